This design comes from an exercise in tuning for small area on the open sky130 flow, not from production work. At most, simulation tests tie the RTL to the original design; equivalence was not proved. The runs stand in the order in which they began. Some may have run side by side, so a run need not build on the results above it, and the first need not be the original design. The series may have gaps, and a smaller design here may also do less where the tests do not look. Only the layout flow was run in run 2; the RTL was not checked for function there. Power and IR drop assume default switching activity. The flow treats the clock pin as an ideal source, which a real chip does not have.

--- design.v ---
module cfl_queue (
    input  wire        clk,
    input  wire        rst,           
    input  wire        in_valid,      
    input  wire [63:0] in_msg,        
    input  wire        pop,           
    input  wire        clr_drop,      
    output wire        head_valid,
    output wire [63:0] head_msg,
    output wire [6:0]  count,
    output wire [15:0] drop_count,
    output wire        queue_lost,
    output wire        sev_pending,
    output wire        rec_pending
);
    localparam N    = 64;    
    localparam NGEN = 56;    
    localparam [1:0] CL_NOTICE = 2'd0;
    localparam [1:0] CL_RECOV  = 2'd1;
    reg [63:0] q [0:N-1];
    reg [6:0]  cnt;
    reg [15:0] drops;
    reg        lost;
    wire       pop_eff = pop && (cnt != 7'd0);
    wire [6:0] pcnt    = cnt - {6'd0, pop_eff};
    reg [63:0] p [0:N-1];
    integer i;
    always @* begin
        for (i = 0; i < N; i = i + 1) begin
            if (pop_eff)
                p[i] = (i < N - 1) ? q[i + 1] : 64'd0;
            else
                p[i] = q[i];
        end
    end
    reg       any_not, any_rec;
    reg [5:0] first_not, first_rec, last_rec;
    always @* begin
        any_not   = 1'b0;
        any_rec   = 1'b0;
        first_not = 6'd0;
        first_rec = 6'd0;
        last_rec  = 6'd0;
        for (i = N - 1; i >= 0; i = i - 1) begin
            if (i < pcnt && p[i][49:48] == CL_NOTICE) begin
                any_not   = 1'b1;
                first_not = i[5:0];
            end
            if (i < pcnt && p[i][49:48] == CL_RECOV) begin
                any_rec   = 1'b1;
                first_rec = i[5:0];
            end
        end
        for (i = 0; i < N; i = i + 1) begin
            if (i < pcnt && p[i][49:48] == CL_RECOV)
                last_rec = i[5:0];
        end
    end
    wire [1:0] in_cls   = in_msg[49:48];
    wire       in_sev   = in_cls[1];            
    wire       full_gen = (pcnt >= NGEN);
    wire       full_all = (pcnt == N);
    reg       append;       
    reg       rem_en;       
    reg [5:0] rem_idx;
    reg       drop_inc;     
    reg       lost_now;     
    always @* begin
        append   = 1'b0;
        rem_en   = 1'b0;
        rem_idx  = 6'd0;
        drop_inc = 1'b0;
        lost_now = 1'b0;
        if (in_valid) begin
            if (!in_sev) begin
                if (!full_gen) begin
                    append = 1'b1;
                end else if (any_not) begin
                    rem_en   = 1'b1;
                    rem_idx  = first_not;
                    append   = 1'b1;
                    drop_inc = 1'b1;
                end else if (in_cls == CL_NOTICE) begin
                    drop_inc = 1'b1;               
                end else if (any_rec) begin
                    rem_en   = 1'b1;               
                    rem_idx  = last_rec;
                    append   = 1'b1;
                    lost_now = 1'b1;
                end else begin
                    lost_now = 1'b1;               
                end
            end else begin
                if (!full_all) begin
                    append = 1'b1;
                end else if (any_not) begin
                    rem_en   = 1'b1;
                    rem_idx  = first_not;
                    append   = 1'b1;
                    drop_inc = 1'b1;
                end else if (any_rec) begin
                    rem_en   = 1'b1;
                    rem_idx  = first_rec;
                    append   = 1'b1;
                end else begin
                    lost_now = 1'b1;               
                end
            end
        end
    end
    wire [6:0] rcnt = pcnt - {6'd0, rem_en};
    reg [63:0] r [0:N-1];
    always @* begin
        for (i = 0; i < N; i = i + 1) begin
            if (rem_en && i >= rem_idx)
                r[i] = (i < N - 1) ? p[i + 1] : 64'd0;
            else
                r[i] = p[i];
        end
    end
    always @(posedge clk) begin
        for (i = 0; i < N; i = i + 1) begin
            if (append && i == rcnt)
                q[i] <= in_msg;
            else
                q[i] <= r[i];
        end
    end
    always @(posedge clk) begin
        if (rst) begin
            cnt   <= 7'd0;
            drops <= 16'd0;
            lost  <= 1'b0;
        end else begin
            cnt  <= rcnt + {6'd0, append};
            lost <= lost_now;
            if (clr_drop)
                drops <= {15'd0, drop_inc};
            else if (drop_inc && drops != 16'hFFFF)
                drops <= drops + 16'd1;
        end
    end
    reg sev_any, rec_any;
    always @* begin
        sev_any = 1'b0;
        rec_any = 1'b0;
        for (i = 0; i < N; i = i + 1) begin
            if (i < cnt && q[i][49])
                sev_any = 1'b1;
            if (i < cnt && q[i][49:48] == CL_RECOV)
                rec_any = 1'b1;
        end
    end
    assign head_valid  = (cnt != 7'd0);
    assign head_msg    = q[0];
    assign count       = cnt;
    assign drop_count  = drops;
    assign queue_lost  = lost;
    assign sev_pending = sev_any;
    assign rec_pending = rec_any;
endmodule
--- run.sh ---
#!/bin/bash
# synth_recipe.tcl (not shown) runs the flow's synth.tcl, then flattens the netlist and writes it again
# the make line also repeats each setting of config.mk as NAME=value (left out here)
make -C /OpenROAD-flow-scripts/flow DESIGN_CONFIG=/design/flow/config.mk WORK_HOME=/design/flow/orfs CLKGATE_MAP_FILE= SYNTH_SCRIPT=/design/flow/synth_recipe.tcl finish
--- config.mk ---
export PLATFORM = sky130hd
export DESIGN_NAME = cfl_queue
export DESIGN_NICKNAME = cfl_queue
export VERILOG_FILES = /design/flow/design.v
export SDC_FILE = /design/flow/constraint.sdc
export NUM_CORES = 8
export LEC_CHECK = 0
export CAP_MARGIN = 20
export CORE_MARGIN = 2
export CORE_UTILIZATION = 30
export SLEW_MARGIN = 20
--- constraint.sdc ---
create_clock -name core_clock -period 12.0 [get_ports {clk}]
set_input_delay 2.4000 -clock core_clock [delete_from_list [all_inputs] [get_ports {clk}]]
set_output_delay 2.4000 -clock core_clock [all_outputs]
set_load 0.01 [all_outputs]
==> results of run 1 <==
-- layout make-up --
cell class                 instances  share of cell area [%]
multi-input combinational      17959                   46.07
sequential                      4120                   37.19
clock buffer                     688                   5.936
timing repair buffer            1008                   4.855
tap                             8642                   4.839
clock inverter                   132                  0.8186
inverter                         118                  0.2016
antenna                           82                 0.09183
-- logic make-up after synthesis --
group / count (synthesis) / share of synthesized area, %
multiplexers: 274 / 1.430
XOR/XNOR: 82 / 0.3978
flip-flops: 4120 / 42.47
AND/OR/NAND/NOR: 8369 / 17.55
buffers and inverters: 2877 / 5.824
adder cells (fa/ha/maj): 9 / 0.05499
AO/OA/AOI/OAI: 9225 / 32.27
-- worst min path at each step --
stage	from	end	slack, ps	depth (start not counted)
6_report	q[35][31]$_DFF_P_	q[34][31]$_DFF_P_	440	2
5_1_grt	q[35][31]$_DFF_P_	q[34][31]$_DFF_P_	460	2
4_1_cts	q[35][63]$_DFF_P_	q[34][63]$_DFF_P_	440	2
3_5_place_dp	q[38][7]$_DFF_P_	q[38][7]$_DFF_P_	470	2
3_3_place_gp	q[38][7]$_DFF_P_	q[38][7]$_DFF_P_	460	2
2_1_floorplan	q[38][62]$_DFF_P_	q[38][62]$_DFF_P_	440	2
-- layer usage --
metal | wire length [µm] | vias to the layer above | GRT usage (%) | part of all wire, %
li1 | - | 90043 | - | -
met1 | 382200 | 99364 | 35.66 | 41
met2 | 397400 | 11574 | 39.84 | 43
met3 | 87800 | 2332 | 4.863 | 9.5
met4 | 58430 | 14 | 14.57 | 6.3
met5 | 97 | - | 0 | 0.010
-- registers in the layout, summed over array words and instances, names as in the netlist --
signal  count
cnt         7
lost        1
drops      16
q        4096
-- critical path, cell delays in order --
cell and delay, ps:
sky130_fd_sc_hd__clkdlybuf4s50_1 740, sky130_fd_sc_hd__o21ai_4 180, sky130_fd_sc_hd__inv_8 210, sky130_fd_sc_hd__ha_1 280, sky130_fd_sc_hd__or3b_1 480, sky130_fd_sc_hd__nor4_2 730
sky130_fd_sc_hd__o211ai_1 430, sky130_fd_sc_hd__buf_4 300, sky130_fd_sc_hd__o311ai_1 550, sky130_fd_sc_hd__nand2b_1 270, sky130_fd_sc_hd__and3_1 220, sky130_fd_sc_hd__nor3b_1 520
sky130_fd_sc_hd__o211ai_1 470, sky130_fd_sc_hd__a211oi_1 990, sky130_fd_sc_hd__o311ai_1 270, sky130_fd_sc_hd__a22oi_4 240, sky130_fd_sc_hd__buf_4 240, sky130_fd_sc_hd__and2_0 650
sky130_fd_sc_hd__buf_4 330, sky130_fd_sc_hd__o211ai_2 150, sky130_fd_sc_hd__xnor2_1 270, sky130_fd_sc_hd__nand2_2 100, sky130_fd_sc_hd__buf_12 180, sky130_fd_sc_hd__o221a_2 320
-- stage by stage --
step	setup slack (ps)	instance area, µm²	cells	hold slack (ps)	util, %
floorplan	42.50	195700	24956	440.4	-
global placement	340.8	208100	31846	459.3	32.04
detailed placement	618.5	208200	31847	466.2	32.04
CTS	1613	223200	32667	441.1	34.37
global route	1163	223400	32738	457.8	34.39
finish	1205	223500	32749	442.9	34.40
-- cell usage in the layout, fill, tap and decap left out, drive strengths merged, types with 82 or more instances in the layout --
cell | Yosys | routed
a211oi | 95 | 95
a21o | 83 | 83
a21oi | 1888 | 1888
a221o | 308 | 308
a221oi | 580 | 580
a22o | 254 | 254
a22oi | 509 | 509
a311oi | 130 | 130
a31oi | 839 | 839
buf | 486 | 914
clkbuf | 2273 | 688
clkdlybuf4s50 | 0 | 94
clkinv | 2 | 86
dfxtp | 4058 | 4058
diode | 0 | 82
inv | 116 | 127
mux2i | 230 | 230
nand2 | 3279 | 3279
nand2b | 95 | 95
nand3 | 288 | 288
nand4 | 85 | 85
nor2 | 3536 | 3536
nor3 | 709 | 709
nor4 | 90 | 90
o21ai | 1014 | 1014
o221a | 249 | 249
o221ai | 420 | 420
o22a | 192 | 192
o22ai | 1708 | 1708
o2bb2ai | 125 | 125
o31ai | 573 | 573
==> results.txt, run 1 <==
----------------------------------------------------
[Drt]
  Routed Antenna Nets ... 0
  DRC violation count after routing ... 0
  Vias per cell ... 6.209
  Drt initial violations ... 27557
  Final wirelength ... 926000 µm
  Count of TritonRoute iterations in the first routing pass ... 9
  Routed wirelength normalized by instance count ... 28.28 µm
  Via count of the routed design ... 203327

[Die]
  I/O Pins ... 160
  Overall die area ... 0.6587 mm²
  Core region area ... 0.6496 mm²
  Die Span Y ... 811.6 µm
  Number of rows in the core area ... 296
  Initial standard-cell utilization of the core ... 30.12%
  Die Span X ... 811.6 µm

[Synth]
  Top cells by area, synth ... sky130_fd_sc_hd__dfxtp_1, sky130_fd_sc_hd__nor2_1, sky130_fd_sc_hd__nand2_1, sky130_fd_sc_hd__o22ai_1, sky130_fd_sc_hd__a21oi_1
  Number of enable-type register cells in the synthesized netlist ... 62
  Distinct cell type count after synthesis ... 120
  Post-Synthesis Mean Instance Area ... 7.840 µm²
  Leading register cell type out of synthesis ... sky130_fd_sc_hd__dfxtp_1
  Count of yosys warnings during synthesis ... 4
  Biggest area consumer among synthesized cells ... sky130_fd_sc_hd__dfxtp_1
  Number of standard cells after synthesis ... 24956
  FF+latch count, synth ... 4120
  Most common cell in the netlist ... sky130_fd_sc_hd__dfxtp_1
  Ys async rst share ... 0%
  Area of the mapped netlist ... 0.1957 mm²
  Synth cell count leaders ... sky130_fd_sc_hd__dfxtp_1, sky130_fd_sc_hd__nor2_1, sky130_fd_sc_hd__nand2_1, sky130_fd_sc_hd__clkbuf_1, sky130_fd_sc_hd__a21oi_1
  Share of synthesized area occupied by flip-flops and latches ... 42.47%
  Area share of the leading cell type in the synthesized netlist ... 41.52%

[Setup path]
  Worst setup path startpoint ... pop
  Setup slack, reg-to-reg ... 2050 ps
  Largest fanout on the critical path ... 62
  Capture point of the critical path ... q[16][38]$_DFF_P_
  Worst path arrival time ... 11680 ps
  Data required time of the worst path ... 12890 ps
  Worst Reg2Reg Path Length in Cells ... 27
  Critical Path Sink Type ... register
  CP startpoint kind ... primary input
  R2r startpoint ... cnt[3]$_SDFF_PP0_
  Reg2reg end ... q[22][5]$_DFF_P_
  Worst Path Class, Setup ... primary input to register

[Layout]
  Storage cell area ... 0.08310 mm²
  Total area of multi-input combinational cells ... 0.1029 mm²
  # nets final ... 23733
  Share of layout cells above drive strength 1 ... 9.211%
  Fill cell total of the finished layout ... 67346
  Layout Area Growth over Synthesis ... 14.21%

[Timing]
  Slew headroom ... 16.36%
  Unrepaired setup endpoints after global routing ... no
  Final Max Tran Viols ... 0
  Total negative setup slack ... 0 ps
  Final setup vio count ... 0
  Max frequency ... 0.09263 GHz
  Largest clock skew in the final design ... 134.8 ps
  Min cycle time layout ... 10800 ps
  Final worst path period share ... 89.96%
  Worst Tran Pin Value ... 1243 ps
  Final hold violation count ... 0

[Clock network]
  Total setup buffers inserted after CTS ... 0
  Number of levels in the clock H-tree ... 5
  Clock sink count ... 4120
  Worst-Skew Late Latency ... 1120 ps
  Post_cts resized ... 0
  Clock Pin Slew Worst Setup and Hold Paths ... 60 ps
  Number of buffers between clock root and the deepest sink ... 4
  CTS Hold Bufs ... 0
  Number of clock buffers inserted by TritonCTS ... 450
  CTS tree ... done
  Clock root cell ... sky130_fd_sc_hd__clkbuf_16

[Global route]
  GRT Total Usage ... 26.46%
  First-pass GRT wire length ... 1334000 µm
  Largest net degree at the start of global routing ... 190
  Initial antenna violation count ... 43
  Gr ovfl total ... 0
  Via count of the first global-routing pass ... 186191

[Place]
  Detailed Place HPWL ... 643800 µm
  Routability Congestion ... 1.051
  Number of input and output port buffers inserted ... 159

[Min path]
  Path category of the worst min-delay check ... register to register

[Status]
  Result of the run ... complete, no violations

[Job]
  Max-cap violation count ... 0

----------------------------------------------------
Power of run 1 is not shown: the default activity estimate is doubtful for this run.
==> run 2, diff against run 1 <==
==> design.v (replaced) <==
module cfl_queue (
    input  wire        clk,
    input  wire        rst,           
    input  wire        in_valid,      
    input  wire [63:0] in_msg,        
    input  wire        pop,           
    input  wire        clr_drop,      
    output wire        head_valid,
    output wire [63:0] head_msg,
    output wire [6:0]  count,
    output wire [15:0] drop_count,
    output wire        queue_lost,
    output wire        sev_pending,
    output wire        rec_pending
);
    localparam N    = 64;    
    localparam NGEN = 56;    
    reg [61:0]  d [0:N-1];    
    reg [N-1:0] v;
    reg [6:0]   cnt;
    reg [15:0]  drops;
    reg         lost;
    integer i;
    reg [N-1:0] hsel;
    reg         above;
    always @* begin
        above = 1'b0;
        for (i = N - 1; i >= 0; i = i - 1) begin
            hsel[i] = v[i] & ~above;
            above   = above | v[i];
        end
    end
    wire        pop_eff = pop && (cnt != 7'd0);
    wire [6:0]  pcnt    = cnt - {6'd0, pop_eff};
    wire [N-1:0] v1     = v & ~(hsel & {N{pop_eff}});
    reg [N-1:0] isn, isr;
    always @* begin
        for (i = 0; i < N; i = i + 1) begin
            isn[i] = v1[i] & ~c[i][1] & ~c[i][0];
            isr[i] = v1[i] & ~c[i][1] &  c[i][0];
        end
    end
    wire any_not = |isn;
    wire any_rec = |isr;
    wire [N-1:0] tgt = any_not ? isn : isr;
    reg  [N-1:0] t_old, t_new;
    reg          a1, a2;
    always @* begin
        a1 = 1'b0;
        for (i = N - 1; i >= 0; i = i - 1) begin
            t_old[i] = tgt[i] & ~a1;
            a1       = a1 | tgt[i];
        end
        a2 = 1'b0;
        for (i = 0; i < N; i = i + 1) begin
            t_new[i] = tgt[i] & ~a2;
            a2       = a2 | tgt[i];
        end
    end
    wire [1:0] in_cls   = in_msg[49:48];
    wire       in_sev   = in_cls[1];            
    wire       in_not   = (in_cls == 2'd0);
    wire       full_gen = (pcnt >= NGEN);
    wire       full_all = pcnt[6];
    wire       full     = in_sev ? full_all : full_gen;
    wire       rem_en   = in_valid & full & (any_not | (any_rec & ~in_not));
    wire       append   = in_valid & (~full | rem_en);
    wire       drop_inc = in_valid & full & (any_not | in_not);
    wire       lost_now = in_valid & full & ~any_not & ~in_not & (~in_sev | ~any_rec);
    wire       use_new  = ~any_not & ~in_sev;
    wire [N-1:0] rem    = {N{rem_en}} & (use_new ? t_new : t_old);
    wire [N-1:0] v2 = v1 & ~rem;
    reg [N-1:0] sh;           
    reg         run;
    always @* begin
        run = append;
        for (i = 0; i < N; i = i + 1) begin
            sh[i] = run;
            run   = run & v2[i];
        end
    end
    reg pol;
    always @(posedge clk)
        pol <= rst ? 1'b0 : ~pol;
    wire [61:0] in_p = {in_msg[63:50], in_msg[47:0]} ^ {62{pol}};
    wire [61:0] d_nxt [0:N-1];
    genvar gs, gb;
    generate
        for (gs = 0; gs < N; gs = gs + 1) begin : g_slot
            wire        nsh   = ~sh[gs];
            wire [61:0] below = (gs == 0) ? in_p : d[gs == 0 ? 0 : gs - 1];
            for (gb = 0; gb < 62; gb = gb + 1) begin : g_bit
                cfl_queue_bit u_bit (
                    .sh   (sh[gs]),
                    .nsh  (nsh),
                    .below(below[gb]),
                    .own  (d[gs][gb]),
                    .nxt  (d_nxt[gs][gb]));
            end
        end
    endgenerate
    always @(posedge clk)
        for (i = 0; i < N; i = i + 1)
            d[i] <= d_nxt[i];
    reg [1:0] c [0:N-1];
    always @(posedge clk) begin
        if (sh[0])
            c[0] <= in_msg[49:48];
        for (i = 1; i < N; i = i + 1)
            if (sh[i])
                c[i] <= c[i - 1];
    end
    always @(posedge clk) begin
        if (rst) begin
            v     <= {N{1'b0}};
            cnt   <= 7'd0;
            drops <= 16'd0;
            lost  <= 1'b0;
        end else begin
            v    <= v2 | sh;
            cnt  <= pcnt - {6'd0, rem_en} + {6'd0, append};
            lost <= lost_now;
            if (clr_drop)
                drops <= {15'd0, drop_inc};
            else if (drop_inc && drops != 16'hFFFF)
                drops <= drops + 16'd1;
        end
    end
    wire [61:0] hsto;
    wire [1:0]  hcls;
    genvar gr;
    generate
        for (gr = 0; gr < 64; gr = gr + 1) begin : g_rd
            wire [N-1:0] col;
            for (gs = 0; gs < N; gs = gs + 1) begin : g_c
                if (gr < 62) begin : g_d
                    assign col[gs] = d[gs][gr];
                end else begin : g_k
                    assign col[gs] = c[gs][gr - 62];
                end
            end
            if (gr < 62) begin : g_od
                cfl_queue_rd u_rd (.sel(hsel), .col(col), .y(hsto[gr]));
            end else begin : g_ok
                cfl_queue_rd u_rd (.sel(hsel), .col(col), .y(hcls[gr - 62]));
            end
        end
    endgenerate
    reg sev_any, rec_any;
    always @* begin
        sev_any = 1'b0;
        rec_any = 1'b0;
        for (i = 0; i < N; i = i + 1) begin
            sev_any = sev_any | (v[i] & c[i][1]);
            rec_any = rec_any | (v[i] & ~c[i][1] & c[i][0]);
        end
    end
    wire [61:0] hdat = hsto ^ {62{pol}};
    wire [63:0] hmsg = {hdat[61:48], hcls, hdat[47:0]};
    assign head_valid  = (cnt != 7'd0);
    assign head_msg    = hmsg;
    assign count       = cnt;
    assign drop_count  = drops;
    assign queue_lost  = lost;
    assign sev_pending = sev_any;
    assign rec_pending = rec_any;
endmodule
module cfl_queue_bit (
    input  wire sh,
    input  wire nsh,    
    input  wire below,
    input  wire own,
    output wire nxt
);
    assign nxt = ~((sh | own) & (nsh | below));
endmodule
module cfl_queue_rd (
    input  wire [63:0] sel,
    input  wire [63:0] col,
    output wire        y
);
    wire [21:0] g_n;    
    genvar k;
    generate
        for (k = 0; k < 21; k = k + 1) begin : g_grp
            cfl_queue_aoi3 u_aoi (.s(sel[3*k+2:3*k]), .d(col[3*k+2:3*k]), .y_n(g_n[k]));
        end
    endgenerate
    assign g_n[21] = ~(sel[63] & col[63]);
    assign y = ~&g_n;
endmodule
module cfl_queue_aoi3 (
    input  wire [2:0] s,
    input  wire [2:0] d,
    output wire       y_n
);
    assign y_n = ~|(s & d);
endmodule
--- a/config.mk
+++ b/config.mk
@@ -7,5 +7,8 @@
 export LEC_CHECK = 0
 export CAP_MARGIN = 20
 export CORE_MARGIN = 2
-export CORE_UTILIZATION = 30
+export CORE_UTILIZATION = 60
+export CTS_CLUSTER_DIAMETER = 80
+export CTS_CLUSTER_SIZE = 30
 export SLEW_MARGIN = 20
+export SYNTH_HIERARCHICAL = 1
==> results.txt, run 2 <==
----------------------------------------------------
[Clock network]
  Clock sink count ... 4185 (+1.6%)
  Worst-Skew Late Latency ... 950 ps (-170 ps)
  CTS Hold Bufs ... 0 (unchanged)
  CTS tree ... done
  Number of clock buffers inserted by TritonCTS ... 168 (-63%)
  Post_cts resized ... 0 (unchanged)
  Number of levels in the clock H-tree ... 4 (-1)
  Number of buffers between clock root and the deepest sink ... 3 (-1)
  Total setup buffers inserted after CTS ... 0 (unchanged)
  Clock root cell ... sky130_fd_sc_hd__clkbuf_16
  Clock Pin Slew Worst Setup and Hold Paths ... 110 ps (+50 ps)

[Die]
  Die Span Y ... 484.3 µm (-40%)
  Overall die area ... 0.2345 mm² (-64%)
  Initial standard-cell utilization of the core ... 60.26% (+30 points)
  I/O Pins ... 160 (unchanged)
  Number of rows in the core area ... 176 (-41%)
  Core region area ... 0.2297 mm² (-65%)
  Die Span X ... 484.3 µm (-40%)

[Place]
  Number of input and output port buffers inserted ... 159 (unchanged)
  Routability Congestion ... 1.077 (+2.5%)
  Detailed Place HPWL ... 447000 µm (-31%)

[Power and ir drop]
  Leakage Power ... 55.29 nW
  Highest ir drop seen on vdd ... 0.1567 mV
  Power density relative to cell area ... 152.5 mW/mm²

[Synth]
  Distinct cell type count after synthesis ... 96 (-20%)
  Share of synthesized area occupied by flip-flops and latches ... 61.46% (+19 points)
  Count of yosys warnings during synthesis ... 11 (+7)
  Area share of the leading cell type in the synthesized netlist ... 58.68% (+17 points)
  Post-Synthesis Mean Instance Area ... 11.50 µm² (+47%)
  Ys async rst share ... 0% (unchanged)
  Biggest area consumer among synthesized cells ... sky130_fd_sc_hd__dfxtp_1
  Number of standard cells after synthesis ... 12039 (-52%)
  FF+latch count, synth ... 4185 (+1.6%)
  Synth cell count leaders ... sky130_fd_sc_hd__dfxtp_1, sky130_fd_sc_hd__o22ai_1, sky130_fd_sc_hd__a222oi_1, sky130_fd_sc_hd__nand4_1, sky130_fd_sc_hd__nand2_1
  Leading register cell type out of synthesis ... sky130_fd_sc_hd__dfxtp_1
  Area of the mapped netlist ... 0.1384 mm² (-29%)
  Most common cell in the netlist ... sky130_fd_sc_hd__dfxtp_1
  Number of enable-type register cells in the synthesized netlist ... 128 (+110%)
  Top cells by area, synth ... sky130_fd_sc_hd__dfxtp_1, sky130_fd_sc_hd__o22ai_1, sky130_fd_sc_hd__a222oi_1, sky130_fd_sc_hd__edfxtp_1, sky130_fd_sc_hd__nand4_1

[Layout]
  Core Util, Final ... 67.34% (+33 points)
  Most frequent cells in the layout ... sky130_fd_sc_hd__dfxtp_1, sky130_fd_sc_hd__o22ai_1, sky130_fd_sc_hd__a222oi_1, sky130_fd_sc_hd__buf_4, sky130_fd_sc_hd__nand4_1
  Largest registers ... d: 3968 flops, c: 128 flops, v: 64 flops
  Largest register FFs ... 3968 (-3.1%)
  Leading cell type in the layout, fill and taps excluded ... sky130_fd_sc_hd__dfxtp_1
  Layout Area Growth over Synthesis ... 11.74%
  Top register by number of flip-flops ... d
  Share of layout cells above drive strength 1 ... 7.743% (-1.5 points)
  # nets final ... 12857 (-46%)

[Setup path]
  Setup slack, reg-to-reg ... 2590 ps (+540 ps)
  Worst stage delay on the critical path ... 770 ps (-220 ps)
  Critical Path Sink Type ... register
  R2r startpoint ... v[39]$_SDFF_PP0_
  Worst Reg2Reg Path Length in Cells ... 21 (-22%)
  Slowest cell on crit path ... sky130_fd_sc_hd__o311ai_0
  Reg2reg end ... c[49][0]$_DFFE_PP_
  CP startpoint kind ... primary input
  Worst path arrival time ... 11010 ps (-670 ps)
  Crit path max-delay family ... simple AND/OR/NAND/NOR gates
  Largest fanout on the critical path ... 40 (-35%)
  Worst Path Class, Setup ... primary input to register
  Worst setup path startpoint ... pop
  CP dominant cell by count ... sky130_fd_sc_hd__buf_4
  Data required time of the worst path ... 12600 ps (-290 ps)
  Critical Path Stages ... 22 (-8.3%)
  Capture point of the critical path ... c[49][0]$_DFFE_PP_
  Count of buffering cells on the critical path with inverters included ... 7 (+1)
  Crit path cell chain ... clkdlybuf4s50_1 -> or3b_2 -> or4_1 -> nor3_4 -> buf_4 -> a41o_1 -> and4_1 -> nand3_1 -> or3_4 -> o311ai_0 -> nor2_1 -> a2bb2oi_1 -> o21ai_0 -> nor4_2 -> nand3_1 -> buf_4 -> or4_2 -> buf_12 -> or4_2 -> buf_4 -> inv_2 -> buf_12

[Timing]
  Final Max Tran Viols ... 0 (unchanged)
  Final worst path period share ... 86.72% (-3.2 points)
  Total negative setup slack ... 0 ps (unchanged)
  Largest clock skew in the final design ... 84.42 ps (-50.41 ps)
  Final hold violation count ... 0 (unchanged)
  Worst Tran Pin Value ... 1391 ps (+147.8 ps)
  Final setup vio count ... 0 (unchanged)
  Unrepaired setup endpoints after global routing ... no
  Max frequency ... 0.09610 GHz (+3.7%)
  Slew headroom ... 7.276% (-9.1 points)
  Min cycle time layout ... 10410 ps (-388.9 ps)

[Drt]
  Routed wirelength normalized by instance count ... 43.72 µm (+55%)
  Final wirelength ... 694800 µm (-25%)
  Via count of the routed design ... 140076 (-31%)
  DRC violation count after routing ... 0 (unchanged)
  Drt initial violations ... 36847 (+34%)
  Count of TritonRoute iterations in the first routing pass ... 22 (+13)
  Routed Antenna Nets ... 0 (unchanged)
  Vias per cell ... 8.814 (+42%)

[Global route]
  Via count of the first global-routing pass ... 129412 (-30%)
  Most used routing layer ... met2
  First-pass GRT wire length ... 967100 µm (-27%)
  Largest net degree at the start of global routing ... 67 (-65%)
  GRT Total Usage ... 56.62% (+30 points)
  Initial antenna violation count ... 56 (+30%)
  Met2 Track Usage GR ... 78.28% (+38 points)
  Global-route met1 utilization ... 64.26% (+29 points)
  Met3 routing resource usage after global routing ... 25.25% (+20 points)
  Gr ovfl total ... 0 (unchanged)

[Status]
  Result of the run ... complete, no violations

[Min path]
  Path category of the worst min-delay check ... register to register

[Job]
  Max-cap violation count ... 0 (unchanged)

----------------------------------------------------
-- run 2: worst min path at each step --
stage / depth (start not counted) / slack, ps / startpoint / endpoint
after floorplan: 1 / 440 / d[63][0]$_DFF_P_ / d[63][0]$_DFF_P_
after global placement: 1 / 440 / d[63][39]$_DFF_P_ / d[63][39]$_DFF_P_
after detailed placement: 1 / 450 / d[63][59]$_DFF_P_ / d[63][59]$_DFF_P_
after CTS: 1 / 460 / d[58][42]$_DFF_P_ / d[59][42]$_DFF_P_
after global routing: 1 / 480 / d[63][14]$_DFF_P_ / d[63][14]$_DFF_P_
final: 1 / 460 / d[58][42]$_DFF_P_ / d[59][42]$_DFF_P_
-- run 2: cells by family after synthesis --
logic type / synth area share, %
flops: 61.46
other cells: 0.002709
buf+inv: 0.7223
xor+xnor: 0.9175
compound gates: 31.06
fa+ha+maj: 0.1320
mux: 0.007232
simple gates: 5.707
-- run 2: worst reg2reg max path: cells and delay by family, from the launching register on --
| family | cells | cell delay (ps) |
|---|---|---|
| flops | 1 | 590 |
| buf+inv | 6 | 1310 |
| simple gates | 10 | 5180 |
| compound gates | 5 | 2050 |
-- run 2: per-module statistics from Yosys (local to each module, per instance) --
module | area, µm² | flip-flops and latches | copies in the design
cfl_queue_bit | 6.256 | 0 | 3968
cfl_queue_aoi3 | 10.01 | 0 | 1344
cfl_queue_rd | 51.30 | 0 | 64
cfl_queue | 96850 | 4185 | 1
-- run 2: per-stage QoR --
stage               hold slack, ps  setup WS, ps  instances  power [mW]  instance area (µm²)
finish                       464.0          1594      15892       23.59               154700
global route                 481.1          1592      15853       24.01               154600
CTS                          456.6          1830      15835       23.34               154400
detailed placement           449.7         957.5      15615       16.48               149400
global placement             441.1         940.1      15613       16.43               149400
floorplan                    435.2         -6791      12040       15.60               138700
-- run 2: metal layers --
| layer | routed length (µm) | part of all wire [%] |
|---|---|---|
| met5 | 450 | 0.065 |
| met4 | 90890 | 13 |
| met3 | 119300 | 17 |
| met2 | 272200 | 39 |
| met1 | 212000 | 31 |
-- run 2: cell type report --
| type | count | area, µm² |
|---|---|---|
| sequential | 4185 | 85070 |
| fill | 17033 | 75010 |
| multi-input combinational | 7602 | 52980 |
| timing repair buffer | 682 | 7161 |
| clock buffer | 185 | 4373 |
| tap | 3026 | 3786 |
| clock inverter | 35 | 624.3 |
| inverter | 135 | 570.5 |
| antenna | 42 | 105.1 |
-- run 2: where the power goes --
group          switching, mW  internal (mW)  total, mW
Combinational           1.05          0.650       1.70
Sequential             0.382           14.2       14.6
Clock                   4.49           2.79       7.28
==> run 3, diff against run 2 <==
==> design.v (replaced) <==
module cfl_queue (
    input  wire        clk,
    input  wire        rst,           
    input  wire        in_valid,      
    input  wire [63:0] in_msg,        
    input  wire        pop,           
    input  wire        clr_drop,      
    output wire        head_valid,
    output wire [63:0] head_msg,
    output wire [6:0]  count,
    output wire [15:0] drop_count,
    output wire        queue_lost,
    output wire        sev_pending,
    output wire        rec_pending
);
    localparam N    = 64;    
    localparam NGEN = 56;    
    reg [61:0]  d [0:N-1];    
    reg [1:0]   c [0:N-1];    
    reg [6:0]   cnt;
    reg [15:0]  drops;
    reg         lost;
    integer i;
    reg [N:0] occ;            
    always @* begin
        for (i = 0; i <= N; i = i + 1)
            occ[i] = (i < cnt);
    end
    wire [N-1:0] hsel    = occ[N-1:0] & ~occ[N:1];    
    wire         pop_eff = pop & occ[0];
    wire [6:0]   pcnt    = cnt - {6'd0, pop_eff};
    wire [N-1:0] v1      = occ[N-1:0] & ~(hsel & {N{pop_eff}});    
    reg [N-1:0] isn, isr;
    always @* begin
        for (i = 0; i < N; i = i + 1) begin
            isn[i] = v1[i] & ~c[i][1] & ~c[i][0];
            isr[i] = v1[i] & ~c[i][1] &  c[i][0];
        end
    end
    wire any_not = |isn;
    wire any_rec = |isr;
    wire [N-1:0] tgt = any_not ? isn : isr;
    reg  [N-1:0] to_old, to_new;
    reg          a1, a2;
    always @* begin
        a1 = 1'b0;
        for (i = N - 1; i >= 0; i = i - 1) begin
            a1        = a1 | tgt[i];
            to_old[i] = a1;
        end
        a2 = 1'b0;
        for (i = 0; i < N; i = i + 1) begin
            to_new[i] = ~a2;
            a2        = a2 | tgt[i];
        end
    end
    wire [1:0] in_cls   = in_msg[49:48];
    wire       in_sev   = in_cls[1];            
    wire       in_not   = (in_cls == 2'd0);
    wire       full_gen = (pcnt >= NGEN);
    wire       full_all = pcnt[6];
    wire       full     = in_sev ? full_all : full_gen;
    wire       rem_en   = in_valid & full & (any_not | (any_rec & ~in_not));
    wire       append   = in_valid & (~full | rem_en);
    wire       drop_inc = in_valid & full & (any_not | in_not);
    wire       lost_now = in_valid & full & ~any_not & ~in_not & (~in_sev | ~any_rec);
    wire       use_new  = ~any_not & ~in_sev;
    wire [N-1:0] to_top = {v1[N-2:0], 1'b1};    
    wire [N-1:0] sh = {N{append}} &
                      (rem_en ? (use_new ? to_new : to_old) : to_top);
    reg pol;
    always @(posedge clk)
        pol <= rst ? 1'b0 : ~pol;
    wire [61:0] in_p = {in_msg[63:50], in_msg[47:0]} ^ {62{pol}};
    wire [61:0] d_nxt [0:N-1];
    genvar gs, gb;
    generate
        for (gs = 0; gs < N; gs = gs + 1) begin : g_slot
            wire        nsh   = ~sh[gs];
            wire [61:0] below = (gs == 0) ? in_p : d[gs == 0 ? 0 : gs - 1];
            for (gb = 0; gb < 11; gb = gb + 1) begin : g_grp
                localparam W = (gb < 10) ? 6 : 2;
                cfl_queue_mux #(.W(W)) u_mux (
                    .sh   (sh[gs]),
                    .nsh  (nsh),
                    .below(below[6*gb+W-1:6*gb]),
                    .own  (d[gs][6*gb+W-1:6*gb]),
                    .nxt  (d_nxt[gs][6*gb+W-1:6*gb]));
            end
        end
    endgenerate
    always @(posedge clk)
        for (i = 0; i < N; i = i + 1)
            d[i] <= d_nxt[i];
    always @(posedge clk) begin
        if (sh[0])
            c[0] <= in_msg[49:48];
        for (i = 1; i < N; i = i + 1)
            if (sh[i])
                c[i] <= c[i - 1];
    end
    always @(posedge clk) begin
        if (rst) begin
            cnt   <= 7'd0;
            drops <= 16'd0;
            lost  <= 1'b0;
        end else begin
            cnt  <= pcnt - {6'd0, rem_en} + {6'd0, append};
            lost <= lost_now;
            if (clr_drop)
                drops <= {15'd0, drop_inc};
            else if (drop_inc && drops != 16'hFFFF)
                drops <= drops + 16'd1;
        end
    end
    wire [63:0] hraw;
    genvar gr;
    generate
        for (gr = 0; gr < 8; gr = gr + 1) begin : g_rd
            wire [8*N-1:0] cols;
            for (gs = 0; gs < N; gs = gs + 1) begin : g_c
                if (gr < 7) begin : g_d
                    assign cols[8*gs+7:8*gs] = d[gs][8*gr+7:8*gr];
                end else begin : g_k
                    assign cols[8*gs+7:8*gs] = {c[gs], d[gs][61:56]};
                end
            end
            cfl_queue_rd u_rd (.sel(hsel), .cols(cols), .y(hraw[8*gr+7:8*gr]));
        end
    endgenerate
    wire [61:0] hsto = hraw[61:0];
    wire [1:0]  hcls = hraw[63:62];
    reg sev_any, rec_any;
    always @* begin
        sev_any = 1'b0;
        rec_any = 1'b0;
        for (i = 0; i < N; i = i + 1) begin
            sev_any = sev_any | (occ[i] & c[i][1]);
            rec_any = rec_any | (occ[i] & ~c[i][1] & c[i][0]);
        end
    end
    wire [61:0] hdat = hsto ^ {62{pol}};
    wire [63:0] hmsg = {hdat[61:48], hcls, hdat[47:0]};
    assign head_valid  = (cnt != 7'd0);
    assign head_msg    = hmsg;
    assign count       = cnt;
    assign drop_count  = drops;
    assign queue_lost  = lost;
    assign sev_pending = sev_any;
    assign rec_pending = rec_any;
endmodule
module cfl_queue_mux #(parameter W = 6) (
    input  wire         sh,
    input  wire         nsh,    
    input  wire [W-1:0] below,
    input  wire [W-1:0] own,
    output wire [W-1:0] nxt
);
    assign nxt = ~(({W{sh}} | own) & ({W{nsh}} | below));
endmodule
module cfl_queue_rd (
    input  wire [63:0]  sel,
    input  wire [511:0] cols,
    output wire [7:0]   y
);
    wire [8*22-1:0] g_n;    
    genvar k;
    generate
        for (k = 0; k < 21; k = k + 1) begin : g_grp
            cfl_queue_aoi3 u_aoi (
                .s  (sel[3*k+2:3*k]),
                .d0 (cols[8*(3*k)+7:8*(3*k)]),
                .d1 (cols[8*(3*k+1)+7:8*(3*k+1)]),
                .d2 (cols[8*(3*k+2)+7:8*(3*k+2)]),
                .y_n(g_n[8*k+7:8*k]));
        end
    endgenerate
    assign g_n[8*21+7:8*21] = ~(cols[511:504] & {8{sel[63]}});
    genvar b;
    generate
        for (b = 0; b < 8; b = b + 1) begin : g_b
            wire [21:0] t;
            for (k = 0; k < 22; k = k + 1) begin : g_t
                assign t[k] = g_n[8*k+b];
            end
            assign y[b] = ~&t;
        end
    endgenerate
endmodule
module cfl_queue_aoi3 (
    input  wire [2:0] s,
    input  wire [7:0] d0, d1, d2,
    output wire [7:0] y_n
);
    assign y_n = ~((d0 & {8{s[0]}}) | (d1 & {8{s[1]}}) | (d2 & {8{s[2]}}));
endmodule
--- a/config.mk
+++ b/config.mk
@@ -7,7 +7,7 @@
 export LEC_CHECK = 0
 export CAP_MARGIN = 20
 export CORE_MARGIN = 2
-export CORE_UTILIZATION = 60
+export CORE_UTILIZATION = 55
 export CTS_CLUSTER_DIAMETER = 80
 export CTS_CLUSTER_SIZE = 30
 export SLEW_MARGIN = 20
==> results.txt, run 3 <==
----------------------------------------------------
[Layout]
  # nets final ... 12417 (-3.4%)
  Most frequent cells in the layout ... sky130_fd_sc_hd__dfxtp_1, sky130_fd_sc_hd__o22ai_1, sky130_fd_sc_hd__a222oi_1, sky130_fd_sc_hd__buf_4, sky130_fd_sc_hd__nand4_1
  Leading cell type in the layout, fill and taps excluded ... sky130_fd_sc_hd__dfxtp_1
  Top register by number of flip-flops ... d
  Largest register FFs ... 3968 (unchanged)
  Share of layout cells above drive strength 1 ... 8.153% (+0.41 points)
  Layout Area Growth over Synthesis ... 11.06%
  Largest registers ... d: 3968 flops, c: 128 flops, drops: 16 flops

[Drt]
  Vias per cell ... 8.448 (-4.2%)
  Drt initial violations ... 32115 (-13%)
  Routed Antenna Nets ... 0 (unchanged)
  Routed wirelength normalized by instance count ... 42.20 µm (-3.5%)
  DRC violation count after routing ... 0 (unchanged)
  Count of TritonRoute iterations in the first routing pass ... 15 (-32%)
  Final wirelength ... 664600 µm (-4.4%)
  Via count of the routed design ... 133038 (-5.0%)

[Setup path]
  Worst Path Class, Setup ... primary input to register
  Worst Reg2Reg Path Length in Cells ... 17 (-19%)
  Data required time of the worst path ... 12760 ps (+160 ps)
  Setup slack, reg-to-reg ... 2860 ps (+270 ps)
  Critical Path Sink Type ... register
  Reg2reg end ... d[4][4]$_DFF_P_
  CP startpoint kind ... primary input
  Crit path cell chain ... clkdlybuf4s50_1 -> buf_4 -> o21ai_1 -> inv_1 -> buf_4 -> ha_1 -> ha_1 -> nand2_1 -> xnor2_1 -> ha_1 -> nand4_1 -> a21oi_1 -> nand2b_1 -> nand2_1 -> a311oi_2 -> nor2_2 -> buf_4 -> nor4_1 -> or3_2 -> buf_12 -> o22ai_1
  Worst path arrival time ... 10820 ps (-190 ps)
  Slowest cell on crit path ... sky130_fd_sc_hd__nor4_1
  Largest fanout on the critical path ... 39 (-2.5%)
  R2r startpoint ... cnt[6]$_SDFF_PP0_
  Worst stage delay on the critical path ... 890 ps (+120 ps)

[Clock network]
  Total setup buffers inserted after CTS ... 0 (unchanged)
  Number of buffers between clock root and the deepest sink ... 3 (unchanged)
  CTS Hold Bufs ... 0 (unchanged)
  Clock sink count ... 4121 (-1.5%)
  Clock root cell ... sky130_fd_sc_hd__clkbuf_16
  Number of levels in the clock H-tree ... 4 (unchanged)
  Post_cts resized ... 0 (unchanged)
  Clock Pin Slew Worst Setup and Hold Paths ... 120 ps (about the same)
  Number of clock buffers inserted by TritonCTS ... 171 (+1.8%)
  Worst-Skew Late Latency ... 930 ps (-20 ps)
  CTS tree ... done

[Timing]
  Min cycle time layout ... 10070 ps (-338.4 ps)
  Worst Tran Pin Value ... 1563 ps (+172.2 ps)
  Fin Hold WS ... 444.8 ps (-19.20 ps)
  Max frequency ... 0.09933 GHz (+3.4%)
  Final setup vio count ... 0 (unchanged)
  Final Max Tran Viols ... 1 (+1)
  Total negative setup slack ... 0 ps (unchanged)
  Unrepaired setup endpoints after global routing ... no
  Largest clock skew in the final design ... 100.6 ps (+16.18 ps)
  Final worst path period share ... 83.90% (-2.8 points)
  Final hold violation count ... 0 (unchanged)
  Slew headroom ... -4.205% (-11 points)

[Die]
  Overall die area ... 0.2530 mm² (+7.9%)
  Core region area ... 0.2482 mm² (+8.1%)
  Die Span X ... 503.0 µm (+3.9%)
  Number of rows in the core area ... 183 (+4.0%)
  Initial standard-cell utilization of the core ... 55.17% (-5.1 points)
  I/O Pins ... 160 (unchanged)
  Die Span Y ... 503.0 µm (+3.9%)

[Place]
  Detailed Place HPWL ... 436500 µm (-2.3%)
  Number of input and output port buffers inserted ... 159 (unchanged)
  Routability Congestion ... 1.071 (-0.63%)

[Min path]
  Hold-critical path depth ... 1 (unchanged)
  Hold Startpoint ... d[23][46]$_DFF_P_
  Path category of the worst min-delay check ... register to register
  Hold Path Sink ... d[24][46]$_DFF_P_

[Global route]
  Largest net degree at the start of global routing ... 65 (-3.0%)
  Via count of the first global-routing pass ... 118962 (-8.1%)
  Initial antenna violation count ... 52 (-7.1%)
  GRT Total Usage ... 49.97% (-6.6 points)
  Gr ovfl total ... 0 (unchanged)
  First-pass GRT wire length ... 918200 µm (-5.0%)

[Job]
  Max-cap violation count ... 0 (unchanged)

[Synth]
  Area of the mapped netlist ... 0.1369 mm² (-1.1%)
  Post-Synthesis Mean Instance Area ... 11.46 µm² (-0.29%)
  Synth cell count leaders ... sky130_fd_sc_hd__dfxtp_1, sky130_fd_sc_hd__o22ai_1, sky130_fd_sc_hd__a222oi_1, sky130_fd_sc_hd__clkbuf_2, sky130_fd_sc_hd__nand4_1
  FF+latch count, synth ... 4121 (-1.5%)
  Most common cell in the netlist ... sky130_fd_sc_hd__dfxtp_1
  Area share of the leading cell type in the synthesized netlist ... 58.38% (-0.30 points)
  Top cells by area, synth ... sky130_fd_sc_hd__dfxtp_1, sky130_fd_sc_hd__o22ai_1, sky130_fd_sc_hd__a222oi_1, sky130_fd_sc_hd__edfxtp_1, sky130_fd_sc_hd__nand4_1
  Number of standard cells after synthesis ... 11945 (-0.78%)
  Count of yosys warnings during synthesis ... 11 (unchanged)
  Leading register cell type out of synthesis ... sky130_fd_sc_hd__dfxtp_1
  Distinct cell type count after synthesis ... 103 (+7.3%)
  Number of enable-type register cells in the synthesized netlist ... 128 (unchanged)
  Biggest area consumer among synthesized cells ... sky130_fd_sc_hd__dfxtp_1
  Share of synthesized area occupied by flip-flops and latches ... 61.18% (-0.27 points)
  Ys async rst share ... 0% (unchanged)

[Status]
  Result of the run ... failed layout checks
  Failing layout criteria ..... max-slew violations

----------------------------------------------------
==> run 3: area by class of cell <==
class                   count  area [µm²]
diodes                     18       45.04
clock buffers             193        4508
clock inverters            46       820.8
fillers                 20109       96120
inverters                  59       227.7
multi-input cells        7305       51860
flip-flops and latches   4121       83790
well taps                3330        4167
repair buffers            676        6663
==> run 3: metrics by stage <==
stage,cell area (µm²),utilization [%],setup WS [ps],std cells
floorplan,136900,-,720.5,11946
global placement,146500,59.01,975.4,15458
detailed placement,146600,59.06,1545,15477
CTS,151900,61.21,2477,15716
global route,152000,61.26,1915,15734
finish,152100,61.27,1932,15748
==> run 3: per-layer routing <==
layer  part of all wire [%]  global-route usage (%)  vias to the layer above
met5                   0.10                  0.9897                        -
met3                     20                   28.81                     2178
met1                     37                   67.03                    65427
met4                    4.8                   16.79                       56
met2                     38                   66.28                    12770
li1                       -                       -                    52607
==> run 3: modules after synthesis, one instance, submodules excluded, a selection <==
module	cell area, µm²	copies in the design	flip-flops and latches
cfl_queue_rd	421.7	8	0
cfl_queue_aoi3	90.09	168	0
cfl_queue	93600	1	4121
==> run 3: kinds of logic after synthesis <==
| logic type | count (synthesis) | synth area share, % |
|---|---|---|
| AND/OR/NAND/NOR | 1211 | 4.744 |
| buffers and inverters | 520 | 1.850 |
| adder cells (fa/ha/maj) | 15 | 0.1407 |
| flip-flops | 4121 | 61.18 |
| XOR/XNOR | 145 | 0.9274 |
| AO/OA/AOI/OAI | 5931 | 31.15 |
| other | 1 | 0.002738 |
| multiplexers | 1 | 0.007310 |
==> run 3: critical path: cells and delay by family <==
family	cells	cell delay, ps
and+or+nand+nor	7	3470
buffers and inverters	6	2230
xor gates and xnor gates	1	330
adders and majority gates	3	720
AOI/OAI and AO/OA	4	1520
==> run 3: worst max path at each step <==
stage	from	endpoint	depth (start not counted)	slack (ps)
3_5_place_dp	pop	d[32][33]$_DFF_P_	21	1550
3_3_place_gp	pop	d[32][35]$_DFF_P_	21	980
2_1_floorplan	pop	d[11][0]$_DFF_P_	18	720
4_1_cts	pop	d[31][15]$_DFF_P_	21	2480
5_1_grt	pop	d[31][14]$_DFF_P_	21	1920
6_report	pop	d[31][54]$_DFF_P_	21	1930
Power of run 3 is not shown: default switching activity piles up to over one toggle a cycle in this logic, so the estimate is an artifact.
==> run 4, diff against run 3 <==
==> config.mk (replaced) <==
export PLATFORM = sky130hd
export DESIGN_NAME = cfl_queue
export DESIGN_NICKNAME = cfl_queue
export VERILOG_FILES = /design/flow/design.v
export SDC_FILE = /design/flow/constraint.sdc
export NUM_CORES = 8
export LEC_CHECK = 0
export CAP_MARGIN = 10
export CORE_MARGIN = 2
export CORE_UTILIZATION = 60
export CTS_CLUSTER_DIAMETER = 60
export CTS_CLUSTER_SIZE = 24
export SLEW_MARGIN = 10
export SYNTH_HIERARCHICAL = 1
==> results.txt, run 4 <==
----------------------------------------------------
[Global route]
  Largest net degree at the start of global routing ... 65 (unchanged)
  GRT Total Usage ... 51.90% (+1.9 points)
  Initial antenna violation count ... 54 (+3.8%)
  Gr ovfl total ... 0 (unchanged)
  Via count of the first global-routing pass ... 120680 (+1.4%)
  First-pass GRT wire length ... 885200 µm (-3.6%)

[Layout]
  Share of layout cells above drive strength 1 ... 8.126% (-0.027 points)
  Leading cell type in the layout, fill and taps excluded ... sky130_fd_sc_hd__dfxtp_1
  Design area ... 0.1518 mm² (-0.20%)
  Largest register FFs ... 3968 (unchanged)
  Layout Area Growth over Synthesis ... 10.83%
  # nets final ... 12405 (-0.097%)
  Most frequent cells in the layout ... sky130_fd_sc_hd__dfxtp_1, sky130_fd_sc_hd__o22ai_1, sky130_fd_sc_hd__a222oi_1, sky130_fd_sc_hd__buf_4, sky130_fd_sc_hd__nand4_1
  Top register by number of flip-flops ... d
  Largest registers ... d: 3968 flops, c: 128 flops, drops: 16 flops

[Timing]
  Final worst path period share ... 82.60% (-1.3 points)
  Final hold violation count ... 0 (unchanged)
  Min cycle time layout ... 9912 ps (-156.3 ps)
  Worst Tran Pin Value ... 1554 ps (-9.001 ps)
  Final setup vio count ... 0 (unchanged)
  Total negative setup slack ... 0 ps (unchanged)
  Largest clock skew in the final design ... 64.06 ps (-36.54 ps)
  Max frequency ... 0.1009 GHz (+1.6%)
  Unrepaired setup endpoints after global routing ... no
  Final Max Tran Viols ... 7 (+6)
  Slew headroom ... -3.605% (+0.60 points)

[Synth]
  Post-Synthesis Mean Instance Area ... 11.46 µm² (unchanged)
  Leading register cell type out of synthesis ... sky130_fd_sc_hd__dfxtp_1
  Distinct cell type count after synthesis ... 103 (unchanged)
  Share of synthesized area occupied by flip-flops and latches ... 61.18% (unchanged)
  Ys async rst share ... 0% (unchanged)
  FF+latch count, synth ... 4121 (unchanged)
  Area share of the leading cell type in the synthesized netlist ... 58.38% (unchanged)
  Count of yosys warnings during synthesis ... 11 (unchanged)
  Area of the mapped netlist ... 0.1369 mm² (unchanged)
  Biggest area consumer among synthesized cells ... sky130_fd_sc_hd__dfxtp_1
  Number of enable-type register cells in the synthesized netlist ... 128 (unchanged)
  Number of standard cells after synthesis ... 11945 (unchanged)
  Synth cell count leaders ... sky130_fd_sc_hd__dfxtp_1, sky130_fd_sc_hd__o22ai_1, sky130_fd_sc_hd__a222oi_1, sky130_fd_sc_hd__clkbuf_2, sky130_fd_sc_hd__nand4_1
  Most common cell in the netlist ... sky130_fd_sc_hd__dfxtp_1
  Top cells by area, synth ... sky130_fd_sc_hd__dfxtp_1, sky130_fd_sc_hd__o22ai_1, sky130_fd_sc_hd__a222oi_1, sky130_fd_sc_hd__edfxtp_1, sky130_fd_sc_hd__nand4_1

[Setup path]
  Count of buffering cells on the critical path with inverters included ... 3 (-3)
  Critical Path Sink Type ... output port
  R2r startpoint ... cnt[1]$_SDFF_PP0_
  Worst Path Class, Setup ... register to output port
  Data required time of the worst path ... 9600 ps (-3160 ps)
  Crit path cell chain ... buf_4 -> nand2_1 -> o21ai_0 -> nor2_4 -> buf_4 -> a222oi_1 -> nand4_1 -> nor4_1 -> nand2_1 -> xor2_1 -> clkdlybuf4s50_1
  Reg2reg end ... d[6][26]$_DFF_P_
  Worst path arrival time ... 7510 ps (-3310 ps)
  CP startpoint kind ... register
  Worst Reg2Reg Path Length in Cells ... 21 (+4)
  Worst stage delay on the critical path ... 1130 ps (+240 ps)
  Slowest cell on crit path ... sky130_fd_sc_hd__o21ai_0
  Crit path max-delay family ... compound AO/OA/AOI/OAI gates
  Largest fanout on the critical path ... 37 (-5.1%)
  Setup slack, reg-to-reg ... 3160 ps (+300 ps)

[Drt]
  Final wirelength ... 632600 µm (-4.8%)
  Routed wirelength normalized by instance count ... 40.99 µm (-2.9%)
  Count of TritonRoute iterations in the first routing pass ... 13 (-2)
  Vias per cell ... 8.593 (+1.7%)
  Drt initial violations ... 30684 (-4.5%)
  DRC violation count after routing ... 0 (unchanged)
  Routed Antenna Nets ... 0 (unchanged)
  Via count of the routed design ... 132626 (-0.31%)

[Die]
  Overall die area ... 0.2321 mm² (-8.3%)
  Core region area ... 0.2271 mm² (-8.5%)
  Die Span X ... 481.7 µm (-4.2%)
  Die Span Y ... 481.7 µm (-4.2%)
  Number of rows in the core area ... 175 (-4.4%)
  I/O Pins ... 160 (unchanged)
  Initial standard-cell utilization of the core ... 60.31% (+5.1 points)

[Place]
  Number of input and output port buffers inserted ... 159 (unchanged)
  Cell area after placement ... 0.1453 mm² (-0.88%)
  Detailed Place HPWL ... 409100 µm (-6.3%)
  Routability Congestion ... 1.145 (+6.9%)

[Status]
  Result of the run ... failed layout checks
  Failing layout criteria ..... max-capacitance violations, max-slew violations

[Clock network]
  Clock sink count ... 4121 (unchanged)
  Clock root cell ... sky130_fd_sc_hd__clkbuf_16
  Number of levels in the clock H-tree ... 4 (unchanged)
  Clock Pin Slew Worst Setup and Hold Paths ... 90 ps (-30 ps)
  Worst-Skew Late Latency ... 950 ps (+20 ps)
  Post_cts resized ... 0 (unchanged)
  CTS tree ... done
  Number of buffers between clock root and the deepest sink ... 3 (unchanged)
  CTS Hold Bufs ... 0 (unchanged)
  Total setup buffers inserted after CTS ... 0 (unchanged)
  Number of clock buffers inserted by TritonCTS ... 206 (+20%)

[Min path]
  Hold-critical path depth ... 1 (unchanged)
  Hold Path Sink ... d[18][4]$_DFF_P_
  Path category of the worst min-delay check ... register to register
  Hold Startpoint ... d[17][4]$_DFF_P_

[Job]
  Max-cap violation count ... 2 (+2)

----------------------------------------------------
[run 4: logic make-up (layout without fill, tap and decap cells)]
logic type	count (synthesis)	count (layout)	share of synthesized area [%]
fa+ha+maj	15	15	0.1407
simple gates	1211	1211	4.744
xor+xnor	145	145	0.9274
other cells	1	23	0.002738
mux	1	1	0.007310
buf+inv	520	979	1.850
compound gates	5931	5931	31.15
flops	4121	4121	61.18
[run 4: cell type report]
cell class	count	area [µm²]
Antenna cell	21	52.55
Fill cell	17158	75290
Timing Repair Buffer	629	5831
Clock buffer	234	5381
Clock inverter	57	865.8
Tap cell	3009	3765
Multi-Input combinational cell	7305	51860
Inverter	59	222.7
Sequential cell	4121	83790
[run 4: per-module statistics from Yosys, one instance, submodules excluded, excerpt]
module / flops+latches / cells / area (µm²)
cfl_queue: 4121 / 5713 / 93600
cfl_queue_aoi3: 0 / 10 / 90.09
cfl_queue_rd: 0 / 73 / 421.7
[run 4: per-layer routing]
metal | wire length [µm] | track usage [%]
met1 | 225500 | 67.69
met2 | 240700 | 68.86
met3 | 131900 | 32.05
met4 | 33520 | 18.99
met5 | 975 | 1.305
[run 4: per-stage QoR]
stage	setup WS (ps)	util, %	instances	hold slack, ps
after global routing	2295	66.82	15417	459.8
after floorplan	720.5	-	11946	422.5
after detailed placement	2110	63.99	15102	438.6
after global placement	1645	63.98	15100	428.1
after CTS	2336	66.74	15393	434.3
final	2088	66.84	15435	445.3
[run 4: worst max path at each step]
stage | start | endpoint | slack, ps | cells after the start
2_1_floorplan | pop | d[11][0]$_DFF_P_ | 720 | 18
3_3_place_gp | pop | d[6][12]$_DFF_P_ | 1640 | 21
3_5_place_dp | pop | d[42][27]$_DFF_P_ | 2110 | 23
4_1_cts | cnt[3]$_SDFF_PP0_ | head_msg[58] | 2340 | 13
5_1_grt | cnt[3]$_SDFF_PP0_ | head_msg[0] | 2290 | 12
6_report | cnt[2]$_SDFF_PP0_ | head_msg[8] | 2090 | 11
Power of run 4 is left out for the same reason.
==> run 5, diff against run 4 <==
==> flow/run.sh (new file) <==
#!/bin/bash
# The standard layout (standard.sh: ORFS synthesis to final), with two
# changes passed to ORFS through its own variables:
#  - the port buffers are the smallest buffer cell, sky130_fd_sc_hd__buf_1
#    (ORFS otherwise picks sky130_fd_sc_hd__clkdlybuf4s50_1);
#  - clock tree synthesis clusters up to 28 sinks within 70 um per leaf
#    buffer and inserts no dummy loads.
# The make output goes to flow.log in this folder; ORFS keeps each step's
# full log under orfs/logs/.
set -euo pipefail
cd "$(dirname "$0")/.."
export BUFFER_PORTS_ARGS="-buffer_cell sky130_fd_sc_hd__buf_1"
export CTS_ARGS="-sink_clustering_enable -repair_clock_nets -dont_use_dummy_load -sink_clustering_size 28 -sink_clustering_max_diameter 70"
bash standard.sh finish > flow.log 2>&1
==> standard.sh (new file) <==
#!/bin/bash
# synth_recipe.tcl (not shown) runs the flow's synth.tcl, then flattens the netlist and writes it again
# the make line also repeats each setting of config.mk as NAME=value (left out here)
make -C /OpenROAD-flow-scripts/flow DESIGN_CONFIG=/design/flow/config.mk WORK_HOME=/design/flow/orfs CLKGATE_MAP_FILE= SYNTH_SCRIPT=/design/flow/synth_recipe.tcl "${@:-finish}"
==> config.mk (replaced) <==
export PLATFORM = sky130hd
export DESIGN_NAME = cfl_queue
export DESIGN_NICKNAME = cfl_queue
export VERILOG_FILES = /design/flow/design.v
export SDC_FILE = /design/flow/constraint.sdc
export NUM_CORES = 8
export LEC_CHECK = 0
export CAP_MARGIN = 20
export CORE_MARGIN = 2
export CORE_UTILIZATION = 60
export SLEW_MARGIN = 35
export SYNTH_HIERARCHICAL = 1
removed: run.sh
==> results.txt, run 5 <==
----------------------------------------------------
[Status]
  Result of the run ... complete, no violations

[Timing]
  Final setup vio count ... 0 (unchanged)
  Total negative setup slack ... 0 ps (unchanged)
  Min cycle time layout ... 9849 ps (-62.56 ps)
  Fin Hold WS ... 426.8 ps (-18.48 ps)
  Largest clock skew in the final design ... 134.9 ps (+70.84 ps)
  Worst Tran Pin Value ... 1176 ps (-378.1 ps)
  Slew headroom ... 21.60% (+25 points)
  Max frequency ... 0.1015 GHz (+0.64%)
  Setup slack after layout ... 2151 ps (+62.56 ps)
  Unrepaired setup endpoints after global routing ... no
  Final worst path period share ... 82.08% (-0.52 points)
  Final Max Tran Viols ... 0 (-7)
  Final hold violation count ... 0 (unchanged)

[Die]
  Die Span Y ... 481.7 µm (unchanged)
  I/O Pins ... 160 (unchanged)
  Core region area ... 0.2271 mm² (unchanged)
  Overall die area ... 0.2321 mm² (unchanged)
  Die Span X ... 481.7 µm (unchanged)
  Initial standard-cell utilization of the core ... 60.31% (unchanged)
  Number of rows in the core area ... 175 (unchanged)

[Place]
  Routability Congestion ... 1.153 (+0.73%)
  Detailed Place HPWL ... 412800 µm (+0.91%)
  Worst-case setup slack after placement ... 2087 ps (-23.17 ps)
  Number of input and output port buffers inserted ... 159 (unchanged)

[Global route]
  Global-route met1 utilization ... 68.82% (+1.1 points)
  GRT Total Usage ... 52.11% (+0.21 points)
  First-pass GRT wire length ... 884400 µm (about the same)
  Met3 routing resource usage after global routing ... 31.60% (-0.46 points)
  Gr ovfl total ... 0 (unchanged)
  Initial antenna violation count ... 59 (+9.3%)
  Via count of the first global-routing pass ... 119329 (-1.1%)
  Most used routing layer ... met1
  Met2 Track Usage GR ... 68.30% (-0.56 points)
  Largest net degree at the start of global routing ... 66 (+1.5%)

[Synth]
  Share of synthesized area occupied by flip-flops and latches ... 61.18% (unchanged)
  Area of the mapped netlist ... 0.1369 mm² (unchanged)
  Post-Synthesis Mean Instance Area ... 11.46 µm² (unchanged)
  Biggest area consumer among synthesized cells ... sky130_fd_sc_hd__dfxtp_1
  Ys async rst share ... 0% (unchanged)
  Area share of the leading cell type in the synthesized netlist ... 58.38% (unchanged)
  Synth cell count leaders ... sky130_fd_sc_hd__dfxtp_1, sky130_fd_sc_hd__o22ai_1, sky130_fd_sc_hd__a222oi_1, sky130_fd_sc_hd__clkbuf_2, sky130_fd_sc_hd__nand4_1
  Count of yosys warnings during synthesis ... 11 (unchanged)
  Number of standard cells after synthesis ... 11945 (unchanged)
  Leading register cell type out of synthesis ... sky130_fd_sc_hd__dfxtp_1
  Distinct cell type count after synthesis ... 103 (unchanged)
  FF+latch count, synth ... 4121 (unchanged)
  Top cells by area, synth ... sky130_fd_sc_hd__dfxtp_1, sky130_fd_sc_hd__o22ai_1, sky130_fd_sc_hd__a222oi_1, sky130_fd_sc_hd__edfxtp_1, sky130_fd_sc_hd__nand4_1
  Most common cell in the netlist ... sky130_fd_sc_hd__dfxtp_1
  Number of enable-type register cells in the synthesized netlist ... 128 (unchanged)

[Drt]
  Final wirelength ... 637600 µm (+0.79%)
  Via count of the routed design ... 133057 (+0.32%)
  Drt initial violations ... 30967 (+0.92%)
  DRC violation count after routing ... 0 (unchanged)
  Routed wirelength normalized by instance count ... 41.50 µm (+1.2%)
  Count of TritonRoute iterations in the first routing pass ... 15 (+2)
  Vias per cell ... 8.660 (+0.78%)
  Routed Antenna Nets ... 0 (unchanged)

[Layout]
  Layout Area Growth over Synthesis ... 9.351%
  Top register by number of flip-flops ... d
  Core Util, Final ... 65.95% (-0.89 points)
  Largest registers ... d: 3968 flops, c: 128 flops, drops: 16 flops
  Most frequent cells in the layout ... sky130_fd_sc_hd__dfxtp_1, sky130_fd_sc_hd__o22ai_1, sky130_fd_sc_hd__a222oi_1, sky130_fd_sc_hd__buf_4, sky130_fd_sc_hd__nand4_1
  Share of layout cells above drive strength 1 ... 7.820% (-0.31 points)
  # nets final ... 12412 (+0.056%)
  Leading cell type in the layout, fill and taps excluded ... sky130_fd_sc_hd__dfxtp_1
  Largest register FFs ... 3968 (unchanged)
  Fill cell total of the finished layout ... 17299 (+0.82%)

[Clock network]
  Number of clock buffers inserted by TritonCTS ... 181 (-12%)
  Number of buffers between clock root and the deepest sink ... 3 (unchanged)
  Clock root cell ... sky130_fd_sc_hd__clkbuf_16
  Post_cts resized ... 0 (unchanged)
  Number of levels in the clock H-tree ... 4 (unchanged)
  Worst-Skew Late Latency ... 920 ps (-30 ps)
  CTS Hold Bufs ... 0 (unchanged)
  Clock sink count ... 4121 (unchanged)
  Clock Pin Slew Worst Setup and Hold Paths ... 100 ps (about the same)
  Total setup buffers inserted after CTS ... 0 (unchanged)
  CTS tree ... done

[Setup path]
  CP startpoint kind ... primary input
  Worst Path Class, Setup ... primary input to register
  Data required time of the worst path ... 12710 ps (+3110 ps)
  Critical Path Sink Type ... register
  Largest fanout on the critical path ... 40 (+8.1%)
  R2r startpoint ... cnt[4]$_SDFF_PP0_
  Worst setup path startpoint ... pop
  Worst path arrival time ... 10560 ps (+3050 ps)

[Min path]
  Hold Startpoint ... d[48][40]$_DFF_P_
  Path category of the worst min-delay check ... register to register

[Job]
  Max-cap violation count ... 0 (-2)

----------------------------------------------------
==> run 5: cell counts after synthesis <==
Identical to the previous run, type by type.
==> run 5: layout make-up <==
cell class,count,area (µm²),share of cell area (%)
Antenna cell,29,72.57,0.04846
Clock buffer,181,4529,3.025
Inverter,59,227.7,0.1521
Multi-Input combinational cell,7305,52040,34.75
Sequential cell,4121,83790,55.96
Tap cell,3009,3765,2.514
Timing Repair Buffer,661,5314,3.549
==> run 5: cell families after synthesis <==
| kind of cell | Yosys count | share of synthesized area (%) |
|---|---|---|
| xor+xnor | 145 | 0.9274 |
| mux | 1 | 0.007310 |
| other cells | 1 | 0.002738 |
| flops | 4121 | 61.18 |
| simple gates | 1211 | 4.744 |
| compound gates | 5931 | 31.15 |
| buf+inv | 520 | 1.850 |
| fa+ha+maj | 15 | 0.1407 |
==> run 5: modules after synthesis (local to each module, per instance), excerpt <==
module,times used,flops+latches,cells inside,area [µm²]
cfl_queue,1,4121,5713,93600
cfl_queue_aoi3,168,0,10,90.09
cfl_queue_rd,8,0,73,421.7
==> run 5: worst paths after layout <==
| kind | to | slack (ps) | cells after the start |
|---|---|---|---|
| max | d[62][12]$_DFF_P_ | 2150 | 20 |
| min | d[49][40]$_DFF_P_ | 430 | 1 |
| max reg2reg | d[62][12]$_DFF_P_ | 2460 | 21 |
| min reg2reg | d[49][40]$_DFF_P_ | 430 | 1 |
==> run 5: stage by stage <==
step	std cells	cell area, µm²
floorplan	11946	136900
global placement	15084	144100
detailed placement	15132	144700
CTS	15313	149200
global route	15338	149700
finish	15365	149700
==> run 5: layer usage <==
layer	wire length (µm)	up-vias
li1	-	52503
met1	227200	64718
met2	239700	13124
met3	133300	2654
met4	36200	58
met5	1220	-
==> run 5: worst max-delay path: stages <==
cell and delay, ps:
sky130_fd_sc_hd__buf_1 60, sky130_fd_sc_hd__buf_4 500, sky130_fd_sc_hd__o21ai_1 440, sky130_fd_sc_hd__inv_1 130, sky130_fd_sc_hd__buf_4 270, sky130_fd_sc_hd__ha_1 260
sky130_fd_sc_hd__ha_1 260, sky130_fd_sc_hd__nand2_1 90, sky130_fd_sc_hd__xnor2_1 330, sky130_fd_sc_hd__ha_1 210, sky130_fd_sc_hd__nand4_1 120, sky130_fd_sc_hd__a21oi_1 200
sky130_fd_sc_hd__nand2b_1 820, sky130_fd_sc_hd__nand2_1 460, sky130_fd_sc_hd__a311o_1 500, sky130_fd_sc_hd__or4_1 820, sky130_fd_sc_hd__nor2_1 660, sky130_fd_sc_hd__or3_2 920
sky130_fd_sc_hd__buf_4 710, sky130_fd_sc_hd__o22ai_1 210
Power of run 5 is left out for the same reason.
==> run 6, diff against run 5 <==
==> run.sh (new file) <==
#!/bin/bash
# synth_recipe.tcl (not shown) runs the flow's synth.tcl, then flattens the netlist and writes it again
# the make line also repeats each setting of config.mk as NAME=value (left out here)
make -C /OpenROAD-flow-scripts/flow DESIGN_CONFIG=/design/flow/config.mk WORK_HOME=/design/flow/orfs CLKGATE_MAP_FILE= SYNTH_SCRIPT=/design/flow/synth_recipe.tcl finish
--- a/config.mk
+++ b/config.mk
@@ -8,5 +8,7 @@
 export CAP_MARGIN = 20
 export CORE_MARGIN = 2
 export CORE_UTILIZATION = 60
+export CTS_CLUSTER_DIAMETER = 70
+export CTS_CLUSTER_SIZE = 28
 export SLEW_MARGIN = 35
 export SYNTH_HIERARCHICAL = 1
removed: flow/run.sh
removed: standard.sh
==> results.txt, run 6 <==
----------------------------------------------------
[Status]
  Result of the run ... complete, no violations

[Drt]
  Routed Antenna Nets ... 0 (unchanged)
  Via count of the routed design ... 133141 (+0.063%)
  Metal3 WL ... 130600 µm (-2.0%)
  Final wirelength ... 634200 µm (-0.54%)
  DRC violation count after routing ... 0 (unchanged)
  Top routing layer used ... met5
  Vias per cell ... 8.614 (-0.53%)
  Count of TritonRoute iterations in the first routing pass ... 14 (-1)
  Drt initial violations ... 31059 (+0.30%)
  Wire length on met1 ... 227600 µm (+0.17%)
  Met2 wire length ... 242200 µm (+1.1%)
  Routed wirelength normalized by instance count ... 41.03 µm (-1.1%)

[Layout]
  # nets final ... 12427 (+0.12%)
  Number of cells in the finished layout apart from fillers ... 15457 (+0.60%)
  Share of layout cells above drive strength 1 ... 8.381% (+0.56 points)
  Most frequent cells in the layout ... sky130_fd_sc_hd__dfxtp_1, sky130_fd_sc_hd__o22ai_1, sky130_fd_sc_hd__a222oi_1, sky130_fd_sc_hd__buf_4, sky130_fd_sc_hd__nand4_1
  Largest registers ... d: 3968 flops, c: 128 flops, drops: 16 flops
  Largest register FFs ... 3968 (unchanged)
  Layout Area Growth over Synthesis ... 10.87%
  Core Util, Final ... 66.86% (+0.91 points)
  Leading cell type in the layout, fill and taps excluded ... sky130_fd_sc_hd__dfxtp_1
  Top register by number of flip-flops ... d

[Die]
  Core region area ... 0.2271 mm² (unchanged)
  Die Span Y ... 481.7 µm (unchanged)
  Die Span X ... 481.7 µm (unchanged)
  Initial standard-cell utilization of the core ... 60.31% (unchanged)
  Number of rows in the core area ... 175 (unchanged)
  I/O Pins ... 160 (unchanged)
  Overall die area ... 0.2321 mm² (unchanged)

[Clock network]
  Clock root cell ... sky130_fd_sc_hd__clkbuf_16
  Number of clock buffers inserted by TritonCTS ... 179 (-1.1%)
  Number of buffers between clock root and the deepest sink ... 3 (unchanged)
  Worst-Skew Late Latency ... 910 ps (about the same)
  CTS Hold Bufs ... 0 (unchanged)
  Clock Pin Slew Worst Setup and Hold Paths ... 100 ps (about the same)
  Post_cts resized ... 0 (unchanged)
  Number of levels in the clock H-tree ... 4 (unchanged)
  Clock sink count ... 4121 (unchanged)
  Total setup buffers inserted after CTS ... 0 (unchanged)
  CTS tree ... done

[Synth]
  Biggest area consumer among synthesized cells ... sky130_fd_sc_hd__dfxtp_1
  Top cells by area, synth ... sky130_fd_sc_hd__dfxtp_1, sky130_fd_sc_hd__o22ai_1, sky130_fd_sc_hd__a222oi_1, sky130_fd_sc_hd__edfxtp_1, sky130_fd_sc_hd__nand4_1
  Post-synthesis simple-gate area fraction ... 4.744% (unchanged)
  Mux contribution to synthesized area ... 0.007310% (unchanged)
  Area of the mapped netlist ... 0.1369 mm² (unchanged)
  FF+latch count, synth ... 4121 (unchanged)
  Synthesized-area fraction occupied by xor and xnor cells ... 0.9274% (unchanged)
  Share of synthesized cell area in full adder, half adder and majority cells ... 0.1407% (unchanged)
  Most common cell in the netlist ... sky130_fd_sc_hd__dfxtp_1
  Number of standard cells after synthesis ... 11945 (unchanged)
  Post-Synthesis Mean Instance Area ... 11.46 µm² (unchanged)
  Complex-gate fraction of the synthesized area ... 31.15% (unchanged)
  Count of yosys warnings during synthesis ... 11 (unchanged)
  Number of enable-type register cells in the synthesized netlist ... 128 (unchanged)
  Distinct cell type count after synthesis ... 103 (unchanged)
  Area share of the leading cell type in the synthesized netlist ... 58.38% (unchanged)
  Synth cell count leaders ... sky130_fd_sc_hd__dfxtp_1, sky130_fd_sc_hd__o22ai_1, sky130_fd_sc_hd__a222oi_1, sky130_fd_sc_hd__clkbuf_2, sky130_fd_sc_hd__nand4_1
  Main combinational cell family by area after synthesis ... compound AO/OA/AOI/OAI gates
  Leading register cell type out of synthesis ... sky130_fd_sc_hd__dfxtp_1
  Share of synthesized area occupied by flip-flops and latches ... 61.18% (unchanged)
  Ys async rst share ... 0% (unchanged)

[Place]
  Total instance count after detailed placement ... 15153 (+0.14%)
  Number of input and output port buffers inserted ... 159 (unchanged)
  Detailed Place HPWL ... 410500 µm (-0.57%)
  Routability Congestion ... 1.145 (-0.72%)

[Setup path]
  Critical Path Sink Type ... output port
  Data required time of the worst path ... 9600 ps (-3110 ps)
  Worst Path Class, Setup ... register to output port
  Crit path max-delay family ... buffers and inverters
  Crit path cell chain ... buf_4 -> or4bb_1 -> o21ai_0 -> nor2_4 -> buf_4 -> buf_4 -> a222oi_1 -> nand4_1 -> nor4_1 -> nand2_1 -> xor2_1 -> clkdlybuf4s50_1
  Largest fanout on the critical path ... 37 (-7.5%)
  CP dominant cell by count ... sky130_fd_sc_hd__buf_4
  Slowest cell on crit path ... sky130_fd_sc_hd__dfxtp_2
  Worst path arrival time ... 7310 ps (-3250 ps)
  Worst stage delay on the critical path ... 870 ps (-50 ps)
  CP startpoint kind ... register
  Count of buffering cells on the critical path with inverters included ... 4 (-1)

[Timing]
  Final Max Tran Viols ... 0 (unchanged)
  Slew headroom ... 22.16% (+0.56 points)
  Total negative setup slack ... 0 ps (unchanged)
  Final setup vio count ... 0 (unchanged)
  Fin Hold WS ... 443.2 ps (+16.36 ps)
  Final hold violation count ... 0 (unchanged)
  Worst Tran Pin Value ... 1157 ps (-19.14 ps)
  Unrepaired setup endpoints after global routing ... no
  Final worst path period share ... 80.95% (-1.1 points)
  Max frequency ... 0.1029 GHz (+1.4%)
  Largest clock skew in the final design ... 49.15 ps (-85.75 ps)
  Min cycle time layout ... 9714 ps (-134.7 ps)

[Global route]
  GRT Total Usage ... 51.96% (-0.15 points)
  Initial antenna violation count ... 57 (-3.4%)
  Gr ovfl total ... 0 (unchanged)
  Largest net degree at the start of global routing ... 65 (-1.5%)
  Via count of the first global-routing pass ... 120579 (+1.0%)
  First-pass GRT wire length ... 886500 µm (+0.24%)

[Job]
  Max-cap violation count ... 0 (unchanged)

[Min path]
  Path category of the worst min-delay check ... register to register

----------------------------------------------------
run 6: changes by cell type in the layout (fill, tap and decap cells not counted), moves of 5 or more:
cell,previous run,this run
sky130_fd_sc_hd__buf_4,366,381
sky130_fd_sc_hd__clkinv_2,1,6
sky130_fd_sc_hd__clkinv_16,0,9
sky130_fd_sc_hd__buf_2,41,49
sky130_fd_sc_hd__clkbuf_8,0,14
sky130_fd_sc_hd__buf_1,159,0
sky130_fd_sc_hd__nor4_1,81,86
sky130_fd_sc_hd__clkdlybuf4s50_1,0,158
sky130_fd_sc_hd__inv_6,0,7
sky130_fd_sc_hd__clkinv_8,0,8
sky130_fd_sc_hd__buf_6,24,18
sky130_fd_sc_hd__clkbuf_1,0,13
sky130_fd_sc_hd__buf_16,13,6
sky130_fd_sc_hd__buf_12,55,62
run 6: final cells by class:
type                    count  area [µm²]
fillers                 17188       75240
inverters                  59       227.7
diodes                     27       67.56
clock buffers             210        4821
multi-input cells        7305       52010
repair buffers            678        6326
well taps                3009        3765
flip-flops and latches   4121       83790
clock inverters            48       808.3
run 6: logic make-up (layout without fill, tap and decap cells):
group / count (synthesis) / in the layout
other cells: 1 / 29
buf+inv: 520 / 995
compound gates: 5931 / 5931
mux: 1 / 1
xor+xnor: 145 / 145
simple gates: 1211 / 1211
fa+ha+maj: 15 / 15
flops: 4121 / 4121
run 6: final timing paths:
path	start	end	slack [ps]	depth (start not counted)
worst min register to register	d[61][7]$_DFF_P_	d[62][7]$_DFF_P_	440	1
worst max register to register	cnt[3]$_SDFF_PP0_	d[22][13]$_DFF_P_	3400	16
worst min-delay path	d[61][7]$_DFF_P_	d[62][7]$_DFF_P_	440	1
worst max-delay path	cnt[3]$_SDFF_PP0_	head_msg[0]	2290	12
run 6: metal layers:
layer | global-route usage [%] | vias up
met5 | 0.9735 | -
met4 | 18.95 | 64
met3 | 30.06 | 2578
met2 | 69.22 | 13067
met1 | 68.89 | 64886
li1 | - | 52546
run 6: modules after synthesis (local to each module, per instance), a selection:
| module | cell area (µm²) | cells inside | copies in the design | flops+latches |
|---|---|---|---|---|
| cfl_queue_rd | 421.7 | 73 | 8 | 0 |
| cfl_queue | 93600 | 5713 | 1 | 4121 |
| cfl_queue_aoi3 | 90.09 | 10 | 168 | 0 |
run 6: stage by stage:
| step | cell area, µm² | setup slack [ps] |
|---|---|---|
| 6_report | 151800 | 2286 |
| 5_1_grt | 151800 | 2527 |
| 4_1_cts | 151500 | 2606 |
| 3_5_place_dp | 145800 | 2263 |
| 3_3_place_gp | 145300 | 1645 |
| 2_1_floorplan | 136900 | 720.5 |
Power of run 6 is left out for the same reason.
==> run 7, diff against run 6 <==
==> flow/run.sh (new file) <==
#!/bin/bash
# The standard layout (standard.sh: ORFS synthesis to final), with three
# changes passed to ORFS through its own variables:
#  - the port buffers are the smallest buffer cell, sky130_fd_sc_hd__buf_1
#    (ORFS otherwise picks sky130_fd_sc_hd__clkdlybuf4s50_1);
#  - the buffers synthesis left are removed at floorplan, without the
#    floorplan-stage timing repair (ORFS REMOVE_ABC_BUFFERS);
#  - clock tree synthesis clusters up to 28 sinks within 70 um per leaf
#    buffer and inserts no dummy loads.
# The make output goes to flow.log in this folder; ORFS keeps each step's
# full log under orfs/logs/.
set -euo pipefail
cd "$(dirname "$0")/.."
export BUFFER_PORTS_ARGS="-buffer_cell sky130_fd_sc_hd__buf_1"
export REMOVE_ABC_BUFFERS=1
export CTS_ARGS="-sink_clustering_enable -repair_clock_nets -dont_use_dummy_load -sink_clustering_size 28 -sink_clustering_max_diameter 70"
bash standard.sh finish > flow.log 2>&1
==> standard.sh (new file) <==
#!/bin/bash
# synth_recipe.tcl (not shown) runs the flow's synth.tcl, then flattens the netlist and writes it again
# the make line also repeats each setting of config.mk as NAME=value (left out here)
make -C /OpenROAD-flow-scripts/flow DESIGN_CONFIG=/design/flow/config.mk WORK_HOME=/design/flow/orfs CLKGATE_MAP_FILE= SYNTH_SCRIPT=/design/flow/synth_recipe.tcl "${@:-finish}"
--- a/config.mk
+++ b/config.mk
@@ -7,8 +7,6 @@
 export LEC_CHECK = 0
 export CAP_MARGIN = 20
 export CORE_MARGIN = 2
-export CORE_UTILIZATION = 60
-export CTS_CLUSTER_DIAMETER = 70
-export CTS_CLUSTER_SIZE = 28
+export CORE_UTILIZATION = 65
 export SLEW_MARGIN = 35
 export SYNTH_HIERARCHICAL = 1
removed: run.sh
==> results.txt, run 7 <==
----------------------------------------------------
[Status]
  Result of the run ... complete, no violations

[Setup path]
  Largest fanout on the critical path ... 35 (-5.4%)
  Worst Path Class, Setup ... register to output port
  R2r startpoint ... cnt[5]$_SDFF_PP0_
  Worst path arrival time ... 7140 ps (-170 ps)
  Data required time of the worst path ... 9600 ps (about the same)
  Setup slack, reg-to-reg ... 3090 ps (-310 ps)
  Worst Reg2Reg Path Length in Cells ... 18 (+2)
  Critical Path Sink Type ... output port
  Reg2reg end ... d[62][37]$_DFF_P_
  CP startpoint kind ... register

[Clock network]
  Worst-Skew Late Latency ... 940 ps (+30 ps)
  CTS tree ... done
  CTS Hold Bufs ... 0 (unchanged)
  Post_cts resized ... 0 (unchanged)
  Number of buffers between clock root and the deepest sink ... 3 (unchanged)
  Clock sink count ... 4121 (unchanged)
  Number of clock buffers inserted by TritonCTS ... 181 (+1.1%)
  Number of levels in the clock H-tree ... 4 (unchanged)
  Clock Pin Slew Worst Setup and Hold Paths ... 100 ps (about the same)
  Clock root cell ... sky130_fd_sc_hd__clkbuf_16
  Total setup buffers inserted after CTS ... 0 (unchanged)

[Die]
  Overall die area ... 0.2144 mm² (-7.6%)
  Initial standard-cell utilization of the core ... 65.34% (+5.0 points)
  Number of rows in the core area ... 168 (-4.0%)
  Core region area ... 0.2096 mm² (-7.7%)
  I/O Pins ... 160 (unchanged)
  Die Span Y ... 463.0 µm (-3.9%)
  Die Span X ... 463.0 µm (-3.9%)

[Drt]
  Count of TritonRoute iterations in the first routing pass ... 22 (+8)
  Routed Antenna Nets ... 0 (unchanged)
  Final wirelength ... 645000 µm (+1.7%)
  DRC violation count after routing ... 0 (unchanged)
  Via count of the routed design ... 137335 (+3.2%)
  Vias per cell ... 9.032 (+4.9%)
  Routed wirelength normalized by instance count ... 42.42 µm (+3.4%)
  Drt initial violations ... 36259 (+17%)

[Min path]
  Hold Path Sink ... d[40][28]$_DFF_P_
  Hold Startpoint ... d[39][28]$_DFF_P_
  Path category of the worst min-delay check ... register to register
  Hold-critical path depth ... 1 (unchanged)

[Timing]
  Final setup vio count ... 0 (unchanged)
  Largest clock skew in the final design ... 123.3 ps (+74.18 ps)
  Fin Hold WS ... 408.2 ps (-34.98 ps)
  Unrepaired setup endpoints after global routing ... no
  Final hold violation count ... 0 (unchanged)
  Final worst path period share ... 79.49% (-1.5 points)
  Worst Tran Pin Value ... 1270 ps (+113.0 ps)
  Slew headroom ... 15.34% (-6.8 points)
  Max frequency ... 0.1048 GHz (+1.8%)
  Final Max Tran Viols ... 0 (unchanged)
  Min cycle time layout ... 9539 ps (-175.3 ps)

[Global route]
  Gr ovfl total ... 0 (unchanged)
  Largest net degree at the start of global routing ... 75 (+15%)
  Initial antenna violation count ... 83 (+46%)
  Via count of the first global-routing pass ... 124654 (+3.4%)
  Most used routing layer ... met2
  First-pass GRT wire length ... 900300 µm (+1.5%)
  Met3 routing resource usage after global routing ... 38.62% (+8.6 points)
  Global-route met1 utilization ... 71.08% (+2.2 points)
  Met2 Track Usage GR ... 74.03% (+4.8 points)
  GRT Total Usage ... 56.67% (+4.7 points)

[Synth]
  Post-Synthesis Mean Instance Area ... 11.46 µm² (unchanged)
  Biggest area consumer among synthesized cells ... sky130_fd_sc_hd__dfxtp_1
  Count of yosys warnings during synthesis ... 11 (unchanged)
  Number of enable-type register cells in the synthesized netlist ... 128 (unchanged)
  Ys async rst share ... 0% (unchanged)
  Synth cell count leaders ... sky130_fd_sc_hd__dfxtp_1, sky130_fd_sc_hd__o22ai_1, sky130_fd_sc_hd__a222oi_1, sky130_fd_sc_hd__clkbuf_2, sky130_fd_sc_hd__nand4_1
  FF+latch count, synth ... 4121 (unchanged)
  Top cells by area, synth ... sky130_fd_sc_hd__dfxtp_1, sky130_fd_sc_hd__o22ai_1, sky130_fd_sc_hd__a222oi_1, sky130_fd_sc_hd__edfxtp_1, sky130_fd_sc_hd__nand4_1
  Most common cell in the netlist ... sky130_fd_sc_hd__dfxtp_1
  Number of standard cells after synthesis ... 11945 (unchanged)
  Area of the mapped netlist ... 0.1369 mm² (unchanged)
  Share of synthesized area occupied by flip-flops and latches ... 61.18% (unchanged)
  Area share of the leading cell type in the synthesized netlist ... 58.38% (unchanged)
  Distinct cell type count after synthesis ... 103 (unchanged)
  Leading register cell type out of synthesis ... sky130_fd_sc_hd__dfxtp_1

[Place]
  Detailed Place HPWL ... 419300 µm (+2.1%)
  Cell area after placement ... 0.1447 mm² (-0.80%)
  Routability Congestion ... 1.074 (-6.2%)
  Number of input and output port buffers inserted ... 159 (unchanged)

[Layout]
  Fill cell total of the finished layout ... 14179 (-18%)
  Share of layout cells above drive strength 1 ... 8.051% (-0.33 points)
  Total area of multi-input combinational cells ... 0.05195 mm² (-0.12%)
  Top register by number of flip-flops ... d
  Layout Area Growth over Synthesis ... 9.428%
  Storage cell area ... 0.08379 mm² (unchanged)
  Largest registers ... d: 3968 flops, c: 128 flops, drops: 16 flops
  Design area ... 0.1498 mm² (-1.3%)
  Leading cell type in the layout, fill and taps excluded ... sky130_fd_sc_hd__dfxtp_1
  # nets final ... 12444 (+0.14%)
  Most frequent cells in the layout ... sky130_fd_sc_hd__dfxtp_1, sky130_fd_sc_hd__o22ai_1, sky130_fd_sc_hd__a222oi_1, sky130_fd_sc_hd__buf_4, sky130_fd_sc_hd__nand4_1
  Largest register FFs ... 3968 (unchanged)

[Job]
  Max-cap violation count ... 0 (unchanged)

----------------------------------------------------
-- run 7: per-layer routing --
metal / routed length (µm) / up-vias / part of all wire (%)
li1: - / 52584 / -
met1: 217700 / 64986 / 34
met2: 234700 / 15312 / 36
met3: 141700 / 4357 / 22
met4: 48410 / 96 / 7.5
met5: 2438 / - / 0.38
-- run 7: logic make-up (layout without fill, tap and decap cells) --
kind of cell             after synthesis  after routing  synth area share [%]
AO/OA/AOI/OAI                       5931           5931                 31.15
XOR/XNOR                             145            145                0.9274
adder cells (fa/ha/maj)               15             15                0.1407
buffers and inverters                520            933                 1.850
flip-flops                          4121           4121                 61.18
multiplexers                           1              1              0.007310
other                                  1             43              0.002738
AND/OR/NAND/NOR                     1211           1211                 4.744
-- run 7: per-stage QoR --
stage | utilization [%] | TNS, ps | worst slack, ps | instances
finish | 71.50 | 0 | 2461 | 15205
global route | 71.46 | 0 | 2665 | 15171
CTS | 71.19 | 0 | 2886 | 15124
detailed placement | 69.03 | 0 | 1977 | 14943
global placement | 68.75 | 0 | 1851 | 14897
floorplan | - | -26610 | -447.0 | 11485
-- run 7: how the worst max path moves through the flow --
stage | start | to | depth (start not counted)
2_1_floorplan | cnt[3]$_SDFF_PP0_ | c[29][0]$_DFFE_PP_ | 10
3_3_place_gp | pop | c[23][1]$_DFFE_PP_ | 15
3_5_place_dp | pop | d[13][40]$_DFF_P_ | 16
4_1_cts | pop | d[13][4]$_DFF_P_ | 16
5_1_grt | pop | d[1][59]$_DFF_P_ | 21
6_report | cnt[5]$_SDFF_PP0_ | head_msg[50] | 12
-- run 7: layout make-up --
class / instances / share of cell area [%]
Antenna cell: 41 / 0.06847
Clock buffer: 181 / 3.023
Inverter: 59 / 0.1503
Multi-Input combinational cell: 7305 / 34.67
Sequential cell: 4121 / 55.92
Tap cell: 2805 / 2.342
Timing Repair Buffer: 693 / 3.831
-- run 7: worst max-delay path, cell delays in order (launching register included) --
cell and delay (ps):
sky130_fd_sc_hd__dfxtp_1 960, sky130_fd_sc_hd__buf_12 300, sky130_fd_sc_hd__or4bb_1 630, sky130_fd_sc_hd__o21ai_0 540, sky130_fd_sc_hd__nor2_4 250, sky130_fd_sc_hd__buf_4 390
sky130_fd_sc_hd__buf_4 360, sky130_fd_sc_hd__a222oi_1 760, sky130_fd_sc_hd__nand4_1 400, sky130_fd_sc_hd__nor4_1 340, sky130_fd_sc_hd__nand2_1 150, sky130_fd_sc_hd__xor2_1 810
sky130_fd_sc_hd__buf_1 220
-- run 7: Yosys stat by module, one instance, submodules excluded, excerpt --
module          area [µm²]  flip-flops and latches
cfl_queue_aoi3       90.09                       0
cfl_queue            93600                    4121
cfl_queue_rd         421.7                       0
Power of run 7 is left out for the same reason.
==> run 8, diff against run 7 <==
==> flow/run.sh (replaced) <==
#!/bin/bash
# The standard layout (standard.sh: ORFS synthesis to final), with three
# changes passed to ORFS through its own variables:
#  - the port buffers are the smallest buffer cell, sky130_fd_sc_hd__buf_1
#    (ORFS otherwise picks sky130_fd_sc_hd__clkdlybuf4s50_1);
#  - the buffers synthesis left are removed at floorplan, without the
#    floorplan-stage timing repair (ORFS REMOVE_ABC_BUFFERS);
#  - clock tree synthesis clusters up to 30 sinks within 80 um per leaf
#    buffer and inserts no dummy loads.
# The make output goes to flow.log in this folder; ORFS keeps each step's
# full log under orfs/logs/.
set -euo pipefail
cd "$(dirname "$0")/.."
export BUFFER_PORTS_ARGS="-buffer_cell sky130_fd_sc_hd__buf_1"
export REMOVE_ABC_BUFFERS=1
export CTS_ARGS="-sink_clustering_enable -repair_clock_nets -dont_use_dummy_load -sink_clustering_size 30 -sink_clustering_max_diameter 80"
bash standard.sh finish > flow.log 2>&1
--- a/config.mk
+++ b/config.mk
@@ -7,6 +7,6 @@
 export LEC_CHECK = 0
 export CAP_MARGIN = 20
 export CORE_MARGIN = 2
-export CORE_UTILIZATION = 65
+export CORE_UTILIZATION = 60
 export SLEW_MARGIN = 35
 export SYNTH_HIERARCHICAL = 1
==> results.txt, run 8 <==
----------------------------------------------------
[Setup path]
  Count of buffering cells on the critical path with inverters included ... 4 (unchanged)
  Data required time of the worst path ... 9600 ps (about the same)
  Critical Path Stages ... 12 (unchanged)
  CP dominant cell by count ... sky130_fd_sc_hd__buf_4
  Crit path max-delay family ... compound AO/OA/AOI/OAI gates
  Worst Path Class, Setup ... register to output port
  Worst Reg2Reg Path Length in Cells ... 16 (-2)
  Slowest cell on crit path ... sky130_fd_sc_hd__dfxtp_1
  Critical Path Sink Type ... output port
  Crit path cell chain ... buf_4 -> a21oi_2 -> buf_4 -> a21oi_1 -> a21oi_4 -> buf_4 -> a222oi_1 -> nand4_1 -> a211oi_1 -> nand2_1 -> xor2_1 -> buf_1
  Largest fanout on the critical path ... 50 (+43%)
  Worst path arrival time ... 7270 ps (+130 ps)
  CP startpoint kind ... register
  Worst stage delay on the critical path ... 1050 ps (+90 ps)

[Drt]
  DRC violation count after routing ... 0 (unchanged)
  Vias per cell ... 8.660 (-4.1%)
  Final wirelength ... 636300 µm (-1.3%)
  Routed Antenna Nets ... 0 (unchanged)
  Count of TritonRoute iterations in the first routing pass ... 15 (-32%)
  Routed wirelength normalized by instance count ... 41.61 µm (-1.9%)
  Via count of the routed design ... 132426 (-3.6%)
  Drt initial violations ... 31233 (-14%)

[Min path]
  Path category of the worst min-delay check ... register to register
  Hold-critical path depth ... 1 (unchanged)

[Global route]
  Gr ovfl total ... 0 (unchanged)
  Via count of the first global-routing pass ... 119075 (-4.5%)
  First-pass GRT wire length ... 883500 µm (-1.9%)
  GRT Total Usage ... 52.07% (-4.6 points)
  Largest net degree at the start of global routing ... 68 (-9.3%)
  Initial antenna violation count ... 62 (-25%)

[Layout]
  Top register by number of flip-flops ... d
  # nets final ... 12345 (-0.80%)
  Largest register FFs ... 3968 (unchanged)
  Layout Area Growth over Synthesis ... 8.754%
  Share of layout cells above drive strength 1 ... 7.276% (-0.78 points)
  Leading cell type in the layout, fill and taps excluded ... sky130_fd_sc_hd__dfxtp_1
  Most frequent cells in the layout ... sky130_fd_sc_hd__dfxtp_1, sky130_fd_sc_hd__o22ai_1, sky130_fd_sc_hd__a222oi_1, sky130_fd_sc_hd__buf_4, sky130_fd_sc_hd__nand4_1
  Largest registers ... d: 3968 flops, c: 128 flops, drops: 16 flops
  Core Util, Final ... 65.59% (-5.9 points)

[Timing]
  Final hold violation count ... 0 (unchanged)
  Setup slack after layout ... 2327 ps (-133.6 ps)
  Final worst path period share ... 80.61% (+1.1 points)
  Slew headroom ... 8.838% (-6.5 points)
  Final Max Tran Viols ... 0 (unchanged)
  Unrepaired setup endpoints after global routing ... no
  Fin Hold WS ... 421.4 ps (+13.23 ps)
  Max frequency ... 0.1034 GHz (-1.4%)
  Largest clock skew in the final design ... 140.9 ps (+17.57 ps)
  Min cycle time layout ... 9673 ps (+133.6 ps)
  Final setup vio count ... 0 (unchanged)
  Worst Tran Pin Value ... 1363 ps (+92.92 ps)

[Synth]
  Top cells by area, synth ... sky130_fd_sc_hd__dfxtp_1, sky130_fd_sc_hd__o22ai_1, sky130_fd_sc_hd__a222oi_1, sky130_fd_sc_hd__edfxtp_1, sky130_fd_sc_hd__nand4_1
  Ys async rst share ... 0% (unchanged)
  Area share of the leading cell type in the synthesized netlist ... 58.38% (unchanged)
  Area of the mapped netlist ... 0.1369 mm² (unchanged)
  Leading register cell type out of synthesis ... sky130_fd_sc_hd__dfxtp_1
  Number of standard cells after synthesis ... 11945 (unchanged)
  Share of synthesized area occupied by flip-flops and latches ... 61.18% (unchanged)
  Count of yosys warnings during synthesis ... 11 (unchanged)
  Number of enable-type register cells in the synthesized netlist ... 128 (unchanged)
  Synth cell count leaders ... sky130_fd_sc_hd__dfxtp_1, sky130_fd_sc_hd__o22ai_1, sky130_fd_sc_hd__a222oi_1, sky130_fd_sc_hd__clkbuf_2, sky130_fd_sc_hd__nand4_1
  Post-Synthesis Mean Instance Area ... 11.46 µm² (unchanged)
  Distinct cell type count after synthesis ... 103 (unchanged)
  Biggest area consumer among synthesized cells ... sky130_fd_sc_hd__dfxtp_1
  FF+latch count, synth ... 4121 (unchanged)
  Most common cell in the netlist ... sky130_fd_sc_hd__dfxtp_1

[Die]
  Die Span Y ... 481.7 µm (+4.0%)
  Number of rows in the core area ... 175 (+4.2%)
  I/O Pins ... 160 (unchanged)
  Core region area ... 0.2271 mm² (+8.3%)
  Die Span X ... 481.7 µm (+4.0%)
  Overall die area ... 0.2321 mm² (+8.3%)
  Initial standard-cell utilization of the core ... 60.31% (-5.0 points)

[Job]
  Max-cap violation count ... 0 (unchanged)

[Clock network]
  CTS Hold Bufs ... 0 (unchanged)
  Number of clock buffers inserted by TritonCTS ... 165 (-8.8%)
  Number of buffers between clock root and the deepest sink ... 3 (unchanged)
  Number of levels in the clock H-tree ... 4 (unchanged)
  Worst-Skew Late Latency ... 930 ps (about the same)
  Total setup buffers inserted after CTS ... 0 (unchanged)
  Clock Pin Slew Worst Setup and Hold Paths ... 110 ps (about the same)
  Post_cts resized ... 0 (unchanged)
  CTS tree ... done
  Clock sink count ... 4121 (unchanged)
  Clock root cell ... sky130_fd_sc_hd__clkbuf_16

[Place]
  Worst-case setup slack after placement ... 2353 ps (+376.4 ps)
  Routability Congestion ... 1.145 (+6.6%)
  Number of input and output port buffers inserted ... 159 (unchanged)
  Detailed Place HPWL ... 413300 µm (-1.4%)

[Status]
  Result of the run ... complete, no violations

----------------------------------------------------
[run 8: cell counts after synthesis]
Identical to the previous run, type by type.
[run 8: cell families after synthesis]
kind of cell	Yosys count	share of synthesized area [%]
and+or+nand+nor	1211	4.744
buffers and inverters	520	1.850
AOI/OAI and AO/OA	5931	31.15
other	1	0.002738
DFF	4121	61.18
xor gates and xnor gates	145	0.9274
muxes	1	0.007310
adders and majority gates	15	0.1407
[run 8: cell type report]
| class | instances | area (µm²) |
|---|---|---|
| inverter | 59 | 226.5 |
| multi-input combinational | 7305 | 52000 |
| antenna | 23 | 57.56 |
| timing repair buffer | 610 | 4952 |
| clock buffer | 165 | 4129 |
| fill | 17321 | 78140 |
| sequential | 4121 | 83790 |
| tap | 3009 | 3765 |
[run 8: per-module statistics from Yosys, one instance, submodules excluded, a selection]
module / times used / cells
cfl_queue: 1 / 5713
cfl_queue_rd: 8 / 73
cfl_queue_aoi3: 168 / 10
[run 8: final timing paths]
path              slack, ps              start                end
setup / recovery       2330  cnt[0]$_SDFF_PP0_       head_msg[14]
hold / removal          420   d[7][33]$_DFF_P_   d[8][33]$_DFF_P_
hold reg to reg         420   d[7][33]$_DFF_P_   d[8][33]$_DFF_P_
setup reg to reg       3460  cnt[0]$_SDFF_PP0_  d[29][60]$_DFF_P_
[run 8: metrics by stage]
step                      TNS [ps]  instances  cell area, µm²
final                            0      15292          148900
after global routing             0      15275          148900
after CTS                        0      15230          148300
after detailed placement         0      15065          144200
after global placement           0      15023          143600
after floorplan             -26610      11485          134600
[run 8: layer usage]
metal | track usage (%) | vias to the layer above | wire length, µm
li1 | - | 52400 | -
met4 | 17.47 | 64 | 31530
met2 | 70.11 | 12870 | 243900
met3 | 31.32 | 2468 | 132800
met1 | 68.06 | 64624 | 226800
met5 | 2.610 | - | 1312
Power of run 8 is left out for the same reason.
==> run 9, diff against run 8 <==
--- a/design.v
+++ b/design.v
@@ -18,6 +18,8 @@
     reg [61:0]  d [0:N-1];    
     reg [1:0]   c [0:N-1];    
     reg [6:0]   cnt;
+    reg [6:0]   n_not;        
+    reg [6:0]   n_rec;        
     reg [15:0]  drops;
     reg         lost;
     integer i;
@@ -37,8 +39,10 @@
             isr[i] = v1[i] & ~c[i][1] &  c[i][0];
         end
     end
-    wire any_not = |isn;
-    wire any_rec = |isr;
+    wire pop_not = pop_eff & (hcls == 2'd0);
+    wire pop_rec = pop_eff & (hcls == 2'd1);
+    wire any_not = (n_not != {6'd0, pop_not});
+    wire any_rec = (n_rec != {6'd0, pop_rec});
     wire [N-1:0] tgt = any_not ? isn : isr;
     reg  [N-1:0] to_old, to_new;
     reg          a1, a2;
@@ -102,10 +106,16 @@
     always @(posedge clk) begin
         if (rst) begin
             cnt   <= 7'd0;
+            n_not <= 7'd0;
+            n_rec <= 7'd0;
             drops <= 16'd0;
             lost  <= 1'b0;
         end else begin
             cnt  <= pcnt - {6'd0, rem_en} + {6'd0, append};
+            n_not <= n_not - {6'd0, pop_not} - {6'd0, rem_en & any_not}
+                           + {6'd0, append & in_not};
+            n_rec <= n_rec - {6'd0, pop_rec} - {6'd0, rem_en & ~any_not}
+                           + {6'd0, append & (in_cls == 2'd1)};
             lost <= lost_now;
             if (clr_drop)
                 drops <= {15'd0, drop_inc};
@@ -130,15 +140,8 @@
     endgenerate
     wire [61:0] hsto = hraw[61:0];
     wire [1:0]  hcls = hraw[63:62];
-    reg sev_any, rec_any;
-    always @* begin
-        sev_any = 1'b0;
-        rec_any = 1'b0;
-        for (i = 0; i < N; i = i + 1) begin
-            sev_any = sev_any | (occ[i] & c[i][1]);
-            rec_any = rec_any | (occ[i] & ~c[i][1] & c[i][0]);
-        end
-    end
+    wire sev_any = (cnt != n_not + n_rec);
+    wire rec_any = (n_rec != 7'd0);
     wire [61:0] hdat = hsto ^ {62{pol}};
     wire [63:0] hmsg = {hdat[61:48], hcls, hdat[47:0]};
     assign head_valid  = (cnt != 7'd0);
==> results.txt, run 9 <==
----------------------------------------------------
[Status]
  Result of the run ... complete, no violations

[Synth]
  Biggest area consumer among synthesized cells ... sky130_fd_sc_hd__dfxtp_1
  Number of standard cells after synthesis ... 11855 (-0.75%)
  Distinct cell type count after synthesis ... 96 (-6.8%)
  Area of the mapped netlist ... 0.1369 mm² (about the same)
  Synth cell count leaders ... sky130_fd_sc_hd__dfxtp_1, sky130_fd_sc_hd__o22ai_1, sky130_fd_sc_hd__a222oi_1, sky130_fd_sc_hd__clkbuf_2, sky130_fd_sc_hd__nand4_1
  Post-Synthesis Mean Instance Area ... 11.55 µm² (+0.77%)
  Top cells by area, synth ... sky130_fd_sc_hd__dfxtp_1, sky130_fd_sc_hd__o22ai_1, sky130_fd_sc_hd__a222oi_1, sky130_fd_sc_hd__edfxtp_1, sky130_fd_sc_hd__clkbuf_2
  Ys async rst share ... 0% (unchanged)
  Number of enable-type register cells in the synthesized netlist ... 128 (unchanged)
  Leading register cell type out of synthesis ... sky130_fd_sc_hd__dfxtp_1
  Area share of the leading cell type in the synthesized netlist ... 58.58% (+0.20 points)
  FF+latch count, synth ... 4135 (+0.34%)
  Most common cell in the netlist ... sky130_fd_sc_hd__dfxtp_1
  Count of yosys warnings during synthesis ... 11 (unchanged)
  Share of synthesized area occupied by flip-flops and latches ... 61.38% (+0.20 points)

[Timing]
  Max frequency ... 0.09857 GHz (-4.7%)
  Final worst path period share ... 84.55% (+3.9 points)
  Final hold violation count ... 0 (unchanged)
  Final Max Tran Viols ... 0 (unchanged)
  Slew headroom ... 22.42% (+14 points)
  Unrepaired setup endpoints after global routing ... no
  Min cycle time layout ... 10150 ps (+472.8 ps)
  Largest clock skew in the final design ... 118.1 ps (-22.76 ps)
  Final setup vio count ... 0 (unchanged)
  Worst Tran Pin Value ... 1164 ps (-199.0 ps)

[Min path]
  Hold-critical path depth ... 1 (unchanged)
  Path category of the worst min-delay check ... register to register
  Hold Path Sink ... d[23][34]$_DFF_P_
  Hold Startpoint ... d[22][34]$_DFF_P_

[Die]
  Initial standard-cell utilization of the core ... 60.31% (about the same)
  Die Span Y ... 481.7 µm (about the same)
  Overall die area ... 0.2321 mm² (about the same)
  Core region area ... 0.2271 mm² (unchanged)
  I/O Pins ... 160 (unchanged)
  Number of rows in the core area ... 175 (unchanged)
  Die Span X ... 481.7 µm (about the same)

[Layout]
  Number of cells in the finished layout apart from fillers ... 15128 (-1.1%)
  Layout Area Growth over Synthesis ... 8.372%
  Share of layout cells above drive strength 1 ... 6.565% (-0.71 points)
  Leading cell type in the layout, fill and taps excluded ... sky130_fd_sc_hd__dfxtp_1
  Largest register FFs ... 3968 (unchanged)
  Largest registers ... d: 3968 flops, c: 128 flops, drops: 16 flops
  # nets final ... 12208 (-1.1%)
  Fill cell total of the finished layout ... 17447 (+0.73%)
  Top register by number of flip-flops ... d
  Most frequent cells in the layout ... sky130_fd_sc_hd__dfxtp_1, sky130_fd_sc_hd__o22ai_1, sky130_fd_sc_hd__a222oi_1, sky130_fd_sc_hd__buf_4, sky130_fd_sc_hd__nand4_1

[Clock network]
  Number of buffers between clock root and the deepest sink ... 3 (unchanged)
  Number of levels in the clock H-tree ... 4 (unchanged)
  Clock sink count ... 4135 (+0.34%)
  Post_cts resized ... 0 (unchanged)
  Worst-Skew Late Latency ... 900 ps (-30 ps)
  Clock Pin Slew Worst Setup and Hold Paths ... 120 ps (about the same)
  Total setup buffers inserted after CTS ... 0 (unchanged)
  Clock root cell ... sky130_fd_sc_hd__clkbuf_16
  CTS tree ... done
  Number of clock buffers inserted by TritonCTS ... 167 (+1.2%)
  CTS Hold Bufs ... 0 (unchanged)

[Drt]
  Count of TritonRoute iterations in the first routing pass ... 14 (-1)
  Routed Antenna Nets ... 0 (unchanged)
  Routed wirelength normalized by instance count ... 38.51 µm (-7.4%)
  DRC violation count after routing ... 0 (unchanged)
  Drt initial violations ... 28744 (-8.0%)
  Final wirelength ... 582600 µm (-8.4%)
  Vias per cell ... 8.417 (-2.8%)
  Via count of the routed design ... 127330 (-3.8%)

[Place]
  Total instance count after detailed placement ... 14924 (-0.94%)
  Routability Congestion ... 1.029 (-10%)
  Detailed Place HPWL ... 374700 µm (-9.3%)
  Number of input and output port buffers inserted ... 159 (unchanged)

[Global route]
  Initial antenna violation count ... 44 (-29%)
  Gr ovfl total ... 0 (unchanged)
  Largest net degree at the start of global routing ... 66 (-2.9%)
  First-pass GRT wire length ... 817900 µm (-7.4%)
  GRT Total Usage ... 47.51% (-4.6 points)
  Via count of the first global-routing pass ... 114471 (-3.9%)

[Setup path]
  Setup slack, reg-to-reg ... 1850 ps (-1610 ps)
  Largest fanout on the critical path ... 33 (-34%)
  Data required time of the worst path ... 12710 ps (+3110 ps)
  Worst Reg2Reg Path Length in Cells ... 18 (+2)
  Critical Path Sink Type ... register
  CP startpoint kind ... register
  Worst Path Class, Setup ... register to register
  Worst path arrival time ... 10850 ps (+3580 ps)
  R2r startpoint ... cnt[5]$_SDFF_PP0_
  Reg2reg end ... d[2][14]$_DFF_P_

[Job]
  Max-cap violation count ... 0 (unchanged)

----------------------------------------------------
## run 9: changes by cell type in the layout (fill, tap and decap cells not counted), sizes merged, moves of 19 or more
cell,change
xnor2,+49
inv,+28
mux2i,+19
a21oi,-24
ha,+24
or3,-22
nand2,-40
buf,-76
## run 9: cell type report
class	instances	area [µm²]	area share, %
Sequential cell	4135	84070	56.65
Inverter	86	322.8	0.2175
Tap cell	3009	3765	2.537
Multi-Input combinational cell	7175	51700	34.83
Timing Repair Buffer	531	4312	2.905
Clock buffer	167	4179	2.816
Antenna cell	25	62.56	0.04215
## run 9: metal layers
metal	share of wire, %	track usage [%]
met2	39	65.35
met4	5.4	18.63
met1	36	62.75
met5	0.14	1.823
met3	19	24.21
## run 9: cell families (layout without fill, tap and decap cells)
| family | after synthesis | in the layout | synth area share, % |
|---|---|---|---|
| AO/OA/AOI/OAI | 5825 | 5825 | 30.61 |
| adder cells (fa/ha/maj) | 43 | 43 | 0.4258 |
| multiplexers | 26 | 26 | 0.2010 |
| XOR/XNOR | 199 | 199 | 1.273 |
| buffers and inverters | 545 | 784 | 1.883 |
| AND/OR/NAND/NOR | 1080 | 1080 | 4.217 |
| other | 2 | 27 | 0.005484 |
| flip-flops | 4135 | 4135 | 61.38 |
## run 9: per-stage QoR
step / hold WS, ps / setup slack [ps] / setup TNS [ps] / cell area (µm²) / utilization (%)
after floorplan: 422.5 / -4027 / -5552110 / 134700 / -
after global placement: 427.9 / 2410 / 0 / 143400 / 63.18
after detailed placement: 438.7 / 2362 / 0 / 144000 / 63.41
after CTS: 420.9 / 2298 / 0 / 148200 / 65.25
after global routing: 442.5 / 1949 / 0 / 148400 / 65.34
final: 421.5 / 1855 / 0 / 148400 / 65.36
## run 9: Yosys stat by module (local to each module, per instance), excerpt
module | cells inside | copies in the design | flops+latches | cell area (µm²)
cfl_queue_aoi3 | 10 | 168 | 0 | 90.09
cfl_queue_rd | 73 | 8 | 0 | 421.7
cfl_queue | 5623 | 1 | 4135 | 93610
## run 9: how the worst max path moves through the flow
stage	slack (ps)	depth (start not counted)	startpoint	to
2_1_floorplan	-4030	17	cnt[6]$_SDFF_PP0_	d[10][10]$_DFF_P_
3_3_place_gp	2410	20	cnt[2]$_SDFF_PP0_	d[2][4]$_DFF_P_
3_5_place_dp	2360	18	cnt[5]$_SDFF_PP0_	d[2][14]$_DFF_P_
4_1_cts	2300	18	cnt[5]$_SDFF_PP0_	d[2][22]$_DFF_P_
5_1_grt	1950	20	cnt[2]$_SDFF_PP0_	d[2][13]$_DFF_P_
6_report	1850	18	cnt[5]$_SDFF_PP0_	d[2][14]$_DFF_P_
## run 9: critical path, cell delays in order (launching register included)
cell	delay (ps)
sky130_fd_sc_hd__dfxtp_2	880
sky130_fd_sc_hd__or2_2	640
sky130_fd_sc_hd__or3_1	520
sky130_fd_sc_hd__nor2_4	280
sky130_fd_sc_hd__a222oi_1	590
sky130_fd_sc_hd__nand4_1	500
sky130_fd_sc_hd__nor4_1	460
sky130_fd_sc_hd__nand2_1	200
sky130_fd_sc_hd__a2111oi_4	760
sky130_fd_sc_hd__mux2_4	560
sky130_fd_sc_hd__buf_4	520
sky130_fd_sc_hd__mux2_2	330
sky130_fd_sc_hd__o221ai_1	370
sky130_fd_sc_hd__nand3b_1	580
sky130_fd_sc_hd__or2_1	560
sky130_fd_sc_hd__nor4_4	690
sky130_fd_sc_hd__o22a_2	630
sky130_fd_sc_hd__buf_4	560
sky130_fd_sc_hd__o22ai_1	160
Power of run 9 is not shown: the default activity estimate is doubtful for this run.
==> run 10, diff against run 9 <==
--- a/design.v
+++ b/design.v
@@ -76,17 +76,17 @@
     always @(posedge clk)
         pol <= rst ? 1'b0 : ~pol;
     wire [61:0] in_p = {in_msg[63:50], in_msg[47:0]} ^ {62{pol}};
+    wire [N-1:0] nsh = ~sh;
     wire [61:0] d_nxt [0:N-1];
     genvar gs, gb;
     generate
         for (gs = 0; gs < N; gs = gs + 1) begin : g_slot
-            wire        nsh   = ~sh[gs];
             wire [61:0] below = (gs == 0) ? in_p : d[gs == 0 ? 0 : gs - 1];
             for (gb = 0; gb < 11; gb = gb + 1) begin : g_grp
                 localparam W = (gb < 10) ? 6 : 2;
                 cfl_queue_mux #(.W(W)) u_mux (
                     .sh   (sh[gs]),
-                    .nsh  (nsh),
+                    .nsh  (nsh[gs]),
                     .below(below[6*gb+W-1:6*gb]),
                     .own  (d[gs][6*gb+W-1:6*gb]),
                     .nxt  (d_nxt[gs][6*gb+W-1:6*gb]));
@@ -96,13 +96,20 @@
     always @(posedge clk)
         for (i = 0; i < N; i = i + 1)
             d[i] <= d_nxt[i];
-    always @(posedge clk) begin
-        if (sh[0])
-            c[0] <= in_msg[49:48];
-        for (i = 1; i < N; i = i + 1)
-            if (sh[i])
-                c[i] <= c[i - 1];
-    end
+    wire [1:0] c_nxt [0:N-1];
+    generate
+        for (gs = 0; gs < N; gs = gs + 1) begin : g_cls
+            cfl_queue_keep u_keep (
+                .sh   (sh[gs]),
+                .nsh  (nsh[gs]),
+                .below(gs == 0 ? in_msg[49:48] : c[gs == 0 ? 0 : gs - 1]),
+                .own  (c[gs]),
+                .nxt  (c_nxt[gs]));
+        end
+    endgenerate
+    always @(posedge clk)
+        for (i = 0; i < N; i = i + 1)
+            c[i] <= c_nxt[i];
     always @(posedge clk) begin
         if (rst) begin
             cnt   <= 7'd0;
@@ -161,6 +168,15 @@
 );
     assign nxt = ~(({W{sh}} | own) & ({W{nsh}} | below));
 endmodule
+module cfl_queue_keep (
+    input  wire       sh,
+    input  wire       nsh,    
+    input  wire [1:0] below,
+    input  wire [1:0] own,
+    output wire [1:0] nxt
+);
+    assign nxt = ({2{sh}} | own) & ({2{nsh}} | below);
+endmodule
 module cfl_queue_rd (
     input  wire [63:0]  sel,
     input  wire [511:0] cols,
==> results.txt, run 10 <==
----------------------------------------------------
[Status]
  Result of the run ... complete, no violations

[Drt]
  Count of TritonRoute iterations in the first routing pass ... 17 (+3)
  DRC violation count after routing ... 0 (unchanged)
  Via count of the routed design ... 134537 (+5.7%)
  Routed wirelength normalized by instance count ... 43.02 µm (+12%)
  Drt initial violations ... 33009 (+15%)
  Vias per cell ... 8.786 (+4.4%)
  Routed Antenna Nets ... 0 (unchanged)
  Final wirelength ... 658800 µm (+13%)

[Layout]
  Most frequent cells in the layout ... sky130_fd_sc_hd__dfxtp_1, sky130_fd_sc_hd__o22ai_1, sky130_fd_sc_hd__a222oi_1, sky130_fd_sc_hd__buf_4, sky130_fd_sc_hd__nand4_1
  Fill cell total of the finished layout ... 17624 (+1.0%)
  Number of cells in the finished layout apart from fillers ... 15312 (+1.2%)
  Leading cell type in the layout, fill and taps excluded ... sky130_fd_sc_hd__dfxtp_1
  Largest registers ... d: 3968 flops, c: 128 flops, drops: 16 flops
  Largest register FFs ... 3968 (unchanged)
  Share of layout cells above drive strength 1 ... 6.786% (+0.22 points)
  Top register by number of flip-flops ... d
  # nets final ... 12330 (+1.0%)
  Layout Area Growth over Synthesis ... 8.806%

[Setup path]
  CP startpoint kind ... register
  Worst Path Class, Setup ... register to register
  Capture point of the critical path ... d[39][39]$_DFF_P_
  Largest fanout on the critical path ... 64 (+94%)
  Worst Reg2Reg Path Length in Cells ... 20 (+2)
  Reg2reg end ... d[39][39]$_DFF_P_
  Critical Path Sink Type ... register
  Worst setup path startpoint ... cnt[3]$_SDFF_PP0_
  Data required time of the worst path ... 12730 ps (+20 ps)
  R2r startpoint ... cnt[3]$_SDFF_PP0_
  Setup slack, reg-to-reg ... 1810 ps (-40 ps)
  Worst path arrival time ... 10920 ps (+70 ps)

[Timing]
  Total negative setup slack ... 0 ps (unchanged)
  Final setup vio count ... 0 (unchanged)
  Min cycle time layout ... 10190 ps (+39.76 ps)
  Final worst path period share ... 84.88% (+0.33 points)
  Slew headroom ... 9.367% (-13 points)
  Largest clock skew in the final design ... 117.5 ps (-0.6660 ps)
  Max frequency ... 0.09818 GHz (-0.39%)
  Final Max Tran Viols ... 0 (unchanged)
  Unrepaired setup endpoints after global routing ... no
  Final hold violation count ... 0 (unchanged)
  Worst Tran Pin Value ... 1355 ps (+191.7 ps)

[Clock network]
  Worst-Skew Late Latency ... 920 ps (+20 ps)
  Clock sink count ... 4135 (unchanged)
  Clock root cell ... sky130_fd_sc_hd__clkbuf_16
  CTS tree ... done
  CTS Hold Bufs ... 0 (unchanged)
  Number of levels in the clock H-tree ... 4 (unchanged)
  Post_cts resized ... 0 (unchanged)
  Number of clock buffers inserted by TritonCTS ... 164 (-1.8%)
  Total setup buffers inserted after CTS ... 0 (unchanged)
  Clock Pin Slew Worst Setup and Hold Paths ... 110 ps (about the same)
  Number of buffers between clock root and the deepest sink ... 3 (unchanged)

[Global route]
  Gr ovfl total ... 0 (unchanged)
  Initial antenna violation count ... 77 (+75%)
  First-pass GRT wire length ... 909600 µm (+11%)
  Largest net degree at the start of global routing ... 67 (+1.5%)
  GRT Total Usage ... 54.11% (+6.6 points)
  Via count of the first global-routing pass ... 121140 (+5.8%)

[Synth]
  Synth cell count leaders ... sky130_fd_sc_hd__dfxtp_1, sky130_fd_sc_hd__o22ai_1, sky130_fd_sc_hd__a222oi_1, sky130_fd_sc_hd__clkbuf_2, sky130_fd_sc_hd__nand4_1
  Mux contribution to synthesized area ... 0.2849% (+0.084 points)
  Biggest area consumer among synthesized cells ... sky130_fd_sc_hd__dfxtp_1
  Number of enable-type register cells in the synthesized netlist ... 0 (-100%)
  Count of yosys warnings during synthesis ... 11 (unchanged)
  Distinct cell type count after synthesis ... 92 (-4.2%)
  Post-Synthesis Mean Instance Area ... 11.44 µm² (-1.0%)
  Complex-gate fraction of the synthesized area ... 31.49% (+0.88 points)
  Synthesized-area fraction occupied by xor and xnor cells ... 1.212% (-0.061 points)
  Share of synthesized cell area in full adder, half adder and majority cells ... 0.4269% (+0.0012 points)
  Top cells by area, synth ... sky130_fd_sc_hd__dfxtp_1, sky130_fd_sc_hd__o22ai_1, sky130_fd_sc_hd__a222oi_1, sky130_fd_sc_hd__nand4_1, sky130_fd_sc_hd__clkbuf_2
  Area of the mapped netlist ... 0.1366 mm² (-0.28%)
  Ys async rst share ... 0% (unchanged)
  Most common cell in the netlist ... sky130_fd_sc_hd__dfxtp_1
  FF+latch count, synth ... 4135 (unchanged)
  Area share of the leading cell type in the synthesized netlist ... 60.62% (+2.0 points)
  Post-synthesis simple-gate area fraction ... 4.096% (-0.12 points)
  Leading register cell type out of synthesis ... sky130_fd_sc_hd__dfxtp_1
  Main combinational cell family by area after synthesis ... compound AO/OA/AOI/OAI gates
  Number of standard cells after synthesis ... 11942 (+0.73%)
  Share of synthesized area occupied by flip-flops and latches ... 60.62% (-0.77 points)

[Die]
  Overall die area ... 0.2314 mm² (-0.28%)
  Core region area ... 0.2268 mm² (about the same)
  I/O Pins ... 160 (unchanged)
  Die Span Y ... 481.1 µm (-0.14%)
  Number of rows in the core area ... 175 (unchanged)
  Die Span X ... 481.1 µm (-0.14%)
  Initial standard-cell utilization of the core ... 60.20% (-0.11 points)

[Place]
  Routability Congestion ... 1.040 (+1.1%)
  Detailed Place HPWL ... 406500 µm (+8.5%)
  Number of input and output port buffers inserted ... 159 (unchanged)
  Total instance count after detailed placement ... 15031 (+0.72%)

[Job]
  Max-cap violation count ... 0 (unchanged)

[Min path]
  Path category of the worst min-delay check ... register to register

----------------------------------------------------
[run 10: changes by cell type in the layout (fill, tap and decap cells not counted), moves of 12 or more]
cell                       previous run  this run
sky130_fd_sc_hd__buf_4              272       300
sky130_fd_sc_hd__edfxtp_1           128         0
sky130_fd_sc_hd__buf_8                2        14
sky130_fd_sc_hd__dfxtp_1           4001      4129
sky130_fd_sc_hd__o22a_1               3       128
sky130_fd_sc_hd__nand2_1            222       243
sky130_fd_sc_hd__nor2_1             135       107
sky130_fd_sc_hd__buf_12              46        66
sky130_fd_sc_hd__a21oi_1            108        87
sky130_fd_sc_hd__diode_2             25        87
[run 10: critical path: stages, from the launching register on]
cell and delay [ps]:
sky130_fd_sc_hd__dfxtp_2 840, sky130_fd_sc_hd__inv_1 620, sky130_fd_sc_hd__nand3_1 780, sky130_fd_sc_hd__nor3_2 70
sky130_fd_sc_hd__buf_4 340, sky130_fd_sc_hd__a222oi_1 470, sky130_fd_sc_hd__nand4_1 290, sky130_fd_sc_hd__a211oi_1 320
sky130_fd_sc_hd__nand2_1 210, sky130_fd_sc_hd__a2111oi_4 490, sky130_fd_sc_hd__mux2i_4 840, sky130_fd_sc_hd__buf_4 390
sky130_fd_sc_hd__mux2i_1 440, sky130_fd_sc_hd__nand4_1 160, sky130_fd_sc_hd__buf_4 210, sky130_fd_sc_hd__nor3_2 750
sky130_fd_sc_hd__nand2_1 450, sky130_fd_sc_hd__nor4_1 450, sky130_fd_sc_hd__or3_4 730, sky130_fd_sc_hd__buf_4 820
sky130_fd_sc_hd__o22ai_1 220
[run 10: Yosys stat by module (local to each module, per instance), a selection]
| module | times used | flip-flops and latches | cells inside | cell area (µm²) |
|---|---|---|---|---|
| cfl_queue | 1 | 4135 | 5582 | 92110 |
| cfl_queue_rd | 8 | 0 | 73 | 421.7 |
| cfl_queue_aoi3 | 168 | 0 | 10 | 90.09 |
| cfl_queue_keep | 64 | 0 | 2 | 17.52 |
[run 10: layout make-up]
| cell class | instances | area [µm²] | share of cell area (%) |
|---|---|---|---|
| Multi-Input combinational cell | 7262 | 52590 | 35.39 |
| Clock buffer | 164 | 4104 | 2.762 |
| Inverter | 84 | 315.3 | 0.2122 |
| Antenna cell | 87 | 217.7 | 0.1465 |
| Tap cell | 3009 | 3765 | 2.534 |
| Sequential cell | 4135 | 82790 | 55.72 |
| Timing Repair Buffer | 571 | 4803 | 3.233 |
[run 10: worst min path at each step]
stage / from / to / slack, ps / cells after the start
after detailed placement: d[63][49]$_DFF_P_ / d[63][49]$_DFF_P_ / 440 / 1
after CTS: d[13][58]$_DFF_P_ / d[14][58]$_DFF_P_ / 410 / 1
final: d[13][28]$_DFF_P_ / d[14][28]$_DFF_P_ / 420 / 1
after global routing: d[13][58]$_DFF_P_ / d[14][58]$_DFF_P_ / 430 / 1
after floorplan: d[63][11]$_DFF_P_ / d[63][11]$_DFF_P_ / 420 / 1
after global placement: d[10][46]$_DFF_P_ / d[11][46]$_DFF_P_ / 430 / 1
[run 10: kinds of logic after synthesis]
family          after synthesis
compound gates             5942
xor+xnor                    189
fa+ha+maj                    43
buf+inv                     545
flops                      4135
mux                          37
other cells                   2
simple gates               1049
[run 10: metrics by stage]
| stage | hold slack [ps] | util [%] | area (µm²) | setup slack [ps] |
|---|---|---|---|---|
| 2_1_floorplan | 422.5 | - | 134300 | -8600 |
| 3_3_place_gp | 427.3 | 63.26 | 143500 | 2482 |
| 3_5_place_dp | 438.8 | 63.38 | 143800 | 2438 |
| 4_1_cts | 413.4 | 65.18 | 147900 | 2440 |
| 5_1_grt | 434.4 | 65.47 | 148500 | 1798 |
| 6_report | 417.6 | 65.50 | 148600 | 1815 |
[run 10: per-layer routing]
| layer | wire [µm] | track usage [%] | vias to the layer above | part of all wire, % |
|---|---|---|---|---|
| met3 | 127800 | 32.04 | 3471 | 19 |
| met1 | 220700 | 65.00 | 65256 | 34 |
| met2 | 245900 | 70.13 | 13453 | 37 |
| li1 | - | - | 52284 | - |
| met5 | 3669 | 14.62 | - | 0.56 |
| met4 | 60720 | 36.82 | 73 | 9.2 |
Power of run 10 is not shown: the default activity estimate is doubtful for this run.
==> run 11, diff against run 10 <==
--- a/design.v
+++ b/design.v
@@ -76,17 +76,17 @@
     always @(posedge clk)
         pol <= rst ? 1'b0 : ~pol;
     wire [61:0] in_p = {in_msg[63:50], in_msg[47:0]} ^ {62{pol}};
-    wire [N-1:0] nsh = ~sh;
     wire [61:0] d_nxt [0:N-1];
     genvar gs, gb;
     generate
         for (gs = 0; gs < N; gs = gs + 1) begin : g_slot
+            wire        nsh   = ~sh[gs];
             wire [61:0] below = (gs == 0) ? in_p : d[gs == 0 ? 0 : gs - 1];
             for (gb = 0; gb < 11; gb = gb + 1) begin : g_grp
                 localparam W = (gb < 10) ? 6 : 2;
                 cfl_queue_mux #(.W(W)) u_mux (
                     .sh   (sh[gs]),
-                    .nsh  (nsh[gs]),
+                    .nsh  (nsh),
                     .below(below[6*gb+W-1:6*gb]),
                     .own  (d[gs][6*gb+W-1:6*gb]),
                     .nxt  (d_nxt[gs][6*gb+W-1:6*gb]));
@@ -96,20 +96,13 @@
     always @(posedge clk)
         for (i = 0; i < N; i = i + 1)
             d[i] <= d_nxt[i];
-    wire [1:0] c_nxt [0:N-1];
-    generate
-        for (gs = 0; gs < N; gs = gs + 1) begin : g_cls
-            cfl_queue_keep u_keep (
-                .sh   (sh[gs]),
-                .nsh  (nsh[gs]),
-                .below(gs == 0 ? in_msg[49:48] : c[gs == 0 ? 0 : gs - 1]),
-                .own  (c[gs]),
-                .nxt  (c_nxt[gs]));
-        end
-    endgenerate
-    always @(posedge clk)
-        for (i = 0; i < N; i = i + 1)
-            c[i] <= c_nxt[i];
+    always @(posedge clk) begin
+        if (sh[0])
+            c[0] <= in_msg[49:48];
+        for (i = 1; i < N; i = i + 1)
+            if (sh[i])
+                c[i] <= c[i - 1];
+    end
     always @(posedge clk) begin
         if (rst) begin
             cnt   <= 7'd0;
@@ -168,15 +161,6 @@
 );
     assign nxt = ~(({W{sh}} | own) & ({W{nsh}} | below));
 endmodule
-module cfl_queue_keep (
-    input  wire       sh,
-    input  wire       nsh,    
-    input  wire [1:0] below,
-    input  wire [1:0] own,
-    output wire [1:0] nxt
-);
-    assign nxt = ({2{sh}} | own) & ({2{nsh}} | below);
-endmodule
 module cfl_queue_rd (
     input  wire [63:0]  sel,
     input  wire [511:0] cols,
--- a/config.mk
+++ b/config.mk
@@ -7,6 +7,6 @@
 export LEC_CHECK = 0
 export CAP_MARGIN = 20
 export CORE_MARGIN = 2
-export CORE_UTILIZATION = 60
+export CORE_UTILIZATION = 57
 export SLEW_MARGIN = 35
 export SYNTH_HIERARCHICAL = 1
==> results.txt, run 11 <==
----------------------------------------------------
[Layout]
  Share of layout cells above drive strength 1 ... 6.777% (-0.0095 points)
  Fill cell total of the finished layout ... 19149 (+8.7%)
  Most frequent cells in the layout ... sky130_fd_sc_hd__dfxtp_1, sky130_fd_sc_hd__o22ai_1, sky130_fd_sc_hd__a222oi_1, sky130_fd_sc_hd__nand4_1, sky130_fd_sc_hd__buf_4
  Leading cell type in the layout, fill and taps excluded ... sky130_fd_sc_hd__dfxtp_1
  Top register by number of flip-flops ... d
  Largest registers ... d: 3968 flops, c: 128 flops, drops: 16 flops
  Core Util, Final ... 62.65% (-2.9 points)
  Layout Area Growth over Synthesis ... 9.020%
  Number of cells in the finished layout apart from fillers ... 15304 (-0.052%)
  Largest register FFs ... 3968 (unchanged)
  # nets final ... 12229 (-0.82%)

[Setup path]
  Critical Path Sink Type ... register
  Slowest cell on crit path ... sky130_fd_sc_hd__and3_1
  Worst Path Class, Setup ... register to register
  CP startpoint kind ... register
  Data required time of the worst path ... 12720 ps (about the same)
  Worst stage delay on the critical path ... 890 ps (+50 ps)
  CP dominant cell by count ... sky130_fd_sc_hd__buf_4
  Crit path cell chain ... buf_4 -> nor2_2 -> buf_4 -> nand2_1 -> nor2_4 -> buf_4 -> a222oi_1 -> nand4_1 -> a211oi_1 -> nand2_1 -> a2111oi_4 -> mux2_4 -> buf_12 -> a221oi_1 -> o2111a_1 -> nor2b_1 -> and3_1 -> nand4b_1 -> o211ai_1 -> buf_6 -> o22ai_1
  Worst path arrival time ... 10890 ps (-30 ps)
  Largest fanout on the critical path ... 64 (unchanged)

[Clock network]
  Worst-Skew Late Latency ... 940 ps (+20 ps)
  CTS tree ... done
  Number of clock buffers inserted by TritonCTS ... 170 (+3.7%)
  Number of levels in the clock H-tree ... 4 (unchanged)
  Clock root cell ... sky130_fd_sc_hd__clkbuf_16
  Clock sink count ... 4135 (unchanged)
  Clock Pin Slew Worst Setup and Hold Paths ... 110 ps (about the same)
  CTS Hold Bufs ... 0 (unchanged)
  Post_cts resized ... 0 (unchanged)
  Number of buffers between clock root and the deepest sink ... 3 (unchanged)
  Total setup buffers inserted after CTS ... 0 (unchanged)

[Drt]
  Wire length on met1 ... 215100 µm (-2.6%)
  Metal3 WL ... 104000 µm (-19%)
  Count of TritonRoute iterations in the first routing pass ... 17 (unchanged)
  Via count of the routed design ... 129455 (-3.8%)
  Top routing layer used ... met5
  DRC violation count after routing ... 0 (unchanged)
  Met2 wire length ... 254700 µm (+3.6%)
  Final wirelength ... 645600 µm (-2.0%)
  Drt initial violations ... 29187 (-12%)
  Vias per cell ... 8.459 (-3.7%)
  Routed wirelength normalized by instance count ... 42.18 µm (-1.9%)
  Routed Antenna Nets ... 0 (unchanged)

[Synth]
  Area of the mapped netlist ... 0.1369 mm² (+0.28%)
  Number of enable-type register cells in the synthesized netlist ... 128 (+128)
  Most common cell in the netlist ... sky130_fd_sc_hd__dfxtp_1
  Leading register cell type out of synthesis ... sky130_fd_sc_hd__dfxtp_1
  Ys async rst share ... 0% (unchanged)
  Synth cell count leaders ... sky130_fd_sc_hd__dfxtp_1, sky130_fd_sc_hd__o22ai_1, sky130_fd_sc_hd__a222oi_1, sky130_fd_sc_hd__clkbuf_2, sky130_fd_sc_hd__nand4_1
  Top cells by area, synth ... sky130_fd_sc_hd__dfxtp_1, sky130_fd_sc_hd__o22ai_1, sky130_fd_sc_hd__a222oi_1, sky130_fd_sc_hd__edfxtp_1, sky130_fd_sc_hd__clkbuf_2
  FF+latch count, synth ... 4135 (unchanged)
  Biggest area consumer among synthesized cells ... sky130_fd_sc_hd__dfxtp_1
  Number of standard cells after synthesis ... 11855 (-0.73%)
  Count of yosys warnings during synthesis ... 11 (unchanged)
  Area share of the leading cell type in the synthesized netlist ... 58.58% (-2.0 points)
  Share of synthesized area occupied by flip-flops and latches ... 61.38% (+0.77 points)
  Post-Synthesis Mean Instance Area ... 11.55 µm² (+1.0%)
  Distinct cell type count after synthesis ... 96 (+4.3%)

[Timing]
  Max frequency ... 0.09830 GHz (+0.12%)
  Final setup vio count ... 0 (unchanged)
  Worst Tran Pin Value ... 1114 ps (-241.8 ps)
  Largest clock skew in the final design ... 132.5 ps (+15.04 ps)
  Unrepaired setup endpoints after global routing ... no
  Final Max Tran Viols ... 0 (unchanged)
  Final hold violation count ... 0 (unchanged)
  Final worst path period share ... 84.78% (-0.10 points)
  Min cycle time layout ... 10170 ps (-12.14 ps)
  Slew headroom ... 25.54% (+16 points)

[Place]
  Number of input and output port buffers inserted ... 159 (unchanged)
  Routability Congestion ... 1.021 (-1.8%)
  Total instance count after detailed placement ... 15086 (+0.37%)
  Detailed Place HPWL ... 418400 µm (+2.9%)

[Global route]
  First-pass GRT wire length ... 895200 µm (-1.6%)
  Largest net degree at the start of global routing ... 66 (-1.5%)
  Gr ovfl total ... 0 (unchanged)
  GRT Total Usage ... 50.47% (-3.6 points)
  Via count of the first global-routing pass ... 118711 (-2.0%)
  Initial antenna violation count ... 36 (-53%)

[Min path]
  Path category of the worst min-delay check ... register to register

[Die]
  I/O Pins ... 160 (unchanged)
  Die Span Y ... 494.2 µm (+2.7%)
  Number of rows in the core area ... 179 (+2.3%)
  Die Span X ... 494.2 µm (+2.7%)
  Core region area ... 0.2383 mm² (+5.1%)
  Initial standard-cell utilization of the core ... 57.47% (-2.7 points)
  Overall die area ... 0.2442 mm² (+5.5%)

[Job]
  Max-cap violation count ... 0 (unchanged)

[Status]
  Result of the run ... complete, no violations

----------------------------------------------------
run 11: worst paths after layout:
| kind | start | to | slack [ps] | cells past startpoint |
|---|---|---|---|---|
| setup reg to reg | cnt[6]$_SDFF_PP0_ | d[39][2]$_DFF_P_ | 1830 | 21 |
| hold / removal | d[9][56]$_DFF_P_ | d[10][56]$_DFF_P_ | 400 | 1 |
| hold reg to reg | d[9][56]$_DFF_P_ | d[10][56]$_DFF_P_ | 400 | 1 |
| setup / recovery | cnt[6]$_SDFF_PP0_ | d[39][2]$_DFF_P_ | 1830 | 21 |
run 11: stage by stage:
step | setup TNS (ps) | instance area [µm²] | worst slack, ps | hold WS (ps)
floorplan | -5552110 | 134700 | -4027 | 422.5
global placement | 0 | 143500 | 2133 | 427.8
detailed placement | 0 | 144500 | 2072 | 439.1
CTS | 0 | 148700 | 2103 | 404.2
global route | 0 | 149200 | 1703 | 426.0
finish | 0 | 149300 | 1827 | 404.5
run 11: final cells by class:
cell class	instances	area, µm²	area share [%]
well taps	3167	3963	2.654
inverters	86	325.3	0.2179
multi-input cells	7175	51830	34.72
flip-flops and latches	4135	84070	56.31
clock buffers	170	4254	2.849
diodes	22	55.05	0.03687
repair buffers	549	4801	3.216
run 11: per-module statistics from Yosys, one instance, submodules excluded, excerpt:
module	area [µm²]	cells inside	times used
cfl_queue_rd	421.7	73	8
cfl_queue_aoi3	90.09	10	168
cfl_queue	93610	5623	1
run 11: per-layer routing:
layer | global-route usage [%] | up-vias
met5 | 1.879 | -
met4 | 43.63 | 28
met3 | 21.02 | 2793
met2 | 69.44 | 11802
met1 | 60.32 | 63156
li1 | - | 51676
run 11: worst max-delay path: cells and delay by family (launching register included):
family | cells | cell delay [ps]
DFF | 1 | 770
and+or+nand+nor | 8 | 3360
muxes | 1 | 580
buffers and inverters | 5 | 1970
AOI/OAI and AO/OA | 7 | 3080
run 11: cells by family (layout without fill, tap and decap cells):
logic type,after synthesis,in the layout,share of synthesized area (%)
compound gates,5825,5825,30.61
xor+xnor,199,199,1.273
fa+ha+maj,43,43,0.4258
buf+inv,545,805,1.883
flops,4135,4135,61.38
mux,26,26,0.2010
other cells,2,24,0.005484
simple gates,1080,1080,4.217
Power of run 11 is not shown: the default activity estimate is doubtful for this run.
==> run 12, diff against run 11 <==
--- a/config.mk
+++ b/config.mk
@@ -7,6 +7,6 @@
 export LEC_CHECK = 0
 export CAP_MARGIN = 20
 export CORE_MARGIN = 2
-export CORE_UTILIZATION = 57
+export CORE_UTILIZATION = 63
 export SLEW_MARGIN = 35
 export SYNTH_HIERARCHICAL = 1
==> results.txt, run 12 <==
----------------------------------------------------
[Setup path]
  Worst Reg2Reg Path Length in Cells ... 19 (-9.5%)
  CP startpoint kind ... register
  Critical Path Sink Type ... register
  Largest fanout on the critical path ... 54 (-16%)
  Reg2reg end ... d[22][0]$_DFF_P_
  R2r startpoint ... cnt[6]$_SDFF_PP0_
  Worst stage delay on the critical path ... 950 ps (+60 ps)
  Slowest cell on crit path ... sky130_fd_sc_hd__nor2b_1
  Data required time of the worst path ... 12750 ps (+30 ps)
  Worst path arrival time ... 11180 ps (+290 ps)
  Setup slack, reg-to-reg ... 1570 ps (-250 ps)
  Crit path cell chain ... clkinv_1 -> nand2_1 -> nor3_2 -> buf_4 -> a222oi_1 -> nand2_1 -> a211oi_1 -> nand2_1 -> a2111oi_4 -> mux2_4 -> buf_4 -> a221oi_1 -> o2111a_1 -> nor2b_1 -> nand3_1 -> nor2b_1 -> a211o_4 -> buf_4 -> o22ai_1
  Worst Path Class, Setup ... register to register

[Global route]
  Via count of the first global-routing pass ... 120821 (+1.8%)
  Initial antenna violation count ... 55 (+53%)
  GRT Total Usage ... 56.38% (+5.9 points)
  First-pass GRT wire length ... 907800 µm (+1.4%)
  Largest net degree at the start of global routing ... 80 (+21%)
  Gr ovfl total ... 0 (unchanged)

[Layout]
  Storage cell area ... 0.08407 mm² (about the same)
  Leading cell type in the layout, fill and taps excluded ... sky130_fd_sc_hd__dfxtp_1
  Layout Area Growth over Synthesis ... 8.637%
  Fill cell total of the finished layout ... 16158 (-16%)
  Core Util, Final ... 68.71% (+6.1 points)
  Total area of multi-input combinational cells ... 0.05182 mm² (about the same)
  Largest registers ... d: 3968 flops, c: 128 flops, drops: 16 flops
  Most frequent cells in the layout ... sky130_fd_sc_hd__dfxtp_1, sky130_fd_sc_hd__o22ai_1, sky130_fd_sc_hd__a222oi_1, sky130_fd_sc_hd__buf_4, sky130_fd_sc_hd__nand4_1
  Design area ... 0.1488 mm² (-0.35%)
  Share of layout cells above drive strength 1 ... 7.023% (+0.25 points)
  Top register by number of flip-flops ... d
  # nets final ... 12260 (+0.25%)
  Largest register FFs ... 3968 (unchanged)

[Place]
  Number of input and output port buffers inserted ... 159 (unchanged)
  Detailed Place HPWL ... 411900 µm (-1.5%)
  Routability Congestion ... 1.052 (+3.0%)
  Cell area after placement ... 0.1439 mm² (-0.40%)

[Min path]
  Hold-critical path depth ... 1 (unchanged)
  Hold Startpoint ... d[1][58]$_DFF_P_
  Path category of the worst min-delay check ... register to register
  Hold Path Sink ... d[2][58]$_DFF_P_

[Die]
  Number of rows in the core area ... 171 (-4.5%)
  Initial standard-cell utilization of the core ... 63.25% (+5.8 points)
  I/O Pins ... 160 (unchanged)
  Overall die area ... 0.2211 mm² (-9.4%)
  Die Span Y ... 470.2 µm (-4.8%)
  Core region area ... 0.2165 mm² (-9.1%)
  Die Span X ... 470.2 µm (-4.8%)

[Timing]
  Final worst path period share ... 86.89% (+2.1 points)
  Final hold violation count ... 0 (unchanged)
  Final setup vio count ... 0 (unchanged)
  Slew headroom ... 13.52% (-12 points)
  Max frequency ... 0.09591 GHz (-2.4%)
  Worst Tran Pin Value ... 1293 ps (+179.7 ps)
  Min cycle time layout ... 10430 ps (+253.7 ps)
  Final Max Tran Viols ... 0 (unchanged)
  Unrepaired setup endpoints after global routing ... no
  Largest clock skew in the final design ... 153.5 ps (+20.97 ps)

[Drt]
  Routed Antenna Nets ... 0 (unchanged)
  DRC violation count after routing ... 0 (unchanged)
  Routed wirelength normalized by instance count ... 43.56 µm (+3.3%)
  Final wirelength ... 655900 µm (+1.6%)
  Vias per cell ... 8.894 (+5.1%)
  Via count of the routed design ... 133940 (+3.5%)
  Count of TritonRoute iterations in the first routing pass ... 31 (+14)
  Drt initial violations ... 35982 (+23%)

[Synth]
  Area share of the leading cell type in the synthesized netlist ... 58.58% (unchanged)
  Number of standard cells after synthesis ... 11855 (unchanged)
  Number of enable-type register cells in the synthesized netlist ... 128 (unchanged)
  Most common cell in the netlist ... sky130_fd_sc_hd__dfxtp_1
  Share of synthesized area occupied by flip-flops and latches ... 61.38% (unchanged)
  FF+latch count, synth ... 4135 (unchanged)
  Distinct cell type count after synthesis ... 96 (unchanged)
  Biggest area consumer among synthesized cells ... sky130_fd_sc_hd__dfxtp_1
  Top cells by area, synth ... sky130_fd_sc_hd__dfxtp_1, sky130_fd_sc_hd__o22ai_1, sky130_fd_sc_hd__a222oi_1, sky130_fd_sc_hd__edfxtp_1, sky130_fd_sc_hd__clkbuf_2
  Ys async rst share ... 0% (unchanged)
  Synth cell count leaders ... sky130_fd_sc_hd__dfxtp_1, sky130_fd_sc_hd__o22ai_1, sky130_fd_sc_hd__a222oi_1, sky130_fd_sc_hd__clkbuf_2, sky130_fd_sc_hd__nand4_1
  Post-Synthesis Mean Instance Area ... 11.55 µm² (unchanged)
  Leading register cell type out of synthesis ... sky130_fd_sc_hd__dfxtp_1
  Area of the mapped netlist ... 0.1369 mm² (unchanged)
  Count of yosys warnings during synthesis ... 11 (unchanged)

[Clock network]
  Number of clock buffers inserted by TritonCTS ... 164 (-3.5%)
  Number of levels in the clock H-tree ... 4 (unchanged)
  CTS tree ... done
  Worst-Skew Late Latency ... 970 ps (+30 ps)
  Clock root cell ... sky130_fd_sc_hd__clkbuf_16
  Number of buffers between clock root and the deepest sink ... 3 (unchanged)
  Total setup buffers inserted after CTS ... 0 (unchanged)
  Clock Pin Slew Worst Setup and Hold Paths ... 120 ps (about the same)
  Post_cts resized ... 0 (unchanged)
  CTS Hold Bufs ... 0 (unchanged)
  Clock sink count ... 4135 (unchanged)

[Job]
  Max-cap violation count ... 0 (unchanged)

[Status]
  Result of the run ... complete, no violations

----------------------------------------------------
[run 12: cell counts after synthesis]
Identical to the previous run, type by type.
[run 12: cell families after synthesis]
group | Yosys count | share of synthesized area (%)
compound gates | 5825 | 30.61
flops | 4135 | 61.38
simple gates | 1080 | 4.217
buf+inv | 545 | 1.883
xor+xnor | 199 | 1.273
fa+ha+maj | 43 | 0.4258
mux | 26 | 0.2010
other cells | 2 | 0.005484
[run 12: worst max-delay path by stage]
stage	start	to	slack (ps)
2_1_floorplan	cnt[6]$_SDFF_PP0_	d[10][10]$_DFF_P_	-4030
3_3_place_gp	cnt[6]$_SDFF_PP0_	d[44][54]$_DFF_P_	2330
3_5_place_dp	cnt[6]$_SDFF_PP0_	d[44][9]$_DFF_P_	2030
4_1_cts	cnt[6]$_SDFF_PP0_	d[44][38]$_DFF_P_	2020
5_1_grt	cnt[6]$_SDFF_PP0_	d[22][56]$_DFF_P_	1490
6_report	cnt[6]$_SDFF_PP0_	d[22][0]$_DFF_P_	1570
[run 12: routing by layer]
metal	vias to the layer above	routed length [µm]	track usage [%]
li1	51777	-	-
met1	64197	209700	66.50
met2	14043	247400	74.97
met3	3869	123800	30.04
met4	54	72130	44.37
met5	-	2907	9.929
[run 12: final cells by class]
type / instances / share of cell area, %
inverter: 86 / 0.2170
tap: 2854 / 2.400
multi-input combinational: 7175 / 34.83
antenna: 59 / 0.09924
sequential: 4135 / 56.51
clock buffer: 164 / 2.759
timing repair buffer: 586 / 3.184
[run 12: through the flow]
step | instances | setup TNS, ps | hold WS, ps | worst slack [ps]
after floorplan | 11396 | -5552110 | 422.5 | -4027
after global placement | 14759 | 0 | 426.9 | 2325
after detailed placement | 14793 | 0 | 437.9 | 2032
after CTS | 14957 | 0 | 422.3 | 2018
after global routing | 15019 | 0 | 431.6 | 1488
final | 15059 | 0 | 407.7 | 1573
[run 12: per-module statistics from Yosys (local to each module, per instance), a selection]
module / cell area [µm²] / flip-flops and latches
cfl_queue: 93610 / 4135
cfl_queue_aoi3: 90.09 / 0
cfl_queue_rd: 421.7 / 0
[run 12: worst max-delay path: cells and delay by family, from the launching register on]
family	cells	cell delay [ps]
muxes	1	540
DFF	1	890
AOI/OAI and AO/OA	7	3400
buffers and inverters	4	1970
and+or+nand+nor	7	3360
Power of run 12 is not shown: the default activity estimate is doubtful for this run.
==> run 13, diff against run 12 <==
--- a/config.mk
+++ b/config.mk
@@ -7,6 +7,6 @@
 export LEC_CHECK = 0
 export CAP_MARGIN = 20
 export CORE_MARGIN = 2
-export CORE_UTILIZATION = 63
-export SLEW_MARGIN = 35
+export CORE_UTILIZATION = 60
+export SLEW_MARGIN = 28
 export SYNTH_HIERARCHICAL = 1
==> results.txt, run 13 <==
----------------------------------------------------
[Die]
  Initial standard-cell utilization of the core ... 60.31% (-2.9 points)
  Overall die area ... 0.2321 mm² (+5.0%)
  I/O Pins ... 160 (unchanged)
  Die Span Y ... 481.7 µm (+2.4%)
  Number of rows in the core area ... 175 (+2.3%)
  Core region area ... 0.2271 mm² (+4.9%)
  Die Span X ... 481.7 µm (+2.4%)

[Place]
  Worst-case setup slack after placement ... 2348 ps (+316.3 ps)
  Detailed Place HPWL ... 373900 µm (-9.2%)
  Number of input and output port buffers inserted ... 159 (unchanged)
  Routability Congestion ... 1.029 (-2.2%)

[Clock network]
  Number of buffers between clock root and the deepest sink ... 3 (unchanged)
  Clock root cell ... sky130_fd_sc_hd__clkbuf_16
  Clock sink count ... 4135 (unchanged)
  Number of levels in the clock H-tree ... 4 (unchanged)
  CTS tree ... done
  Post_cts resized ... 0 (unchanged)
  CTS Hold Bufs ... 0 (unchanged)
  Total setup buffers inserted after CTS ... 0 (unchanged)
  Clock Pin Slew Worst Setup and Hold Paths ... 110 ps (about the same)
  Worst-Skew Late Latency ... 910 ps (-60 ps)
  Number of clock buffers inserted by TritonCTS ... 167 (+1.8%)

[Global route]
  Via count of the first global-routing pass ... 115224 (-4.6%)
  GRT Total Usage ... 47.53% (-8.9 points)
  First-pass GRT wire length ... 818300 µm (-9.9%)
  Initial antenna violation count ... 37 (-33%)
  Gr ovfl total ... 0 (unchanged)
  Largest net degree at the start of global routing ... 66 (-18%)

[Drt]
  Vias per cell ... 8.437 (-5.1%)
  DRC violation count after routing ... 0 (unchanged)
  Via count of the routed design ... 127468 (-4.8%)
  Final wirelength ... 582500 µm (-11%)
  Routed wirelength normalized by instance count ... 38.55 µm (-11%)
  Routed Antenna Nets ... 0 (unchanged)
  Drt initial violations ... 28358 (-21%)
  Count of TritonRoute iterations in the first routing pass ... 14 (-55%)

[Setup path]
  Worst path arrival time ... 10930 ps (-250 ps)
  Largest fanout on the critical path ... 33 (-39%)
  Data required time of the worst path ... 12680 ps (-70 ps)
  CP startpoint kind ... register
  Critical Path Sink Type ... register
  Setup slack, reg-to-reg ... 1740 ps (+170 ps)
  Worst Reg2Reg Path Length in Cells ... 18 (-1)
  Reg2reg end ... d[2][43]$_DFF_P_
  Worst setup path startpoint ... cnt[5]$_SDFF_PP0_
  Worst stage delay on the critical path ... 860 ps (-90 ps)
  Slowest cell on crit path ... sky130_fd_sc_hd__dfxtp_2
  Worst Path Class, Setup ... register to register
  Crit path cell chain ... or2_2 -> or3_1 -> nor2_4 -> a222oi_1 -> nand4_1 -> nor4_1 -> nand2_1 -> a2111oi_4 -> mux2_4 -> buf_4 -> mux2_2 -> o221ai_1 -> nand3b_1 -> or2_1 -> nor4_4 -> o22a_2 -> buf_4 -> o22ai_1
  R2r startpoint ... cnt[5]$_SDFF_PP0_
  CP dominant cell by count ... sky130_fd_sc_hd__buf_4

[Timing]
  Largest clock skew in the final design ... 121.7 ps (-31.74 ps)
  Max frequency ... 0.09749 GHz (+1.7%)
  Final setup vio count ... 0 (unchanged)
  Min cycle time layout ... 10260 ps (-169.6 ps)
  Unrepaired setup endpoints after global routing ... no
  Setup slack after layout ... 1743 ps (+169.6 ps)
  Final hold violation count ... 0 (unchanged)
  Slew headroom ... 18.50% (+5.0 points)
  Worst Tran Pin Value ... 1223 ps (-70.78 ps)
  Final worst path period share ... 85.48% (-1.4 points)
  Final Max Tran Viols ... 0 (unchanged)

[Synth]
  Area of the mapped netlist ... 0.1369 mm² (unchanged)
  Post-Synthesis Mean Instance Area ... 11.55 µm² (unchanged)
  Count of yosys warnings during synthesis ... 11 (unchanged)
  Distinct cell type count after synthesis ... 96 (unchanged)
  Number of enable-type register cells in the synthesized netlist ... 128 (unchanged)
  Share of synthesized area occupied by flip-flops and latches ... 61.38% (unchanged)
  Ys async rst share ... 0% (unchanged)
  Synth cell count leaders ... sky130_fd_sc_hd__dfxtp_1, sky130_fd_sc_hd__o22ai_1, sky130_fd_sc_hd__a222oi_1, sky130_fd_sc_hd__clkbuf_2, sky130_fd_sc_hd__nand4_1
  FF+latch count, synth ... 4135 (unchanged)
  Top cells by area, synth ... sky130_fd_sc_hd__dfxtp_1, sky130_fd_sc_hd__o22ai_1, sky130_fd_sc_hd__a222oi_1, sky130_fd_sc_hd__edfxtp_1, sky130_fd_sc_hd__clkbuf_2
  Most common cell in the netlist ... sky130_fd_sc_hd__dfxtp_1
  Number of standard cells after synthesis ... 11855 (unchanged)
  Biggest area consumer among synthesized cells ... sky130_fd_sc_hd__dfxtp_1
  Leading register cell type out of synthesis ... sky130_fd_sc_hd__dfxtp_1
  Area share of the leading cell type in the synthesized netlist ... 58.58% (unchanged)

[Min path]
  Path category of the worst min-delay check ... register to register
  Hold-critical path depth ... 1 (unchanged)
  Hold Startpoint ... d[22][34]$_DFF_P_
  Hold Path Sink ... d[23][34]$_DFF_P_

[Layout]
  Top register by number of flip-flops ... d
  Most frequent cells in the layout ... sky130_fd_sc_hd__dfxtp_1, sky130_fd_sc_hd__o22ai_1, sky130_fd_sc_hd__a222oi_1, sky130_fd_sc_hd__buf_4, sky130_fd_sc_hd__nand4_1
  Largest registers ... d: 3968 flops, c: 128 flops, drops: 16 flops
  Share of layout cells above drive strength 1 ... 6.441% (-0.58 points)
  # nets final ... 12193 (-0.55%)
  Core Util, Final ... 65.20% (-3.5 points)
  Leading cell type in the layout, fill and taps excluded ... sky130_fd_sc_hd__dfxtp_1
  Largest register FFs ... 3968 (unchanged)
  Layout Area Growth over Synthesis ... 8.100%

[Status]
  Result of the run ... complete, no violations

[Job]
  Max-cap violation count ... 0 (unchanged)

----------------------------------------------------
==> run 13: cell counts after synthesis <==
Identical to the previous run, type by type.
==> run 13: worst max path at each step <==
stage,to,slack [ps]
6_report,d[2][43]$_DFF_P_,1740
5_1_grt,d[2][43]$_DFF_P_,1900
4_1_cts,d[2][43]$_DFF_P_,2270
3_5_place_dp,d[2][43]$_DFF_P_,2350
3_3_place_gp,d[2][4]$_DFF_P_,2410
2_1_floorplan,d[10][10]$_DFF_P_,-4030
==> run 13: cell families (layout without fill, tap and decap cells) <==
| group | Yosys count | after routing | share of synthesized area (%) |
|---|---|---|---|
| buffers and inverters | 545 | 769 | 1.883 |
| other | 2 | 22 | 0.005484 |
| AND/OR/NAND/NOR | 1080 | 1080 | 4.217 |
| AO/OA/AOI/OAI | 5825 | 5825 | 30.61 |
| multiplexers | 26 | 26 | 0.2010 |
| flip-flops | 4135 | 4135 | 61.38 |
| XOR/XNOR | 199 | 199 | 1.273 |
| adder cells (fa/ha/maj) | 43 | 43 | 0.4258 |
==> run 13: modules after synthesis (local to each module, per instance), a selection <==
module / cells / copies in the design / flip-flops and latches / cell area (µm²)
cfl_queue: 5623 / 1 / 4135 / 93610
cfl_queue_aoi3: 10 / 168 / 0 / 90.09
cfl_queue_rd: 73 / 8 / 0 / 421.7
==> run 13: critical path: cells and delay by family (launching register included) <==
kind / cells / cell delay [ps]
and+or+nand+nor: 9 / 4530
buffers and inverters: 2 / 1080
DFF: 1 / 860
AOI/OAI and AO/OA: 5 / 2470
muxes: 2 / 900
==> run 13: per-stage QoR <==
stage | area (µm²) | setup TNS, ps | std cells | hold WS, ps
floorplan | 134700 | -5552110 | 11396 | 422.5
global placement | 143400 | 0 | 14901 | 427.9
detailed placement | 143700 | 0 | 14909 | 438.8
CTS | 147800 | 0 | 15076 | 414.8
global route | 148000 | 0 | 15089 | 428.3
finish | 148000 | 0 | 15108 | 413.8
==> run 13: final cells by class <==
type                       count  area, µm²
multi-input combinational   7175      51690
inverter                      86      322.8
clock buffer                 167       4179
timing repair buffer         516       3963
antenna                       20      50.05
tap                         3009       3765
sequential                  4135      84070
fill                       17430      79020
==> run 13: per-layer routing <==
| metal | vias to the layer above | global-route usage (%) | wire length [µm] | share of wire, % |
|---|---|---|---|---|
| met5 | - | 2.258 | 926 | 0.16 |
| met4 | 38 | 19.57 | 31820 | 5.5 |
| met3 | 2189 | 24.36 | 107800 | 19 |
| met2 | 11132 | 65.12 | 229800 | 39 |
| met1 | 62431 | 62.48 | 212100 | 36 |
| li1 | 51678 | - | - | - |
Power of run 13 is not shown: the default activity estimate is doubtful for this run.
==> run 14, diff against run 13 <==
--- a/flow/run.sh
+++ b/flow/run.sh
@@ -6,12 +6,13 @@
 #  - the buffers synthesis left are removed at floorplan, without the
 #    floorplan-stage timing repair (ORFS REMOVE_ABC_BUFFERS);
 #  - clock tree synthesis clusters up to 30 sinks within 80 um per leaf
-#    buffer and inserts no dummy loads.
+#    buffer, with sky130_fd_sc_hd__clkbuf_8 above the leaves, and inserts no
+#    dummy loads.
 # The make output goes to flow.log in this folder; ORFS keeps each step's
 # full log under orfs/logs/.
 set -euo pipefail
 cd "$(dirname "$0")/.."
 export BUFFER_PORTS_ARGS="-buffer_cell sky130_fd_sc_hd__buf_1"
 export REMOVE_ABC_BUFFERS=1
-export CTS_ARGS="-sink_clustering_enable -repair_clock_nets -dont_use_dummy_load -sink_clustering_size 30 -sink_clustering_max_diameter 80"
+export CTS_ARGS="-sink_clustering_enable -repair_clock_nets -dont_use_dummy_load -sink_clustering_size 30 -sink_clustering_max_diameter 80 -tree_buf sky130_fd_sc_hd__clkbuf_8"
 bash standard.sh finish > flow.log 2>&1
--- a/config.mk
+++ b/config.mk
@@ -8,5 +8,5 @@
 export CAP_MARGIN = 20
 export CORE_MARGIN = 2
 export CORE_UTILIZATION = 60
-export SLEW_MARGIN = 28
+export SLEW_MARGIN = 35
 export SYNTH_HIERARCHICAL = 1
==> results.txt, run 14 <==
----------------------------------------------------
[Min path]
  Path category of the worst min-delay check ... register to register

[Clock network]
  Total setup buffers inserted after CTS ... 0 (unchanged)
  CTS Hold Bufs ... 0 (unchanged)
  CTS tree ... done
  Post_cts resized ... 0 (unchanged)
  Worst-Skew Late Latency ... 970 ps (+60 ps)
  Number of clock buffers inserted by TritonCTS ... 167 (unchanged)
  Clock Pin Slew Worst Setup and Hold Paths ... 110 ps (about the same)
  Number of buffers between clock root and the deepest sink ... 3 (unchanged)
  Number of levels in the clock H-tree ... 4 (unchanged)
  Clock root cell ... sky130_fd_sc_hd__clkbuf_16
  Clock sink count ... 4135 (unchanged)

[Layout]
  Leading cell type in the layout, fill and taps excluded ... sky130_fd_sc_hd__dfxtp_1
  Layout Area Growth over Synthesis ... 8.256%
  Largest register FFs ... 3968 (unchanged)
  Fill cell total of the finished layout ... 17471 (+0.24%)
  # nets final ... 12210 (+0.14%)
  Share of layout cells above drive strength 1 ... 6.581% (+0.14 points)
  Total area of multi-input combinational cells ... 0.05170 mm² (about the same)
  Most frequent cells in the layout ... sky130_fd_sc_hd__dfxtp_1, sky130_fd_sc_hd__o22ai_1, sky130_fd_sc_hd__a222oi_1, sky130_fd_sc_hd__buf_4, sky130_fd_sc_hd__nand4_1
  Top register by number of flip-flops ... d
  Storage cell area ... 0.08407 mm² (unchanged)
  Number of cells in the finished layout apart from fillers ... 15130 (+0.15%)
  Largest registers ... d: 3968 flops, c: 128 flops, drops: 16 flops

[Setup path]
  Worst path arrival time ... 11060 ps (+130 ps)
  Slowest cell on crit path ... sky130_fd_sc_hd__dfxtp_2
  Data required time of the worst path ... 12760 ps (+80 ps)
  Crit path max-delay family ... simple AND/OR/NAND/NOR gates
  CP dominant cell by count ... sky130_fd_sc_hd__buf_4
  Worst Path Class, Setup ... register to register
  Worst stage delay on the critical path ... 900 ps (+40 ps)
  Count of buffering cells on the critical path with inverters included ... 2 (unchanged)
  Crit path cell chain ... or2_2 -> or3_1 -> nor2_4 -> a222oi_1 -> nand4_1 -> nor4_1 -> nand2_1 -> a2111oi_4 -> mux2_4 -> buf_4 -> mux2_2 -> o221ai_1 -> nand3b_1 -> or2_1 -> nor4_4 -> o22a_2 -> buf_4 -> o22ai_1
  Critical Path Sink Type ... register
  Largest fanout on the critical path ... 33 (unchanged)
  CP startpoint kind ... register

[Global route]
  Largest net degree at the start of global routing ... 66 (unchanged)
  First-pass GRT wire length ... 817600 µm (about the same)
  Via count of the first global-routing pass ... 114517 (-0.61%)
  Initial antenna violation count ... 40 (+8.1%)
  GRT Total Usage ... 47.50% (about the same)
  Gr ovfl total ... 0 (unchanged)

[Job]
  Max-cap violation count ... 0 (unchanged)

[Timing]
  Max frequency ... 0.09708 GHz (-0.42%)
  Unrepaired setup endpoints after global routing ... no
  Largest clock skew in the final design ... 163.3 ps (+41.57 ps)
  Setup slack after layout ... 1699 ps (-43.50 ps)
  Final Max Tran Viols ... 0 (unchanged)
  Worst Tran Pin Value ... 1120 ps (-102.7 ps)
  Total negative setup slack ... 0 ps (unchanged)
  Min cycle time layout ... 10300 ps (+43.50 ps)
  Final setup vio count ... 0 (unchanged)
  Fin Hold WS ... 408.4 ps (-5.417 ps)
  Final hold violation count ... 0 (unchanged)
  Slew headroom ... 25.35% (+6.8 points)
  Final worst path period share ... 85.84% (+0.36 points)

[Synth]
  Distinct cell type count after synthesis ... 96 (unchanged)
  Most common cell in the netlist ... sky130_fd_sc_hd__dfxtp_1
  Number of enable-type register cells in the synthesized netlist ... 128 (unchanged)
  Leading register cell type out of synthesis ... sky130_fd_sc_hd__dfxtp_1
  FF+latch count, synth ... 4135 (unchanged)
  Complex-gate fraction of the synthesized area ... 30.61% (unchanged)
  Area of the mapped netlist ... 0.1369 mm² (unchanged)
  Synth cell count leaders ... sky130_fd_sc_hd__dfxtp_1, sky130_fd_sc_hd__o22ai_1, sky130_fd_sc_hd__a222oi_1, sky130_fd_sc_hd__clkbuf_2, sky130_fd_sc_hd__nand4_1
  Mux contribution to synthesized area ... 0.2010% (unchanged)
  Main combinational cell family by area after synthesis ... compound AO/OA/AOI/OAI gates
  Synthesized-area fraction occupied by xor and xnor cells ... 1.273% (unchanged)
  Area share of the leading cell type in the synthesized netlist ... 58.58% (unchanged)
  Ys async rst share ... 0% (unchanged)
  Count of yosys warnings during synthesis ... 11 (unchanged)
  Share of synthesized area occupied by flip-flops and latches ... 61.38% (unchanged)
  Share of synthesized cell area in full adder, half adder and majority cells ... 0.4258% (unchanged)
  Post-synthesis simple-gate area fraction ... 4.217% (unchanged)
  Top cells by area, synth ... sky130_fd_sc_hd__dfxtp_1, sky130_fd_sc_hd__o22ai_1, sky130_fd_sc_hd__a222oi_1, sky130_fd_sc_hd__edfxtp_1, sky130_fd_sc_hd__clkbuf_2
  Post-Synthesis Mean Instance Area ... 11.55 µm² (unchanged)
  Number of standard cells after synthesis ... 11855 (unchanged)
  Biggest area consumer among synthesized cells ... sky130_fd_sc_hd__dfxtp_1

[Place]
  Total instance count after detailed placement ... 14924 (+0.10%)
  Number of input and output port buffers inserted ... 159 (unchanged)
  Routability Congestion ... 1.029 (unchanged)
  Detailed Place HPWL ... 374700 µm (+0.21%)
  Worst-case setup slack after placement ... 2362 ps (+14.06 ps)

[Drt]
  Final wirelength ... 582400 µm (about the same)
  Via count of the routed design ... 127541 (+0.057%)
  DRC violation count after routing ... 0 (unchanged)
  Routed wirelength normalized by instance count ... 38.49 µm (-0.16%)
  Drt initial violations ... 28263 (-0.34%)
  Vias per cell ... 8.430 (about the same)
  Routed Antenna Nets ... 0 (unchanged)
  Count of TritonRoute iterations in the first routing pass ... 17 (+3)

[Die]
  I/O Pins ... 160 (unchanged)
  Core region area ... 0.2271 mm² (unchanged)
  Initial standard-cell utilization of the core ... 60.31% (unchanged)
  Die Span Y ... 481.7 µm (unchanged)
  Overall die area ... 0.2321 mm² (unchanged)
  Die Span X ... 481.7 µm (unchanged)
  Number of rows in the core area ... 175 (unchanged)

[Status]
  Result of the run ... complete, no violations

----------------------------------------------------
[run 14: area by class of cell]
class / count / share of cell area (%)
flip-flops and latches: 4135 / 56.71
multi-input cells: 7175 / 34.87
repair buffers: 533 / 2.923
clock buffers: 167 / 2.697
well taps: 3009 / 2.540
inverters: 86 / 0.2177
diodes: 25 / 0.04220
[run 14: path summary, 6_finish.rpt]
kind | end | from | slack (ps) | cells past startpoint
min reg2reg | d[14][34]$_DFF_P_ | d[13][34]$_DFF_P_ | 410 | 1
min | d[14][34]$_DFF_P_ | d[13][34]$_DFF_P_ | 410 | 1
max | d[2][14]$_DFF_P_ | cnt[5]$_SDFF_PP0_ | 1700 | 18
max reg2reg | d[2][14]$_DFF_P_ | cnt[5]$_SDFF_PP0_ | 1700 | 18
[run 14: cell families (layout without fill, tap and decap cells)]
group / count (synthesis) / count (layout)
flip-flops: 4135 / 4135
buffers and inverters: 545 / 786
AO/OA/AOI/OAI: 5825 / 5825
XOR/XNOR: 199 / 199
AND/OR/NAND/NOR: 1080 / 1080
adder cells (fa/ha/maj): 43 / 43
multiplexers: 26 / 26
other: 2 / 27
[run 14: routing by layer]
layer,vias to the layer above,track usage [%],routed length (µm)
li1,51723,-,-
met1,62106,62.65,211100
met2,11464,65.18,228900
met3,2212,24.53,109400
met4,36,18.74,32190
met5,-,1.553,795
[run 14: per-stage QoR]
step	cell area, µm²	util [%]
after floorplan	134700	-
after global routing	148200	65.27
after detailed placement	144000	63.41
after CTS	148000	65.17
final	148300	65.29
after global placement	143400	63.18
[run 14: modules after synthesis, one instance, submodules excluded, a selection]
module / flops+latches / cells / cell area (µm²)
cfl_queue_rd: 0 / 73 / 421.7
cfl_queue: 4135 / 5623 / 93610
cfl_queue_aoi3: 0 / 10 / 90.09
Power of run 14 is not shown: the default activity estimate is doubtful for this run.
==> run 15, diff against run 14 <==
--- a/config.mk
+++ b/config.mk
@@ -8,5 +8,5 @@
 export CAP_MARGIN = 20
 export CORE_MARGIN = 2
 export CORE_UTILIZATION = 60
-export SLEW_MARGIN = 35
+export SLEW_MARGIN = 28
 export SYNTH_HIERARCHICAL = 1
==> results.txt, run 15 <==
----------------------------------------------------
[Min path]
  Hold Path Sink ... d[15][52]$_DFF_P_
  Hold-critical path depth ... 1 (unchanged)
  Path category of the worst min-delay check ... register to register
  Hold Startpoint ... d[14][52]$_DFF_P_

[Die]
  Die Span X ... 481.7 µm (unchanged)
  Core region area ... 0.2271 mm² (unchanged)
  I/O Pins ... 160 (unchanged)
  Overall die area ... 0.2321 mm² (unchanged)
  Die Span Y ... 481.7 µm (unchanged)
  Number of rows in the core area ... 175 (unchanged)
  Initial standard-cell utilization of the core ... 60.31% (unchanged)

[Layout]
  Top register by number of flip-flops ... d
  Fill cell total of the finished layout ... 17453 (-0.10%)
  Total area of multi-input combinational cells ... 0.05169 mm² (about the same)
  Core Util, Final ... 65.12% (-0.17 points)
  Design area ... 0.1479 mm² (-0.26%)
  Layout Area Growth over Synthesis ... 7.971%
  Share of layout cells above drive strength 1 ... 6.433% (-0.15 points)
  Most frequent cells in the layout ... sky130_fd_sc_hd__dfxtp_1, sky130_fd_sc_hd__o22ai_1, sky130_fd_sc_hd__a222oi_1, sky130_fd_sc_hd__buf_4, sky130_fd_sc_hd__nand4_1
  Leading cell type in the layout, fill and taps excluded ... sky130_fd_sc_hd__dfxtp_1
  Largest register FFs ... 3968 (unchanged)
  # nets final ... 12192 (-0.15%)
  Number of cells in the finished layout apart from fillers ... 15103 (-0.18%)
  Largest registers ... d: 3968 flops, c: 128 flops, drops: 16 flops
  Storage cell area ... 0.08407 mm² (unchanged)

[Place]
  Routability Congestion ... 1.029 (unchanged)
  Total instance count after detailed placement ... 14909 (-0.10%)
  Cell area after placement ... 0.1437 mm² (-0.22%)
  Detailed Place HPWL ... 373900 µm (-0.21%)
  Number of input and output port buffers inserted ... 159 (unchanged)

[Clock network]
  Number of buffers between clock root and the deepest sink ... 3 (unchanged)
  Number of clock buffers inserted by TritonCTS ... 167 (unchanged)
  CTS Hold Bufs ... 0 (unchanged)
  Clock Pin Slew Worst Setup and Hold Paths ... 110 ps (about the same)
  CTS tree ... done
  Number of levels in the clock H-tree ... 4 (unchanged)
  Worst-Skew Late Latency ... 950 ps (-20 ps)
  Clock sink count ... 4135 (unchanged)
  Clock root cell ... sky130_fd_sc_hd__clkbuf_16
  Post_cts resized ... 0 (unchanged)
  Total setup buffers inserted after CTS ... 0 (unchanged)

[Global route]
  Largest net degree at the start of global routing ... 66 (unchanged)
  Met3 routing resource usage after global routing ... 24.83% (+0.30 points)
  First-pass GRT wire length ... 818600 µm (+0.12%)
  Met2 Track Usage GR ... 65.11% (-0.068 points)
  Most used routing layer ... met2
  Initial antenna violation count ... 50 (+25%)
  GRT Total Usage ... 47.52% (about the same)
  Via count of the first global-routing pass ... 115122 (+0.53%)
  Global-route met1 utilization ... 62.20% (-0.45 points)
  Gr ovfl total ... 0 (unchanged)

[Synth]
  Share of synthesized area occupied by flip-flops and latches ... 61.38% (unchanged)
  Ys async rst share ... 0% (unchanged)
  Synth cell count leaders ... sky130_fd_sc_hd__dfxtp_1, sky130_fd_sc_hd__o22ai_1, sky130_fd_sc_hd__a222oi_1, sky130_fd_sc_hd__clkbuf_2, sky130_fd_sc_hd__nand4_1
  Leading register cell type out of synthesis ... sky130_fd_sc_hd__dfxtp_1
  Distinct cell type count after synthesis ... 96 (unchanged)
  Biggest area consumer among synthesized cells ... sky130_fd_sc_hd__dfxtp_1
  Most common cell in the netlist ... sky130_fd_sc_hd__dfxtp_1
  Area share of the leading cell type in the synthesized netlist ... 58.58% (unchanged)
  Number of enable-type register cells in the synthesized netlist ... 128 (unchanged)
  Post-Synthesis Mean Instance Area ... 11.55 µm² (unchanged)
  Top cells by area, synth ... sky130_fd_sc_hd__dfxtp_1, sky130_fd_sc_hd__o22ai_1, sky130_fd_sc_hd__a222oi_1, sky130_fd_sc_hd__edfxtp_1, sky130_fd_sc_hd__clkbuf_2
  FF+latch count, synth ... 4135 (unchanged)
  Area of the mapped netlist ... 0.1369 mm² (unchanged)
  Count of yosys warnings during synthesis ... 11 (unchanged)
  Number of standard cells after synthesis ... 11855 (unchanged)

[Drt]
  Via count of the routed design ... 127495 (-0.036%)
  Vias per cell ... 8.442 (+0.14%)
  Routed Antenna Nets ... 0 (unchanged)
  DRC violation count after routing ... 0 (unchanged)
  Count of TritonRoute iterations in the first routing pass ... 15 (-2)
  Drt initial violations ... 28688 (+1.5%)
  Routed wirelength normalized by instance count ... 38.56 µm (+0.18%)
  Final wirelength ... 582400 µm (about the same)

[Timing]
  Final hold violation count ... 0 (unchanged)
  Worst Tran Pin Value ... 1236 ps (+116.3 ps)
  Fin Hold WS ... 403.5 ps (-4.890 ps)
  Final worst path period share ... 85.70% (-0.13 points)
  Slew headroom ... 17.59% (-7.8 points)
  Largest clock skew in the final design ... 155.9 ps (-7.394 ps)
  Min cycle time layout ... 10280 ps (-16.18 ps)
  Unrepaired setup endpoints after global routing ... no
  Final setup vio count ... 0 (unchanged)
  Final Max Tran Viols ... 0 (unchanged)
  Max frequency ... 0.09723 GHz (+0.16%)

[Setup path]
  Data required time of the worst path ... 12700 ps (-60 ps)
  Reg2reg end ... d[2][43]$_DFF_P_
  Worst stage delay on the critical path ... 880 ps (-20 ps)
  Largest fanout on the critical path ... 33 (unchanged)
  Critical Path Sink Type ... register
  Worst path arrival time ... 10990 ps (-70 ps)
  Crit path max-delay family ... simple AND/OR/NAND/NOR gates
  Crit path cell chain ... or2_2 -> or3_1 -> nor2_4 -> a222oi_1 -> nand4_1 -> nor4_1 -> nand2_1 -> a2111oi_4 -> mux2_4 -> buf_4 -> mux2_2 -> o221ai_1 -> nand3b_1 -> or2_1 -> nor4_4 -> o22a_2 -> buf_4 -> o22ai_1
  CP startpoint kind ... register
  R2r startpoint ... cnt[5]$_SDFF_PP0_
  Count of buffering cells on the critical path with inverters included ... 2 (unchanged)
  Worst Reg2Reg Path Length in Cells ... 18 (unchanged)
  Worst Path Class, Setup ... register to register
  CP dominant cell by count ... sky130_fd_sc_hd__buf_4
  Setup slack, reg-to-reg ... 1720 ps (+20 ps)
  Slowest cell on crit path ... sky130_fd_sc_hd__dfxtp_2

[Job]
  Max-cap violation count ... 0 (unchanged)

[Status]
  Result of the run ... complete, no violations

----------------------------------------------------
-- run 15: cell counts after synthesis --
No cell type changed its count.
-- run 15: worst reg2reg max path: stages (launching register included) --
cell                        delay (ps)
sky130_fd_sc_hd__dfxtp_2           880
sky130_fd_sc_hd__or2_2             680
sky130_fd_sc_hd__or3_1             530
sky130_fd_sc_hd__nor2_4            280
sky130_fd_sc_hd__a222oi_1          590
sky130_fd_sc_hd__nand4_1           540
sky130_fd_sc_hd__nor4_1            430
sky130_fd_sc_hd__nand2_1           200
sky130_fd_sc_hd__a2111oi_4         750
sky130_fd_sc_hd__mux2_4            570
sky130_fd_sc_hd__buf_4             530
sky130_fd_sc_hd__mux2_2            380
sky130_fd_sc_hd__o221ai_1          370
sky130_fd_sc_hd__nand3b_1          610
sky130_fd_sc_hd__or2_1             580
sky130_fd_sc_hd__nor4_4            690
sky130_fd_sc_hd__o22a_2            650
sky130_fd_sc_hd__buf_4             580
sky130_fd_sc_hd__o22ai_1           230
-- run 15: worst max path at each step --
stage | slack, ps | cells after the start | startpoint | to
final | 1720 | 18 | cnt[5]$_SDFF_PP0_ | d[2][43]$_DFF_P_
after detailed placement | 2350 | 18 | cnt[5]$_SDFF_PP0_ | d[2][43]$_DFF_P_
after global routing | 1850 | 20 | cnt[2]$_SDFF_PP0_ | d[2][43]$_DFF_P_
after floorplan | -4030 | 17 | cnt[6]$_SDFF_PP0_ | d[10][10]$_DFF_P_
after global placement | 2410 | 20 | cnt[2]$_SDFF_PP0_ | d[2][4]$_DFF_P_
after CTS | 2240 | 18 | cnt[5]$_SDFF_PP0_ | d[2][43]$_DFF_P_
-- run 15: per-layer routing --
metal / share of wire, % / vias to the layer above / wire length, µm
met3: 19 / 2222 / 109000
li1: - / 51692 / -
met2: 39 / 11065 / 229600
met4: 5.5 / 60 / 31990
met1: 36 / 62456 / 211100
met5: 0.13 / - / 731
-- run 15: cell type report --
| type | instances | share of cell area, % |
|---|---|---|
| antenna | 16 | 0.02708 |
| clock buffer | 167 | 2.704 |
| inverter | 86 | 0.2183 |
| multi-input combinational | 7175 | 34.96 |
| sequential | 4135 | 56.86 |
| tap | 3009 | 2.546 |
| timing repair buffer | 515 | 2.689 |
-- run 15: kinds of logic after synthesis --
group                    count (synthesis)  share of synthesized area, %
AO/OA/AOI/OAI                         5825                         30.61
flip-flops                            4135                         61.38
AND/OR/NAND/NOR                       1080                         4.217
buffers and inverters                  545                         1.883
XOR/XNOR                               199                         1.273
adder cells (fa/ha/maj)                 43                        0.4258
multiplexers                            26                        0.2010
other                                    2                      0.005484
-- run 15: per-module statistics from Yosys, one instance, submodules excluded, a selection --
module / flops+latches / times used
cfl_queue_aoi3: 0 / 168
cfl_queue: 4135 / 1
cfl_queue_rd: 0 / 8
-- run 15: through the flow --
step           setup TNS (ps)  setup slack [ps]
2_1_floorplan        -5552110             -4027
3_3_place_gp                0              2410
3_5_place_dp                0              2348
4_1_cts                     0              2243
5_1_grt                     0              1852
6_report                    0              1716
Power of run 15 is not shown: the default activity estimate is doubtful for this run.
==> run 16, diff against run 15 <==
--- a/config.mk
+++ b/config.mk
@@ -8,5 +8,5 @@
 export CAP_MARGIN = 20
 export CORE_MARGIN = 2
 export CORE_UTILIZATION = 60
-export SLEW_MARGIN = 28
+export SLEW_MARGIN = 22
 export SYNTH_HIERARCHICAL = 1
==> results.txt, run 16 <==
----------------------------------------------------
[Drt]
  Final wirelength ... 581400 µm (-0.16%)
  Vias per cell ... 8.426 (-0.19%)
  Via count of the routed design ... 127212 (-0.22%)
  Drt initial violations ... 29253 (+2.0%)
  Routed Antenna Nets ... 0 (unchanged)
  Routed wirelength normalized by instance count ... 38.51 µm (-0.13%)
  Count of TritonRoute iterations in the first routing pass ... 12 (-3)
  DRC violation count after routing ... 0 (unchanged)

[Die]
  I/O Pins ... 160 (unchanged)
  Core region area ... 0.2271 mm² (unchanged)
  Overall die area ... 0.2321 mm² (unchanged)
  Die Span Y ... 481.7 µm (unchanged)
  Number of rows in the core area ... 175 (unchanged)
  Initial standard-cell utilization of the core ... 60.31% (unchanged)
  Die Span X ... 481.7 µm (unchanged)

[Clock network]
  Clock Pin Slew Worst Setup and Hold Paths ... 110 ps (about the same)
  CTS tree ... done
  Number of clock buffers inserted by TritonCTS ... 167 (unchanged)
  Post_cts resized ... 0 (unchanged)
  Total setup buffers inserted after CTS ... 0 (unchanged)
  Clock sink count ... 4135 (unchanged)
  Worst-Skew Late Latency ... 960 ps (about the same)
  Number of buffers between clock root and the deepest sink ... 3 (unchanged)
  CTS Hold Bufs ... 0 (unchanged)
  Number of levels in the clock H-tree ... 4 (unchanged)
  Clock root cell ... sky130_fd_sc_hd__clkbuf_16

[Synth]
  Biggest area consumer among synthesized cells ... sky130_fd_sc_hd__dfxtp_1
  Count of yosys warnings during synthesis ... 11 (unchanged)
  Share of synthesized area occupied by flip-flops and latches ... 61.38% (unchanged)
  Synth cell count leaders ... sky130_fd_sc_hd__dfxtp_1, sky130_fd_sc_hd__o22ai_1, sky130_fd_sc_hd__a222oi_1, sky130_fd_sc_hd__clkbuf_2, sky130_fd_sc_hd__nand4_1
  Number of standard cells after synthesis ... 11855 (unchanged)
  Leading register cell type out of synthesis ... sky130_fd_sc_hd__dfxtp_1
  Area share of the leading cell type in the synthesized netlist ... 58.58% (unchanged)
  FF+latch count, synth ... 4135 (unchanged)
  Top cells by area, synth ... sky130_fd_sc_hd__dfxtp_1, sky130_fd_sc_hd__o22ai_1, sky130_fd_sc_hd__a222oi_1, sky130_fd_sc_hd__edfxtp_1, sky130_fd_sc_hd__clkbuf_2
  Post-Synthesis Mean Instance Area ... 11.55 µm² (unchanged)
  Number of enable-type register cells in the synthesized netlist ... 128 (unchanged)
  Ys async rst share ... 0% (unchanged)
  Area of the mapped netlist ... 0.1369 mm² (unchanged)
  Distinct cell type count after synthesis ... 96 (unchanged)
  Most common cell in the netlist ... sky130_fd_sc_hd__dfxtp_1

[Job]
  Max-cap violation count ... 0 (unchanged)

[Layout]
  Top register by number of flip-flops ... d
  Largest register FFs ... 3968 (unchanged)
  Most frequent cells in the layout ... sky130_fd_sc_hd__dfxtp_1, sky130_fd_sc_hd__o22ai_1, sky130_fd_sc_hd__a222oi_1, sky130_fd_sc_hd__buf_4, sky130_fd_sc_hd__nand4_1
  Leading cell type in the layout, fill and taps excluded ... sky130_fd_sc_hd__dfxtp_1
  Largest registers ... d: 3968 flops, c: 128 flops, drops: 16 flops
  Layout Area Growth over Synthesis ... 7.815%
  Share of layout cells above drive strength 1 ... 6.340% (-0.094 points)
  # nets final ... 12181 (-0.090%)

[Timing]
  Final Max Tran Viols ... 0 (unchanged)
  Largest clock skew in the final design ... 159.2 ps (+3.311 ps)
  Max frequency ... 0.09818 GHz (+0.98%)
  Slew headroom ... 1.814% (-16 points)
  Unrepaired setup endpoints after global routing ... no
  Min cycle time layout ... 10190 ps (-99.43 ps)
  Worst Tran Pin Value ... 1473 ps (+236.7 ps)
  Final hold violation count ... 0 (unchanged)
  Setup slack after layout ... 1815 ps (+99.43 ps)
  Final worst path period share ... 84.88% (-0.83 points)
  Final setup vio count ... 0 (unchanged)

[Setup path]
  CP startpoint kind ... register
  Data required time of the worst path ... 12720 ps (+20 ps)
  Critical Path Sink Type ... register
  Worst path arrival time ... 10900 ps (-90 ps)
  Worst Path Class, Setup ... register to register
  Largest fanout on the critical path ... 37 (+12%)

[Global route]
  Initial antenna violation count ... 45 (-10%)
  First-pass GRT wire length ... 817000 µm (-0.20%)
  GRT Total Usage ... 47.49% (about the same)
  Gr ovfl total ... 0 (unchanged)
  Via count of the first global-routing pass ... 114973 (-0.13%)
  Largest net degree at the start of global routing ... 66 (unchanged)

[Status]
  Result of the run ... complete, no violations

[Min path]
  Path category of the worst min-delay check ... register to register

[Place]
  Number of input and output port buffers inserted ... 159 (unchanged)
  Detailed Place HPWL ... 372200 µm (-0.46%)
  Worst-case setup slack after placement ... 2388 ps (+39.25 ps)
  Routability Congestion ... 1.029 (unchanged)

----------------------------------------------------
-- run 16: Yosys stat by module, one instance, submodules excluded, excerpt --
| module | cells inside | times used | cell area, µm² |
|---|---|---|---|
| cfl_queue_rd | 73 | 8 | 421.7 |
| cfl_queue | 5623 | 1 | 93610 |
| cfl_queue_aoi3 | 10 | 168 | 90.09 |
-- run 16: kinds of logic after synthesis --
kind of cell,after synthesis,share of synthesized area [%]
DFF,4135,61.38
muxes,26,0.2010
buffers and inverters,545,1.883
adders and majority gates,43,0.4258
AOI/OAI and AO/OA,5825,30.61
xor gates and xnor gates,199,1.273
other,2,0.005484
and+or+nand+nor,1080,4.217
-- run 16: worst paths after layout --
| kind | slack, ps | from | cells after the start | endpoint |
|---|---|---|---|---|
| max | 1810 | cnt[2]$_SDFF_PP0_ | 20 | d[2][14]$_DFF_P_ |
| min | 330 | d[37][52]$_DFF_P_ | 1 | d[38][52]$_DFF_P_ |
| max reg2reg | 1810 | cnt[2]$_SDFF_PP0_ | 20 | d[2][14]$_DFF_P_ |
| min reg2reg | 330 | d[37][52]$_DFF_P_ | 1 | d[38][52]$_DFF_P_ |
-- run 16: final cells by class --
cell class	instances	area (µm²)
clock buffer	167	3999
inverter	86	322.8
sequential	4135	84070
antenna	22	55.05
tap	3009	3765
fill	17620	79410
timing repair buffer	504	3752
multi-input combinational	7175	51680
-- run 16: metal layers --
layer  wire length, µm  global-route usage, %  share of wire [%]  vias up
met1            210700                  62.15                 36    62151
met5               737                  1.533               0.13        -
met4             32700                  20.16                5.6       50
met2            227600                  64.79                 39    11144
li1                  -                      -                  -    51676
met3            109600                  24.92                 19     2191
-- run 16: critical path, stage by stage, from the launching register on --
cell                        delay, ps
sky130_fd_sc_hd__dfxtp_2          610
sky130_fd_sc_hd__buf_4            390
sky130_fd_sc_hd__nor4_1           780
sky130_fd_sc_hd__and3_2           660
sky130_fd_sc_hd__nor3_2           100
sky130_fd_sc_hd__buf_4            260
sky130_fd_sc_hd__a222oi_1         380
sky130_fd_sc_hd__nand4_1          360
sky130_fd_sc_hd__nor4_1           380
sky130_fd_sc_hd__nand2_1          190
sky130_fd_sc_hd__a2111oi_4        710
sky130_fd_sc_hd__mux2_4           540
sky130_fd_sc_hd__buf_4            520
sky130_fd_sc_hd__mux2_2           340
sky130_fd_sc_hd__o221ai_1         390
sky130_fd_sc_hd__nand3b_1         620
sky130_fd_sc_hd__or2_1            580
sky130_fd_sc_hd__nor4_4           680
sky130_fd_sc_hd__o22a_2           640
sky130_fd_sc_hd__buf_4            580
sky130_fd_sc_hd__o22ai_1          150
-- run 16: stage by stage --
stage               area (µm²)  hold WS, ps  instances  util, %  setup TNS (ps)
floorplan               134700        422.5      11396        -        -5552110
global placement        143400        427.9      14901    63.18               0
CTS                     147500        325.7      15071    64.98               0
finish                  147600        333.9      15098    65.02               0
global route            147600        317.4      15082    65.01               0
detailed placement      143500        439.5      14904    63.22               0
Power of run 16 is not shown: the default activity estimate is doubtful for this run.
==> run 17, diff against run 16 <==
--- a/config.mk
+++ b/config.mk
@@ -8,5 +8,5 @@
 export CAP_MARGIN = 20
 export CORE_MARGIN = 2
 export CORE_UTILIZATION = 60
-export SLEW_MARGIN = 22
+export SLEW_MARGIN = 18
 export SYNTH_HIERARCHICAL = 1
==> results.txt, run 17 <==
----------------------------------------------------
[Global route]
  Via count of the first global-routing pass ... 115189 (+0.19%)
  Gr ovfl total ... 0 (unchanged)
  GRT Total Usage ... 47.52% (about the same)
  First-pass GRT wire length ... 817700 µm (about the same)
  Initial antenna violation count ... 40 (-11%)
  Largest net degree at the start of global routing ... 66 (unchanged)

[Timing]
  Max frequency ... 0.09804 GHz (-0.15%)
  Min cycle time layout ... 10200 ps (+14.80 ps)
  Setup slack after layout ... 1800 ps (-14.80 ps)
  Final hold violation count ... 0 (unchanged)
  Final setup vio count ... 0 (unchanged)
  Worst Tran Pin Value ... 1391 ps (-81.59 ps)
  Largest clock skew in the final design ... 140.7 ps (-18.55 ps)
  Fin Hold WS ... 397.0 ps (+63.09 ps)
  Final worst path period share ... 85.00% (+0.12 points)
  Unrepaired setup endpoints after global routing ... no
  Slew headroom ... 7.254% (+5.4 points)
  Final Max Tran Viols ... 0 (unchanged)

[Layout]
  Largest register FFs ... 3968 (unchanged)
  Leading cell type in the layout, fill and taps excluded ... sky130_fd_sc_hd__dfxtp_1
  Most frequent cells in the layout ... sky130_fd_sc_hd__dfxtp_1, sky130_fd_sc_hd__o22ai_1, sky130_fd_sc_hd__a222oi_1, sky130_fd_sc_hd__buf_4, sky130_fd_sc_hd__nand4_1
  Layout Area Growth over Synthesis ... 7.750% (about the same)
  Largest registers ... d: 3968 flops, c: 128 flops, drops: 16 flops
  Top register by number of flip-flops ... d
  # nets final ... 12177 (-0.033%)
  Share of layout cells above drive strength 1 ... 6.300% (-0.039 points)

[Synth]
  Share of synthesized area occupied by flip-flops and latches ... 61.38% (unchanged)
  Top cells by area, synth ... sky130_fd_sc_hd__dfxtp_1, sky130_fd_sc_hd__o22ai_1, sky130_fd_sc_hd__a222oi_1, sky130_fd_sc_hd__edfxtp_1, sky130_fd_sc_hd__clkbuf_2
  Biggest area consumer among synthesized cells ... sky130_fd_sc_hd__dfxtp_1
  Area share of the leading cell type in the synthesized netlist ... 58.58% (unchanged)
  Most common cell in the netlist ... sky130_fd_sc_hd__dfxtp_1
  Number of enable-type register cells in the synthesized netlist ... 128 (unchanged)
  Leading register cell type out of synthesis ... sky130_fd_sc_hd__dfxtp_1
  Post-Synthesis Mean Instance Area ... 11.55 µm² (unchanged)
  Ys async rst share ... 0% (unchanged)
  Synth cell count leaders ... sky130_fd_sc_hd__dfxtp_1, sky130_fd_sc_hd__o22ai_1, sky130_fd_sc_hd__a222oi_1, sky130_fd_sc_hd__clkbuf_2, sky130_fd_sc_hd__nand4_1
  Number of standard cells after synthesis ... 11855 (unchanged)
  Distinct cell type count after synthesis ... 96 (unchanged)
  Area of the mapped netlist ... 0.1369 mm² (unchanged)
  Count of yosys warnings during synthesis ... 11 (unchanged)
  FF+latch count, synth ... 4135 (unchanged)

[Drt]
  Via count of the routed design ... 127355 (+0.11%)
  Vias per cell ... 8.441 (+0.19%)
  Final wirelength ... 582700 µm (+0.22%)
  Drt initial violations ... 29005 (-0.85%)
  Routed wirelength normalized by instance count ... 38.62 µm (+0.29%)
  Count of TritonRoute iterations in the first routing pass ... 14 (+2)
  Routed Antenna Nets ... 0 (unchanged)
  DRC violation count after routing ... 0 (unchanged)

[Clock network]
  Number of levels in the clock H-tree ... 4 (unchanged)
  Number of clock buffers inserted by TritonCTS ... 166 (-0.60%)
  Worst-Skew Late Latency ... 950 ps (about the same)
  CTS tree ... done
  Total setup buffers inserted after CTS ... 0 (unchanged)
  Clock Pin Slew Worst Setup and Hold Paths ... 110 ps (about the same)
  Number of buffers between clock root and the deepest sink ... 3 (unchanged)
  Clock root cell ... sky130_fd_sc_hd__clkbuf_16
  Clock sink count ... 4135 (unchanged)
  Post_cts resized ... 0 (unchanged)
  CTS Hold Bufs ... 0 (unchanged)

[Setup path]
  Worst Reg2Reg Path Length in Cells ... 20 (unchanged)
  CP dominant cell by count ... sky130_fd_sc_hd__buf_4
  Critical Path Sink Type ... register
  Worst Path Class, Setup ... register to register
  Setup slack, reg-to-reg ... 1800 ps (about the same)
  CP startpoint kind ... register
  Worst path arrival time ... 10940 ps (+40 ps)
  Worst stage delay on the critical path ... 760 ps (-20 ps)
  Crit path cell chain ... buf_4 -> nor4_1 -> and3_2 -> nor3_2 -> buf_4 -> a222oi_1 -> nand4_1 -> nor4_1 -> nand2_1 -> a2111oi_4 -> mux2_4 -> buf_4 -> mux2_2 -> o221ai_1 -> nand3b_1 -> or2_1 -> nor4_4 -> o22a_2 -> buf_4 -> o22ai_1
  R2r startpoint ... cnt[2]$_SDFF_PP0_
  Worst setup path startpoint ... cnt[2]$_SDFF_PP0_
  Capture point of the critical path ... d[2][14]$_DFF_P_
  Largest fanout on the critical path ... 37 (unchanged)
  Reg2reg end ... d[2][14]$_DFF_P_
  Slowest cell on crit path ... sky130_fd_sc_hd__nor4_1
  Data required time of the worst path ... 12740 ps (+20 ps)

[Place]
  Detailed Place HPWL ... 371900 µm (about the same)
  Number of input and output port buffers inserted ... 159 (unchanged)
  Routability Congestion ... 1.029 (unchanged)
  Worst-case setup slack after placement ... 2337 ps (-50.30 ps)

[Die]
  Core region area ... 0.2271 mm² (unchanged)
  Die Span X ... 481.7 µm (unchanged)
  I/O Pins ... 160 (unchanged)
  Die Span Y ... 481.7 µm (unchanged)
  Initial standard-cell utilization of the core ... 60.31% (unchanged)
  Number of rows in the core area ... 175 (unchanged)
  Overall die area ... 0.2321 mm² (unchanged)

[Job]
  Max-cap violation count ... 0 (unchanged)

[Min path]
  Path category of the worst min-delay check ... register to register

[Status]
  Result of the run ... complete, no violations

----------------------------------------------------
run 17: cell counts after synthesis:
No cell type changed its count.
run 17: kinds of logic (layout without fill, tap and decap cells):
kind of cell | after synthesis | count (layout) | synth area share [%]
compound gates | 5825 | 5825 | 30.61
flops | 4135 | 4135 | 61.38
simple gates | 1080 | 1080 | 4.217
buf+inv | 545 | 753 | 1.883
xor+xnor | 199 | 199 | 1.273
fa+ha+maj | 43 | 43 | 0.4258
mux | 26 | 26 | 0.2010
other cells | 2 | 17 | 0.005484
run 17: modules after synthesis, one instance, submodules excluded, excerpt:
| module | copies in the design | cells inside | area, µm² | flops+latches |
|---|---|---|---|---|
| cfl_queue_aoi3 | 168 | 10 | 90.09 | 0 |
| cfl_queue | 1 | 5623 | 93610 | 4135 |
| cfl_queue_rd | 8 | 73 | 421.7 | 0 |
run 17: per-layer routing:
metal  part of all wire, %  up-vias  global-route usage, %
met4                   5.5       50                  19.70
met3                    19     2220                  24.56
met1                    36    62326                  62.25
met5                 0.077        -                 0.9735
met2                    39    11126                  65.31
li1                      -    51633                      -
run 17: worst max-delay path: cells and delay by family (launching register included):
kind / cells / cell delay (ps)
and+or+nand+nor: 9 / 4350
DFF: 1 / 620
muxes: 2 / 880
AOI/OAI and AO/OA: 5 / 2240
buffers and inverters: 4 / 1760
run 17: final cells by class:
| type | instances | area (µm²) |
|---|---|---|
| flip-flops and latches | 4135 | 84070 |
| fillers | 17513 | 79500 |
| multi-input cells | 7175 | 51680 |
| clock buffers | 166 | 3974 |
| well taps | 3009 | 3765 |
| repair buffers | 501 | 3712 |
| inverters | 86 | 322.8 |
| diodes | 15 | 37.54 |
run 17: worst min-delay path by stage:
| stage | from | to | slack [ps] | depth (start not counted) |
|---|---|---|---|---|
| after floorplan | d[63][11]$_DFF_P_ | d[63][11]$_DFF_P_ | 420 | 1 |
| after global placement | d[49][46]$_DFF_P_ | d[50][46]$_DFF_P_ | 430 | 1 |
| after detailed placement | d[20][16]$_DFF_P_ | d[21][16]$_DFF_P_ | 440 | 1 |
| after CTS | d[34][60]$_DFF_P_ | d[35][60]$_DFF_P_ | 380 | 1 |
| after global routing | d[34][60]$_DFF_P_ | d[35][60]$_DFF_P_ | 400 | 1 |
| final | d[34][60]$_DFF_P_ | d[35][60]$_DFF_P_ | 400 | 1 |
run 17: per-stage QoR:
step,utilization (%),TNS [ps],instances,instance area [µm²]
3_3_place_gp,63.18,0,14901,143400
5_1_grt,64.98,0,15079,147500
6_report,64.99,0,15087,147600
4_1_cts,64.94,0,15068,147500
3_5_place_dp,63.19,0,14902,143500
2_1_floorplan,-,-5552110,11396,134700
Power of run 17 is not shown: the default activity estimate is doubtful for this run.
==> run 18, diff against run 17 <==
--- a/config.mk
+++ b/config.mk
@@ -5,8 +5,8 @@
 export SDC_FILE = /design/flow/constraint.sdc
 export NUM_CORES = 8
 export LEC_CHECK = 0
-export CAP_MARGIN = 20
+export CAP_MARGIN = 12
 export CORE_MARGIN = 2
 export CORE_UTILIZATION = 60
-export SLEW_MARGIN = 18
+export SLEW_MARGIN = 22
 export SYNTH_HIERARCHICAL = 1
==> results.txt, run 18 <==
----------------------------------------------------
[Global route]
  Largest net degree at the start of global routing ... 66 (unchanged)
  Gr ovfl total ... 0 (unchanged)
  First-pass GRT wire length ... 817000 µm (about the same)
  Via count of the first global-routing pass ... 114973 (-0.19%)
  Initial antenna violation count ... 45 (+13%)
  GRT Total Usage ... 47.49% (about the same)

[Clock network]
  CTS Hold Bufs ... 0 (unchanged)
  Total setup buffers inserted after CTS ... 0 (unchanged)
  Clock Pin Slew Worst Setup and Hold Paths ... 110 ps (about the same)
  Worst-Skew Late Latency ... 960 ps (about the same)
  Clock sink count ... 4135 (unchanged)
  Number of clock buffers inserted by TritonCTS ... 167 (+0.60%)
  Number of buffers between clock root and the deepest sink ... 3 (unchanged)
  CTS tree ... done
  Post_cts resized ... 0 (unchanged)
  Clock root cell ... sky130_fd_sc_hd__clkbuf_16
  Number of levels in the clock H-tree ... 4 (unchanged)

[Synth]
  Top cells by area, synth ... sky130_fd_sc_hd__dfxtp_1, sky130_fd_sc_hd__o22ai_1, sky130_fd_sc_hd__a222oi_1, sky130_fd_sc_hd__edfxtp_1, sky130_fd_sc_hd__clkbuf_2
  Synth cell count leaders ... sky130_fd_sc_hd__dfxtp_1, sky130_fd_sc_hd__o22ai_1, sky130_fd_sc_hd__a222oi_1, sky130_fd_sc_hd__clkbuf_2, sky130_fd_sc_hd__nand4_1
  Area of the mapped netlist ... 0.1369 mm² (unchanged)
  Number of enable-type register cells in the synthesized netlist ... 128 (unchanged)
  Share of synthesized area occupied by flip-flops and latches ... 61.38% (unchanged)
  Number of standard cells after synthesis ... 11855 (unchanged)
  Leading register cell type out of synthesis ... sky130_fd_sc_hd__dfxtp_1
  Count of yosys warnings during synthesis ... 11 (unchanged)
  Distinct cell type count after synthesis ... 96 (unchanged)
  Biggest area consumer among synthesized cells ... sky130_fd_sc_hd__dfxtp_1
  Ys async rst share ... 0% (unchanged)
  Most common cell in the netlist ... sky130_fd_sc_hd__dfxtp_1
  FF+latch count, synth ... 4135 (unchanged)
  Area share of the leading cell type in the synthesized netlist ... 58.58% (unchanged)
  Post-Synthesis Mean Instance Area ... 11.55 µm² (unchanged)

[Drt]
  Via count of the routed design ... 127212 (-0.11%)
  Final wirelength ... 581400 µm (-0.22%)
  Routed wirelength normalized by instance count ... 38.51 µm (-0.29%)
  Count of TritonRoute iterations in the first routing pass ... 12 (-2)
  Routed Antenna Nets ... 0 (unchanged)
  Vias per cell ... 8.426 (-0.19%)
  Drt initial violations ... 29253 (+0.86%)
  DRC violation count after routing ... 0 (unchanged)

[Setup path]
  Crit path max-delay family ... simple AND/OR/NAND/NOR gates
  Setup slack, reg-to-reg ... 1810 ps (about the same)
  Worst Reg2Reg Path Length in Cells ... 20 (unchanged)
  Worst Path Class, Setup ... register to register
  Slowest cell on crit path ... sky130_fd_sc_hd__nor4_1
  R2r startpoint ... cnt[2]$_SDFF_PP0_
  Data required time of the worst path ... 12720 ps (-20 ps)
  Largest fanout on the critical path ... 37 (unchanged)
  Count of buffering cells on the critical path with inverters included ... 4 (unchanged)
  CP startpoint kind ... register
  CP dominant cell by count ... sky130_fd_sc_hd__buf_4
  Crit path cell chain ... buf_4 -> nor4_1 -> and3_2 -> nor3_2 -> buf_4 -> a222oi_1 -> nand4_1 -> nor4_1 -> nand2_1 -> a2111oi_4 -> mux2_4 -> buf_4 -> mux2_2 -> o221ai_1 -> nand3b_1 -> or2_1 -> nor4_4 -> o22a_2 -> buf_4 -> o22ai_1
  Critical Path Sink Type ... register
  Reg2reg end ... d[2][14]$_DFF_P_
  Worst stage delay on the critical path ... 780 ps (+20 ps)
  Worst path arrival time ... 10900 ps (-40 ps)

[Die]
  I/O Pins ... 160 (unchanged)
  Die Span Y ... 481.7 µm (unchanged)
  Initial standard-cell utilization of the core ... 60.31% (unchanged)
  Overall die area ... 0.2321 mm² (unchanged)
  Number of rows in the core area ... 175 (unchanged)
  Core region area ... 0.2271 mm² (unchanged)
  Die Span X ... 481.7 µm (unchanged)

[Min path]
  Path category of the worst min-delay check ... register to register
  Hold Path Sink ... d[38][52]$_DFF_P_
  Hold-critical path depth ... 1 (unchanged)
  Hold Startpoint ... d[37][52]$_DFF_P_

[Timing]
  Min cycle time layout ... 10190 ps (-14.80 ps)
  Max frequency ... 0.09818 GHz (+0.15%)
  Final worst path period share ... 84.88% (-0.12 points)
  Setup slack after layout ... 1815 ps (+14.80 ps)
  Largest clock skew in the final design ... 159.2 ps (+18.55 ps)
  Unrepaired setup endpoints after global routing ... no
  Worst Tran Pin Value ... 1473 ps (+81.59 ps)
  Final Max Tran Viols ... 0 (unchanged)
  Fin Hold WS ... 333.9 ps (-63.09 ps)
  Final hold violation count ... 0 (unchanged)
  Final setup vio count ... 0 (unchanged)
  Slew headroom ... 1.814% (-5.4 points)

[Job]
  Max-cap violation count ... 0 (unchanged)

[Layout]
  Layout Area Growth over Synthesis ... 7.815% (about the same)
  Top register by number of flip-flops ... d
  Leading cell type in the layout, fill and taps excluded ... sky130_fd_sc_hd__dfxtp_1
  Share of layout cells above drive strength 1 ... 6.340% (+0.039 points)
  Largest registers ... d: 3968 flops, c: 128 flops, drops: 16 flops
  # nets final ... 12181 (+0.033%)
  Largest register FFs ... 3968 (unchanged)
  Most frequent cells in the layout ... sky130_fd_sc_hd__dfxtp_1, sky130_fd_sc_hd__o22ai_1, sky130_fd_sc_hd__a222oi_1, sky130_fd_sc_hd__buf_4, sky130_fd_sc_hd__nand4_1
  Number of cells in the finished layout apart from fillers ... 15098 (+0.073%)

[Status]
  Result of the run ... complete, no violations

[Place]
  Number of input and output port buffers inserted ... 159 (unchanged)
  Total instance count after detailed placement ... 14904 (+0.013%)
  Worst-case setup slack after placement ... 2388 ps (+50.30 ps)
  Routability Congestion ... 1.029 (unchanged)
  Detailed Place HPWL ... 372200 µm (about the same)

----------------------------------------------------
-- run 18: cell count changes in the layout (fill, tap and decap cells not counted) --
cell	delta
sky130_fd_sc_hd__diode_2	+7
sky130_fd_sc_hd__buf_4	-2
sky130_fd_sc_hd__buf_6	+2
sky130_fd_sc_hd__buf_12	+1
sky130_fd_sc_hd__buf_2	+1
sky130_fd_sc_hd__clkbuf_16	+1
sky130_fd_sc_hd__clkbuf_4	+1
sky130_fd_sc_hd__nor4_1	-1
sky130_fd_sc_hd__nor4_2	+1
-- run 18: logic make-up after synthesis --
kind of cell | share of synthesized area (%)
compound gates | 30.61
xor+xnor | 1.273
fa+ha+maj | 0.4258
buf+inv | 1.883
flops | 61.38
mux | 0.2010
other cells | 0.005484
simple gates | 4.217
-- run 18: worst max path at each step --
stage	from	depth (start not counted)	slack, ps	to
final	cnt[2]$_SDFF_PP0_	20	1810	d[2][14]$_DFF_P_
after detailed placement	cnt[5]$_SDFF_PP0_	18	2390	d[2][14]$_DFF_P_
after CTS	cnt[5]$_SDFF_PP0_	18	2320	d[2][4]$_DFF_P_
after floorplan	cnt[6]$_SDFF_PP0_	17	-4030	d[10][10]$_DFF_P_
after global routing	cnt[2]$_SDFF_PP0_	20	1890	d[2][50]$_DFF_P_
after global placement	cnt[2]$_SDFF_PP0_	20	2410	d[2][4]$_DFF_P_
-- run 18: per-module statistics from Yosys, one instance, submodules excluded, a selection --
| module | cell area [µm²] | cells inside |
|---|---|---|
| cfl_queue | 93610 | 5623 |
| cfl_queue_aoi3 | 90.09 | 10 |
| cfl_queue_rd | 421.7 | 73 |
-- run 18: through the flow --
stage	utilization, %	TNS, ps	cell area, µm²
after detailed placement	63.22	0	143500
after CTS	64.98	0	147500
final	65.02	0	147600
after floorplan	-	-5552110	134700
after global placement	63.18	0	143400
after global routing	65.01	0	147600
-- run 18: layout make-up --
cell class	count	area [µm²]
fill	17620	79410
sequential	4135	84070
multi-input combinational	7175	51680
antenna	22	55.05
clock buffer	167	3999
timing repair buffer	504	3752
inverter	86	322.8
tap	3009	3765
-- run 18: layer usage --
metal  track usage, %  wire (µm)
met5            1.533        737
met4            20.16      32700
met3            24.92     109600
met2            64.79     227600
met1            62.15     210700
Power of run 18 is not shown: the default activity estimate is doubtful for this run.
==> run 19, diff against run 18 <==
--- a/config.mk
+++ b/config.mk
@@ -5,8 +5,8 @@
 export SDC_FILE = /design/flow/constraint.sdc
 export NUM_CORES = 8
 export LEC_CHECK = 0
-export CAP_MARGIN = 12
+export CAP_MARGIN = 20
 export CORE_MARGIN = 2
 export CORE_UTILIZATION = 60
-export SLEW_MARGIN = 22
+export SLEW_MARGIN = 14
 export SYNTH_HIERARCHICAL = 1
==> results.txt, run 19 <==
----------------------------------------------------
[Layout]
  Top register by number of flip-flops ... d
  Total area of multi-input combinational cells ... 0.05168 mm² (about the same)
  Layout Area Growth over Synthesis ... 7.750% (about the same)
  # nets final ... 12176 (-0.041%)
  Storage cell area ... 0.08407 mm² (unchanged)
  Fill cell total of the finished layout ... 17516 (-0.59%)
  Number of cells in the finished layout apart from fillers ... 15089 (-0.060%)
  Leading cell type in the layout, fill and taps excluded ... sky130_fd_sc_hd__dfxtp_1
  Design area ... 0.1476 mm² (about the same)
  Share of layout cells above drive strength 1 ... 6.292% (-0.047 points)
  Largest register FFs ... 3968 (unchanged)
  Largest registers ... d: 3968 flops, c: 128 flops, drops: 16 flops
  Most frequent cells in the layout ... sky130_fd_sc_hd__dfxtp_1, sky130_fd_sc_hd__o22ai_1, sky130_fd_sc_hd__a222oi_1, sky130_fd_sc_hd__buf_4, sky130_fd_sc_hd__nand4_1
  Core Util, Final ... 64.99% (about the same)

[Synth]
  Ys async rst share ... 0% (unchanged)
  Most common cell in the netlist ... sky130_fd_sc_hd__dfxtp_1
  Synth cell count leaders ... sky130_fd_sc_hd__dfxtp_1, sky130_fd_sc_hd__o22ai_1, sky130_fd_sc_hd__a222oi_1, sky130_fd_sc_hd__clkbuf_2, sky130_fd_sc_hd__nand4_1
  Biggest area consumer among synthesized cells ... sky130_fd_sc_hd__dfxtp_1
  FF+latch count, synth ... 4135 (unchanged)
  Distinct cell type count after synthesis ... 96 (unchanged)
  Number of standard cells after synthesis ... 11855 (unchanged)
  Leading register cell type out of synthesis ... sky130_fd_sc_hd__dfxtp_1
  Count of yosys warnings during synthesis ... 11 (unchanged)
  Top cells by area, synth ... sky130_fd_sc_hd__dfxtp_1, sky130_fd_sc_hd__o22ai_1, sky130_fd_sc_hd__a222oi_1, sky130_fd_sc_hd__edfxtp_1, sky130_fd_sc_hd__clkbuf_2
  Area of the mapped netlist ... 0.1369 mm² (unchanged)
  Share of synthesized area occupied by flip-flops and latches ... 61.38% (unchanged)
  Number of enable-type register cells in the synthesized netlist ... 128 (unchanged)
  Area share of the leading cell type in the synthesized netlist ... 58.58% (unchanged)
  Post-Synthesis Mean Instance Area ... 11.55 µm² (unchanged)

[Clock network]
  Worst-Skew Late Latency ... 950 ps (about the same)
  Number of clock buffers inserted by TritonCTS ... 166 (-0.60%)
  Clock root cell ... sky130_fd_sc_hd__clkbuf_16
  Total setup buffers inserted after CTS ... 0 (unchanged)
  CTS Hold Bufs ... 0 (unchanged)
  CTS tree ... done
  Number of levels in the clock H-tree ... 4 (unchanged)
  Clock sink count ... 4135 (unchanged)
  Post_cts resized ... 0 (unchanged)
  Number of buffers between clock root and the deepest sink ... 3 (unchanged)
  Clock Pin Slew Worst Setup and Hold Paths ... 110 ps (about the same)

[Global route]
  Initial antenna violation count ... 40 (-11%)
  Gr ovfl total ... 0 (unchanged)
  Via count of the first global-routing pass ... 115189 (+0.19%)
  First-pass GRT wire length ... 817700 µm (about the same)
  GRT Total Usage ... 47.52% (about the same)
  Largest net degree at the start of global routing ... 66 (unchanged)

[Place]
  Detailed Place HPWL ... 371900 µm (about the same)
  Routability Congestion ... 1.029 (unchanged)
  Cell area after placement ... 0.1435 mm² (about the same)
  Total instance count after detailed placement ... 14902 (-0.013%)
  Number of input and output port buffers inserted ... 159 (unchanged)

[Setup path]
  Worst Reg2Reg Path Length in Cells ... 20 (unchanged)
  CP startpoint kind ... register
  Data required time of the worst path ... 12740 ps (+20 ps)
  Largest fanout on the critical path ... 37 (unchanged)
  Worst Path Class, Setup ... register to register
  Critical Path Sink Type ... register
  Worst path arrival time ... 10950 ps (+50 ps)

[Drt]
  Top routing layer used ... met5
  Via count of the routed design ... 127104 (-0.085%)
  Wire length on met1 ... 212000 µm (+0.58%)
  DRC violation count after routing ... 0 (unchanged)
  Drt initial violations ... 29094 (-0.54%)
  Metal3 WL ... 108500 µm (-1.0%)
  Routed wirelength normalized by instance count ... 38.58 µm (+0.18%)
  Routed Antenna Nets ... 0 (unchanged)
  Final wirelength ... 582100 µm (+0.12%)
  Met2 wire length ... 229900 µm (+0.99%)
  Vias per cell ... 8.424 (about the same)
  Count of TritonRoute iterations in the first routing pass ... 14 (+2)

[Timing]
  Final setup vio count ... 0 (unchanged)
  Slew headroom ... 8.370% (+6.6 points)
  Final Max Tran Viols ... 0 (unchanged)
  Largest clock skew in the final design ... 142.1 ps (-17.18 ps)
  Final hold violation count ... 0 (unchanged)
  Fin Hold WS ... 397.1 ps (+63.20 ps)
  Worst Tran Pin Value ... 1374 ps (-98.34 ps)
  Min cycle time layout ... 10210 ps (+21.17 ps)
  Final worst path period share ... 85.05% (+0.18 points)
  Unrepaired setup endpoints after global routing ... no
  Max frequency ... 0.09798 GHz (-0.21%)

[Die]
  Initial standard-cell utilization of the core ... 60.31% (unchanged)
  Die Span X ... 481.7 µm (unchanged)
  Core region area ... 0.2271 mm² (unchanged)
  I/O Pins ... 160 (unchanged)
  Overall die area ... 0.2321 mm² (unchanged)
  Number of rows in the core area ... 175 (unchanged)
  Die Span Y ... 481.7 µm (unchanged)

[Min path]
  Hold-critical path depth ... 1 (unchanged)
  Path category of the worst min-delay check ... register to register

[Status]
  Result of the run ... complete, no violations

[Job]
  Max-cap violation count ... 0 (unchanged)

----------------------------------------------------
[run 19: cell count changes in the layout (fill, tap and decap cells not counted), moves of 2 or more]
cell | before | now
sky130_fd_sc_hd__clkbuf_4 | 3 | 1
sky130_fd_sc_hd__buf_6 | 2 | 0
sky130_fd_sc_hd__diode_2 | 22 | 18
sky130_fd_sc_hd__buf_4 | 296 | 298
[run 19: final timing paths]
path,from,slack (ps),to
max,cnt[2]$_SDFF_PP0_,1790,d[2][14]$_DFF_P_
min,d[34][60]$_DFF_P_,400,d[35][60]$_DFF_P_
max reg2reg,cnt[2]$_SDFF_PP0_,1790,d[2][14]$_DFF_P_
min reg2reg,d[34][60]$_DFF_P_,400,d[35][60]$_DFF_P_
[run 19: cell type report]
| cell class | instances | area share [%] |
|---|---|---|
| clock buffer | 166 | 2.693 |
| sequential | 4135 | 56.97 |
| tap | 3009 | 2.551 |
| timing repair buffer | 500 | 2.511 |
| multi-input combinational | 7175 | 35.02 |
| antenna | 18 | 0.03053 |
| inverter | 86 | 0.2188 |
[run 19: routing by layer]
metal  vias up  GRT usage (%)
li1      51668              -
met1     62225          62.25
met2     11023          65.31
met3      2150          24.56
met4        38          19.70
met5         -         0.9735
[run 19: per-module statistics from Yosys, one instance, submodules excluded, a selection]
module | cell area [µm²] | copies in the design | cells inside | flip-flops and latches
cfl_queue_rd | 421.7 | 8 | 73 | 0
cfl_queue_aoi3 | 90.09 | 168 | 10 | 0
cfl_queue | 93610 | 1 | 5623 | 4135
[run 19: kinds of logic (layout without fill, tap and decap cells)]
group / count (synthesis) / in the layout / synth area share, %
AOI/OAI and AO/OA: 5825 / 5825 / 30.61
other: 2 / 20 / 0.005484
and+or+nand+nor: 1080 / 1080 / 4.217
xor gates and xnor gates: 199 / 199 / 1.273
DFF: 4135 / 4135 / 61.38
adders and majority gates: 43 / 43 / 0.4258
buffers and inverters: 545 / 752 / 1.883
muxes: 26 / 26 / 0.2010
[run 19: critical path: stages, from the launching register on]
cell	delay (ps)
sky130_fd_sc_hd__dfxtp_2	620
sky130_fd_sc_hd__buf_4	400
sky130_fd_sc_hd__nor4_1	750
sky130_fd_sc_hd__and3_2	710
sky130_fd_sc_hd__nor3_2	90
sky130_fd_sc_hd__buf_4	260
sky130_fd_sc_hd__a222oi_1	370
sky130_fd_sc_hd__nand4_1	350
sky130_fd_sc_hd__nor4_1	380
sky130_fd_sc_hd__nand2_1	210
sky130_fd_sc_hd__a2111oi_4	720
sky130_fd_sc_hd__mux2_4	550
sky130_fd_sc_hd__buf_4	510
sky130_fd_sc_hd__mux2_2	330
sky130_fd_sc_hd__o221ai_1	380
sky130_fd_sc_hd__nand3b_1	600
sky130_fd_sc_hd__or2_1	570
sky130_fd_sc_hd__nor4_4	680
sky130_fd_sc_hd__o22a_2	650
sky130_fd_sc_hd__buf_4	570
sky130_fd_sc_hd__o22ai_1	150
[run 19: through the flow]
| stage | setup WS, ps | setup TNS (ps) |
|---|---|---|
| after global placement | 2410 | 0 |
| after CTS | 2292 | 0 |
| after detailed placement | 2337 | 0 |
| after floorplan | -4027 | -5552110 |
| final | 1794 | 0 |
| after global routing | 1938 | 0 |
Power of run 19 is not shown: the default activity estimate is doubtful for this run.
==> run 20, diff against run 19 <==
--- a/config.mk
+++ b/config.mk
@@ -8,5 +8,5 @@
 export CAP_MARGIN = 20
 export CORE_MARGIN = 2
 export CORE_UTILIZATION = 60
-export SLEW_MARGIN = 14
+export SLEW_MARGIN = 10
 export SYNTH_HIERARCHICAL = 1
==> results.txt, run 20 <==
----------------------------------------------------
[Status]
  Result of the run ... complete, no violations

[Clock network]
  CTS Hold Bufs ... 0 (unchanged)
  Number of clock buffers inserted by TritonCTS ... 166 (unchanged)
  CTS tree ... done
  Post_cts resized ... 0 (unchanged)
  Clock root cell ... sky130_fd_sc_hd__clkbuf_16
  Clock sink count ... 4135 (unchanged)
  Worst-Skew Late Latency ... 940 ps (about the same)
  Clock Pin Slew Worst Setup and Hold Paths ... 110 ps (about the same)
  Total setup buffers inserted after CTS ... 0 (unchanged)
  Number of buffers between clock root and the deepest sink ... 3 (unchanged)
  Number of levels in the clock H-tree ... 4 (unchanged)

[Timing]
  Final Max Tran Viols ... 0 (unchanged)
  Final hold violation count ... 0 (unchanged)
  Slew headroom ... 3.689% (-4.7 points)
  Min cycle time layout ... 10360 ps (+156.4 ps)
  Worst Tran Pin Value ... 1445 ps (+70.21 ps)
  Unrepaired setup endpoints after global routing ... no
  Final setup vio count ... 0 (unchanged)
  Largest clock skew in the final design ... 137.5 ps (-4.590 ps)
  Final worst path period share ... 86.35% (+1.3 points)
  Total negative setup slack ... 0 ps (unchanged)
  Max frequency ... 0.09650 GHz (-1.5%)

[Global route]
  Met2 Track Usage GR ... 65.31% (unchanged)
  Largest net degree at the start of global routing ... 66 (unchanged)
  First-pass GRT wire length ... 817700 µm (unchanged)
  Met3 routing resource usage after global routing ... 24.56% (unchanged)
  Most used routing layer ... met2
  GRT Total Usage ... 47.52% (unchanged)
  Global-route met1 utilization ... 62.25% (unchanged)
  Via count of the first global-routing pass ... 115189 (unchanged)
  Initial antenna violation count ... 39 (-2.5%)
  Gr ovfl total ... 0 (unchanged)

[Place]
  Number of input and output port buffers inserted ... 159 (unchanged)
  Detailed Place HPWL ... 371900 µm (unchanged)
  Cell area after placement ... 0.1435 mm² (unchanged)
  Routability Congestion ... 1.029 (unchanged)

[Synth]
  Count of yosys warnings during synthesis ... 11 (unchanged)
  Share of synthesized area occupied by flip-flops and latches ... 61.38% (unchanged)
  Area share of the leading cell type in the synthesized netlist ... 58.58% (unchanged)
  Post-Synthesis Mean Instance Area ... 11.55 µm² (unchanged)
  Biggest area consumer among synthesized cells ... sky130_fd_sc_hd__dfxtp_1
  Ys async rst share ... 0% (unchanged)
  FF+latch count, synth ... 4135 (unchanged)
  Number of standard cells after synthesis ... 11855 (unchanged)
  Most common cell in the netlist ... sky130_fd_sc_hd__dfxtp_1
  Synth cell count leaders ... sky130_fd_sc_hd__dfxtp_1, sky130_fd_sc_hd__o22ai_1, sky130_fd_sc_hd__a222oi_1, sky130_fd_sc_hd__clkbuf_2, sky130_fd_sc_hd__nand4_1
  Distinct cell type count after synthesis ... 96 (unchanged)
  Area of the mapped netlist ... 0.1369 mm² (unchanged)
  Leading register cell type out of synthesis ... sky130_fd_sc_hd__dfxtp_1
  Number of enable-type register cells in the synthesized netlist ... 128 (unchanged)
  Top cells by area, synth ... sky130_fd_sc_hd__dfxtp_1, sky130_fd_sc_hd__o22ai_1, sky130_fd_sc_hd__a222oi_1, sky130_fd_sc_hd__edfxtp_1, sky130_fd_sc_hd__clkbuf_2

[Setup path]
  Crit path cell chain ... buf_4 -> nor4_1 -> and3_2 -> nor3_2 -> buf_4 -> a222oi_1 -> nand4_1 -> nor4_1 -> nand2_1 -> a2111oi_4 -> mux2_4 -> buf_4 -> mux2_2 -> o221ai_1 -> nand3b_1 -> or2_1 -> nor4_4 -> o22a_2 -> buf_4 -> o22ai_1
  Largest fanout on the critical path ... 37 (unchanged)
  CP startpoint kind ... register
  CP dominant cell by count ... sky130_fd_sc_hd__buf_4
  Reg2reg end ... d[2][13]$_DFF_P_
  Slowest cell on crit path ... sky130_fd_sc_hd__nor4_1
  Worst Reg2Reg Path Length in Cells ... 20 (unchanged)
  Worst stage delay on the critical path ... 810 ps (+60 ps)
  Count of buffering cells on the critical path with inverters included ... 4 (unchanged)
  Setup slack, reg-to-reg ... 1640 ps (-160 ps)
  R2r startpoint ... cnt[2]$_SDFF_PP0_
  Crit path max-delay family ... simple AND/OR/NAND/NOR gates
  Worst Path Class, Setup ... register to register
  Critical Path Sink Type ... register
  Worst path arrival time ... 11100 ps (+150 ps)
  Data required time of the worst path ... 12740 ps (about the same)

[Drt]
  DRC violation count after routing ... 0 (unchanged)
  Count of TritonRoute iterations in the first routing pass ... 15 (+1)
  Drt initial violations ... 28845 (-0.86%)
  Vias per cell ... 8.439 (+0.18%)
  Routed wirelength normalized by instance count ... 38.61 µm (about the same)
  Final wirelength ... 582800 µm (+0.12%)
  Via count of the routed design ... 127375 (+0.21%)
  Routed Antenna Nets ... 0 (unchanged)

[Die]
  Initial standard-cell utilization of the core ... 60.31% (unchanged)
  I/O Pins ... 160 (unchanged)
  Die Span X ... 481.7 µm (unchanged)
  Overall die area ... 0.2321 mm² (unchanged)
  Die Span Y ... 481.7 µm (unchanged)
  Core region area ... 0.2271 mm² (unchanged)
  Number of rows in the core area ... 175 (unchanged)

[Min path]
  Hold Path Sink ... d[35][60]$_DFF_P_
  Hold-critical path depth ... 1 (unchanged)
  Hold Startpoint ... d[34][60]$_DFF_P_
  Path category of the worst min-delay check ... register to register

[Layout]
  Largest register FFs ... 3968 (unchanged)
  Layout Area Growth over Synthesis ... 7.755% (about the same)
  # nets final ... 12175 (-0.0082%)
  Core Util, Final ... 64.99% (about the same)
  Design area ... 0.1476 mm² (about the same)
  Share of layout cells above drive strength 1 ... 6.285% (-0.0078 points)
  Largest registers ... d: 3968 flops, c: 128 flops, drops: 16 flops
  Leading cell type in the layout, fill and taps excluded ... sky130_fd_sc_hd__dfxtp_1
  Top register by number of flip-flops ... d
  Most frequent cells in the layout ... sky130_fd_sc_hd__dfxtp_1, sky130_fd_sc_hd__o22ai_1, sky130_fd_sc_hd__a222oi_1, sky130_fd_sc_hd__buf_4, sky130_fd_sc_hd__nand4_1

[Job]
  Max-cap violation count ... 0 (unchanged)

----------------------------------------------------
==> run 20: cell count changes in the layout (fill, tap and decap cells not counted), sizes merged <==
| cell | before | now |
|---|---|---|
| diode | 18 | 24 |
| clkbuf | 167 | 166 |
==> run 20: how the worst max path moves through the flow <==
stage / start / end / slack [ps] / depth (start not counted)
6_report: cnt[2]$_SDFF_PP0_ / d[2][13]$_DFF_P_ / 1640 / 20
5_1_grt: cnt[5]$_SDFF_PP0_ / d[2][11]$_DFF_P_ / 1940 / 18
4_1_cts: cnt[5]$_SDFF_PP0_ / d[2][4]$_DFF_P_ / 2290 / 18
3_5_place_dp: cnt[5]$_SDFF_PP0_ / d[2][4]$_DFF_P_ / 2340 / 18
3_3_place_gp: cnt[2]$_SDFF_PP0_ / d[2][4]$_DFF_P_ / 2410 / 20
2_1_floorplan: cnt[6]$_SDFF_PP0_ / d[10][10]$_DFF_P_ / -4030 / 17
==> run 20: kinds of logic (layout without fill, tap and decap cells) <==
kind of cell	count (synthesis)	after routing	synth area share, %
fa+ha+maj	43	43	0.4258
simple gates	1080	1080	4.217
compound gates	5825	5825	30.61
mux	26	26	0.2010
flops	4135	4135	61.38
other cells	2	26	0.005484
buf+inv	545	751	1.883
xor+xnor	199	199	1.273
==> run 20: through the flow <==
step | worst slack (ps) | hold WS, ps | std cells
after floorplan | -4027 | 422.5 | 11396
after global placement | 2410 | 427.9 | 14901
after detailed placement | 2337 | 439.5 | 14902
after CTS | 2292 | 379.9 | 15068
after global routing | 1938 | 396.7 | 15077
final | 1637 | 384.2 | 15094
==> run 20: Yosys stat by module (local to each module, per instance), excerpt <==
module	area, µm²	flops+latches
cfl_queue	93610	4135
cfl_queue_aoi3	90.09	0
cfl_queue_rd	421.7	0
==> run 20: per-layer routing <==
metal  vias up  wire length, µm
met5         -              342
met4        34            32990
met3      2285           109400
met2     11368           229000
met1     62024           211000
li1      51664                -
==> run 20: final cells by class <==
type | instances | area [µm²]
sequential | 4135 | 84070
fill | 17514 | 79500
multi-input combinational | 7175 | 51680
clock buffer | 166 | 3974
tap | 3009 | 3765
timing repair buffer | 499 | 3697
inverter | 86 | 322.8
antenna | 24 | 60.06
Power of run 20 is not shown: the default activity estimate is doubtful for this run.

[afterwards: timing with drivers on the ports]
How much do the figures lean on ideal ports? The routed layouts below were timed once more, with nothing changed but the port constraints. Step 1 sets driving cells, clkbuf_16 on the clock port and buf_2 on the other inputs (assumed; they add their load-dependent delay and slew). Step 2, shift: input delay + t, output delay - t, t = (earliest + latest rising clock arrival at the registers) / 2. This alone moves slack from input paths to output paths. Three values: ideal ports, drivers, drivers and shift; two values: the first two.
run | shift t [ns] | slack for setup (ns) | clock arrival spread, ns
run 1 | 1.192 | 1.205 / 1.111 / -0.081 | 0.135 / 0.135
run 2 | 1.026 | 1.594 / 1.531 / 0.663 | 0.084 / 0.085
run 3 | 0.994 | 1.932 / 2.022 / 1.028 | 0.101 / 0.101
run 4 | 1.022 | 2.088 / 1.986 / 1.495 | 0.064 / 0.064
run 5 | 0.965 | 2.151 / 2.201 / 1.276 | 0.135 / 0.135
run 6 | 0.992 | 2.286 / 2.182 / 1.769 | 0.050 / 0.049
run 7 | 0.978 | 2.461 / 2.356 / 1.703 | 0.124 / 0.124
run 8 | 0.956 | 2.327 / 2.224 / 1.839 | 0.158 / 0.157
run 9 | 0.945 | 1.855 / 1.855 / 1.855 | 0.118 / 0.118
run 10 | 0.980 | 1.815 / 1.815 / 1.815 | 0.117 / 0.117
run 11 | 0.978 | 1.827 / 1.827 / 1.827 | 0.132 / 0.133
run 12 | 1.013 | 1.573 / 1.573 / 1.573 | 0.154 / 0.154
run 13 | 0.956 | 1.743 / 1.743 / 1.743 | 0.122 / 0.122
run 14 | 0.990 | 1.699 / 1.699 / 1.699 | 0.164 / 0.164
run 15 | 0.984 | 1.716 / 1.716 / 1.716 | 0.156 / 0.156
run 16 | 0.987 | 1.815 / 1.815 / 1.815 | 0.159 / 0.159
run 17 | 0.985 | 1.800 / 1.800 / 1.800 | 0.140 / 0.140
run 18 | 0.987 | 1.815 / 1.815 / 1.815 | 0.159 / 0.159
run 19 | 0.983 | 1.794 / 1.794 / 1.794 | 0.142 / 0.142
run 20 | 0.984 | 1.637 / 1.637 / 1.637 | 0.138 / 0.137
With both steps, setup timing fails in run 1, where it was met with ideal ports. The setup slack of run 1, which loses most, moves by -0.094 ns with the drivers and by -1.286 ns with both steps.
